What follows belongs to an exercise in optimizing a design on an open flow for small area, a short achievable clock period and few clock cycles per item; a production flow would make more cautious choices. RTL that was checked went through simulation tests only; none was proved equivalent to the original. Order is by start time. A run may have started before the one above it ended, and the first run may already hold edits. The series may have gaps, and a smaller design here may also do less where the tests do not look. Function not checked in runs 2 to 7: the RTL went through the layout flow alone.

==> flow/design.v <==
module rail_comp (
    input  wire               clk,
    input  wire               rst,         
    input  wire signed [15:0] b0,
    input  wire signed [15:0] b1,
    input  wire signed [15:0] b2,
    input  wire signed [15:0] b3,
    input  wire signed [15:0] a1,
    input  wire signed [15:0] a2,
    input  wire signed [15:0] a3,
    input  wire        [9:0]  cl,
    input  wire               in_valid,
    output wire               in_ready,
    input  wire signed [12:0] in_e,
    input  wire               in_clr,      
    output reg                out_valid,
    output reg         [9:0]  out_code,
    output reg                out_inlim
);
    localparam signed [27:0] U_MAX = 28'sd134201344;    
    localparam signed [27:0] U_MIN = -28'sd134201344;   
    reg signed [12:0] e1, e2, e3;
    reg signed [27:0] u1, u2, u3;
    assign in_ready = 1'b1;
    wire signed [12:0] he1 = in_clr ? 13'sd0 : e1;
    wire signed [12:0] he2 = in_clr ? 13'sd0 : e2;
    wire signed [12:0] he3 = in_clr ? 13'sd0 : e3;
    wire signed [27:0] hu1 = in_clr ? 28'sd0 : u1;
    wire signed [27:0] hu2 = in_clr ? 28'sd0 : u2;
    wire signed [27:0] hu3 = in_clr ? 28'sd0 : u3;
    wire signed [28:0] pb0 = in_e * b0;
    wire signed [28:0] pb1 = he1 * b1;
    wire signed [28:0] pb2 = he2 * b2;
    wire signed [28:0] pb3 = he3 * b3;
    wire signed [43:0] pa1 = hu1 * a1;
    wire signed [43:0] pa2 = hu2 * a2;
    wire signed [43:0] pa3 = hu3 * a3;
    wire signed [47:0] sum_b = ($signed({{19{pb0[28]}}, pb0}) + $signed({{19{pb1[28]}}, pb1})
                              + $signed({{19{pb2[28]}}, pb2}) + $signed({{19{pb3[28]}}, pb3})) <<< 10;
    wire signed [47:0] sum   = sum_b + pa1 + pa2 + pa3;
    wire        [47:0] sum_mag = sum[47] ? -sum : sum;
    wire        [47:0] rnd_mag = (sum_mag + 48'd8192) >> 14;
    wire signed [47:0] u_rnd   = sum[47] ? -$signed(rnd_mag) : $signed(rnd_mag);
    wire signed [27:0] u_sat = (u_rnd > U_MAX) ? U_MAX :
                               (u_rnd < U_MIN) ? U_MIN : u_rnd[27:0];
    wire        [27:0] us_mag  = u_sat[27] ? -u_sat : u_sat;
    wire        [13:0] code_mag = (us_mag + 28'd8192) >> 14;
    wire signed [14:0] code    = u_sat[27] ? -$signed({1'b0, code_mag}) : $signed({1'b0, code_mag});
    wire               lim_lo  = code < 0;
    wire               lim_hi  = code > $signed({5'd0, cl});
    wire        [9:0]  code_out = lim_lo ? 10'd0 : (lim_hi ? cl : code[9:0]);
    wire signed [27:0] u_store = (lim_lo || lim_hi) ? $signed({4'd0, code_out, 14'd0}) : u_sat;
    always @(posedge clk) begin
        if (rst) begin
            e1        <= 13'sd0;
            e2        <= 13'sd0;
            e3        <= 13'sd0;
            u1        <= 28'sd0;
            u2        <= 28'sd0;
            u3        <= 28'sd0;
            out_valid <= 1'b0;
            out_code  <= 10'd0;
            out_inlim <= 1'b0;
        end else begin
            out_valid <= in_valid;
            if (in_valid) begin
                e1        <= in_e;
                e2        <= he1;
                e3        <= he2;
                u1        <= u_store;
                u2        <= hu1;
                u3        <= hu2;
                out_code  <= code_out;
                out_inlim <= lim_hi;
            end
        end
    end
endmodule
==> flow/run.sh <==
#!/bin/bash
# synth_recipe.tcl (not shown) runs the flow's synth.tcl, then flattens the netlist and writes it again
# the make line also repeats each setting of config.mk as NAME=value (left out here)
make -C /OpenROAD-flow-scripts/flow DESIGN_CONFIG=/design/flow/config.mk WORK_HOME=/design/flow/orfs CLKGATE_MAP_FILE= SYNTH_SCRIPT=/design/flow/synth_recipe.tcl finish
==> flow/config.mk <==
export PLATFORM = sky130hd
export DESIGN_NAME = rail_comp
export DESIGN_NICKNAME = rail_comp
export VERILOG_FILES = /design/flow/design.v
export SDC_FILE = /design/flow/constraint.sdc
export NUM_CORES = 4
export LEC_CHECK = 0
export CAP_MARGIN = 20
export CORE_MARGIN = 2
export CORE_UTILIZATION = 40
export SLEW_MARGIN = 20
==> flow/constraint.sdc <==
create_clock -name core_clock -period 40.0 [get_ports {clk}]
set_input_delay 8.0000 -clock core_clock [delete_from_list [all_inputs] [get_ports {clk}]]
set_output_delay 8.0000 -clock core_clock [all_outputs]
set_load 0.01 [all_outputs]
==> summary.txt, run 1 <==
* Filler Cells Inserted at 22,700
* Starting Density at 0.4027
* I/O pin total at 152
* Async set-or-reset flop fraction in the synthesized netlist at 0
* Post-cts resize count at 0
* Worst Path Required at 40.46 ns
* Outcome: timing/DRC/antenna clean
* Pin count of the biggest net entering global routing at 97
* FF+latch count, synth at 135
* RSZ-0062 raised after global routing: false
* Most common cell after layout, fill and taps aside: inv_1
* Post-synth EDFFs at 0
* CTS tree: built
* Die area at 235,500 um2
* Pre-antenna DRT Iters at 6
* Hold buffers post-CTS at 0
* Final net count at 13,090
* Final wirelength at 278,400 um
* Slew @ Worst Pin at 1.113 ns
* Hold Path Origin: u1[0]$_SDFFE_PP0P_
* Top FF cell, synth: dfxtp_1
* DR iter-0 viols at 4,007
* Layout cell share with drive strength beyond 1 at 0.03485
* GRT overflow at 0
* Clock latency (worst-skew pair) at 0.58 ns
* Crit end category: flop
* Die Wd at 485.3 um
* Clock sink total at 135
* Postcts setup bufs at 0
* Die H at 485.3 um
* HPWL after DPL at 243,100 um
* YS warnings at 1
* Seq/Total Area, Yosys at 0.02916
* Yosys cell types at 117
* First-pass GRT wire length at 441,400 um
* Vias per cell at 5.167
* CTS Buf Count at 17
* Initial antenna violation count at 23
* Reg clk slew, reported paths at 0.07 ns
* Cell mode on critical path: fa_1
* Crit path launch: in_clr
* Final Skew at 0.02426 ns
* CP arrival at 34.52 ns
* Port bufs at 150
* DRC errors left at 0
* Routed length per placed instance at 21.39 um
* H-tree depth at 4
* Routability-driven placement congestion ratio at 0.9425
* FF-to-FF Start: e3[1]$_SDFFE_PP0P_
* Slowest cell on crit path: buf_4
* Final hold viol count at 0
* Num rows at 176
* Antenna-violating nets left at 0
* P&R area growth vs syn at 5.696%
* Final Max Tran Viols at 0
* Max Cap Violations at 0
* Via count at 67,260
* Most frequent cells in the layout: 2,573 x inv_1, 2,543 x fa_1, 1,421 x nand2_1
* Slew headroom at 0.2545
* Setup Crit Path Kind: in2reg
* Worst Path Max Fanout at 96
* Post-Syn Instances at 10,140
* Mapped Avg Cell Area at 9.137 um2
* Hold WS at 0.4601 ns
* Total Neg Setup Slack at 0 ns
* Net Count, Synth at 13,250
* Vias in the first global route at 75,840
* CP max stage delay at 0.80 ns
* Hold WC Path Type: reg2reg
* Largest buffer count on any clock path at 2
* Fmax achieved at 29.36 MHz
* Root Buffer: clkbuf_16
* CP Launch Type: input port
* Post-route minimum period at 34.06 ns
* Gr usage total at 0.2445
* Synthesized cell area at 92,670 um2
* Final period util at 0.8515
* Final setup violation count at 0
* Core Footprint at 230,100 um2
sequential cells by signal (all words and copies together) (netlist names), 10 cells and up:
name and cells:
e3 13, e2 13, u2 28, out_code 10, u3 28, e1 13, u1 28
Yosys cell counts (13+ instances only):
cell,number,share of area
or4_1,15,0.0012
a21oi_1,147,0.0079
dfxtp_1,135,0.029
xor2_1,52,0.0049
or3_1,16,0.0011
and3_1,30,0.0020
o31ai_1,17,0.0014
o21bai_1,31,0.0025
xnor2_1,152,0.014
and2_1,750,0.051
nand2b_1,98,0.0066
o21ai_0,64,0.0035
o211ai_1,19,0.0015
inv_1,2573,0.10
a311oi_1,20,0.0019
a31oi_1,34,0.0023
a211oi_1,28,0.0023
a21o_1,23,0.0019
or2_2,27,0.0018
mux2i_1,112,0.012
and4_1,14,0.0013
buf_2,27,0.0015
nand3_1,67,0.0036
clkbuf_1,432,0.017
nor2_1,290,0.012
ha_1,430,0.058
o21ai_1,29,0.0016
nor3_1,70,0.0038
buf_1,38,0.0015
nor2b_1,138,0.0093
o21a_1,13,0.0011
nand4_1,31,0.0021
nand2_1,1421,0.058
fa_1,2543,0.55
nor4_1,31,0.0021
logic make-up (layout without fill, tap and decap cells):
logic type | Yosys count | count (layout) | share of synthesized area
other | 1 | 7 | 0.00004047
multiplexers | 124 | 124 | 0.01358
flip-flops | 135 | 135 | 0.02916
AO/OA/AOI/OAI | 566 | 566 | 0.04285
adder cells (fa/ha/maj) | 2973 | 2973 | 0.6074
AND/OR/NAND/NOR | 3056 | 3056 | 0.1614
XOR/XNOR | 209 | 209 | 0.02016
buffers and inverters | 3078 | 2922 | 0.1254
cell type report:
class	count	area (um2)	area share
sequential	135	2703	0.02759
inverter	2574	9662	0.09864
tap	3026	3786	0.03865
clock inverter	14	152.6	0.001558
clock buffer	18	439.2	0.004484
multi-input combinational	6929	78490	0.8013
antenna	6	15.01	0.0001533
timing repair buffer	316	2701	0.02758
routing by layer:
layer,GRT usage,wire length (um)
met2,0.4461,146200
met5,0,165
met3,0.02926,13280
met4,0.1170,15530
met1,0.2836,103200
worst max-delay path: cells and delay by family:
| kind | cells | cell delay [ns] |
|---|---|---|
| and+or+nand+nor | 14 | 4.59 |
| buffers and inverters | 16 | 3.10 |
| adders and majority gates | 21 | 9.31 |
| xor gates and xnor gates | 5 | 1.32 |
| AOI/OAI and AO/OA | 39 | 8.08 |
metrics by stage:
step           std cells  setup slack [ns]  cell area [um2]  utilization
3_3_place_gp       12980             6.018            97300       0.4228
5_1_grt            13020             4.196            97940       0.4256
6_report           13020             5.939            97950       0.4256
3_5_place_dp       12980             5.482            97320       0.4229
4_1_cts            13010             6.064            97910       0.4255
2_1_floorplan      10140             6.956            92670            -
path summary, 6_finish.rpt:
kind,end,slack (ns),cells past startpoint
setup / recovery,u1[16]$_SDFFE_PP0P_,5.94,95
setup reg to reg,u1[16]$_SDFFE_PP0P_,13.78,89
hold / removal,u1[0]$_SDFFE_PP0P_,0.46,2
hold reg to reg,u1[0]$_SDFFE_PP0P_,0.46,2
Testbench counts, summed over its fixed seeds: cycles 12,008, samples 12,000.
Power of run 1 is not shown: default switching activity piles up to over one toggle a cycle in this logic, so the estimate is an artifact.
--- run 2: outline of the changes from run 1 ---
flow/design.v: 78 -> 3538 lines; modules unchanged: 0
  rail_comp: edited, 78 -> 3530 lines, shown in part
  rc_fa: new, 4 lines
  rc_ha: new, 4 lines
==> module rail_comp as of run 2, first 51 of 3530 lines <==
module rail_comp (
    input  wire               clk,
    input  wire               rst,         
    input  wire signed [15:0] b0,
    input  wire signed [15:0] b1,
    input  wire signed [15:0] b2,
    input  wire signed [15:0] b3,
    input  wire signed [15:0] a1,
    input  wire signed [15:0] a2,
    input  wire signed [15:0] a3,
    input  wire        [9:0]  cl,
    input  wire               in_valid,
    output wire               in_ready,
    input  wire signed [12:0] in_e,
    input  wire               in_clr,      
    output reg                out_valid,
    output reg         [9:0]  out_code,
    output reg                out_inlim
);
    assign in_ready = 1'b1;
    reg [15:0] rb0, rb1, rb2, rb3, ra1, ra2, ra3;
    reg [9:0]  rcl;
    always @(posedge clk) begin
        rb0 <= b0; rb1 <= b1; rb2 <= b2; rb3 <= b3;
        ra1 <= a1; ra2 <= a2; ra3 <= a3;
        rcl <= cl;
    end
    reg [12:0] e0, e1, e2, e3;
    reg [24:0] u1, u2, u3;
    reg        v0, c0;     
    reg        v1;         
    reg        pclr;       
    reg [41:0] xs, xc;     
    wire take = in_valid;
    wire clr  = in_clr | pclr;
    always @(posedge clk) begin
        if (take) begin
            e0 <= in_e;
            e1 <= clr ? 13'd0 : e0;
            e2 <= clr ? 13'd0 : e1;
            e3 <= clr ? 13'd0 : e2;
        end
    end
    wire [24:0] p2 = v1 ? u1 : u2;
    wire [24:0] p3 = v1 ? u2 : u3;
    wire pb0_o0 = (rb0[0] ^ 1'b0);
    wire pb0_t0 = ((rb0[1] & ~rb0[0] & ~1'b0) | (~rb0[1] & rb0[0] & 1'b0));
    wire pb0_n0 = (rb0[1] & ~(rb0[0] & 1'b0));
    wire pp1 = ((e0[0] & pb0_o0)) ^ pb0_n0;
    wire pp2 = ((e0[1] & pb0_o0) | (e0[0] & pb0_t0)) ^ pb0_n0;
    wire pp3 = ((e0[2] & pb0_o0) | (e0[1] & pb0_t0)) ^ pb0_n0;
==> module rc_fa as of run 2 <==
module rc_fa (input wire a, input wire b, input wire c, output wire s, output wire co);
    assign s  = a ^ b ^ c;
    assign co = (a & b) | (a & c) | (b & c);
endmodule
==> module rc_ha as of run 2 <==
module rc_ha (input wire a, input wire b, output wire s, output wire co);
    assign s  = a ^ b;
    assign co = a & b;
endmodule
--- a/flow/config.mk
+++ b/flow/config.mk
@@ -7,2 +7,3 @@
 export LEC_CHECK = 0
+export ABC_AREA = 1
 export CAP_MARGIN = 20
@@ -11 +12,2 @@
 export SLEW_MARGIN = 20
+export SYNTH_HIERARCHICAL = 1
==> run 2 against run 1 <==
Effect of this change:
- still clean
- via count is 31% lower
- global-route usage up 6.3 points
- register-to-register slack gained 17 ns
- clock skew increased by 0.037 ns
==> summary.txt, run 2 <==
* Vias in the first global route at 46,840
* RSZ-0062 raised after global routing: false
* Final setup violation count at 0
* Initial antenna violation count at 11
* DRC errors left at 0
* Clock latency (worst-skew pair) at 0.68 ns
* Worst R2R End: u1[17]$_SDFFE_PP0P_
* Most common cell after layout, fill and taps aside: fa_1
* Fmax achieved at 105.3 MHz
* CP Launch Type: flop
* First-pass GRT wire length at 321,600 um
* CP top delay family: buffers and inverters
* Die area at 142,500 um2
* Yosys top cell area share at 0.3749
* Pre-antenna DRT Iters at 7
* FF-to-FF Start: ra1[0]$_DFF_P_
* Layout cell share with drive strength beyond 1 at 0.07564
* Hold WC Path Type: reg2reg
* Post-Syn Instances at 5,858
* CTS tree: built
* Yosys cell types at 51
* Most frequent cells in the layout: 1,045 x fa_1, 996 x xor2_1, 930 x o22ai_1
* Total Neg Setup Slack at 0 ns
* Crit-path cells: clkdlybuf4s50_1
* CP max stage delay at 0.55 ns
* YS warnings at 7
* CP Depth at 1
* Gr usage total at 0.3072
* CTS Buf Count at 47
* Max reg flops at 42
* Routability-driven placement congestion ratio at 1.019
* Final wirelength at 220,600 um
* HPWL after DPL at 173,300 um
* Antenna-violating nets left at 0
* I/O pin total at 152
* Core Footprint at 139,000 um2
* Post-route minimum period at 9.501 ns
* Area leader, netlist: fa_1
* Worst Path Required at 32.00 ns
* Top-count cell post-synth: fa_1
* Worst setup path end: out_code[7]
* Final Max Tran Viols at 0
* Max Cap Violations at 0
* R2R depth at 37
* Synthesized cell area at 55,810 um2
* Regs by FF count: xs (42), xc (41)
* Vias per cell at 6.001
* Num rows at 137
* Via count at 46,260
* Top FF cell, synth: dfxtp_1
* CP bufs+invs at 1
* Final Non-Filler Cells at 7,708
* Postcts setup bufs at 0
* Top cells by area, synth: fa_1 37%, xor2_1 16%, o22ai_1 10%, dfxtp_1 10%, nand2_1 3.8%
* Final hold viol count at 0
* Worst Path Max Fanout at 1
* Routed length per placed instance at 28.62 um
* Async set-or-reset flop fraction in the synthesized netlist at 0
* Pin count of the biggest net entering global routing at 98
* Largest buffer count on any clock path at 3
* Final net count at 7,138
* Cells after DPL at 7,616
* FF+latch count, synth at 348
* Final Skew at 0.06145 ns
* Post-cts resize count at 0
* Slowest cell on crit path: clkdlybuf4s50_1
* Mapped Avg Cell Area at 9.526 um2
* Root Buffer: clkbuf_16
* Clock sink total at 348
* Hold Crit Depth at 2
* Crit end category: output port
* Slew headroom at 0.2316
* P&R area growth vs syn at 9.560%
* Slew @ Worst Pin at 1.150 ns
* R2r setup slk at 30.82 ns
* Top reg by flops: xs
* Hold buffers post-CTS at 0
* Post-synth EDFFs at 63
* CP arrival at 1.50 ns
* Outcome: timing/DRC/antenna clean
* Starting Density at 0.4014
* Die H at 377.5 um
* Seq/Total Area, Yosys at 0.1361
* Die Wd at 377.5 um
* Setup Crit Path Kind: reg2out
* DR iter-0 viols at 5,839
* Filler Cells Inserted at 13,540
* Final period util at 0.2375
* Reg clk slew, reported paths at 0.06 ns
* Port bufs at 150
* Synth top cells by count: 1,045 x fa_1, 996 x xor2_1, 930 x o22ai_1
* Crit path launch: out_code[7]$_SDFFCE_PN0P_
* Net Count, Synth at 7,205
* GRT overflow at 0
* H-tree depth at 2
## run 2: how the worst min path moves through the flow
stage | end | slack (ns) | startpoint
2_1_floorplan | v1$_SDFF_PP0_ | 0.40 | v0$_SDFF_PP0_
3_3_place_gp | v1$_SDFF_PP0_ | 0.44 | v0$_SDFF_PP0_
3_5_place_dp | v1$_SDFF_PP0_ | 0.44 | v0$_SDFF_PP0_
4_1_cts | v1$_SDFF_PP0_ | 0.48 | v0$_SDFF_PP0_
5_1_grt | pclr$_SDFFE_PP1P_ | 0.51 | pclr$_SDFFE_PP1P_
6_report | pclr$_SDFFE_PP1P_ | 0.48 | pclr$_SDFFE_PP1P_
## run 2: cells by family (layout without fill, tap and decap cells)
logic type	Yosys count	in the layout	share of synthesized area
other cells	2	4	0.0001346
buf+inv	878	850	0.06040
fa+ha+maj	1208	1208	0.4114
flops	348	348	0.1361
xor+xnor	1087	1087	0.1711
simple gates	1081	1081	0.08414
compound gates	1254	1254	0.1367
## run 2: cell type report
| type | instances | area, um2 | area share |
|---|---|---|---|
| antenna | 2 | 5.005 | 0.00008186 |
| clock buffer | 60 | 1358 | 0.02220 |
| clock inverter | 28 | 329.1 | 0.005382 |
| inverter | 456 | 1717 | 0.02808 |
| multi-input combinational | 4632 | 45110 | 0.7377 |
| sequential | 348 | 7601 | 0.1243 |
| tap | 1876 | 2347 | 0.03839 |
| timing repair buffer | 306 | 2679 | 0.04381 |
## run 2: modules after synthesis, one instance, submodules excluded
module	flip-flops and latches	area, um2
rc_fa	0	20.02
rail_comp	348	34310
rc_ha	0	12.51
## run 2: worst min-delay path, stage by stage (launching register included)
cell and delay [ns]:
dfxtp_1 0.32, nor2_1 0.04, nor2_1 0.08
## run 2: per-stage QoR
step	utilization	setup WS (ns)	hold slack, ns	cell area [um2]
after floorplan	-	31.20	0.4031	55810
after global placement	0.4273	30.32	0.4406	59410
after detailed placement	0.4273	30.30	0.4408	59410
after CTS	0.4395	30.45	0.4793	61090
after global routing	0.4398	30.33	0.5091	61140
final	0.4398	30.50	0.4789	61140
## run 2: metal layers
metal,routed length (um),track usage,vias to the layer above
met5,141,0.002058,-
met1,83270,0.3831,23080
met4,15730,0.1761,10
met3,23000,0.08163,748
met2,98450,0.4801,3045
li1,-,-,19380
Power of run 2 is left out for the same reason.
==> inputs of run 3 (changes only) <==
--- a/flow/config.mk
+++ b/flow/config.mk
@@ -10,3 +10,3 @@
 export CORE_MARGIN = 2
-export CORE_UTILIZATION = 40
+export CORE_UTILIZATION = 65
 export SLEW_MARGIN = 20
==> run 3 against run 2 <==
Effect of this change:
- still clean on timing, DRC and antenna
- routed wire length is 2.0% lower
- register-to-register slack better by 0.14 ns
- cell count is 9.7% lower
- die area down 38%
- clock skew is 0.040 ns lower
- critical path depth unchanged
- synthesized cell count stayed put
- first-iteration DRC count rose by 28%
- sequential share of layout area rose by 0.25 points
- hold slack improved by 0.0047 ns
- critical path type unchanged
- highest routed layer unchanged
==> summary.txt, run 3 <==
* Synthesized cell area at 55,810 um2
* DR iter-0 viols at 7,470
* Starting Density at 0.6554
* Gr busiest metal: met2
* CP bufs+invs at 1
* CTS tree: built
* Num rows at 107
* Seq/Total Area, Yosys at 0.1361
* Root Buffer: clkbuf_16
* Vias in the first global route at 48,800
* Final hold viol count at 0
* Most frequent cells in the layout: 1,045 x fa_1, 996 x xor2_1, 930 x o22ai_1
* FF+latch count, synth at 348
* CP max stage delay at 0.55 ns
* Antenna-violating nets left at 0
* Vias per cell at 6.902
* Pre-antenna DRT Iters at 13
* Met3 GRT Util at 0.1865
* HPWL after DPL at 166,000 um
* Final period util at 0.2375
* H-tree depth at 2
* Reg clk slew, reported paths at 0.06 ns
* CP arrival at 1.50 ns
* R2r setup slk at 30.96 ns
* I/O pin total at 152
* CP top delay family: buffers and inverters
* Clock latency (worst-skew pair) at 0.64 ns
* Gr usage total at 0.4890
* Final setup margin at 30.50 ns
* Clock sink total at 348
* Largest buffer count on any clock path at 3
* Final wirelength at 216,300 um
* Crit path launch: out_code[6]$_SDFFCE_PN0P_
* Layout cell share with drive strength beyond 1 at 0.07153
* Max Cap Violations at 0
* GRT overflow at 0
* Top reg by flops: xs
* Outcome: timing/DRC/antenna clean
* YS warnings at 7
* CTS Buf Count at 42
* Slew headroom at 0.1948
* Mapped Avg Cell Area at 9.526 um2
* Synth top cells by count: 1,045 x fa_1, 996 x xor2_1, 930 x o22ai_1
* Hold WC Path Type: reg2reg
* Net Count, Synth at 7,205
* Initial antenna violation count at 4
* Final Max Tran Viols at 0
* Regs by FF count: xs (42), xc (41)
* Top cells by area, synth: fa_1 37%, xor2_1 16%, o22ai_1 10%, dfxtp_1 10%, nand2_1 3.8%
* Setup Crit Path Kind: reg2out
* Final setup violation count at 0
* RSZ-0062 raised after global routing: false
* Final Skew at 0.02104 ns
* Post-cts resize count at 0
* Hold Crit Depth at 2
* Slowest cell on crit path: clkdlybuf4s50_1
* Pre-CTS setup slack at 30.37 ns
* DRC errors left at 0
* Final net count at 7,129
* Most common cell after layout, fill and taps aside: fa_1
* Crit-path cells: clkdlybuf4s50_1
* M2 GR Usage at 0.7261
* Top FF cell, synth: dfxtp_1
* Fmax achieved at 105.3 MHz
* Hold Path Origin: u3[3]$_SDFF_PP0_
* Die area at 88,210 um2
* Area leader, netlist: fa_1
* GR Util met1 at 0.5662
* Worst Path Max Fanout at 1
* Yosys top cell area share at 0.3749
* Slew @ Worst Pin at 1.207 ns
* FF-to-FF Start: ra1[1]$_DFF_P_
* CP Depth at 1
* First-pass GRT wire length at 317,600 um
* Post-Syn Instances at 5,858
* Routed length per placed instance at 31.06 um
* Crit end category: output port
* P&R area growth vs syn at 7.381%
* Hold buffers post-CTS at 0
* Post-route minimum period at 9.501 ns
* Top-count cell post-synth: fa_1
* Die H at 297.0 um
* Async set-or-reset flop fraction in the synthesized netlist at 0
* Max reg flops at 42
* Die Wd at 297.0 um
* Yosys cell types at 51
* Worst Path Required at 32.00 ns
* CP Launch Type: flop
* Total Neg Setup Slack at 0 ns
* Post-synth EDFFs at 63
* Core Footprint at 85,150 um2
* Routability-driven placement congestion ratio at 1.059
* Postcts setup bufs at 0
* R2R depth at 38
* Via count at 48,050
* Port bufs at 150
* Pin count of the biggest net entering global routing at 101
==> run 3: path summary, 6_finish.rpt <==
kind | to
max | out_code[6]
min | u3[3]$_SDFF_PP0_
max reg2reg | u1[17]$_SDFFE_PP0P_
min reg2reg | u3[3]$_SDFF_PP0_
==> run 3: modules after synthesis, one instance, submodules excluded <==
module	flip-flops and latches	area, um2	copies in the design	cells inside
rc_fa	0	20.02	1044	1
rail_comp	348	34310	1	4766
rc_ha	0	12.51	48	1
==> run 3: cells by family (layout without fill, tap and decap cells) <==
group,count (synthesis),count (layout),share of synthesized area
xor gates and xnor gates,1087,1087,0.1711
buffers and inverters,878,836,0.06040
DFF,348,348,0.1361
and+or+nand+nor,1081,1081,0.08414
other,2,4,0.0001346
adders and majority gates,1208,1208,0.4114
AOI/OAI and AO/OA,1254,1254,0.1367
==> run 3: final cells by class <==
cell class	count	area (um2)
diodes	2	5.005
clock buffers	54	1146
clock inverters	24	296.5
fillers	6728	25220
inverters	456	1717
multi-input cells	4632	45080
flip-flops and latches	348	7601
well taps	1144	1431
repair buffers	302	2650
==> run 3: metrics by stage <==
stage	hold slack [ns]	cells	cell area, um2	util
global route	0.5171	6960	59920	0.7037
CTS	0.4867	6959	59890	0.7034
detailed placement	0.4729	6881	58450	0.6864
finish	0.4835	6962	59930	0.7038
floorplan	0.4031	5858	55810	-
global placement	0.4601	6881	58440	0.6864
==> run 3: layer usage <==
layer | up-vias | share of wire
met5 | - | 0.00046
met4 | 6 | 0.11
met3 | 1351 | 0.14
met2 | 4216 | 0.42
met1 | 23130 | 0.33
li1 | 19350 | -
Power of run 3 is left out for the same reason.
==> inputs of run 4 (changes only) <==
--- a/flow/design.v
+++ b/flow/design.v
@@ -20,3 +20,14 @@
     assign in_ready = 1'b1;
-    reg [15:0] rb0, rb1, rb2, rb3, ra1, ra2, ra3;
+    wire [16:0] a1x = {a1, 1'b0};
+    wire [7:0]  a1o, a1t, a1n;
+    genvar g;
+    generate
+        for (g = 0; g < 8; g = g + 1) begin : g_a1
+            assign a1o[g] = a1x[2*g+1] ^ a1x[2*g];
+            assign a1t[g] = (a1x[2*g+2] & ~a1x[2*g+1] & ~a1x[2*g]) | (~a1x[2*g+2] & a1x[2*g+1] & a1x[2*g]);
+            assign a1n[g] = a1x[2*g+2] & ~(a1x[2*g+1] & a1x[2*g]);
+        end
+    endgenerate
+    reg [15:0] rb0, rb1, rb2, rb3, ra2, ra3;
+    reg [7:0]  ka1o, ka1t, ka1n;    
     reg [9:0]  rcl;
@@ -24,3 +35,4 @@
         rb0 <= b0; rb1 <= b1; rb2 <= b2; rb3 <= b3;
-        ra1 <= a1; ra2 <= a2; ra3 <= a3;
+        ka1o <= a1o; ka1t <= a1t; ka1n <= a1n;
+        ra2 <= a2; ra3 <= a3;
         rcl <= cl;
@@ -1053,234 +1065,210 @@
     wire pp864 = ~(((p3[24] & pa3_o7) | (p3[24] & pa3_t7)) ^ pa3_n7);
-    wire pa1_o0 = (ra1[0] ^ 1'b0);
-    wire pa1_t0 = ((ra1[1] & ~ra1[0] & ~1'b0) | (~ra1[1] & ra1[0] & 1'b0));
-    wire pa1_n0 = (ra1[1] & ~(ra1[0] & 1'b0));
-    wire pp865 = ((u1[0] & pa1_o0)) ^ pa1_n0;
-    wire pp866 = ((u1[1] & pa1_o0) | (u1[0] & pa1_t0)) ^ pa1_n0;
-    wire pp867 = ((u1[2] & pa1_o0) | (u1[1] & pa1_t0)) ^ pa1_n0;
-    wire pp868 = ((u1[3] & pa1_o0) | (u1[2] & pa1_t0)) ^ pa1_n0;
-    wire pp869 = ((u1[4] & pa1_o0) | (u1[3] & pa1_t0)) ^ pa1_n0;
-    wire pp870 = ((u1[5] & pa1_o0) | (u1[4] & pa1_t0)) ^ pa1_n0;
-    wire pp871 = ((u1[6] & pa1_o0) | (u1[5] & pa1_t0)) ^ pa1_n0;
-    wire pp872 = ((u1[7] & pa1_o0) | (u1[6] & pa1_t0)) ^ pa1_n0;
-    wire pp873 = ((u1[8] & pa1_o0) | (u1[7] & pa1_t0)) ^ pa1_n0;
-    wire pp874 = ((u1[9] & pa1_o0) | (u1[8] & pa1_t0)) ^ pa1_n0;
-    wire pp875 = ((u1[10] & pa1_o0) | (u1[9] & pa1_t0)) ^ pa1_n0;
-    wire pp876 = ((u1[11] & pa1_o0) | (u1[10] & pa1_t0)) ^ pa1_n0;
-    wire pp877 = ((u1[12] & pa1_o0) | (u1[11] & pa1_t0)) ^ pa1_n0;
-    wire pp878 = ((u1[13] & pa1_o0) | (u1[12] & pa1_t0)) ^ pa1_n0;
-    wire pp879 = ((u1[14] & pa1_o0) | (u1[13] & pa1_t0)) ^ pa1_n0;
-    wire pp880 = ((u1[15] & pa1_o0) | (u1[14] & pa1_t0)) ^ pa1_n0;
-    wire pp881 = ((u1[16] & pa1_o0) | (u1[15] & pa1_t0)) ^ pa1_n0;
-    wire pp882 = ((u1[17] & pa1_o0) | (u1[16] & pa1_t0)) ^ pa1_n0;
-    wire pp883 = ((u1[18] & pa1_o0) | (u1[17] & pa1_t0)) ^ pa1_n0;
-    wire pp884 = ((u1[19] & pa1_o0) | (u1[18] & pa1_t0)) ^ pa1_n0;
-    wire pp885 = ((u1[20] & pa1_o0) | (u1[19] & pa1_t0)) ^ pa1_n0;
-    wire pp886 = ((u1[21] & pa1_o0) | (u1[20] & pa1_t0)) ^ pa1_n0;
-    wire pp887 = ((u1[22] & pa1_o0) | (u1[21] & pa1_t0)) ^ pa1_n0;
-    wire pp888 = ((u1[23] & pa1_o0) | (u1[22] & pa1_t0)) ^ pa1_n0;
-    wire pp889 = ((u1[24] & pa1_o0) | (u1[23] & pa1_t0)) ^ pa1_n0;
-    wire pp890 = ~(((u1[24] & pa1_o0) | (u1[24] & pa1_t0)) ^ pa1_n0);
-    wire pa1_o1 = (ra1[2] ^ ra1[1]);
-    wire pa1_t1 = ((ra1[3] & ~ra1[2] & ~ra1[1]) | (~ra1[3] & ra1[2] & ra1[1]));
-    wire pa1_n1 = (ra1[3] & ~(ra1[2] & ra1[1]));
-    wire pp891 = ((u1[0] & pa1_o1)) ^ pa1_n1;
-    wire pp892 = ((u1[1] & pa1_o1) | (u1[0] & pa1_t1)) ^ pa1_n1;
-    wire pp893 = ((u1[2] & pa1_o1) | (u1[1] & pa1_t1)) ^ pa1_n1;
-    wire pp894 = ((u1[3] & pa1_o1) | (u1[2] & pa1_t1)) ^ pa1_n1;
-    wire pp895 = ((u1[4] & pa1_o1) | (u1[3] & pa1_t1)) ^ pa1_n1;
-    wire pp896 = ((u1[5] & pa1_o1) | (u1[4] & pa1_t1)) ^ pa1_n1;
-    wire pp897 = ((u1[6] & pa1_o1) | (u1[5] & pa1_t1)) ^ pa1_n1;
-    wire pp898 = ((u1[7] & pa1_o1) | (u1[6] & pa1_t1)) ^ pa1_n1;
-    wire pp899 = ((u1[8] & pa1_o1) | (u1[7] & pa1_t1)) ^ pa1_n1;
-    wire pp900 = ((u1[9] & pa1_o1) | (u1[8] & pa1_t1)) ^ pa1_n1;
-    wire pp901 = ((u1[10] & pa1_o1) | (u1[9] & pa1_t1)) ^ pa1_n1;
-    wire pp902 = ((u1[11] & pa1_o1) | (u1[10] & pa1_t1)) ^ pa1_n1;
-    wire pp903 = ((u1[12] & pa1_o1) | (u1[11] & pa1_t1)) ^ pa1_n1;
-    wire pp904 = ((u1[13] & pa1_o1) | (u1[12] & pa1_t1)) ^ pa1_n1;
-    wire pp905 = ((u1[14] & pa1_o1) | (u1[13] & pa1_t1)) ^ pa1_n1;
-    wire pp906 = ((u1[15] & pa1_o1) | (u1[14] & pa1_t1)) ^ pa1_n1;
-    wire pp907 = ((u1[16] & pa1_o1) | (u1[15] & pa1_t1)) ^ pa1_n1;
-    wire pp908 = ((u1[17] & pa1_o1) | (u1[16] & pa1_t1)) ^ pa1_n1;
-    wire pp909 = ((u1[18] & pa1_o1) | (u1[17] & pa1_t1)) ^ pa1_n1;
-    wire pp910 = ((u1[19] & pa1_o1) | (u1[18] & pa1_t1)) ^ pa1_n1;
-    wire pp911 = ((u1[20] & pa1_o1) | (u1[19] & pa1_t1)) ^ pa1_n1;
-    wire pp912 = ((u1[21] & pa1_o1) | (u1[20] & pa1_t1)) ^ pa1_n1;
-    wire pp913 = ((u1[22] & pa1_o1) | (u1[21] & pa1_t1)) ^ pa1_n1;
-    wire pp914 = ((u1[23] & pa1_o1) | (u1[22] & pa1_t1)) ^ pa1_n1;
-    wire pp915 = ((u1[24] & pa1_o1) | (u1[23] & pa1_t1)) ^ pa1_n1;
-    wire pp916 = ~(((u1[24] & pa1_o1) | (u1[24] & pa1_t1)) ^ pa1_n1);
-    wire pa1_o2 = (ra1[4] ^ ra1[3]);
-    wire pa1_t2 = ((ra1[5] & ~ra1[4] & ~ra1[3]) | (~ra1[5] & ra1[4] & ra1[3]));
-    wire pa1_n2 = (ra1[5] & ~(ra1[4] & ra1[3]));
-    wire pp917 = ((u1[0] & pa1_o2)) ^ pa1_n2;
-    wire pp918 = ((u1[1] & pa1_o2) | (u1[0] & pa1_t2)) ^ pa1_n2;
-    wire pp919 = ((u1[2] & pa1_o2) | (u1[1] & pa1_t2)) ^ pa1_n2;
-    wire pp920 = ((u1[3] & pa1_o2) | (u1[2] & pa1_t2)) ^ pa1_n2;
-    wire pp921 = ((u1[4] & pa1_o2) | (u1[3] & pa1_t2)) ^ pa1_n2;
-    wire pp922 = ((u1[5] & pa1_o2) | (u1[4] & pa1_t2)) ^ pa1_n2;
-    wire pp923 = ((u1[6] & pa1_o2) | (u1[5] & pa1_t2)) ^ pa1_n2;
-    wire pp924 = ((u1[7] & pa1_o2) | (u1[6] & pa1_t2)) ^ pa1_n2;
-    wire pp925 = ((u1[8] & pa1_o2) | (u1[7] & pa1_t2)) ^ pa1_n2;
-    wire pp926 = ((u1[9] & pa1_o2) | (u1[8] & pa1_t2)) ^ pa1_n2;
-    wire pp927 = ((u1[10] & pa1_o2) | (u1[9] & pa1_t2)) ^ pa1_n2;
-    wire pp928 = ((u1[11] & pa1_o2) | (u1[10] & pa1_t2)) ^ pa1_n2;
-    wire pp929 = ((u1[12] & pa1_o2) | (u1[11] & pa1_t2)) ^ pa1_n2;
-    wire pp930 = ((u1[13] & pa1_o2) | (u1[12] & pa1_t2)) ^ pa1_n2;
-    wire pp931 = ((u1[14] & pa1_o2) | (u1[13] & pa1_t2)) ^ pa1_n2;
-    wire pp932 = ((u1[15] & pa1_o2) | (u1[14] & pa1_t2)) ^ pa1_n2;
-    wire pp933 = ((u1[16] & pa1_o2) | (u1[15] & pa1_t2)) ^ pa1_n2;
-    wire pp934 = ((u1[17] & pa1_o2) | (u1[16] & pa1_t2)) ^ pa1_n2;
-    wire pp935 = ((u1[18] & pa1_o2) | (u1[17] & pa1_t2)) ^ pa1_n2;
-    wire pp936 = ((u1[19] & pa1_o2) | (u1[18] & pa1_t2)) ^ pa1_n2;
-    wire pp937 = ((u1[20] & pa1_o2) | (u1[19] & pa1_t2)) ^ pa1_n2;
-    wire pp938 = ((u1[21] & pa1_o2) | (u1[20] & pa1_t2)) ^ pa1_n2;
-    wire pp939 = ((u1[22] & pa1_o2) | (u1[21] & pa1_t2)) ^ pa1_n2;
-    wire pp940 = ((u1[23] & pa1_o2) | (u1[22] & pa1_t2)) ^ pa1_n2;
-    wire pp941 = ((u1[24] & pa1_o2) | (u1[23] & pa1_t2)) ^ pa1_n2;
-    wire pp942 = ~(((u1[24] & pa1_o2) | (u1[24] & pa1_t2)) ^ pa1_n2);
-    wire pa1_o3 = (ra1[6] ^ ra1[5]);
-    wire pa1_t3 = ((ra1[7] & ~ra1[6] & ~ra1[5]) | (~ra1[7] & ra1[6] & ra1[5]));
-    wire pa1_n3 = (ra1[7] & ~(ra1[6] & ra1[5]));
-    wire pp943 = ((u1[0] & pa1_o3)) ^ pa1_n3;
-    wire pp944 = ((u1[1] & pa1_o3) | (u1[0] & pa1_t3)) ^ pa1_n3;
-    wire pp945 = ((u1[2] & pa1_o3) | (u1[1] & pa1_t3)) ^ pa1_n3;
-    wire pp946 = ((u1[3] & pa1_o3) | (u1[2] & pa1_t3)) ^ pa1_n3;
-    wire pp947 = ((u1[4] & pa1_o3) | (u1[3] & pa1_t3)) ^ pa1_n3;
-    wire pp948 = ((u1[5] & pa1_o3) | (u1[4] & pa1_t3)) ^ pa1_n3;
-    wire pp949 = ((u1[6] & pa1_o3) | (u1[5] & pa1_t3)) ^ pa1_n3;
-    wire pp950 = ((u1[7] & pa1_o3) | (u1[6] & pa1_t3)) ^ pa1_n3;
-    wire pp951 = ((u1[8] & pa1_o3) | (u1[7] & pa1_t3)) ^ pa1_n3;
-    wire pp952 = ((u1[9] & pa1_o3) | (u1[8] & pa1_t3)) ^ pa1_n3;
-    wire pp953 = ((u1[10] & pa1_o3) | (u1[9] & pa1_t3)) ^ pa1_n3;
-    wire pp954 = ((u1[11] & pa1_o3) | (u1[10] & pa1_t3)) ^ pa1_n3;
-    wire pp955 = ((u1[12] & pa1_o3) | (u1[11] & pa1_t3)) ^ pa1_n3;
-    wire pp956 = ((u1[13] & pa1_o3) | (u1[12] & pa1_t3)) ^ pa1_n3;
-    wire pp957 = ((u1[14] & pa1_o3) | (u1[13] & pa1_t3)) ^ pa1_n3;
-    wire pp958 = ((u1[15] & pa1_o3) | (u1[14] & pa1_t3)) ^ pa1_n3;
-    wire pp959 = ((u1[16] & pa1_o3) | (u1[15] & pa1_t3)) ^ pa1_n3;
-    wire pp960 = ((u1[17] & pa1_o3) | (u1[16] & pa1_t3)) ^ pa1_n3;
-    wire pp961 = ((u1[18] & pa1_o3) | (u1[17] & pa1_t3)) ^ pa1_n3;
-    wire pp962 = ((u1[19] & pa1_o3) | (u1[18] & pa1_t3)) ^ pa1_n3;
-    wire pp963 = ((u1[20] & pa1_o3) | (u1[19] & pa1_t3)) ^ pa1_n3;
-    wire pp964 = ((u1[21] & pa1_o3) | (u1[20] & pa1_t3)) ^ pa1_n3;
-    wire pp965 = ((u1[22] & pa1_o3) | (u1[21] & pa1_t3)) ^ pa1_n3;
-    wire pp966 = ((u1[23] & pa1_o3) | (u1[22] & pa1_t3)) ^ pa1_n3;
-    wire pp967 = ((u1[24] & pa1_o3) | (u1[23] & pa1_t3)) ^ pa1_n3;
-    wire pp968 = ~(((u1[24] & pa1_o3) | (u1[24] & pa1_t3)) ^ pa1_n3);
-    wire pa1_o4 = (ra1[8] ^ ra1[7]);
-    wire pa1_t4 = ((ra1[9] & ~ra1[8] & ~ra1[7]) | (~ra1[9] & ra1[8] & ra1[7]));
-    wire pa1_n4 = (ra1[9] & ~(ra1[8] & ra1[7]));
-    wire pp969 = ((u1[0] & pa1_o4)) ^ pa1_n4;
-    wire pp970 = ((u1[1] & pa1_o4) | (u1[0] & pa1_t4)) ^ pa1_n4;
-    wire pp971 = ((u1[2] & pa1_o4) | (u1[1] & pa1_t4)) ^ pa1_n4;
-    wire pp972 = ((u1[3] & pa1_o4) | (u1[2] & pa1_t4)) ^ pa1_n4;
-    wire pp973 = ((u1[4] & pa1_o4) | (u1[3] & pa1_t4)) ^ pa1_n4;
-    wire pp974 = ((u1[5] & pa1_o4) | (u1[4] & pa1_t4)) ^ pa1_n4;
-    wire pp975 = ((u1[6] & pa1_o4) | (u1[5] & pa1_t4)) ^ pa1_n4;
-    wire pp976 = ((u1[7] & pa1_o4) | (u1[6] & pa1_t4)) ^ pa1_n4;
-    wire pp977 = ((u1[8] & pa1_o4) | (u1[7] & pa1_t4)) ^ pa1_n4;
-    wire pp978 = ((u1[9] & pa1_o4) | (u1[8] & pa1_t4)) ^ pa1_n4;
-    wire pp979 = ((u1[10] & pa1_o4) | (u1[9] & pa1_t4)) ^ pa1_n4;
-    wire pp980 = ((u1[11] & pa1_o4) | (u1[10] & pa1_t4)) ^ pa1_n4;
-    wire pp981 = ((u1[12] & pa1_o4) | (u1[11] & pa1_t4)) ^ pa1_n4;
-    wire pp982 = ((u1[13] & pa1_o4) | (u1[12] & pa1_t4)) ^ pa1_n4;
-    wire pp983 = ((u1[14] & pa1_o4) | (u1[13] & pa1_t4)) ^ pa1_n4;
-    wire pp984 = ((u1[15] & pa1_o4) | (u1[14] & pa1_t4)) ^ pa1_n4;
-    wire pp985 = ((u1[16] & pa1_o4) | (u1[15] & pa1_t4)) ^ pa1_n4;
-    wire pp986 = ((u1[17] & pa1_o4) | (u1[16] & pa1_t4)) ^ pa1_n4;
-    wire pp987 = ((u1[18] & pa1_o4) | (u1[17] & pa1_t4)) ^ pa1_n4;
-    wire pp988 = ((u1[19] & pa1_o4) | (u1[18] & pa1_t4)) ^ pa1_n4;
-    wire pp989 = ((u1[20] & pa1_o4) | (u1[19] & pa1_t4)) ^ pa1_n4;
-    wire pp990 = ((u1[21] & pa1_o4) | (u1[20] & pa1_t4)) ^ pa1_n4;
-    wire pp991 = ((u1[22] & pa1_o4) | (u1[21] & pa1_t4)) ^ pa1_n4;
-    wire pp992 = ((u1[23] & pa1_o4) | (u1[22] & pa1_t4)) ^ pa1_n4;
-    wire pp993 = ((u1[24] & pa1_o4) | (u1[23] & pa1_t4)) ^ pa1_n4;
-    wire pp994 = ~(((u1[24] & pa1_o4) | (u1[24] & pa1_t4)) ^ pa1_n4);
-    wire pa1_o5 = (ra1[10] ^ ra1[9]);
-    wire pa1_t5 = ((ra1[11] & ~ra1[10] & ~ra1[9]) | (~ra1[11] & ra1[10] & ra1[9]));
-    wire pa1_n5 = (ra1[11] & ~(ra1[10] & ra1[9]));
-    wire pp995 = ((u1[0] & pa1_o5)) ^ pa1_n5;
-    wire pp996 = ((u1[1] & pa1_o5) | (u1[0] & pa1_t5)) ^ pa1_n5;
-    wire pp997 = ((u1[2] & pa1_o5) | (u1[1] & pa1_t5)) ^ pa1_n5;
-    wire pp998 = ((u1[3] & pa1_o5) | (u1[2] & pa1_t5)) ^ pa1_n5;
-    wire pp999 = ((u1[4] & pa1_o5) | (u1[3] & pa1_t5)) ^ pa1_n5;
-    wire pp1000 = ((u1[5] & pa1_o5) | (u1[4] & pa1_t5)) ^ pa1_n5;
-    wire pp1001 = ((u1[6] & pa1_o5) | (u1[5] & pa1_t5)) ^ pa1_n5;
-    wire pp1002 = ((u1[7] & pa1_o5) | (u1[6] & pa1_t5)) ^ pa1_n5;
-    wire pp1003 = ((u1[8] & pa1_o5) | (u1[7] & pa1_t5)) ^ pa1_n5;
-    wire pp1004 = ((u1[9] & pa1_o5) | (u1[8] & pa1_t5)) ^ pa1_n5;
-    wire pp1005 = ((u1[10] & pa1_o5) | (u1[9] & pa1_t5)) ^ pa1_n5;
-    wire pp1006 = ((u1[11] & pa1_o5) | (u1[10] & pa1_t5)) ^ pa1_n5;
-    wire pp1007 = ((u1[12] & pa1_o5) | (u1[11] & pa1_t5)) ^ pa1_n5;
-    wire pp1008 = ((u1[13] & pa1_o5) | (u1[12] & pa1_t5)) ^ pa1_n5;
-    wire pp1009 = ((u1[14] & pa1_o5) | (u1[13] & pa1_t5)) ^ pa1_n5;
-    wire pp1010 = ((u1[15] & pa1_o5) | (u1[14] & pa1_t5)) ^ pa1_n5;
-    wire pp1011 = ((u1[16] & pa1_o5) | (u1[15] & pa1_t5)) ^ pa1_n5;
-    wire pp1012 = ((u1[17] & pa1_o5) | (u1[16] & pa1_t5)) ^ pa1_n5;
-    wire pp1013 = ((u1[18] & pa1_o5) | (u1[17] & pa1_t5)) ^ pa1_n5;
-    wire pp1014 = ((u1[19] & pa1_o5) | (u1[18] & pa1_t5)) ^ pa1_n5;
-    wire pp1015 = ((u1[20] & pa1_o5) | (u1[19] & pa1_t5)) ^ pa1_n5;
-    wire pp1016 = ((u1[21] & pa1_o5) | (u1[20] & pa1_t5)) ^ pa1_n5;
-    wire pp1017 = ((u1[22] & pa1_o5) | (u1[21] & pa1_t5)) ^ pa1_n5;
-    wire pp1018 = ((u1[23] & pa1_o5) | (u1[22] & pa1_t5)) ^ pa1_n5;
-    wire pp1019 = ((u1[24] & pa1_o5) | (u1[23] & pa1_t5)) ^ pa1_n5;
-    wire pp1020 = ~(((u1[24] & pa1_o5) | (u1[24] & pa1_t5)) ^ pa1_n5);
-    wire pa1_o6 = (ra1[12] ^ ra1[11]);
-    wire pa1_t6 = ((ra1[13] & ~ra1[12] & ~ra1[11]) | (~ra1[13] & ra1[12] & ra1[11]));
-    wire pa1_n6 = (ra1[13] & ~(ra1[12] & ra1[11]));
-    wire pp1021 = ((u1[0] & pa1_o6)) ^ pa1_n6;
-    wire pp1022 = ((u1[1] & pa1_o6) | (u1[0] & pa1_t6)) ^ pa1_n6;
-    wire pp1023 = ((u1[2] & pa1_o6) | (u1[1] & pa1_t6)) ^ pa1_n6;
-    wire pp1024 = ((u1[3] & pa1_o6) | (u1[2] & pa1_t6)) ^ pa1_n6;
-    wire pp1025 = ((u1[4] & pa1_o6) | (u1[3] & pa1_t6)) ^ pa1_n6;
-    wire pp1026 = ((u1[5] & pa1_o6) | (u1[4] & pa1_t6)) ^ pa1_n6;
-    wire pp1027 = ((u1[6] & pa1_o6) | (u1[5] & pa1_t6)) ^ pa1_n6;
-    wire pp1028 = ((u1[7] & pa1_o6) | (u1[6] & pa1_t6)) ^ pa1_n6;
-    wire pp1029 = ((u1[8] & pa1_o6) | (u1[7] & pa1_t6)) ^ pa1_n6;
-    wire pp1030 = ((u1[9] & pa1_o6) | (u1[8] & pa1_t6)) ^ pa1_n6;
-    wire pp1031 = ((u1[10] & pa1_o6) | (u1[9] & pa1_t6)) ^ pa1_n6;
-    wire pp1032 = ((u1[11] & pa1_o6) | (u1[10] & pa1_t6)) ^ pa1_n6;
-    wire pp1033 = ((u1[12] & pa1_o6) | (u1[11] & pa1_t6)) ^ pa1_n6;
-    wire pp1034 = ((u1[13] & pa1_o6) | (u1[12] & pa1_t6)) ^ pa1_n6;
-    wire pp1035 = ((u1[14] & pa1_o6) | (u1[13] & pa1_t6)) ^ pa1_n6;
-    wire pp1036 = ((u1[15] & pa1_o6) | (u1[14] & pa1_t6)) ^ pa1_n6;
-    wire pp1037 = ((u1[16] & pa1_o6) | (u1[15] & pa1_t6)) ^ pa1_n6;
-    wire pp1038 = ((u1[17] & pa1_o6) | (u1[16] & pa1_t6)) ^ pa1_n6;
-    wire pp1039 = ((u1[18] & pa1_o6) | (u1[17] & pa1_t6)) ^ pa1_n6;
-    wire pp1040 = ((u1[19] & pa1_o6) | (u1[18] & pa1_t6)) ^ pa1_n6;
-    wire pp1041 = ((u1[20] & pa1_o6) | (u1[19] & pa1_t6)) ^ pa1_n6;
-    wire pp1042 = ((u1[21] & pa1_o6) | (u1[20] & pa1_t6)) ^ pa1_n6;
-    wire pp1043 = ((u1[22] & pa1_o6) | (u1[21] & pa1_t6)) ^ pa1_n6;
-    wire pp1044 = ((u1[23] & pa1_o6) | (u1[22] & pa1_t6)) ^ pa1_n6;
-    wire pp1045 = ((u1[24] & pa1_o6) | (u1[23] & pa1_t6)) ^ pa1_n6;
-    wire pp1046 = ~(((u1[24] & pa1_o6) | (u1[24] & pa1_t6)) ^ pa1_n6);
-    wire pa1_o7 = (ra1[14] ^ ra1[13]);
-    wire pa1_t7 = ((ra1[15] & ~ra1[14] & ~ra1[13]) | (~ra1[15] & ra1[14] & ra1[13]));
-    wire pa1_n7 = (ra1[15] & ~(ra1[14] & ra1[13]));
-    wire pp1047 = ((u1[0] & pa1_o7)) ^ pa1_n7;
-    wire pp1048 = ((u1[1] & pa1_o7) | (u1[0] & pa1_t7)) ^ pa1_n7;
-    wire pp1049 = ((u1[2] & pa1_o7) | (u1[1] & pa1_t7)) ^ pa1_n7;
-    wire pp1050 = ((u1[3] & pa1_o7) | (u1[2] & pa1_t7)) ^ pa1_n7;
-    wire pp1051 = ((u1[4] & pa1_o7) | (u1[3] & pa1_t7)) ^ pa1_n7;
-    wire pp1052 = ((u1[5] & pa1_o7) | (u1[4] & pa1_t7)) ^ pa1_n7;
-    wire pp1053 = ((u1[6] & pa1_o7) | (u1[5] & pa1_t7)) ^ pa1_n7;
-    wire pp1054 = ((u1[7] & pa1_o7) | (u1[6] & pa1_t7)) ^ pa1_n7;
-    wire pp1055 = ((u1[8] & pa1_o7) | (u1[7] & pa1_t7)) ^ pa1_n7;
-    wire pp1056 = ((u1[9] & pa1_o7) | (u1[8] & pa1_t7)) ^ pa1_n7;
-    wire pp1057 = ((u1[10] & pa1_o7) | (u1[9] & pa1_t7)) ^ pa1_n7;
-    wire pp1058 = ((u1[11] & pa1_o7) | (u1[10] & pa1_t7)) ^ pa1_n7;
-    wire pp1059 = ((u1[12] & pa1_o7) | (u1[11] & pa1_t7)) ^ pa1_n7;
-    wire pp1060 = ((u1[13] & pa1_o7) | (u1[12] & pa1_t7)) ^ pa1_n7;
-    wire pp1061 = ((u1[14] & pa1_o7) | (u1[13] & pa1_t7)) ^ pa1_n7;
-    wire pp1062 = ((u1[15] & pa1_o7) | (u1[14] & pa1_t7)) ^ pa1_n7;
-    wire pp1063 = ((u1[16] & pa1_o7) | (u1[15] & pa1_t7)) ^ pa1_n7;
-    wire pp1064 = ((u1[17] & pa1_o7) | (u1[16] & pa1_t7)) ^ pa1_n7;
-    wire pp1065 = ((u1[18] & pa1_o7) | (u1[17] & pa1_t7)) ^ pa1_n7;
-    wire pp1066 = ((u1[19] & pa1_o7) | (u1[18] & pa1_t7)) ^ pa1_n7;
-    wire pp1067 = ((u1[20] & pa1_o7) | (u1[19] & pa1_t7)) ^ pa1_n7;
-    wire pp1068 = ((u1[21] & pa1_o7) | (u1[20] & pa1_t7)) ^ pa1_n7;
-    wire pp1069 = ((u1[22] & pa1_o7) | (u1[21] & pa1_t7)) ^ pa1_n7;
-    wire pp1070 = ((u1[23] & pa1_o7) | (u1[22] & pa1_t7)) ^ pa1_n7;
-    wire pp1071 = ((u1[24] & pa1_o7) | (u1[23] & pa1_t7)) ^ pa1_n7;
-    wire pp1072 = ~(((u1[24] & pa1_o7) | (u1[24] & pa1_t7)) ^ pa1_n7);
+    wire pp865 = ((u1[0] & ka1o[0])) ^ ka1n[0];
+    wire pp866 = ((u1[1] & ka1o[0]) | (u1[0] & ka1t[0])) ^ ka1n[0];
+    wire pp867 = ((u1[2] & ka1o[0]) | (u1[1] & ka1t[0])) ^ ka1n[0];
+    wire pp868 = ((u1[3] & ka1o[0]) | (u1[2] & ka1t[0])) ^ ka1n[0];
+    wire pp869 = ((u1[4] & ka1o[0]) | (u1[3] & ka1t[0])) ^ ka1n[0];
+    wire pp870 = ((u1[5] & ka1o[0]) | (u1[4] & ka1t[0])) ^ ka1n[0];
+    wire pp871 = ((u1[6] & ka1o[0]) | (u1[5] & ka1t[0])) ^ ka1n[0];
+    wire pp872 = ((u1[7] & ka1o[0]) | (u1[6] & ka1t[0])) ^ ka1n[0];
+    wire pp873 = ((u1[8] & ka1o[0]) | (u1[7] & ka1t[0])) ^ ka1n[0];
+    wire pp874 = ((u1[9] & ka1o[0]) | (u1[8] & ka1t[0])) ^ ka1n[0];
+    wire pp875 = ((u1[10] & ka1o[0]) | (u1[9] & ka1t[0])) ^ ka1n[0];
+    wire pp876 = ((u1[11] & ka1o[0]) | (u1[10] & ka1t[0])) ^ ka1n[0];
+    wire pp877 = ((u1[12] & ka1o[0]) | (u1[11] & ka1t[0])) ^ ka1n[0];
+    wire pp878 = ((u1[13] & ka1o[0]) | (u1[12] & ka1t[0])) ^ ka1n[0];
+    wire pp879 = ((u1[14] & ka1o[0]) | (u1[13] & ka1t[0])) ^ ka1n[0];
+    wire pp880 = ((u1[15] & ka1o[0]) | (u1[14] & ka1t[0])) ^ ka1n[0];
+    wire pp881 = ((u1[16] & ka1o[0]) | (u1[15] & ka1t[0])) ^ ka1n[0];
+    wire pp882 = ((u1[17] & ka1o[0]) | (u1[16] & ka1t[0])) ^ ka1n[0];
+    wire pp883 = ((u1[18] & ka1o[0]) | (u1[17] & ka1t[0])) ^ ka1n[0];
+    wire pp884 = ((u1[19] & ka1o[0]) | (u1[18] & ka1t[0])) ^ ka1n[0];
+    wire pp885 = ((u1[20] & ka1o[0]) | (u1[19] & ka1t[0])) ^ ka1n[0];
+    wire pp886 = ((u1[21] & ka1o[0]) | (u1[20] & ka1t[0])) ^ ka1n[0];
+    wire pp887 = ((u1[22] & ka1o[0]) | (u1[21] & ka1t[0])) ^ ka1n[0];
+    wire pp888 = ((u1[23] & ka1o[0]) | (u1[22] & ka1t[0])) ^ ka1n[0];
+    wire pp889 = ((u1[24] & ka1o[0]) | (u1[23] & ka1t[0])) ^ ka1n[0];
+    wire pp890 = ~(((u1[24] & ka1o[0]) | (u1[24] & ka1t[0])) ^ ka1n[0]);
+    wire pp891 = ((u1[0] & ka1o[1])) ^ ka1n[1];
+    wire pp892 = ((u1[1] & ka1o[1]) | (u1[0] & ka1t[1])) ^ ka1n[1];
+    wire pp893 = ((u1[2] & ka1o[1]) | (u1[1] & ka1t[1])) ^ ka1n[1];
+    wire pp894 = ((u1[3] & ka1o[1]) | (u1[2] & ka1t[1])) ^ ka1n[1];
+    wire pp895 = ((u1[4] & ka1o[1]) | (u1[3] & ka1t[1])) ^ ka1n[1];
+    wire pp896 = ((u1[5] & ka1o[1]) | (u1[4] & ka1t[1])) ^ ka1n[1];
+    wire pp897 = ((u1[6] & ka1o[1]) | (u1[5] & ka1t[1])) ^ ka1n[1];
+    wire pp898 = ((u1[7] & ka1o[1]) | (u1[6] & ka1t[1])) ^ ka1n[1];
+    wire pp899 = ((u1[8] & ka1o[1]) | (u1[7] & ka1t[1])) ^ ka1n[1];
+    wire pp900 = ((u1[9] & ka1o[1]) | (u1[8] & ka1t[1])) ^ ka1n[1];
+    wire pp901 = ((u1[10] & ka1o[1]) | (u1[9] & ka1t[1])) ^ ka1n[1];
+    wire pp902 = ((u1[11] & ka1o[1]) | (u1[10] & ka1t[1])) ^ ka1n[1];
+    wire pp903 = ((u1[12] & ka1o[1]) | (u1[11] & ka1t[1])) ^ ka1n[1];
+    wire pp904 = ((u1[13] & ka1o[1]) | (u1[12] & ka1t[1])) ^ ka1n[1];
+    wire pp905 = ((u1[14] & ka1o[1]) | (u1[13] & ka1t[1])) ^ ka1n[1];
+    wire pp906 = ((u1[15] & ka1o[1]) | (u1[14] & ka1t[1])) ^ ka1n[1];
+    wire pp907 = ((u1[16] & ka1o[1]) | (u1[15] & ka1t[1])) ^ ka1n[1];
+    wire pp908 = ((u1[17] & ka1o[1]) | (u1[16] & ka1t[1])) ^ ka1n[1];
+    wire pp909 = ((u1[18] & ka1o[1]) | (u1[17] & ka1t[1])) ^ ka1n[1];
+    wire pp910 = ((u1[19] & ka1o[1]) | (u1[18] & ka1t[1])) ^ ka1n[1];
+    wire pp911 = ((u1[20] & ka1o[1]) | (u1[19] & ka1t[1])) ^ ka1n[1];
+    wire pp912 = ((u1[21] & ka1o[1]) | (u1[20] & ka1t[1])) ^ ka1n[1];
+    wire pp913 = ((u1[22] & ka1o[1]) | (u1[21] & ka1t[1])) ^ ka1n[1];
+    wire pp914 = ((u1[23] & ka1o[1]) | (u1[22] & ka1t[1])) ^ ka1n[1];
+    wire pp915 = ((u1[24] & ka1o[1]) | (u1[23] & ka1t[1])) ^ ka1n[1];
+    wire pp916 = ~(((u1[24] & ka1o[1]) | (u1[24] & ka1t[1])) ^ ka1n[1]);
+    wire pp917 = ((u1[0] & ka1o[2])) ^ ka1n[2];
+    wire pp918 = ((u1[1] & ka1o[2]) | (u1[0] & ka1t[2])) ^ ka1n[2];
+    wire pp919 = ((u1[2] & ka1o[2]) | (u1[1] & ka1t[2])) ^ ka1n[2];
+    wire pp920 = ((u1[3] & ka1o[2]) | (u1[2] & ka1t[2])) ^ ka1n[2];
+    wire pp921 = ((u1[4] & ka1o[2]) | (u1[3] & ka1t[2])) ^ ka1n[2];
+    wire pp922 = ((u1[5] & ka1o[2]) | (u1[4] & ka1t[2])) ^ ka1n[2];
+    wire pp923 = ((u1[6] & ka1o[2]) | (u1[5] & ka1t[2])) ^ ka1n[2];
+    wire pp924 = ((u1[7] & ka1o[2]) | (u1[6] & ka1t[2])) ^ ka1n[2];
+    wire pp925 = ((u1[8] & ka1o[2]) | (u1[7] & ka1t[2])) ^ ka1n[2];
+    wire pp926 = ((u1[9] & ka1o[2]) | (u1[8] & ka1t[2])) ^ ka1n[2];
+    wire pp927 = ((u1[10] & ka1o[2]) | (u1[9] & ka1t[2])) ^ ka1n[2];
+    wire pp928 = ((u1[11] & ka1o[2]) | (u1[10] & ka1t[2])) ^ ka1n[2];
+    wire pp929 = ((u1[12] & ka1o[2]) | (u1[11] & ka1t[2])) ^ ka1n[2];
+    wire pp930 = ((u1[13] & ka1o[2]) | (u1[12] & ka1t[2])) ^ ka1n[2];
+    wire pp931 = ((u1[14] & ka1o[2]) | (u1[13] & ka1t[2])) ^ ka1n[2];
+    wire pp932 = ((u1[15] & ka1o[2]) | (u1[14] & ka1t[2])) ^ ka1n[2];
+    wire pp933 = ((u1[16] & ka1o[2]) | (u1[15] & ka1t[2])) ^ ka1n[2];
+    wire pp934 = ((u1[17] & ka1o[2]) | (u1[16] & ka1t[2])) ^ ka1n[2];
+    wire pp935 = ((u1[18] & ka1o[2]) | (u1[17] & ka1t[2])) ^ ka1n[2];
+    wire pp936 = ((u1[19] & ka1o[2]) | (u1[18] & ka1t[2])) ^ ka1n[2];
+    wire pp937 = ((u1[20] & ka1o[2]) | (u1[19] & ka1t[2])) ^ ka1n[2];
+    wire pp938 = ((u1[21] & ka1o[2]) | (u1[20] & ka1t[2])) ^ ka1n[2];
+    wire pp939 = ((u1[22] & ka1o[2]) | (u1[21] & ka1t[2])) ^ ka1n[2];
+    wire pp940 = ((u1[23] & ka1o[2]) | (u1[22] & ka1t[2])) ^ ka1n[2];
+    wire pp941 = ((u1[24] & ka1o[2]) | (u1[23] & ka1t[2])) ^ ka1n[2];
+    wire pp942 = ~(((u1[24] & ka1o[2]) | (u1[24] & ka1t[2])) ^ ka1n[2]);
+    wire pp943 = ((u1[0] & ka1o[3])) ^ ka1n[3];
+    wire pp944 = ((u1[1] & ka1o[3]) | (u1[0] & ka1t[3])) ^ ka1n[3];
+    wire pp945 = ((u1[2] & ka1o[3]) | (u1[1] & ka1t[3])) ^ ka1n[3];
+    wire pp946 = ((u1[3] & ka1o[3]) | (u1[2] & ka1t[3])) ^ ka1n[3];
+    wire pp947 = ((u1[4] & ka1o[3]) | (u1[3] & ka1t[3])) ^ ka1n[3];
+    wire pp948 = ((u1[5] & ka1o[3]) | (u1[4] & ka1t[3])) ^ ka1n[3];
+    wire pp949 = ((u1[6] & ka1o[3]) | (u1[5] & ka1t[3])) ^ ka1n[3];
+    wire pp950 = ((u1[7] & ka1o[3]) | (u1[6] & ka1t[3])) ^ ka1n[3];
+    wire pp951 = ((u1[8] & ka1o[3]) | (u1[7] & ka1t[3])) ^ ka1n[3];
+    wire pp952 = ((u1[9] & ka1o[3]) | (u1[8] & ka1t[3])) ^ ka1n[3];
+    wire pp953 = ((u1[10] & ka1o[3]) | (u1[9] & ka1t[3])) ^ ka1n[3];
+    wire pp954 = ((u1[11] & ka1o[3]) | (u1[10] & ka1t[3])) ^ ka1n[3];
+    wire pp955 = ((u1[12] & ka1o[3]) | (u1[11] & ka1t[3])) ^ ka1n[3];
+    wire pp956 = ((u1[13] & ka1o[3]) | (u1[12] & ka1t[3])) ^ ka1n[3];
+    wire pp957 = ((u1[14] & ka1o[3]) | (u1[13] & ka1t[3])) ^ ka1n[3];
+    wire pp958 = ((u1[15] & ka1o[3]) | (u1[14] & ka1t[3])) ^ ka1n[3];
+    wire pp959 = ((u1[16] & ka1o[3]) | (u1[15] & ka1t[3])) ^ ka1n[3];
+    wire pp960 = ((u1[17] & ka1o[3]) | (u1[16] & ka1t[3])) ^ ka1n[3];
+    wire pp961 = ((u1[18] & ka1o[3]) | (u1[17] & ka1t[3])) ^ ka1n[3];
+    wire pp962 = ((u1[19] & ka1o[3]) | (u1[18] & ka1t[3])) ^ ka1n[3];
+    wire pp963 = ((u1[20] & ka1o[3]) | (u1[19] & ka1t[3])) ^ ka1n[3];
+    wire pp964 = ((u1[21] & ka1o[3]) | (u1[20] & ka1t[3])) ^ ka1n[3];
+    wire pp965 = ((u1[22] & ka1o[3]) | (u1[21] & ka1t[3])) ^ ka1n[3];
+    wire pp966 = ((u1[23] & ka1o[3]) | (u1[22] & ka1t[3])) ^ ka1n[3];
+    wire pp967 = ((u1[24] & ka1o[3]) | (u1[23] & ka1t[3])) ^ ka1n[3];
+    wire pp968 = ~(((u1[24] & ka1o[3]) | (u1[24] & ka1t[3])) ^ ka1n[3]);
+    wire pp969 = ((u1[0] & ka1o[4])) ^ ka1n[4];
+    wire pp970 = ((u1[1] & ka1o[4]) | (u1[0] & ka1t[4])) ^ ka1n[4];
+    wire pp971 = ((u1[2] & ka1o[4]) | (u1[1] & ka1t[4])) ^ ka1n[4];
+    wire pp972 = ((u1[3] & ka1o[4]) | (u1[2] & ka1t[4])) ^ ka1n[4];
+    wire pp973 = ((u1[4] & ka1o[4]) | (u1[3] & ka1t[4])) ^ ka1n[4];
+    wire pp974 = ((u1[5] & ka1o[4]) | (u1[4] & ka1t[4])) ^ ka1n[4];
+    wire pp975 = ((u1[6] & ka1o[4]) | (u1[5] & ka1t[4])) ^ ka1n[4];
+    wire pp976 = ((u1[7] & ka1o[4]) | (u1[6] & ka1t[4])) ^ ka1n[4];
+    wire pp977 = ((u1[8] & ka1o[4]) | (u1[7] & ka1t[4])) ^ ka1n[4];
+    wire pp978 = ((u1[9] & ka1o[4]) | (u1[8] & ka1t[4])) ^ ka1n[4];
+    wire pp979 = ((u1[10] & ka1o[4]) | (u1[9] & ka1t[4])) ^ ka1n[4];
+    wire pp980 = ((u1[11] & ka1o[4]) | (u1[10] & ka1t[4])) ^ ka1n[4];
+    wire pp981 = ((u1[12] & ka1o[4]) | (u1[11] & ka1t[4])) ^ ka1n[4];
+    wire pp982 = ((u1[13] & ka1o[4]) | (u1[12] & ka1t[4])) ^ ka1n[4];
+    wire pp983 = ((u1[14] & ka1o[4]) | (u1[13] & ka1t[4])) ^ ka1n[4];
+    wire pp984 = ((u1[15] & ka1o[4]) | (u1[14] & ka1t[4])) ^ ka1n[4];
+    wire pp985 = ((u1[16] & ka1o[4]) | (u1[15] & ka1t[4])) ^ ka1n[4];
+    wire pp986 = ((u1[17] & ka1o[4]) | (u1[16] & ka1t[4])) ^ ka1n[4];
+    wire pp987 = ((u1[18] & ka1o[4]) | (u1[17] & ka1t[4])) ^ ka1n[4];
+    wire pp988 = ((u1[19] & ka1o[4]) | (u1[18] & ka1t[4])) ^ ka1n[4];
+    wire pp989 = ((u1[20] & ka1o[4]) | (u1[19] & ka1t[4])) ^ ka1n[4];
+    wire pp990 = ((u1[21] & ka1o[4]) | (u1[20] & ka1t[4])) ^ ka1n[4];
+    wire pp991 = ((u1[22] & ka1o[4]) | (u1[21] & ka1t[4])) ^ ka1n[4];
+    wire pp992 = ((u1[23] & ka1o[4]) | (u1[22] & ka1t[4])) ^ ka1n[4];
+    wire pp993 = ((u1[24] & ka1o[4]) | (u1[23] & ka1t[4])) ^ ka1n[4];
+    wire pp994 = ~(((u1[24] & ka1o[4]) | (u1[24] & ka1t[4])) ^ ka1n[4]);
+    wire pp995 = ((u1[0] & ka1o[5])) ^ ka1n[5];
+    wire pp996 = ((u1[1] & ka1o[5]) | (u1[0] & ka1t[5])) ^ ka1n[5];
+    wire pp997 = ((u1[2] & ka1o[5]) | (u1[1] & ka1t[5])) ^ ka1n[5];
+    wire pp998 = ((u1[3] & ka1o[5]) | (u1[2] & ka1t[5])) ^ ka1n[5];
+    wire pp999 = ((u1[4] & ka1o[5]) | (u1[3] & ka1t[5])) ^ ka1n[5];
+    wire pp1000 = ((u1[5] & ka1o[5]) | (u1[4] & ka1t[5])) ^ ka1n[5];
+    wire pp1001 = ((u1[6] & ka1o[5]) | (u1[5] & ka1t[5])) ^ ka1n[5];
+    wire pp1002 = ((u1[7] & ka1o[5]) | (u1[6] & ka1t[5])) ^ ka1n[5];
+    wire pp1003 = ((u1[8] & ka1o[5]) | (u1[7] & ka1t[5])) ^ ka1n[5];
+    wire pp1004 = ((u1[9] & ka1o[5]) | (u1[8] & ka1t[5])) ^ ka1n[5];
+    wire pp1005 = ((u1[10] & ka1o[5]) | (u1[9] & ka1t[5])) ^ ka1n[5];
+    wire pp1006 = ((u1[11] & ka1o[5]) | (u1[10] & ka1t[5])) ^ ka1n[5];
+    wire pp1007 = ((u1[12] & ka1o[5]) | (u1[11] & ka1t[5])) ^ ka1n[5];
+    wire pp1008 = ((u1[13] & ka1o[5]) | (u1[12] & ka1t[5])) ^ ka1n[5];
+    wire pp1009 = ((u1[14] & ka1o[5]) | (u1[13] & ka1t[5])) ^ ka1n[5];
+    wire pp1010 = ((u1[15] & ka1o[5]) | (u1[14] & ka1t[5])) ^ ka1n[5];
+    wire pp1011 = ((u1[16] & ka1o[5]) | (u1[15] & ka1t[5])) ^ ka1n[5];
+    wire pp1012 = ((u1[17] & ka1o[5]) | (u1[16] & ka1t[5])) ^ ka1n[5];
+    wire pp1013 = ((u1[18] & ka1o[5]) | (u1[17] & ka1t[5])) ^ ka1n[5];
+    wire pp1014 = ((u1[19] & ka1o[5]) | (u1[18] & ka1t[5])) ^ ka1n[5];
+    wire pp1015 = ((u1[20] & ka1o[5]) | (u1[19] & ka1t[5])) ^ ka1n[5];
+    wire pp1016 = ((u1[21] & ka1o[5]) | (u1[20] & ka1t[5])) ^ ka1n[5];
+    wire pp1017 = ((u1[22] & ka1o[5]) | (u1[21] & ka1t[5])) ^ ka1n[5];
+    wire pp1018 = ((u1[23] & ka1o[5]) | (u1[22] & ka1t[5])) ^ ka1n[5];
+    wire pp1019 = ((u1[24] & ka1o[5]) | (u1[23] & ka1t[5])) ^ ka1n[5];
+    wire pp1020 = ~(((u1[24] & ka1o[5]) | (u1[24] & ka1t[5])) ^ ka1n[5]);
+    wire pp1021 = ((u1[0] & ka1o[6])) ^ ka1n[6];
+    wire pp1022 = ((u1[1] & ka1o[6]) | (u1[0] & ka1t[6])) ^ ka1n[6];
+    wire pp1023 = ((u1[2] & ka1o[6]) | (u1[1] & ka1t[6])) ^ ka1n[6];
+    wire pp1024 = ((u1[3] & ka1o[6]) | (u1[2] & ka1t[6])) ^ ka1n[6];
+    wire pp1025 = ((u1[4] & ka1o[6]) | (u1[3] & ka1t[6])) ^ ka1n[6];
+    wire pp1026 = ((u1[5] & ka1o[6]) | (u1[4] & ka1t[6])) ^ ka1n[6];
+    wire pp1027 = ((u1[6] & ka1o[6]) | (u1[5] & ka1t[6])) ^ ka1n[6];
+    wire pp1028 = ((u1[7] & ka1o[6]) | (u1[6] & ka1t[6])) ^ ka1n[6];
+    wire pp1029 = ((u1[8] & ka1o[6]) | (u1[7] & ka1t[6])) ^ ka1n[6];
+    wire pp1030 = ((u1[9] & ka1o[6]) | (u1[8] & ka1t[6])) ^ ka1n[6];
+    wire pp1031 = ((u1[10] & ka1o[6]) | (u1[9] & ka1t[6])) ^ ka1n[6];
+    wire pp1032 = ((u1[11] & ka1o[6]) | (u1[10] & ka1t[6])) ^ ka1n[6];
+    wire pp1033 = ((u1[12] & ka1o[6]) | (u1[11] & ka1t[6])) ^ ka1n[6];
+    wire pp1034 = ((u1[13] & ka1o[6]) | (u1[12] & ka1t[6])) ^ ka1n[6];
+    wire pp1035 = ((u1[14] & ka1o[6]) | (u1[13] & ka1t[6])) ^ ka1n[6];
+    wire pp1036 = ((u1[15] & ka1o[6]) | (u1[14] & ka1t[6])) ^ ka1n[6];
+    wire pp1037 = ((u1[16] & ka1o[6]) | (u1[15] & ka1t[6])) ^ ka1n[6];
+    wire pp1038 = ((u1[17] & ka1o[6]) | (u1[16] & ka1t[6])) ^ ka1n[6];
+    wire pp1039 = ((u1[18] & ka1o[6]) | (u1[17] & ka1t[6])) ^ ka1n[6];
+    wire pp1040 = ((u1[19] & ka1o[6]) | (u1[18] & ka1t[6])) ^ ka1n[6];
+    wire pp1041 = ((u1[20] & ka1o[6]) | (u1[19] & ka1t[6])) ^ ka1n[6];
+    wire pp1042 = ((u1[21] & ka1o[6]) | (u1[20] & ka1t[6])) ^ ka1n[6];
+    wire pp1043 = ((u1[22] & ka1o[6]) | (u1[21] & ka1t[6])) ^ ka1n[6];
+    wire pp1044 = ((u1[23] & ka1o[6]) | (u1[22] & ka1t[6])) ^ ka1n[6];
+    wire pp1045 = ((u1[24] & ka1o[6]) | (u1[23] & ka1t[6])) ^ ka1n[6];
+    wire pp1046 = ~(((u1[24] & ka1o[6]) | (u1[24] & ka1t[6])) ^ ka1n[6]);
+    wire pp1047 = ((u1[0] & ka1o[7])) ^ ka1n[7];
+    wire pp1048 = ((u1[1] & ka1o[7]) | (u1[0] & ka1t[7])) ^ ka1n[7];
+    wire pp1049 = ((u1[2] & ka1o[7]) | (u1[1] & ka1t[7])) ^ ka1n[7];
+    wire pp1050 = ((u1[3] & ka1o[7]) | (u1[2] & ka1t[7])) ^ ka1n[7];
+    wire pp1051 = ((u1[4] & ka1o[7]) | (u1[3] & ka1t[7])) ^ ka1n[7];
+    wire pp1052 = ((u1[5] & ka1o[7]) | (u1[4] & ka1t[7])) ^ ka1n[7];
+    wire pp1053 = ((u1[6] & ka1o[7]) | (u1[5] & ka1t[7])) ^ ka1n[7];
+    wire pp1054 = ((u1[7] & ka1o[7]) | (u1[6] & ka1t[7])) ^ ka1n[7];
+    wire pp1055 = ((u1[8] & ka1o[7]) | (u1[7] & ka1t[7])) ^ ka1n[7];
+    wire pp1056 = ((u1[9] & ka1o[7]) | (u1[8] & ka1t[7])) ^ ka1n[7];
+    wire pp1057 = ((u1[10] & ka1o[7]) | (u1[9] & ka1t[7])) ^ ka1n[7];
+    wire pp1058 = ((u1[11] & ka1o[7]) | (u1[10] & ka1t[7])) ^ ka1n[7];
+    wire pp1059 = ((u1[12] & ka1o[7]) | (u1[11] & ka1t[7])) ^ ka1n[7];
+    wire pp1060 = ((u1[13] & ka1o[7]) | (u1[12] & ka1t[7])) ^ ka1n[7];
+    wire pp1061 = ((u1[14] & ka1o[7]) | (u1[13] & ka1t[7])) ^ ka1n[7];
+    wire pp1062 = ((u1[15] & ka1o[7]) | (u1[14] & ka1t[7])) ^ ka1n[7];
+    wire pp1063 = ((u1[16] & ka1o[7]) | (u1[15] & ka1t[7])) ^ ka1n[7];
+    wire pp1064 = ((u1[17] & ka1o[7]) | (u1[16] & ka1t[7])) ^ ka1n[7];
+    wire pp1065 = ((u1[18] & ka1o[7]) | (u1[17] & ka1t[7])) ^ ka1n[7];
+    wire pp1066 = ((u1[19] & ka1o[7]) | (u1[18] & ka1t[7])) ^ ka1n[7];
+    wire pp1067 = ((u1[20] & ka1o[7]) | (u1[19] & ka1t[7])) ^ ka1n[7];
+    wire pp1068 = ((u1[21] & ka1o[7]) | (u1[20] & ka1t[7])) ^ ka1n[7];
+    wire pp1069 = ((u1[22] & ka1o[7]) | (u1[21] & ka1t[7])) ^ ka1n[7];
+    wire pp1070 = ((u1[23] & ka1o[7]) | (u1[22] & ka1t[7])) ^ ka1n[7];
+    wire pp1071 = ((u1[24] & ka1o[7]) | (u1[23] & ka1t[7])) ^ ka1n[7];
+    wire pp1072 = ~(((u1[24] & ka1o[7]) | (u1[24] & ka1t[7])) ^ ka1n[7]);
     wire fs1073, fc1074;
@@ -2028,3 +2016,3 @@
     wire fs1815, fc1816;
-    rc_fa u_fs1815 (.a(pa1_n6), .b(fs1105), .c(fs1435), .s(fs1815), .co(fc1816));
+    rc_fa u_fs1815 (.a(ka1n[6]), .b(fs1105), .c(fs1435), .s(fs1815), .co(fc1816));
     wire fs1817, fc1818;
@@ -2042,3 +2030,3 @@
     wire fs1829, fc1830;
-    rc_fa u_fs1829 (.a(pa2_n7), .b(pa3_n7), .c(pa1_n7), .s(fs1829), .co(fc1830));
+    rc_fa u_fs1829 (.a(pa2_n7), .b(pa3_n7), .c(ka1n[7]), .s(fs1829), .co(fc1830));
     wire fs1831, fc1832;
@@ -2316,3 +2304,3 @@
     wire fs2103, fc2104;
-    rc_fa u_fs2103 (.a(pa3_n5), .b(pa1_n5), .c(fs1431), .s(fs2103), .co(fc2104));
+    rc_fa u_fs2103 (.a(pa3_n5), .b(ka1n[5]), .c(fs1431), .s(fs2103), .co(fc2104));
     wire fs2105, fc2106;
@@ -2552,3 +2540,3 @@
     wire fs2339, fc2340;
-    rc_fa u_fs2339 (.a(pa1_n4), .b(fs2091), .c(fs2093), .s(fs2339), .co(fc2340));
+    rc_fa u_fs2339 (.a(ka1n[4]), .b(fs2091), .c(fs2093), .s(fs2339), .co(fc2340));
     wire fs2341, fc2342;
@@ -2738,3 +2726,3 @@
     wire fs2525, fc2526;
-    rc_ha u_fs2525 (.a(pa1_n2), .b(fs2319), .s(fs2525), .co(fc2526));
+    rc_ha u_fs2525 (.a(ka1n[2]), .b(fs2319), .s(fs2525), .co(fc2526));
     wire fs2527, fc2528;
@@ -2744,3 +2732,3 @@
     wire fs2531, fc2532;
-    rc_fa u_fs2531 (.a(pa3_n3), .b(pa1_n3), .c(fs2089), .s(fs2531), .co(fc2532));
+    rc_fa u_fs2531 (.a(pa3_n3), .b(ka1n[3]), .c(fs2089), .s(fs2531), .co(fc2532));
     wire fs2533, fc2534;
@@ -2882,3 +2870,3 @@
     wire fs2669, fc2670;
-    rc_fa u_fs2669 (.a(pa3_n1), .b(pa1_n1), .c(fs2317), .s(fs2669), .co(fc2670));
+    rc_fa u_fs2669 (.a(pa3_n1), .b(ka1n[1]), .c(fs2317), .s(fs2669), .co(fc2670));
     wire fs2671, fc2672;
@@ -2958,3 +2946,3 @@
     wire fs2745, fc2746;
-    rc_ha u_fs2745 (.a(pa1_n0), .b(fs2517), .s(fs2745), .co(fc2746));
+    rc_ha u_fs2745 (.a(ka1n[0]), .b(fs2517), .s(fs2745), .co(fc2746));
     wire fs2747, fc2748;
@@ -3492,7 +3480,10 @@
     wire [41:0] t = ys + yc;
+    wire        [41:0] lo_t   = ys + yc + 42'd134201343;
+    wire        [41:0] hi_t   = ys + yc - {3'd0, rcl, 1'b1, 27'd0};
+    wire               lim_lo = lo_t[41];
+    wire               lim_hi = ~hi_t[41] & ~lim_lo;
     wire        [24:0] u_a    = t[38:14];                  
-    wire               lim_lo = $signed(t) < -42'sd134201343;
-    wire               lim_hi = $signed(t[41:27]) > $signed({4'd0, rcl, 1'b0});
-    wire               corr   = (t[13:0] == 14'd0) && (t[41] || t[41:14] == 28'd0);
-    wire        [24:0] u_rnd  = u_a - {24'd0, corr};       
+    wire               corr   = (t[13:0] == 14'd0) && (u_a[24] || u_a == 25'd0);
+    wire        [13:0] u_dec  = u_a[13:0] - 14'd1;
+    wire        [24:0] u_rnd  = corr ? {11'h7ff, u_dec} : u_a;
     wire        [9:0]  code_n = t[37:28] + {9'd0, t[27]};
--- a/flow/config.mk
+++ b/flow/config.mk
@@ -8,6 +8,6 @@
 export ABC_AREA = 1
-export CAP_MARGIN = 20
+export CAP_MARGIN = 60
 export CORE_MARGIN = 2
-export CORE_UTILIZATION = 65
-export SLEW_MARGIN = 20
+export CORE_UTILIZATION = 50
+export SLEW_MARGIN = 60
 export SYNTH_HIERARCHICAL = 1
==> run 4 against run 3 <==
Effect of this change:
- cell count is 5.2% higher
- count of clock-buffer cells in the layout is 3 lower
- global-route usage is 7.1 points lower
- routed wire length is 9.8% higher
- maximum frequency is 0.31% lower
- first-iteration DRC count is 12% lower
- cell area is 1.7% higher
- synthesized cell count is 0.39% lower
- flip-flop and latch count is 8 higher
- synthesized area is 0.32% lower
- critical endpoint is now out_code[3]
- highest routed layer unchanged
==> summary.txt, run 4 <==
* Outcome: timing/DRC/antenna clean
* Slew headroom at 0.5412
* Compound-Gate Fraction of Synth Area at 0.1318
* YS warnings at 7
* Async set-or-reset flop fraction in the synthesized netlist at 0
* Filler Cells Inserted at 10,070
* CP max stage delay at 0.53 ns
* Final Skew at 0.03708 ns
* DR iter-0 viols at 6,549
* Yosys top cell area share at 0.3761
* Combinational family with the most area after synthesis: adder cells
* Top-count cell post-synth: fa_1
* Most common cell after layout, fill and taps aside: fa_1
* Post-synthesis adder-cell area fraction at 0.4121
* Xor/xnor share of the synthesized area at 0.1706
* H-tree depth at 2
* Final net count at 7,140
* Final hold viol count at 0
* Crit-path cells: clkdlybuf4s50_1
* Post-route minimum period at 9.531 ns
* FF+latch count, synth at 356
* Routability-driven placement congestion ratio at 1.058
* Post-Syn Instances at 5,835
* Final setup violation count at 0
* Vias in the first global route at 47,440
* Setup Crit Path Kind: reg2out
* CP arrival at 1.53 ns
* Top cells by area, synth: fa_1 38%, xor2_1 16%, dfxtp_1 11%, o22ai_1 10%, nand2_1 3.9%
* RSZ-0062 raised after global routing: false
* Vias per cell at 6.466
* Hold buffers post-CTS at 0
* Net Count, Synth at 7,179
* Slew @ Worst Pin at 0.6832 ns
* Max Cap Violations at 0
* Postcts setup bufs at 0
* Multiplexer share of the synthesized area at 0.004139
* Total Neg Setup Slack at 0 ns
* CTS tree: built
* Largest buffer count on any clock path at 3
* Post-cts resize count at 0
* Final Max Tran Viols at 0
* Gr usage total at 0.4182
* Seq/Total Area, Yosys at 0.1395
* Max reg flops at 42
* Reg clk slew, reported paths at 0.06 ns
* Hold WC Path Type: reg2reg
* Die H at 337.5 um
* Synth top cells by count: 1,045 x fa_1, 1,000 x xor2_1, 933 x o22ai_1
* CP Launch Type: flop
* Root Buffer: clkbuf_16
* Die area at 113,900 um2
* Yosys cell types at 52
* Pin count of the biggest net entering global routing at 54
* Worst Path Required at 32.00 ns
* Final wirelength at 237,500 um
* Core Footprint at 110,500 um2
* Mapped Avg Cell Area at 9.533 um2
* Final period util at 0.2383
* I/O pin total at 152
* Top FF cell, synth: dfxtp_1
* Worst Path Max Fanout at 1
* Layout cell share with drive strength beyond 1 at 0.08695
* DRC errors left at 0
* CP bufs+invs at 1
* CTS Buf Count at 44
* CP top delay family: buffers and inverters
* Synthesized cell area at 55,630 um2
* Clock latency (worst-skew pair) at 0.67 ns
* P&R area growth vs syn at 9.544%
* Simple-gate portion of the synthesized area at 0.08194
* Slowest cell on crit path: clkdlybuf4s50_1
* Regs by FF count: xs (42), xc (41)
* Routed length per placed instance at 32.43 um
* Pre-antenna DRT Iters at 6
* Top reg by flops: xs
* Crit end category: output port
* Area leader, netlist: fa_1
* Initial antenna violation count at 8
* Most frequent cells in the layout: 1,042 x fa_1, 990 x xor2_1, 933 x o22ai_1
* HPWL after DPL at 178,200 um
* Antenna-violating nets left at 0
* GRT overflow at 0
* Via count at 47,350
* Clock sink total at 356
* Num rows at 122
* Starting Density at 0.5033
* Fmax achieved at 104.9 MHz
* First-pass GRT wire length at 339,900 um
* Port bufs at 150
* Post-synth EDFFs at 63
* Die Wd at 337.5 um
-- run 4: cell types whose count changed after synthesis, sizes merged, moves of 23 or more --
| cell | change |
|---|---|
| inv | -48 |
| o21ai | -42 |
| clkbuf | -32 |
| nor2 | +44 |
| mux2i | +23 |
| clkinv | +27 |
| buf | +40 |
-- run 4: cell type report --
class,count,area [um2],share of cell area
clock buffer,51,1169,0.01918
timing repair buffer,345,3115,0.05113
sequential,356,7785,0.1278
antenna,3,7.507,0.0001232
clock inverter,30,335.3,0.005503
tap,1488,1862,0.03055
multi-input combinational,4614,44960,0.7379
inverter,435,1697,0.02784
-- run 4: path summary, 6_finish.rpt --
path,start,endpoint,cells after the start,slack (ns)
worst max-delay path,out_code[3]$_SDFFCE_PN0P_,out_code[3],1,30.47
worst min-delay path,u1[18]$_SDFFE_PP0P_,u1[18]$_SDFFE_PP0P_,2,0.47
worst max register to register,c0$_DFF_P_,xc[29]$_DFF_P_,16,32.31
worst min register to register,u1[18]$_SDFFE_PP0P_,u1[18]$_SDFFE_PP0P_,2,0.47
-- run 4: metal layers --
layer | global-route usage | wire length [um]
met1 | 0.4992 | 82270
met3 | 0.1312 | 29210
met4 | 0.3456 | 25140
met2 | 0.6180 | 100700
met5 | 0.006809 | 142
-- run 4: per-stage QoR --
stage	worst slack [ns]	instance area, um2	utilization	hold WS [ns]	instances
global route	30.43	60930	0.5513	0.5000	7319
floorplan	31.20	55630	-	0.4031	5835
detailed placement	30.68	59280	0.5364	0.4605	7233
global placement	30.49	58830	0.5324	0.4557	7221
CTS	30.43	60780	0.5500	0.4727	7314
finish	30.47	60930	0.5514	0.4742	7322
-- run 4: tightest hold or removal path: stages (launching register included) --
cell and delay (ns):
dfxtp_1 0.31, nand2_1 0.06, a21oi_1 0.06
-- run 4: kinds of logic (layout without fill, tap and decap cells) --
logic type / after synthesis / count (layout)
simple gates: 1095 / 1095
other cells: 2 / 5
buf+inv: 865 / 861
compound gates: 1207 / 1207
fa+ha+maj: 1205 / 1205
xor+xnor: 1082 / 1082
mux: 23 / 23
flops: 356 / 356
-- run 4: per-module statistics from Yosys, one instance, submodules excluded --
module,copies in the design,flip-flops and latches,cells
rc_fa,1044,0,1
rc_ha,48,0,1
rail_comp,1,356,4743
Power of run 4 is left out for the same reason.
==> inputs of run 5 (changes only) <==
--- a/flow/config.mk
+++ b/flow/config.mk
@@ -8,6 +8,6 @@
 export ABC_AREA = 1
-export CAP_MARGIN = 60
+export CAP_MARGIN = 20
 export CORE_MARGIN = 2
 export CORE_UTILIZATION = 50
-export SLEW_MARGIN = 60
+export SLEW_MARGIN = 20
 export SYNTH_HIERARCHICAL = 1
==> run 5 against run 4 <==
Effect of this change:
- still clean on timing, DRC and antenna
- utilization shrank 0.54 points
- first-iteration DRC count grew 1.0%
- die area is the same
- routed wire length grew 0.54%
- global-route usage grew 0.32 points
- flip-flop and latch count is the same
- maximum frequency is essentially flat
- hold slack lost 0.0011 ns
- critical path type unchanged
- largest cell class unchanged
==> summary.txt, run 5 <==
* Outcome: timing/DRC/antenna clean
* Initial antenna violation count at 7
* Layout cell share with drive strength beyond 1 at 0.06688
* Post-cts resize count at 0
* DR iter-0 viols at 6,615
* Hold buffers post-CTS at 0
* CP arrival at 1.52 ns
* Pre-CTS setup slack at 30.44 ns
* Final Skew at 0.03447 ns
* Hold WS at 0.4731 ns
* CTS Buf Count at 45
* Postcts setup bufs at 0
* DRC errors left at 0
* Total Neg Setup Slack at 0 ns
* Final period util at 0.2380
* CP top delay family: buffers and inverters
* Seq/Total Area, Yosys at 0.1395
* FF+latch count, synth at 356
* Yosys top cell area share at 0.3761
* H-tree depth at 2
* Top FF cell, synth: dfxtp_1
* Crit-path cells: clkdlybuf4s50_1
* Die Wd at 337.5 um
* Worst Path Max Fanout at 1
* Cells after DPL at 7,221
* Mapped Avg Cell Area at 9.533 um2
* CP bufs+invs at 1
* Filler Cells Inserted at 10,170
* Final net count at 7,125
* Synthesized cell area at 55,630 um2
* Pre-antenna DRT Iters at 6
* Max Cap Violations at 0
* Post-route minimum period at 9.522 ns
* Gr usage total at 0.4214
* Clock latency (worst-skew pair) at 0.68 ns
* Post-Syn Instances at 5,835
* Slew @ Worst Pin at 1.168 ns
* Top reg by flops: xs
* Yosys cell types at 52
* Crit end category: output port
* First-pass GRT wire length at 342,100 um
* Vias in the first global route at 47,690
* Final setup violation count at 0
* YS warnings at 7
* Largest buffer count on any clock path at 3
* Port bufs at 150
* Fmax achieved at 105.0 MHz
* Async set-or-reset flop fraction in the synthesized netlist at 0
* Slew headroom at 0.2192
* CP max stage delay at 0.54 ns
* Regs by FF count: xs (42), xc (41)
* Starting Density at 0.5033
* P&R area growth vs syn at 8.471%
* RSZ-0062 raised after global routing: false
* Synth top cells by count: 1,045 x fa_1, 1,000 x xor2_1, 933 x o22ai_1
* Worst Path Required at 32.00 ns
* Via count at 47,410
* Net Count, Synth at 7,179
* GRT overflow at 0
* Reg clk slew, reported paths at 0.06 ns
* Die area at 113,900 um2
* Top-count cell post-synth: fa_1
* HPWL after DPL at 177,500 um
* I/O pin total at 152
* Pin count of the biggest net entering global routing at 70
* Max reg flops at 42
* Final wirelength at 238,800 um
* Top cells by area, synth: fa_1 38%, xor2_1 16%, dfxtp_1 11%, o22ai_1 10%, nand2_1 3.9%
* Setup Crit Path Kind: reg2out
* Most frequent cells in the layout: 1,045 x fa_1, 1,000 x xor2_1, 933 x o22ai_1
* Final Max Tran Viols at 0
* Most common cell after layout, fill and taps aside: fa_1
* Routed length per placed instance at 32.68 um
* Vias per cell at 6.489
* Antenna-violating nets left at 0
* Slowest cell on crit path: clkdlybuf4s50_1
* Final hold viol count at 0
* Core Footprint at 110,500 um2
* CTS tree: built
* Final Non-Filler Cells at 7,306
* CP Launch Type: flop
* Root Buffer: clkbuf_16
* Clock sink total at 356
* Area leader, netlist: fa_1
* Routability-driven placement congestion ratio at 1.058
* Hold WC Path Type: reg2reg
* Die H at 337.5 um
* Post-synth EDFFs at 63
* Final setup margin at 30.48 ns
* Num rows at 122
==> run 5: cell counts after synthesis <==
Identical to the previous run, type by type.
==> run 5: per-layer routing <==
metal	track usage	up-vias	share of wire
li1	-	19280	-
met1	0.5056	23390	0.35
met2	0.6265	3803	0.43
met3	0.1378	936	0.13
met4	0.3261	0	0.10
met5	0	-	0
==> run 5: final timing paths <==
kind                              from                   to  slack (ns)  cells after the start
max reg2reg                 c0$_DFF_P_       xc[29]$_DFF_P_       32.09                     16
min                u1[18]$_SDFFE_PP0P_  u1[18]$_SDFFE_PP0P_        0.47                      2
min reg2reg        u1[18]$_SDFFE_PP0P_  u1[18]$_SDFFE_PP0P_        0.47                      2
max          out_code[7]$_SDFFCE_PN0P_          out_code[7]       30.48                      1
==> run 5: layout make-up <==
class                   instances  area (um2)  share of cell area
clock inverters                28       296.5            0.004915
diodes                          2       5.005          0.00008295
well taps                    1488        1862             0.03086
multi-input cells            4614       44740              0.7415
flip-flops and latches        356        7770              0.1288
repair buffers                329        2848             0.04720
inverters                     435        1635             0.02710
clock buffers                  54        1180             0.01955
==> run 5: stage by stage <==
stage          utilization  area, um2
2_1_floorplan            -      55630
3_3_place_gp        0.5324      58830
3_5_place_dp        0.5324      58830
4_1_cts             0.5457      60310
5_1_grt             0.5459      60330
6_report            0.5460      60340
==> run 5: Yosys stat by module, one instance, submodules excluded <==
| module | flops+latches | copies in the design | cell area, um2 | cells inside |
|---|---|---|---|---|
| rail_comp | 356 | 1 | 34130 | 4743 |
| rc_fa | 0 | 1044 | 20.02 | 1 |
| rc_ha | 0 | 48 | 12.51 | 1 |
==> run 5: kinds of logic (layout without fill, tap and decap cells) <==
group / count (synthesis) / count (layout) / synth area share
other: 2 / 4 / 0.0001350
XOR/XNOR: 1082 / 1082 / 0.1706
multiplexers: 23 / 23 / 0.004139
flip-flops: 356 / 356 / 0.1395
adder cells (fa/ha/maj): 1205 / 1205 / 0.4121
AO/OA/AOI/OAI: 1207 / 1207 / 0.1318
AND/OR/NAND/NOR: 1095 / 1095 / 0.08194
buffers and inverters: 865 / 846 / 0.05981
Power of run 5 is left out for the same reason.
==> inputs of run 6 (changes only) <==
==> flow/flow/run.sh (new file) <==
#!/bin/bash
# Standard layout, except that the port buffers that placement inserts are
# swapped for plain buffers (same pins, narrower) before clock-tree synthesis.
set -euo pipefail
R=orfs/results/${FLOW_PLATFORM}/rail_comp/base
bash standard.sh synth floorplan place > std_place.log 2>&1
openroad -no_init -exit flow/portbuf.tcl > portbuf.log 2>&1
bash standard.sh > std_finish.log 2>&1
==> flow/flow/portbuf.tcl (new file) <==
# Swap the port buffers of 3_place.odb for plain buffers of the same pins.
set res orfs/results/$::env(FLOW_PLATFORM)/rail_comp/base
read_db $res/3_place.odb
set db [ord::get_db]
set block [ord::get_db_block]
set ibuf [$db findMaster sky130_fd_sc_hd__buf_1]
set obuf [$db findMaster sky130_fd_sc_hd__buf_2]
set n 0
foreach inst [$block getInsts] {
  if {[[$inst getMaster] getName] ne "sky130_fd_sc_hd__clkdlybuf4s50_1"} { continue }
  set a [[$inst findITerm A] getNet]
  set x [[$inst findITerm X] getNet]
  if {$a ne "NULL" && [llength [$a getBTerms]] > 0} {
    $inst swapMaster $ibuf
    incr n
  } elseif {$x ne "NULL" && [llength [$x getBTerms]] > 0} {
    $inst swapMaster $obuf
    incr n
  }
}
puts "swapped $n port buffers"
write_db $res/3_place.odb
==> flow/standard.sh (new file) <==
#!/bin/bash
# synth_recipe.tcl (not shown) runs the flow's synth.tcl, then flattens the netlist and writes it again
# the make line also repeats each setting of config.mk as NAME=value (left out here)
make -C /OpenROAD-flow-scripts/flow DESIGN_CONFIG=/design/flow/config.mk WORK_HOME=/design/flow/orfs CLKGATE_MAP_FILE= SYNTH_SCRIPT=/design/flow/synth_recipe.tcl "${@:-finish}"
removed: flow/run.sh
==> run 6 against run 5 <==
Effect of this change:
- still clean on timing, DRC and antenna
- critical path depth is the same
- non-clock buffer count is the same
- count of clock-buffer cells in the layout is the same
- die area is the same
- critical path type unchanged
- highest routed layer is now met5
==> summary.txt, run 6 <==
* Outcome: timing/DRC/antenna clean
* Core Footprint at 110,500 um2
* CP arrival at 1.17 ns
* Setup Crit Path Kind: reg2out
* Worst Path Max Fanout at 1
* Max reg flops at 42
* Regs by FF count: xs (42), xc (41)
* Die area at 113,900 um2
* Post-Syn Instances at 5,835
* Pin count of the biggest net entering global routing at 70
* Most frequent cells in the layout: 1,045 x fa_1, 1,000 x xor2_1, 933 x o22ai_1
* Via count at 47,320
* FF+latch count, synth at 356
* Synth top cells by count: 1,045 x fa_1, 1,000 x xor2_1, 933 x o22ai_1
* GRT overflow at 0
* Root Buffer: clkbuf_16
* Starting Density at 0.5033
* Seq/Total Area, Yosys at 0.1395
* Post-synth EDFFs at 63
* Most common cell after layout, fill and taps aside: fa_1
* Hold WC Path Type: reg2reg
* Max Cap Violations at 0
* Layout cell share with drive strength beyond 1 at 0.06895
* YS warnings at 7
* Final period util at 0.2292
* Slew @ Worst Pin at 1.160 ns
* Top cells by area, synth: fa_1 38%, xor2_1 16%, dfxtp_1 11%, o22ai_1 10%, nand2_1 3.9%
* Filler Cells Inserted at 10,340
* Crit-path cells: buf_2
* CTS Buf Count at 45
* Hold buffers post-CTS at 0
* Port bufs at 150
* Total Neg Setup Slack at 0 ns
* HPWL after DPL at 177,500 um
* Pre-antenna DRT Iters at 6
* Hold Crit Depth at 2
* Vias in the first global route at 47,700
* CP bufs+invs at 1
* Largest buffer count on any clock path at 3
* Postcts setup bufs at 0
* FF/Latch Area at 7770 um2
* Final setup violation count at 0
* Final Non-Filler Cells at 7,305
* Worst Path Required at 32.00 ns
* Yosys cell types at 52
* RSZ-0062 raised after global routing: false
* Routed length per placed instance at 32.59 um
* Synthesized cell area at 55,630 um2
* Area leader, netlist: fa_1
* Reg clk slew, reported paths at 0.06 ns
* Final net count at 7,125
* CP top delay family: flip-flops
* Final wirelength at 238,100 um
* Clock latency (worst-skew pair) at 0.67 ns
* Num rows at 122
* Crit end category: output port
* Vias per cell at 6.477
* Async set-or-reset flop fraction in the synthesized netlist at 0
* Routability-driven placement congestion ratio at 1.058
* Crit path launch: out_code[7]$_SDFFCE_PN0P_
* Net Count, Synth at 7,179
* First-pass GRT wire length at 342,100 um
* Final Skew at 0.03508 ns
* CP Launch Type: flop
* Top FF cell, synth: dfxtp_1
* R2R depth at 28
* Mapped Avg Cell Area at 9.533 um2
* Die H at 337.5 um
* Post-route minimum period at 9.168 ns
* CP max stage delay at 0.37 ns
* FF-to-FF Start: u1[20]$_SDFFE_PP0P_
* Worst Hold Path EP: u1[16]$_SDFFE_PP0P_
* Top-count cell post-synth: fa_1
* H-tree depth at 2
* Top reg by flops: xs
* P&R area growth vs syn at 6.806%
* I/O pin total at 152
* DRC errors left at 0
* Cells after DPL at 7,221
* Antenna-violating nets left at 0
* Yosys top cell area share at 0.3761
* Fmax achieved at 109.1 MHz
* Clock sink total at 356
* Slowest cell on crit path: edfxtp_1
* Hold Path Origin: u1[16]$_SDFFE_PP0P_
* R2r setup slk at 32.10 ns
* Gr usage total at 0.4205
* Worst R2R End: u1[11]$_SDFFE_PP0P_
* Initial antenna violation count at 7
* Post-cts resize count at 0
* Final hold viol count at 0
* Slew headroom at 0.2250
* CTS tree: built
* Final Max Tran Viols at 0
* Multi-input logic area at 44,740 um2
* Die Wd at 337.5 um
* DR iter-0 viols at 6,601
==> run 6: cell counts after synthesis <==
Identical to the previous run, type by type.
==> run 6: metal layers <==
metal / share of wire / global-route usage
met1: 0.35 / 0.5067
met2: 0.42 / 0.6236
met3: 0.13 / 0.1331
met4: 0.10 / 0.3302
met5: 0.00056 / 0
==> run 6: how the worst max path moves through the flow <==
stage	cells after the start	slack [ns]	to
2_1_floorplan	4	31.20	e1[10]$_SDFFCE_PP0P_
3_3_place_gp	3	30.49	e1[8]$_SDFFCE_PP0P_
3_5_place_dp	3	30.44	e1[2]$_SDFFCE_PP0P_
4_1_cts	1	30.80	out_code[7]
5_1_grt	1	30.81	out_code[1]
6_report	1	30.83	out_code[7]
==> run 6: cell type report <==
class                   instances  share of cell area
clock buffers                  54             0.01986
clock inverters                28            0.004991
multi-input cells            4614              0.7530
diodes                          1          0.00004212
repair buffers                329             0.03243
well taps                    1488             0.03134
flip-flops and latches        356              0.1308
inverters                     435             0.02753
==> run 6: per-stage QoR <==
step / hold WS, ns / setup WS, ns / utilization / area, um2
CTS: 0.4727 / 30.80 / 0.5374 / 59390
detailed placement: 0.4618 / 30.44 / 0.5324 / 58830
global placement: 0.4557 / 30.49 / 0.5324 / 58830
finish: 0.4735 / 30.83 / 0.5376 / 59410
floorplan: 0.4031 / 31.20 / - / 55630
global route: 0.5049 / 30.81 / 0.5376 / 59410
==> run 6: logic make-up after synthesis <==
family,synth area share
other,0.0001350
adder cells (fa/ha/maj),0.4121
XOR/XNOR,0.1706
AND/OR/NAND/NOR,0.08194
multiplexers,0.004139
flip-flops,0.1395
AO/OA/AOI/OAI,0.1318
buffers and inverters,0.05981
==> run 6: modules after synthesis, one instance, submodules excluded <==
module | flops+latches | cells | times used
rc_ha | 0 | 1 | 48
rc_fa | 0 | 1 | 1044
rail_comp | 356 | 4743 | 1
Power of run 6 is left out for the same reason.
==> inputs of run 7 (changes only) <==
==> flow/run.sh (new file) <==
#!/bin/bash
# synth_recipe.tcl (not shown) runs the flow's synth.tcl, then flattens the netlist and writes it again
# the make line also repeats each setting of config.mk as NAME=value (left out here)
make -C /OpenROAD-flow-scripts/flow DESIGN_CONFIG=/design/flow/config.mk WORK_HOME=/design/flow/orfs CLKGATE_MAP_FILE= SYNTH_SCRIPT=/design/flow/synth_recipe.tcl finish
--- a/flow/config.mk
+++ b/flow/config.mk
@@ -11,2 +11,4 @@
 export CORE_UTILIZATION = 50
+export CTS_BUF_LIST = sky130_fd_sc_hd__clkbuf_8
+export CTS_CLUSTER_SIZE = 30
 export SLEW_MARGIN = 20
removed: flow/flow/run.sh
removed: flow/flow/portbuf.tcl
removed: flow/standard.sh
==> run 7 against run 6 <==
Effect of this change:
- synthesized area unchanged
- global-route usage increased by 0.21 points
- non-clock buffer count shrank 1
- still clean on timing, DRC and antenna
==> summary.txt, run 7 <==
* Outcome: timing/DRC/antenna clean
* Hold Crit Depth at 2
* P&R area growth vs syn at 8.410%
* Crit-path cells: clkdlybuf4s50_1
* Top-count cell post-synth: fa_1
* Max Cap Violations at 0
* I/O pin total at 152
* Final wirelength at 239,400 um
* Setup Crit Path Kind: reg2out
* Final Skew at 0.09440 ns
* RSZ-0062 raised after global routing: false
* R2R depth at 16
* Most frequent cells in the layout: 1,045 x fa_1, 1,000 x xor2_1, 933 x o22ai_1
* Crit end category: output port
* H-tree depth at 3
* Via count at 47,560
* Routed length per placed instance at 32.57 um
* Post-Syn Instances at 5,835
* Postcts setup bufs at 0
* Async set-or-reset flop fraction in the synthesized netlist at 0
* Port bufs at 150
* FF-to-FF Start: c0$_DFF_P_
* Hold buffers post-CTS at 0
* Pin count of the biggest net entering global routing at 70
* Initial antenna violation count at 8
* Max reg flops at 42
* Top cells by area, synth: fa_1 38%, xor2_1 16%, dfxtp_1 11%, o22ai_1 10%, nand2_1 3.9%
* First-pass GRT wire length at 342,800 um
* Starting Density at 0.5033
* Most common cell after layout, fill and taps aside: fa_1
* DRC errors left at 0
* Worst Hold Path EP: u1[23]$_SDFFE_PP0P_
* R2r setup slk at 32.03 ns
* Reg clk slew, reported paths at 0.06 ns
* Worst Path Required at 32.00 ns
* Root Buffer: clkbuf_8
* Slew headroom at 0.2263
* Post-cts resize count at 0
* Die H at 337.5 um
* CP top delay family: buffers and inverters
* CP Launch Type: flop
* Hold WS at 0.4706 ns
* CTS Buf Count at 69
* Multi-input logic area at 44,740 um2
* Slew @ Worst Pin at 1.158 ns
* Largest buffer count on any clock path at 3
* Synth top cells by count: 1,045 x fa_1, 1,000 x xor2_1, 933 x o22ai_1
* Final setup violation count at 0
* Fmax achieved at 103.9 MHz
* Area leader, netlist: fa_1
* Num rows at 122
* Final period util at 0.2407
* Worst Path Max Fanout at 1
* Clock latency (worst-skew pair) at 0.82 ns
* CP max stage delay at 0.54 ns
* Clock sink total at 356
* Cells after DPL at 7,221
* CP bufs+invs at 1
* Final hold viol count at 0
* DR iter-0 viols at 6,486
* Mapped Avg Cell Area at 9.533 um2
* CP arrival at 1.63 ns
* Fin util at 0.5457
* Hold Path Origin: u1[23]$_SDFFE_PP0P_
* Pre-antenna DRT Iters at 9
* Vias in the first global route at 47,870
* Die Wd at 337.5 um
* Die area at 113,900 um2
* Regs by FF count: xs (42), xc (41)
* Filler Cells Inserted at 10,200
* Final Non-Filler Cells at 7,350
* Synthesized cell area at 55,630 um2
* GRT overflow at 0
* Net Count, Synth at 7,179
* Antenna-violating nets left at 0
* Top FF cell, synth: dfxtp_1
* Post-synth EDFFs at 63
* Hold WC Path Type: reg2reg
* FF/Latch Area at 7770 um2
* Slowest cell on crit path: clkdlybuf4s50_1
* Core Footprint at 110,500 um2
* Routability-driven placement congestion ratio at 1.058
* Yosys top cell area share at 0.3761
* Final Max Tran Viols at 0
* Post-route minimum period at 9.628 ns
* Seq/Total Area, Yosys at 0.1395
* YS warnings at 7
* Gr usage total at 0.4226
* Final net count at 7,148
* Vias per cell at 6.470
* HPWL after DPL at 177,500 um
* CTS tree: built
* Yosys cell types at 52
* Worst R2R End: xc[29]$_DFF_P_
* Top reg by flops: xs
* FF+latch count, synth at 356
* Total Neg Setup Slack at 0 ns
* Layout cell share with drive strength beyond 1 at 0.07222
## run 7: cell counts after synthesis
No cell type changed its count.
## run 7: kinds of logic (layout without fill, tap and decap cells)
kind of cell	Yosys count	count (layout)	share of synthesized area
compound gates	1207	1207	0.1318
xor+xnor	1082	1082	0.1706
fa+ha+maj	1205	1205	0.4121
buf+inv	865	887	0.05981
flops	356	356	0.1395
mux	23	23	0.004139
other cells	2	7	0.0001350
simple gates	1095	1095	0.08194
## run 7: per-layer routing
| metal | share of wire | up-vias | global-route usage |
|---|---|---|---|
| met5 | 0.00027 | - | 0 |
| met4 | 0.10 | 6 | 0.3293 |
| met3 | 0.13 | 1034 | 0.1441 |
| met2 | 0.42 | 3797 | 0.6270 |
| met1 | 0.34 | 23380 | 0.5034 |
| li1 | - | 19350 | - |
## run 7: worst max path at each step
stage | endpoint | start | slack, ns | cells past startpoint
6_report | out_code[7] | out_code[7]$_SDFFCE_PN0P_ | 30.37 | 1
5_1_grt | out_code[6] | out_code[6]$_SDFFCE_PN0P_ | 30.31 | 1
4_1_cts | out_code[7] | out_code[7]$_SDFFCE_PN0P_ | 30.32 | 1
3_5_place_dp | e1[2]$_SDFFCE_PP0P_ | in_clr | 30.44 | 3
3_3_place_gp | e1[8]$_SDFFCE_PP0P_ | in_clr | 30.49 | 3
2_1_floorplan | e1[10]$_SDFFCE_PP0P_ | in_clr | 31.20 | 4
## run 7: per-stage QoR
step | setup WS (ns) | cell area, um2
global placement | 30.49 | 58830
CTS | 30.32 | 60290
floorplan | 31.20 | 55630
finish | 30.37 | 60300
global route | 30.31 | 60300
detailed placement | 30.44 | 58830
## run 7: area by class of cell
type / count / share of cell area
diodes: 5 / 0.0002075
clock buffers: 85 / 0.01940
clock inverters: 39 / 0.004689
inverters: 435 / 0.02712
multi-input cells: 4614 / 0.7419
flip-flops and latches: 356 / 0.1288
well taps: 1488 / 0.03087
repair buffers: 328 / 0.04697
## run 7: Yosys stat by module (local to each module, per instance)
module / copies in the design / area [um2]
rc_fa: 1044 / 20.02
rc_ha: 48 / 12.51
rail_comp: 1 / 34130
Power of run 7 is left out for the same reason.
==> inputs of run 8 (changes only) <==
--- a/flow/design.v
+++ b/flow/design.v
@@ -3479,7 +3479,239 @@
     wire [41:0] yc = {fs3273, fs3271, fs3269, fs3267, fs3265, fs3263, fs3261, fs3259, fs3257, fs3255, fs3253, fs3251, fs3249, fs3247, fs3245, fs3243, fs3241, fs3239, fs3237, fs3235, fs3233, fs3231, fs3229, fs3227, fs3225, fs3223, fs3221, fs3219, fs3217, fs3215, fs3213, fs3211, fs3209, fs3207, fs3205, fs3203, fs3201, fs3199, fs3197, fs3195, fs3193, fs3191};
-    wire [41:0] t = ys + yc;
-    wire        [41:0] lo_t   = ys + yc + 42'd134201343;
-    wire        [41:0] hi_t   = ys + yc - {3'd0, rcl, 1'b1, 27'd0};
-    wire               lim_lo = lo_t[41];
-    wire               lim_hi = ~hi_t[41] & ~lim_lo;
+    wire bp3276, bg3275;
+    rc_ha u_bp3276 (.a(ys[0]), .b(yc[0]), .s(bp3276), .co(bg3275));
+    wire bp3278, bg3277;
+    rc_ha u_bp3278 (.a(ys[1]), .b(yc[1]), .s(bp3278), .co(bg3277));
+    wire bp3280, bg3279;
+    rc_ha u_bp3280 (.a(ys[2]), .b(yc[2]), .s(bp3280), .co(bg3279));
+    wire bp3282, bg3281;
+    rc_ha u_bp3282 (.a(ys[3]), .b(yc[3]), .s(bp3282), .co(bg3281));
+    wire bp3284, bg3283;
+    rc_ha u_bp3284 (.a(ys[4]), .b(yc[4]), .s(bp3284), .co(bg3283));
+    wire bp3286, bg3285;
+    rc_ha u_bp3286 (.a(ys[5]), .b(yc[5]), .s(bp3286), .co(bg3285));
+    wire bp3288, bg3287;
+    rc_ha u_bp3288 (.a(ys[6]), .b(yc[6]), .s(bp3288), .co(bg3287));
+    wire bp3290, bg3289;
+    rc_ha u_bp3290 (.a(ys[7]), .b(yc[7]), .s(bp3290), .co(bg3289));
+    wire bp3292, bg3291;
+    rc_ha u_bp3292 (.a(ys[8]), .b(yc[8]), .s(bp3292), .co(bg3291));
+    wire bp3294, bg3293;
+    rc_ha u_bp3294 (.a(ys[9]), .b(yc[9]), .s(bp3294), .co(bg3293));
+    wire bp3296, bg3295;
+    rc_ha u_bp3296 (.a(ys[10]), .b(yc[10]), .s(bp3296), .co(bg3295));
+    wire bp3298, bg3297;
+    rc_ha u_bp3298 (.a(ys[11]), .b(yc[11]), .s(bp3298), .co(bg3297));
+    wire bp3300, bg3299;
+    rc_ha u_bp3300 (.a(ys[12]), .b(yc[12]), .s(bp3300), .co(bg3299));
+    wire bp3302, bg3301;
+    rc_ha u_bp3302 (.a(ys[13]), .b(yc[13]), .s(bp3302), .co(bg3301));
+    wire bp3304, bg3303;
+    rc_ha u_bp3304 (.a(ys[14]), .b(yc[14]), .s(bp3304), .co(bg3303));
+    wire bp3306, bg3305;
+    rc_ha u_bp3306 (.a(ys[15]), .b(yc[15]), .s(bp3306), .co(bg3305));
+    wire bp3308, bg3307;
+    rc_ha u_bp3308 (.a(ys[16]), .b(yc[16]), .s(bp3308), .co(bg3307));
+    wire bp3310, bg3309;
+    rc_ha u_bp3310 (.a(ys[17]), .b(yc[17]), .s(bp3310), .co(bg3309));
+    wire bp3312, bg3311;
+    rc_ha u_bp3312 (.a(ys[18]), .b(yc[18]), .s(bp3312), .co(bg3311));
+    wire bp3314, bg3313;
+    rc_ha u_bp3314 (.a(ys[19]), .b(yc[19]), .s(bp3314), .co(bg3313));
+    wire bp3316, bg3315;
+    rc_ha u_bp3316 (.a(ys[20]), .b(yc[20]), .s(bp3316), .co(bg3315));
+    wire bp3318, bg3317;
+    rc_ha u_bp3318 (.a(ys[21]), .b(yc[21]), .s(bp3318), .co(bg3317));
+    wire bp3320, bg3319;
+    rc_ha u_bp3320 (.a(ys[22]), .b(yc[22]), .s(bp3320), .co(bg3319));
+    wire bp3322, bg3321;
+    rc_ha u_bp3322 (.a(ys[23]), .b(yc[23]), .s(bp3322), .co(bg3321));
+    wire bp3324, bg3323;
+    rc_ha u_bp3324 (.a(ys[24]), .b(yc[24]), .s(bp3324), .co(bg3323));
+    wire bp3326, bg3325;
+    rc_ha u_bp3326 (.a(ys[25]), .b(yc[25]), .s(bp3326), .co(bg3325));
+    wire bp3328, bg3327;
+    rc_ha u_bp3328 (.a(ys[26]), .b(yc[26]), .s(bp3328), .co(bg3327));
+    wire bp3330, bg3329;
+    rc_ha u_bp3330 (.a(ys[27]), .b(yc[27]), .s(bp3330), .co(bg3329));
+    wire bp3332, bg3331;
+    rc_ha u_bp3332 (.a(ys[28]), .b(yc[28]), .s(bp3332), .co(bg3331));
+    wire bp3334, bg3333;
+    rc_ha u_bp3334 (.a(ys[29]), .b(yc[29]), .s(bp3334), .co(bg3333));
+    wire bp3336, bg3335;
+    rc_ha u_bp3336 (.a(ys[30]), .b(yc[30]), .s(bp3336), .co(bg3335));
+    wire bp3338, bg3337;
+    rc_ha u_bp3338 (.a(ys[31]), .b(yc[31]), .s(bp3338), .co(bg3337));
+    wire bp3340, bg3339;
+    rc_ha u_bp3340 (.a(ys[32]), .b(yc[32]), .s(bp3340), .co(bg3339));
+    wire bp3342, bg3341;
+    rc_ha u_bp3342 (.a(ys[33]), .b(yc[33]), .s(bp3342), .co(bg3341));
+    wire bp3344, bg3343;
+    rc_ha u_bp3344 (.a(ys[34]), .b(yc[34]), .s(bp3344), .co(bg3343));
+    wire bp3346, bg3345;
+    rc_ha u_bp3346 (.a(ys[35]), .b(yc[35]), .s(bp3346), .co(bg3345));
+    wire bp3348, bg3347;
+    rc_ha u_bp3348 (.a(ys[36]), .b(yc[36]), .s(bp3348), .co(bg3347));
+    wire bp3350, bg3349;
+    rc_ha u_bp3350 (.a(ys[37]), .b(yc[37]), .s(bp3350), .co(bg3349));
+    wire bp3352, bg3351;
+    rc_ha u_bp3352 (.a(ys[38]), .b(yc[38]), .s(bp3352), .co(bg3351));
+    wire bp3354, bg3353;
+    rc_ha u_bp3354 (.a(ys[39]), .b(yc[39]), .s(bp3354), .co(bg3353));
+    wire bp3356, bg3355;
+    rc_ha u_bp3356 (.a(ys[40]), .b(yc[40]), .s(bp3356), .co(bg3355));
+    wire bp3358, bg3357;
+    rc_ha u_bp3358 (.a(ys[41]), .b(yc[41]), .s(bp3358), .co(bg3357));
+    wire bg3359 = bg3277 | (bp3278 & bg3275);
+    wire bp3360 = bp3278 & bp3276;
+    wire bg3361 = bg3281 | (bp3282 & bg3279);
+    wire bp3362 = bp3282 & bp3280;
+    wire bg3363 = bg3285 | (bp3286 & bg3283);
+    wire bp3364 = bp3286 & bp3284;
+    wire bg3365 = bg3289 | (bp3290 & bg3287);
+    wire bp3366 = bp3290 & bp3288;
+    wire bg3367 = bg3293 | (bp3294 & bg3291);
+    wire bp3368 = bp3294 & bp3292;
+    wire bg3369 = bg3297 | (bp3298 & bg3295);
+    wire bp3370 = bp3298 & bp3296;
+    wire bg3371 = bg3301 | (bp3302 & bg3299);
+    wire bp3372 = bp3302 & bp3300;
+    wire bg3373 = bg3305 | (bp3306 & bg3303);
+    wire bp3374 = bp3306 & bp3304;
+    wire bg3375 = bg3309 | (bp3310 & bg3307);
+    wire bp3376 = bp3310 & bp3308;
+    wire bg3377 = bg3313 | (bp3314 & bg3311);
+    wire bp3378 = bp3314 & bp3312;
+    wire bg3379 = bg3317 | (bp3318 & bg3315);
+    wire bp3380 = bp3318 & bp3316;
+    wire bg3381 = bg3321 | (bp3322 & bg3319);
+    wire bp3382 = bp3322 & bp3320;
+    wire bg3383 = bg3325 | (bp3326 & bg3323);
+    wire bp3384 = bp3326 & bp3324;
+    wire bg3385 = bg3329 | (bp3330 & bg3327);
+    wire bp3386 = bp3330 & bp3328;
+    wire bg3387 = bg3333 | (bp3334 & bg3331);
+    wire bp3388 = bp3334 & bp3332;
+    wire bg3389 = bg3337 | (bp3338 & bg3335);
+    wire bp3390 = bp3338 & bp3336;
+    wire bg3391 = bg3341 | (bp3342 & bg3339);
+    wire bp3392 = bp3342 & bp3340;
+    wire bg3393 = bg3345 | (bp3346 & bg3343);
+    wire bp3394 = bp3346 & bp3344;
+    wire bg3395 = bg3349 | (bp3350 & bg3347);
+    wire bp3396 = bp3350 & bp3348;
+    wire bg3397 = bg3353 | (bp3354 & bg3351);
+    wire bp3398 = bp3354 & bp3352;
+    wire bg3399 = bg3357 | (bp3358 & bg3355);
+    wire bp3400 = bp3358 & bp3356;
+    wire bg3401 = bg3361 | (bp3362 & bg3359);
+    wire bp3402 = bp3362 & bp3360;
+    wire bg3403 = bg3365 | (bp3366 & bg3363);
+    wire bp3404 = bp3366 & bp3364;
+    wire bg3405 = bg3369 | (bp3370 & bg3367);
+    wire bp3406 = bp3370 & bp3368;
+    wire bg3407 = bg3373 | (bp3374 & bg3371);
+    wire bp3408 = bp3374 & bp3372;
+    wire bg3409 = bg3377 | (bp3378 & bg3375);
+    wire bp3410 = bp3378 & bp3376;
+    wire bg3411 = bg3381 | (bp3382 & bg3379);
+    wire bp3412 = bp3382 & bp3380;
+    wire bg3413 = bg3385 | (bp3386 & bg3383);
+    wire bp3414 = bp3386 & bp3384;
+    wire bg3415 = bg3389 | (bp3390 & bg3387);
+    wire bp3416 = bp3390 & bp3388;
+    wire bg3417 = bg3393 | (bp3394 & bg3391);
+    wire bp3418 = bp3394 & bp3392;
+    wire bg3419 = bg3397 | (bp3398 & bg3395);
+    wire bp3420 = bp3398 & bp3396;
+    wire bg3421 = bg3403 | (bp3404 & bg3401);
+    wire bp3422 = bp3404 & bp3402;
+    wire bg3423 = bg3407 | (bp3408 & bg3405);
+    wire bp3424 = bp3408 & bp3406;
+    wire bg3425 = bg3411 | (bp3412 & bg3409);
+    wire bp3426 = bp3412 & bp3410;
+    wire bg3427 = bg3415 | (bp3416 & bg3413);
+    wire bp3428 = bp3416 & bp3414;
+    wire bg3429 = bg3419 | (bp3420 & bg3417);
+    wire bp3430 = bp3420 & bp3418;
+    wire bg3431 = bg3423 | (bp3424 & bg3421);
+    wire bp3432 = bp3424 & bp3422;
+    wire bg3433 = bg3427 | (bp3428 & bg3425);
+    wire bp3434 = bp3428 & bp3426;
+    wire bg3435 = bg3433 | (bp3434 & bg3431);
+    wire bp3436 = bp3434 & bp3432;
+    wire bg3437 = bg3425 | (bp3426 & bg3431);
+    wire bp3438 = bp3426 & bp3432;
+    wire bg3439 = bg3429 | (bp3430 & bg3435);
+    wire bp3440 = bp3430 & bp3436;
+    wire bg3441 = bg3405 | (bp3406 & bg3421);
+    wire bp3442 = bp3406 & bp3422;
+    wire bg3443 = bg3409 | (bp3410 & bg3431);
+    wire bp3444 = bp3410 & bp3432;
+    wire bg3445 = bg3413 | (bp3414 & bg3437);
+    wire bp3446 = bp3414 & bp3438;
+    wire bg3447 = bg3417 | (bp3418 & bg3435);
+    wire bp3448 = bp3418 & bp3436;
+    wire bg3449 = bg3363 | (bp3364 & bg3401);
+    wire bp3450 = bp3364 & bp3402;
+    wire bg3451 = bg3367 | (bp3368 & bg3421);
+    wire bp3452 = bp3368 & bp3422;
+    wire bg3453 = bg3371 | (bp3372 & bg3441);
+    wire bp3454 = bp3372 & bp3442;
+    wire bg3455 = bg3375 | (bp3376 & bg3431);
+    wire bp3456 = bp3376 & bp3432;
+    wire bg3457 = bg3379 | (bp3380 & bg3443);
+    wire bp3458 = bp3380 & bp3444;
+    wire bg3459 = bg3383 | (bp3384 & bg3437);
+    wire bp3460 = bp3384 & bp3438;
+    wire bg3461 = bg3387 | (bp3388 & bg3445);
+    wire bp3462 = bp3388 & bp3446;
+    wire bg3463 = bg3391 | (bp3392 & bg3435);
+    wire bp3464 = bp3392 & bp3436;
+    wire bg3465 = bg3395 | (bp3396 & bg3447);
+    wire bp3466 = bp3396 & bp3448;
+    wire bg3467 = bg3399 | (bp3400 & bg3439);
+    wire bp3468 = bp3400 & bp3440;
+    wire bg3469 = bg3279 | (bp3280 & bg3359);
+    wire bp3470 = bp3280 & bp3360;
+    wire bg3471 = bg3283 | (bp3284 & bg3401);
+    wire bp3472 = bp3284 & bp3402;
+    wire bg3473 = bg3287 | (bp3288 & bg3449);
+    wire bp3474 = bp3288 & bp3450;
+    wire bg3475 = bg3291 | (bp3292 & bg3421);
+    wire bp3476 = bp3292 & bp3422;
+    wire bg3477 = bg3295 | (bp3296 & bg3451);
+    wire bp3478 = bp3296 & bp3452;
+    wire bg3479 = bg3299 | (bp3300 & bg3441);
+    wire bp3480 = bp3300 & bp3442;
+    wire bg3481 = bg3303 | (bp3304 & bg3453);
+    wire bp3482 = bp3304 & bp3454;
+    wire bg3483 = bg3307 | (bp3308 & bg3431);
+    wire bp3484 = bp3308 & bp3432;
+    wire bg3485 = bg3311 | (bp3312 & bg3455);
+    wire bp3486 = bp3312 & bp3456;
+    wire bg3487 = bg3315 | (bp3316 & bg3443);
+    wire bp3488 = bp3316 & bp3444;
+    wire bg3489 = bg3319 | (bp3320 & bg3457);
+    wire bp3490 = bp3320 & bp3458;
+    wire bg3491 = bg3323 | (bp3324 & bg3437);
+    wire bp3492 = bp3324 & bp3438;
+    wire bg3493 = bg3327 | (bp3328 & bg3459);
+    wire bp3494 = bp3328 & bp3460;
+    wire bg3495 = bg3331 | (bp3332 & bg3445);
+    wire bp3496 = bp3332 & bp3446;
+    wire bg3497 = bg3335 | (bp3336 & bg3461);
+    wire bp3498 = bp3336 & bp3462;
+    wire bg3499 = bg3339 | (bp3340 & bg3435);
+    wire bp3500 = bp3340 & bp3436;
+    wire bg3501 = bg3343 | (bp3344 & bg3463);
+    wire bp3502 = bp3344 & bp3464;
+    wire bg3503 = bg3347 | (bp3348 & bg3447);
+    wire bp3504 = bp3348 & bp3448;
+    wire bg3505 = bg3351 | (bp3352 & bg3465);
+    wire bp3506 = bp3352 & bp3466;
+    wire bg3507 = bg3355 | (bp3356 & bg3439);
+    wire bp3508 = bp3356 & bp3440;
+    wire [41:0] t = {(bp3358 ^ bg3507), (bp3356 ^ bg3439), (bp3354 ^ bg3505), (bp3352 ^ bg3465), (bp3350 ^ bg3503), (bp3348 ^ bg3447), (bp3346 ^ bg3501), (bp3344 ^ bg3463), (bp3342 ^ bg3499), (bp3340 ^ bg3435), (bp3338 ^ bg3497), (bp3336 ^ bg3461), (bp3334 ^ bg3495), (bp3332 ^ bg3445), (bp3330 ^ bg3493), (bp3328 ^ bg3459), (bp3326 ^ bg3491), (bp3324 ^ bg3437), (bp3322 ^ bg3489), (bp3320 ^ bg3457), (bp3318 ^ bg3487), (bp3316 ^ bg3443), (bp3314 ^ bg3485), (bp3312 ^ bg3455), (bp3310 ^ bg3483), (bp3308 ^ bg3431), (bp3306 ^ bg3481), (bp3304 ^ bg3453), (bp3302 ^ bg3479), (bp3300 ^ bg3441), (bp3298 ^ bg3477), (bp3296 ^ bg3451), (bp3294 ^ bg3475), (bp3292 ^ bg3421), (bp3290 ^ bg3473), (bp3288 ^ bg3449), (bp3286 ^ bg3471), (bp3284 ^ bg3401), (bp3282 ^ bg3469), (bp3280 ^ bg3359), (bp3278 ^ bg3275), bp3276};
+    wire               lim_lo = $signed(t) < -42'sd134201343;
+    wire               lim_hi = $signed(t[41:27]) > $signed({4'd0, rcl, 1'b0});
     wire        [24:0] u_a    = t[38:14];                  
@@ -3504,6 +3736,4 @@
         end
-        if (v1) begin
-            out_code  <= code;
-            out_inlim <= lim_hi;
-        end
+        out_code  <= code;
+        out_inlim <= lim_hi;
         if (rst) begin
==> flow/flow/run.sh (new file) <==
#!/bin/bash
# Standard layout, except that the port buffers that placement inserts are
# swapped for plain buffers (same pins, narrower) before clock-tree synthesis.
set -euo pipefail
R=orfs/results/${FLOW_PLATFORM}/rail_comp/base
bash standard.sh synth floorplan place > std_place.log 2>&1
openroad -no_init -exit flow/portbuf.tcl > portbuf.log 2>&1
bash standard.sh > std_finish.log 2>&1
==> flow/flow/portbuf.tcl (new file) <==
# Swap the port buffers of 3_place.odb for plain buffers of the same pins.
set res orfs/results/$::env(FLOW_PLATFORM)/rail_comp/base
read_db $res/3_place.odb
set db [ord::get_db]
set block [ord::get_db_block]
set ibuf [$db findMaster sky130_fd_sc_hd__buf_1]
set obuf [$db findMaster sky130_fd_sc_hd__buf_2]
set n 0
foreach inst [$block getInsts] {
  if {[[$inst getMaster] getName] ne "sky130_fd_sc_hd__clkdlybuf4s50_1"} { continue }
  set a [[$inst findITerm A] getNet]
  set x [[$inst findITerm X] getNet]
  if {$a ne "NULL" && [llength [$a getBTerms]] > 0} {
    $inst swapMaster $ibuf
    incr n
  } elseif {$x ne "NULL" && [llength [$x getBTerms]] > 0} {
    $inst swapMaster $obuf
    incr n
  }
}
puts "swapped $n port buffers"
write_db $res/3_place.odb
==> flow/standard.sh (new file) <==
#!/bin/bash
# synth_recipe.tcl (not shown) runs the flow's synth.tcl, then flattens the netlist and writes it again
# the make line also repeats each setting of config.mk as NAME=value (left out here)
make -C /OpenROAD-flow-scripts/flow DESIGN_CONFIG=/design/flow/config.mk WORK_HOME=/design/flow/orfs CLKGATE_MAP_FILE= SYNTH_SCRIPT=/design/flow/synth_recipe.tcl "${@:-finish}"
--- a/flow/config.mk
+++ b/flow/config.mk
@@ -11,4 +11,2 @@
 export CORE_UTILIZATION = 50
-export CTS_BUF_LIST = sky130_fd_sc_hd__clkbuf_8
-export CTS_CLUSTER_SIZE = 30
 export SLEW_MARGIN = 20
removed: flow/run.sh
==> run 8 against run 7 <==
Effect of this change:
- still clean
- register-to-register slack worse by 0.13 ns
- count of clock-buffer cells in the layout is 27 lower
- flip-flop and latch count unchanged
- utilization fell by 1.0 points
- highest routed layer unchanged
==> summary.txt, run 8 <==
* RSZ-0062 raised after global routing: false
* Slowest cell on crit path: dfxtp_1
* Outcome: timing/DRC/antenna clean
* Clock sink total at 356
* First-pass GRT wire length at 302,900 um
* Async set-or-reset flop fraction in the synthesized netlist at 0
* Port bufs at 150
* Core Footprint at 107,200 um2
* CTS tree: built
* Net Count, Synth at 6,716
* Top FF cell, synth: dfxtp_1
* Final Skew at 0.02672 ns
* DRT met1 WL at 76,400 um
* Top reg by flops: xs
* Slew @ Worst Pin at 1.150 ns
* Num rows at 120
* Postcts setup bufs at 0
* DR iter-0 viols at 5,187
* Filler Cells Inserted at 9,831
* Antenna-violating nets left at 0
* Highest metal used: met5
* Worst Path Max Fanout at 1
* CTS Buf Count at 45
* Root Buffer: clkbuf_16
* Worst Hold Path EP: u1[21]$_SDFFE_PP0P_
* Layout cell share with drive strength beyond 1 at 0.06856
* Routed length per placed instance at 30.73 um
* CP max stage delay at 0.29 ns
* Hold buffers post-CTS at 0
* Setup Crit Path Kind: reg2out
* Pre-antenna DRT Iters at 9
* Starting Density at 0.5043
* Synthesized cell area at 54,060 um2
* Worst R2R End: u1[23]$_SDFFE_PP0P_
* Met3 WL at 24,470 um
* H-tree depth at 2
* Hold Crit Depth at 2
* Largest buffer count on any clock path at 3
* DRC errors left at 0
* HPWL after DPL at 156,100 um
* Die H at 332.8 um
* Yosys cell types at 51
* P&R area growth vs syn at 6.150%
* Total Neg Setup Slack at 0 ns
* Final Max Tran Viols at 0
* Hold Path Origin: u1[21]$_SDFFE_PP0P_
* Top-count cell post-synth: fa_1
* FF+latch count, synth at 356
* Yosys top cell area share at 0.3866
* CP arrival at 1.07 ns
* CP bufs+invs at 1
* Routability-driven placement congestion ratio at 1.023
* Mapped Avg Cell Area at 10.11 um2
* Post-route minimum period at 9.073 ns
* Multi-input logic area at 43,520 um2
* Final setup margin at 30.93 ns
* CP top delay family: flip-flops
* Top cells by area, synth: fa_1 39%, xor2_1 16%, dfxtp_1 11%, o22ai_1 11%, ha_1 4.3%
* Die area at 110,800 um2
* GRT overflow at 0
* Clock latency (worst-skew pair) at 0.66 ns
* R2R depth at 35
* Final hold viol count at 0
* Seq/Total Area, Yosys at 0.1415
* Routed wl met2 at 90,390 um
* YS warnings at 7
* R2r setup slk at 31.90 ns
* Synth top cells by count: 1,044 x fa_1, 999 x xor2_1, 949 x o22ai_1
* CP Launch Type: flop
* Final setup violation count at 0
* Initial antenna violation count at 12
* Slew headroom at 0.2322
* Pin count of the biggest net entering global routing at 61
* Final wirelength at 206,300 um
* Via count at 43,210
* Max reg flops at 42
* Final net count at 6,639
* FF/Latch Area at 7655 um2
* Vias in the first global route at 44,290
* FF-to-FF Start: u1[10]$_SDFFE_PP0P_
* Post-synth EDFFs at 52
* Max Cap Violations at 0
* Crit-path cells: buf_2
* Regs by FF count: xs (42), xc (41)
* Fmax achieved at 110.2 MHz
* Area leader, netlist: fa_1
* Final period util at 0.2268
* Pre-CTS setup slack at 30.38 ns
* Gr usage total at 0.3708
* Most common cell after layout, fill and taps aside: fa_1
* Post-cts resize count at 0
* Most frequent cells in the layout: 1,044 x fa_1, 999 x xor2_1, 949 x o22ai_1
* I/O pin total at 152
* Hold WC Path Type: reg2reg
* Vias per cell at 6.435
* Post-Syn Instances at 5,349
* Die Wd at 332.8 um
* Reg clk slew, reported paths at 0.06 ns
* Crit end category: output port
* Worst Path Required at 32.00 ns
## run 8: cell types whose count changed in the layout (fill, tap and decap cells not counted), sizes merged, moves of 28 or more
cell,before,now
a21oi,112,78
buf,179,304
clkdlybuf4s50,149,0
inv,387,248
nand2,604,304
nand3,101,73
nor2,342,284
o21ai,123,160
## run 8: metal layers
metal / up-vias / global-route usage
met5: - / 0.006513
met4: 14 / 0.2106
met3: 691 / 0.1147
met2: 2996 / 0.5647
met1: 21610 / 0.4683
li1: 17890 / -
## run 8: worst max path at each step
stage                                      start              endpoint  slack, ns  cells after the start
after detailed placement                  in_clr   e1[5]$_SDFFCE_PP0P_      30.38                      3
after floorplan                           in_clr  e1[10]$_SDFFCE_PP0P_      31.20                      4
after global placement                    in_clr   e1[8]$_SDFFCE_PP0P_      30.40                      3
after global routing      out_code[1]$_SDFF_PN0_           out_code[1]      30.86                      1
after CTS                 out_code[3]$_SDFF_PN0_           out_code[3]      30.88                      1
final                     out_code[1]$_SDFF_PN0_           out_code[1]      30.93                      1
## run 8: through the flow
step | util | instances | area (um2) | hold WS (ns)
3_5_place_dp | 0.5292 | 6628 | 56730 | 0.4673
4_1_cts | 0.5352 | 6712 | 57370 | 0.4768
5_1_grt | 0.5352 | 6712 | 57380 | 0.4904
6_report | 0.5353 | 6714 | 57380 | 0.4732
3_3_place_gp | 0.5290 | 6627 | 56710 | 0.4583
2_1_floorplan | - | 5349 | 54060 | 0.4031
## run 8: layout make-up
class / instances / area share
clock buffer: 58 / 0.02135
sequential: 356 / 0.1334
tap: 1403 / 0.03059
antenna: 2 / 0.00008722
clock inverter: 26 / 0.005800
multi-input combinational: 4258 / 0.7584
timing repair buffer: 304 / 0.03031
inverter: 307 / 0.02010
## run 8: kinds of logic (layout without fill, tap and decap cells)
group | after synthesis | count (layout) | synth area share
compound gates | 1216 | 1216 | 0.1373
flops | 356 | 356 | 0.1415
mux | 23 | 23 | 0.004953
buf+inv | 735 | 695 | 0.05731
xor+xnor | 1079 | 1079 | 0.1748
fa+ha+maj | 1228 | 1228 | 0.4292
other cells | 2 | 4 | 0.0001389
simple gates | 710 | 710 | 0.05483
## run 8: modules after synthesis (local to each module, per instance)
module,cells,cell area (um2),flops+latches,times used
rc_ha,1,12.51,0,90
rail_comp,4215,32030,356,1
rc_fa,1,20.02,0,1044
Testbench counts for the RTL of run 8, summed over its fixed seeds: cycles 12,024, samples 12,000.
Power of run 8 is left out for the same reason.
==> inputs of run 9 (changes only) <==
--- a/flow/config.mk
+++ b/flow/config.mk
@@ -10,3 +10,5 @@
 export CORE_MARGIN = 2
-export CORE_UTILIZATION = 50
+export CORE_UTILIZATION = 60
+export CTS_CLUSTER_DIAMETER = 150
+export CTS_CLUSTER_SIZE = 27
 export SLEW_MARGIN = 20
==> run 9 against run 8 <==
Effect of this change:
- still clean on timing, DRC and antenna
- setup slack gained 0.015 ns
- hold slack gained 0.0042 ns
- critical path depth is the same
- cell area shrank 2.4%
- cell count shrank 4.2%
- via count grew 1.0%
- count of clock-buffer cells in the layout shrank 36
- sequential share of layout area grew 0.32 points
- maximum frequency grew 0.16%
- critical endpoint is now out_code[4]
==> summary.txt, run 9 <==
* CP bufs+invs at 1
* Worst Path Max Fanout at 1
* Outcome: timing/DRC/antenna clean
* Final Max Tran Viols at 0
* Area leader, netlist: fa_1
* CP Launch Type: flop
* Hold buffers post-CTS at 0
* Met3 WL at 23,490 um
* Root Buffer: clkbuf_16
* H-tree depth at 1
* Yosys top cell area share at 0.3866
* Vias per cell at 6.788
* FF/Latch Area at 7655 um2
* Yosys cell types at 51
* Vias in the first global route at 44,090
* Most frequent cells in the layout: 1,044 x fa_1, 999 x xor2_1, 949 x o22ai_1
* Final period util at 0.2265
* R2r setup slk at 31.70 ns
* Core Footprint at 89,600 um2
* Setup Crit Path Kind: reg2out
* Die H at 304.2 um
* Top FF cell, synth: dfxtp_1
* Slowest cell on crit path: dfxtp_1
* Top reg by flops: xs
* Synthesized cell area at 54,060 um2
* Max Cap Violations at 0
* CTS tree: built
* Post-Syn Instances at 5,349
* Top-count cell post-synth: fa_1
* Post-cts resize count at 0
* Final wirelength at 200,800 um
* Starting Density at 0.6034
* CP top delay family: flip-flops
* Clock sink total at 356
* Multi-input logic area at 43,480 um2
* Pre-antenna DRT Iters at 9
* Routed length per placed instance at 31.22 um
* First-pass GRT wire length at 296,400 um
* Final hold viol count at 0
* CTS Buf Count at 17
* Slew @ Worst Pin at 1.216 ns
* Largest buffer count on any clock path at 3
* Cell Area, Placed at 56,420 um2
* GRT overflow at 0
* Final setup violation count at 0
* Crit-path cells: buf_2
* DRT met1 WL at 73,140 um
* CP arrival at 1.06 ns
* Gr usage total at 0.4331
* Slew headroom at 0.1872
* Filler Cells Inserted at 7,789
* Post-synth EDFFs at 52
* Final net count at 6,614
* Layout cell share with drive strength beyond 1 at 0.05712
* Via count at 43,650
* Die Wd at 304.2 um
* Clock latency (worst-skew pair) at 0.62 ns
* Cells after DPL at 6,402
* I/O pin total at 152
* Seq/Total Area, Yosys at 0.1415
* Synth top cells by count: 1,044 x fa_1, 999 x xor2_1, 949 x o22ai_1
* Worst setup path end: out_code[4]
* HPWL after DPL at 153,200 um
* Hold WC Path Type: reg2reg
* Pin count of the biggest net entering global routing at 71
* DRC errors left at 0
* Regs by FF count: xs (42), xc (41)
* Worst Path Required at 32.00 ns
* P&R area growth vs syn at 3.627%
* Net Count, Synth at 6,716
* Max reg flops at 42
* DR iter-0 viols at 6,009
* Highest metal used: met5
* Fin area at 56,020 um2
* CP max stage delay at 0.32 ns
* Crit end category: output port
* Total Neg Setup Slack at 0 ns
* Final Skew at 0.04072 ns
* Routability-driven placement congestion ratio at 1.044
* FF-to-FF Start: u1[15]$_SDFFE_PP0P_
* Post-route minimum period at 9.058 ns
* Hold Crit Depth at 2
* Postcts setup bufs at 0
* RSZ-0062 raised after global routing: false
* Die area at 92,520 um2
* Most common cell after layout, fill and taps aside: fa_1
* CP Depth at 1
* FF+latch count, synth at 356
* Initial antenna violation count at 10
* Mapped Avg Cell Area at 10.11 um2
* Reg clk slew, reported paths at 0.12 ns
* Fmax achieved at 110.4 MHz
* Async set-or-reset flop fraction in the synthesized netlist at 0
* Port bufs at 150
* YS warnings at 7
* Final Non-Filler Cells at 6,431
* Crit path launch: out_code[4]$_SDFF_PN0_
* Worst R2R End: u1[23]$_SDFFE_PP0P_
* Antenna-violating nets left at 0
* Num rows at 110
* R2R depth at 36
* Top cells by area, synth: fa_1 39%, xor2_1 16%, dfxtp_1 11%, o22ai_1 11%, ha_1 4.3%
* Routed wl met2 at 89,320 um
==> run 9: changes by cell type in the layout (fill, tap and decap cells not counted), moves of 3 or more <==
cell	change
bufinv_16	-5
clkbuf_1	-3
clkbuf_16	-28
clkbuf_8	-5
clkinv_2	-7
clkinv_4	-3
clkinvlp_4	-4
inv_6	-3
nand2_1	+3
nand2_2	-3
o21ai_1	+5
o21ai_2	-5
==> run 9: cell families after synthesis <==
kind of cell	count (synthesis)	synth area share
AOI/OAI and AO/OA	1216	0.1373
xor gates and xnor gates	1079	0.1748
adders and majority gates	1228	0.4292
buffers and inverters	735	0.05731
DFF	356	0.1415
muxes	23	0.004953
other	2	0.0001389
and+or+nand+nor	710	0.05483
==> run 9: worst min path at each step <==
stage	start	endpoint	slack [ns]
5_1_grt	u1[11]$_SDFFE_PP0P_	u1[11]$_SDFFE_PP0P_	0.50
3_5_place_dp	u1[11]$_SDFFE_PP0P_	u1[11]$_SDFFE_PP0P_	0.46
4_1_cts	u1[11]$_SDFFE_PP0P_	u1[11]$_SDFFE_PP0P_	0.48
2_1_floorplan	v0$_SDFF_PP0_	v1$_SDFF_PP0_	0.40
6_report	u1[11]$_SDFFE_PP0P_	u1[11]$_SDFFE_PP0P_	0.48
3_3_place_gp	u1[11]$_SDFFE_PP0P_	u1[11]$_SDFFE_PP0P_	0.46
==> run 9: stage by stage <==
stage	setup WS (ns)	utilization	hold slack, ns
after global placement	30.50	0.6297	0.4577
after detailed placement	30.43	0.6297	0.4605
after floorplan	31.20	-	0.4031
after CTS	30.94	0.6247	0.4780
final	30.94	0.6252	0.4774
after global routing	30.91	0.6252	0.4960
==> run 9: layer usage <==
metal	GRT usage	up-vias
li1	-	17800
met1	0.5609	21850
met2	0.6717	3230
met3	0.1126	764
met4	0.2277	12
met5	0.003618	-
==> run 9: Yosys stat by module (local to each module, per instance) <==
module     cells inside  copies in the design  area (um2)
rail_comp          4215                     1       32030
rc_fa                 1                  1044       20.02
rc_ha                 1                    90       12.51
==> run 9: layout make-up <==
type                            instances  area share
Multi-Input combinational cell       4258      0.7762
Sequential cell                       356      0.1366
Timing Repair Buffer                  307     0.03180
Tap cell                             1176     0.02627
Inverter                              307     0.02059
Clock buffer                           22    0.007929
Clock inverter                          2   0.0004467
Antenna cell                            3   0.0001340
Power of run 9 is left out for the same reason.
==> inputs of run 10 (changes only) <==
--- a/flow/config.mk
+++ b/flow/config.mk
@@ -12,3 +12,3 @@
 export CTS_CLUSTER_DIAMETER = 150
-export CTS_CLUSTER_SIZE = 27
+export CTS_CLUSTER_SIZE = 20
 export SLEW_MARGIN = 20
==> run 10 against run 9 <==
Effect of this change:
- count of clock-buffer cells in the layout is 6 higher
- utilization rose by 0.061 points
- non-clock buffer count fell by 2
- synthesized area did not move
- setup slack got worse by 0.0038 ns
- clock skew is 0.0097 ns higher
- register-to-register slack gained 0.06 ns
- cell area is essentially flat
- global-route usage barely moved
==> summary.txt, run 10 <==
* Outcome: timing/DRC/antenna clean
* Hold buffers post-CTS at 0
* H-tree depth at 1
* Seq/Total Area, Yosys at 0.1415
* Setup Crit Path Kind: reg2out
* Layout cell share with drive strength beyond 1 at 0.05765
* Clock latency (worst-skew pair) at 0.63 ns
* Synthesized cell area at 54,060 um2
* Gr busiest metal: met2
* Top-count cell post-synth: fa_1
* CP Depth at 1
* Slowest cell on crit path: dfxtp_1
* Combinational family with the most area after synthesis: adder cells
* Clock sink total at 356
* CTS tree: built
* Max Cap Violations at 0
* Net Count, Synth at 6,716
* FF+latch count, synth at 356
* Total Neg Setup Slack at 0 ns
* Postcts setup bufs at 0
* Port bufs at 150
* Fin area at 56,080 um2
* DR iter-0 viols at 6,100
* Vias in the first global route at 44,140
* FF-to-FF Start: u1[15]$_SDFFE_PP0P_
* Antenna-violating nets left at 0
* Final hold viol count at 0
* Starting Density at 0.6034
* GRT overflow at 0
* R2r setup slk at 31.76 ns
* Slew headroom at 0.2061
* Final Non-Filler Cells at 6,434
* GR Util met1 at 0.5559
* Post-synth EDFFs at 52
* Post-route minimum period at 9.062 ns
* Final Max Tran Viols at 0
* Pre-CTS setup slack at 30.43 ns
* Most frequent cells in the layout: 1,044 x fa_1, 999 x xor2_1, 949 x o22ai_1
* Mapped Avg Cell Area at 10.11 um2
* Final Skew at 0.05039 ns
* P&R area growth vs syn at 3.729%
* Regs by FF count: xs (42), xc (41)
* Async set-or-reset flop fraction in the synthesized netlist at 0
* Max reg flops at 42
* Crit-path cells: buf_2
* Final wirelength at 200,700 um
* Met3 GRT Util at 0.1177
* CP Launch Type: flop
* Yosys top cell area share at 0.3866
* First-pass GRT wire length at 297,000 um
* Slew @ Worst Pin at 1.188 ns
* HPWL after DPL at 153,200 um
* Crit path launch: out_code[4]$_SDFF_PN0_
* YS warnings at 7
* Post-Syn Instances at 5,349
* R2R depth at 35
* Hold WC Path Type: reg2reg
* Crit end category: output port
* Reg clk slew, reported paths at 0.10 ns
* Root Buffer: clkbuf_16
* Worst Path Required at 32.00 ns
* Die Wd at 304.2 um
* Synth top cells by count: 1,044 x fa_1, 999 x xor2_1, 949 x o22ai_1
* Core Footprint at 89,600 um2
* Final period util at 0.2266
* Hold Path Origin: u1[11]$_SDFFE_PP0P_
* CP arrival at 1.06 ns
* Hold Crit Depth at 2
* Area leader, netlist: fa_1
* Routability-driven placement congestion ratio at 1.044
* I/O pin total at 152
* Multiplexer share of the synthesized area at 0.004953
* Top reg by flops: xs
* Vias per cell at 6.776
* Final net count at 6,616
* Pin count of the biggest net entering global routing at 71
* Worst R2R End: u1[23]$_SDFFE_PP0P_
* DRC errors left at 0
* Worst Path Max Fanout at 1
* Die H at 304.2 um
* Die area at 92,520 um2
* Pre-antenna DRT Iters at 10
* Compound-Gate Fraction of Synth Area at 0.1373
* Final setup margin at 30.94 ns
* Simple-gate portion of the synthesized area at 0.05483
* Post-synthesis adder-cell area fraction at 0.4292
* Cells after DPL at 6,402
* Gr usage total at 0.4334
* Final setup violation count at 0
* Post-cts resize count at 0
* CTS Buf Count at 21
* Yosys cell types at 51
* Cell Area, Placed at 56,420 um2
* CP bufs+invs at 1
* Xor/xnor share of the synthesized area at 0.1748
* RSZ-0062 raised after global routing: false
* CP max stage delay at 0.32 ns
* Most common cell after layout, fill and taps aside: fa_1
* Routed length per placed instance at 31.20 um
* CP top delay family: flip-flops
* Largest buffer count on any clock path at 3
* Filler Cells Inserted at 7,776
* Via count at 43,600
* Initial antenna violation count at 9
* Num rows at 110
* Top FF cell, synth: dfxtp_1
* Worst Hold Path EP: u1[11]$_SDFFE_PP0P_
* Top cells by area, synth: fa_1 39%, xor2_1 16%, dfxtp_1 11%, o22ai_1 11%, ha_1 4.3%
* Fmax achieved at 110.4 MHz
* M2 GR Usage at 0.6738
-- run 10: routing by layer --
metal / wire length (um) / part of all wire / up-vias
li1: - / - / 17810
met1: 72950 / 0.36 / 21910
met2: 89850 / 0.45 / 3130
met3: 23730 / 0.12 / 739
met4: 14040 / 0.070 / 12
met5: 151 / 0.00075 / -
-- run 10: final cells by class --
| type | count | area (um2) | share of cell area |
|---|---|---|---|
| antenna | 2 | 5.005 | 0.00008925 |
| clock buffer | 28 | 551.8 | 0.009840 |
| clock inverter | 2 | 13.76 | 0.0002454 |
| inverter | 307 | 1154 | 0.02057 |
| multi-input combinational | 4258 | 43480 | 0.7754 |
| sequential | 356 | 7655 | 0.1365 |
| tap | 1176 | 1471 | 0.02624 |
| timing repair buffer | 305 | 1743 | 0.03108 |
-- run 10: worst max-delay path by stage --
stage / end / slack, ns
after floorplan: e1[10]$_SDFFCE_PP0P_ / 31.20
after CTS: out_code[4] / 30.90
after global routing: out_code[4] / 30.90
final: out_code[4] / 30.94
after detailed placement: e1[5]$_SDFFCE_PP0P_ / 30.43
after global placement: e1[6]$_SDFFCE_PP0P_ / 30.50
-- run 10: logic make-up (layout without fill, tap and decap cells) --
group,count (synthesis),in the layout
compound gates,1216,1216
xor+xnor,1079,1079
fa+ha+maj,1228,1228
buf+inv,735,642
flops,356,356
mux,23,23
other cells,2,4
simple gates,710,710
-- run 10: per-stage QoR --
| step | hold WS, ns | util |
|---|---|---|
| floorplan | 0.4031 | - |
| global placement | 0.4577 | 0.6297 |
| detailed placement | 0.4605 | 0.6297 |
| CTS | 0.4757 | 0.6257 |
| global route | 0.4937 | 0.6258 |
| finish | 0.4745 | 0.6258 |
-- run 10: per-module statistics from Yosys (local to each module, per instance) --
module,times used,flip-flops and latches,cells inside
rail_comp,1,356,4215
rc_ha,90,0,1
rc_fa,1044,0,1
Power of run 10 is left out for the same reason.

-- port drivers added, routing unchanged --
The results above use ideal ports. As a check the final layouts listed here were re-extracted and re-timed, cells and wires unchanged.
Step 1 assumes that a clkbuf_16 drives the clock port and a buf_2 every other input.
Step 2, shift: input delay + t, output delay - t, t = (earliest + latest rising clock arrival at the registers) / 2. This alone moves slack from input paths to output paths.
Three values: ideal ports, drivers, drivers and shift; two values: the first two.
| run | t (ns) | setup slack, ns | worst register clock-pin slew, ns |
|---|---|---|---|
| run 1 | 0.647 | 5.939 / 5.993 / 5.346 | 0.09 / 0.09 |
| run 2 | 0.728 | 30.499 / 30.424 / 30.269 | 0.07 / 0.07 |
| run 3 | 0.707 | 30.499 / 30.420 / 30.344 | 0.06 / 0.06 |
| run 4 | 0.725 | 30.469 / 30.395 / 30.656 | 0.07 / 0.07 |
| run 5 | 0.736 | 30.478 / 30.401 / 30.430 | 0.08 / 0.08 |
| run 6 | 0.734 | 30.832 / 30.755 / 30.813 | 0.08 / 0.08 |
| run 7 | 0.850 | 30.372 / 30.299 / 30.379 | 0.07 / 0.07 |
| run 8 | 0.715 | 30.927 / 30.854 / 30.741 | 0.07 / 0.07 |
| run 9 | 0.670 | 30.942 / 30.870 / 30.828 | 0.12 / 0.12 |
| run 10 | 0.676 | 30.938 / 30.863 / 30.811 | 0.10 / 0.10 |
After both steps setup and hold are still met in every run listed. For run 1, which loses most, drivers alone change the setup slack by +0.054 ns; drivers and shift together by -0.593 ns.
